This design comes from an exercise in tuning for small area, a short achievable clock period and few clock cycles on the open sky130 flow, not from production work. Where RTL was checked, it was by simulation tests only, not by an equivalence proof against the original. Runs are listed by start time; runs that overlapped did not see each other's results, and the first one shown may already differ from the original design. Some runs may be left out. An edit can pass the tests and still lose a function that they never use. Only the layout flow was run in runs 1 and 3 to 10; the RTL was not checked for function there. Power is estimated from default activity; no workload was simulated.

==> flow/design.v <==
module rot_check (
    input  wire        clk,
    input  wire        rst,
    input  wire        ro_we,
    input  wire [5:0]  ro_addr,
    input  wire [9:0]  ro_data,
    input  wire        start,
    input  wire [6:0]  k_in,
    input  wire [5:0]  m_in,
    input  wire [10:0] pphi_in,
    input  wire        phi_valid,
    input  wire [5:0]  phi_data,
    output wire        phi_ready,
    output reg         tab_valid,
    output reg  [5:0]  tab_phi,
    output reg  [5:0]  tab_x,
    output reg  [5:0]  tab_row,
    output wire        idle,
    output reg         done,
    output reg  [3:0]  result,
    output reg  [5:0]  row_a,
    output reg  [5:0]  row_b,
    output reg  [9:0]  phase_index
);
    localparam [3:0] RES_PASS        = 4'd0;
    localparam [3:0] RES_FIRING_MAP  = 4'd1;
    localparam [3:0] RES_COVERAGE    = 4'd2;
    localparam [3:0] RES_PHASE_RANGE = 4'd5;
    localparam [3:0] RES_LIMIT       = 4'd6;
    localparam [2:0] S_IDLE   = 3'd0;
    localparam [2:0] S_STREAM = 3'd1;
    localparam [2:0] S_GCD    = 3'd2;
    localparam [2:0] S_FILL   = 3'd3;
    localparam [2:0] S_EMIT   = 3'd4;
    reg [2:0]  state;
    reg [6:0]  k;
    reg [5:0]  m;
    reg [10:0] pphi;
    reg [9:0]  row_ofs [0:63];
    reg [10:0] idx;                  
    reg [63:0] seen;                 
    reg [5:0]  dphi [0:63];          
    reg [9:0]  dpos [0:63];          
    reg [6:0]  ndist;                
    reg [6:0]  ga, gb;
    reg [6:0]  pass;                 
    reg [5:0]  r;
    reg [5:0]  s;
    reg [63:0] own_v;
    reg [5:0]  owner [0:63];
    reg [5:0]  xc;                   
    integer i;
    assign idle      = (state == S_IDLE);
    assign phi_ready = (state == S_STREAM);
    wire [10:0] tick_sum = {5'd0, r} + {1'b0, row_ofs[s]};
    wire [10:0] x_full   = tick_sum % {4'd0, k};
    wire [5:0]  x        = x_full[5:0];
    wire [6:0]  s_inc    = {1'b0, s} + {1'b0, m};
    wire [5:0]  s_next   = (s_inc >= k) ? (s_inc - k) : s_inc[5:0];
    wire        limit_bad = (k_in == 7'd0) || (k_in > 7'd64) || ({1'b0, m_in} >= k_in) ||
                            (pphi_in == 11'd0) || (pphi_in > 11'd1024);
    always @(posedge clk) begin
        if (ro_we && state == S_IDLE)
            row_ofs[ro_addr] <= ro_data;
    end
    always @(posedge clk) begin
        if (rst) begin
            state       <= S_IDLE;
            done        <= 1'b0;
            tab_valid   <= 1'b0;
            tab_phi     <= 6'd0;
            tab_x       <= 6'd0;
            tab_row     <= 6'd0;
            result      <= 4'd0;
            row_a       <= 6'd0;
            row_b       <= 6'd0;
            phase_index <= 10'd0;
            k           <= 7'd0;
            m           <= 6'd0;
            pphi        <= 11'd0;
            idx         <= 11'd0;
            seen        <= 64'd0;
            ndist       <= 7'd0;
            ga          <= 7'd0;
            gb          <= 7'd0;
            pass        <= 7'd0;
            r           <= 6'd0;
            s           <= 6'd0;
            own_v       <= 64'd0;
            xc          <= 6'd0;
        end else begin
            done      <= 1'b0;
            tab_valid <= 1'b0;
            case (state)
                S_IDLE: begin
                    if (start) begin
                        k     <= k_in;
                        m     <= m_in;
                        pphi  <= pphi_in;
                        idx   <= 11'd0;
                        seen  <= 64'd0;
                        ndist <= 7'd0;
                        if (limit_bad) begin
                            done        <= 1'b1;
                            result      <= RES_LIMIT;
                            row_a       <= 6'd0;
                            row_b       <= 6'd0;
                            phase_index <= 10'd0;
                        end else begin
                            state <= S_STREAM;
                        end
                    end
                end
                S_STREAM: begin
                    if (phi_valid) begin
                        if ({1'b0, phi_data} >= k) begin
                            state       <= S_IDLE;
                            done        <= 1'b1;
                            result      <= RES_PHASE_RANGE;
                            row_a       <= 6'd0;
                            row_b       <= 6'd0;
                            phase_index <= idx[9:0];
                        end else begin
                            if (!seen[phi_data]) begin
                                seen[phi_data]     <= 1'b1;
                                dphi[ndist[5:0]]   <= phi_data;
                                dpos[ndist[5:0]]   <= idx[9:0];
                                ndist              <= ndist + 7'd1;
                            end
                            idx <= idx + 11'd1;
                            if (idx + 11'd1 == pphi) begin
                                state <= S_GCD;
                                ga    <= k;
                                gb    <= {1'b0, m};
                            end
                        end
                    end
                end
                S_GCD: begin
                    if (gb != 7'd0) begin
                        ga <= gb;
                        gb <= ga % gb;
                    end else if (ga != 7'd1) begin
                        state       <= S_IDLE;
                        done        <= 1'b1;
                        result      <= RES_COVERAGE;
                        row_a       <= 6'd0;
                        row_b       <= 6'd0;
                        phase_index <= 10'd0;
                    end else begin
                        state <= S_FILL;
                        pass  <= 7'd0;
                        r     <= 6'd0;
                        s     <= dphi[0];
                        own_v <= 64'd0;
                    end
                end
                S_FILL: begin
                    if (own_v[x]) begin
                        state       <= S_IDLE;
                        done        <= 1'b1;
                        result      <= RES_FIRING_MAP;
                        row_a       <= owner[x];
                        row_b       <= s;
                        phase_index <= dpos[pass[5:0]];
                    end else begin
                        own_v[x] <= 1'b1;
                        owner[x] <= s;
                        r        <= r + 6'd1;
                        s        <= s_next;
                        if ({1'b0, r} == k - 7'd1) begin
                            state <= S_EMIT;
                            xc    <= 6'd0;
                        end
                    end
                end
                S_EMIT: begin
                    tab_valid <= 1'b1;
                    tab_phi   <= dphi[pass[5:0]];
                    tab_x     <= xc;
                    tab_row   <= owner[xc];
                    xc        <= xc + 6'd1;
                    if ({1'b0, xc} == k - 7'd1) begin
                        if (pass + 7'd1 == ndist) begin
                            state       <= S_IDLE;
                            done        <= 1'b1;
                            result      <= RES_PASS;
                            row_a       <= 6'd0;
                            row_b       <= 6'd0;
                            phase_index <= 10'd0;
                        end else begin
                            state <= S_FILL;
                            pass  <= pass + 7'd1;
                            r     <= 6'd0;
                            s     <= dphi[pass[5:0] + 6'd1];
                            own_v <= 64'd0;
                        end
                    end
                end
                default: state <= S_IDLE;
            endcase
        end
    end
endmodule
==> flow/run.sh <==
#!/bin/bash
# synth_recipe.tcl (not shown) runs the flow's synth.tcl, then flattens the netlist and writes it again
# the make line also repeats each setting of config.mk as NAME=value (left out here)
make -C /OpenROAD-flow-scripts/flow DESIGN_CONFIG=/design/flow/config.mk WORK_HOME=/design/flow/orfs CLKGATE_MAP_FILE= SYNTH_SCRIPT=/design/flow/synth_recipe.tcl finish
==> flow/config.mk <==
export PLATFORM = sky130hd
export DESIGN_NAME = rot_check
export DESIGN_NICKNAME = rot_check
export VERILOG_FILES = /design/flow/design.v
export SDC_FILE = /design/flow/constraint.sdc
export NUM_CORES = 4
export LEC_CHECK = 0
export CAP_MARGIN = 40
export CORE_MARGIN = 2
export CORE_UTILIZATION = 40
export SLEW_MARGIN = 40
==> flow/constraint.sdc <==
create_clock -name core_clock -period 27.0 [get_ports {clk}]
set_input_delay 5.4000 -clock core_clock [delete_from_list [all_inputs] [get_ports {clk}]]
set_output_delay 5.4000 -clock core_clock [all_outputs]
set_load 0.01 [all_outputs]
==> results of run 1 <==
## worst max-delay path by stage
stage	slack, ns	cells past startpoint	endpoint	from
after floorplan	0.69	121	owner[13][0]	flop
after global placement	-0.54	111	flop	flop
after detailed placement	-0.59	110	owner[12][0]	flop
after CTS	0.01	112	owner[37][0]	flop
after global routing	-0.06	111	flop	flop
final	1.44	108	flop	flop
## final cells by class
type	count	share of cell area, %
antenna	2	0.00426
clock buffer	309	5.40
clock inverter	139	1.34
inverter	79	0.252
multi-input combinational	3421	29.7
sequential	2317	57.0
tap	3366	3.58
timing repair buffer	351	2.70
## state kept, by name, indices dropped and copies added, names as in the netlist, 7 cells and up, named ones only
| name | cells |
|---|---|
| dpos | 640 |
| ndist | 7 |
| dphi | 384 |
| own_v | 64 |
| pass | 7 |
| row_ofs | 640 |
| phase_index | 10 |
| pphi | 11 |
| k | 7 |
| seen | 64 |
| owner | 384 |
| ga | 7 |
| idx | 11 |
| gb | 7 |
## layout by cell type (no fill, tap or decap), types with 24 or more instances in the layout
master / count
sky130_fd_sc_hd__a21o_1: 29
sky130_fd_sc_hd__a21oi_1: 246
sky130_fd_sc_hd__a31oi_1: 87
sky130_fd_sc_hd__and2_1: 31
sky130_fd_sc_hd__and3_1: 25
sky130_fd_sc_hd__buf_4: 222
sky130_fd_sc_hd__bufinv_16: 24
sky130_fd_sc_hd__clkbuf_1: 58
sky130_fd_sc_hd__clkbuf_16: 243
sky130_fd_sc_hd__clkdlybuf4s50_1: 80
sky130_fd_sc_hd__clkinv_1: 47
sky130_fd_sc_hd__clkinv_2: 39
sky130_fd_sc_hd__dfxtp_1: 236
sky130_fd_sc_hd__edfxtp_1: 2048
sky130_fd_sc_hd__ha_1: 129
sky130_fd_sc_hd__inv_1: 71
sky130_fd_sc_hd__mux2_2: 28
sky130_fd_sc_hd__mux2i_1: 88
sky130_fd_sc_hd__mux4_2: 788
sky130_fd_sc_hd__nand2_1: 448
sky130_fd_sc_hd__nand2b_1: 30
sky130_fd_sc_hd__nand3_1: 119
sky130_fd_sc_hd__nor2_1: 319
sky130_fd_sc_hd__nor2_2: 141
sky130_fd_sc_hd__nor2_4: 52
sky130_fd_sc_hd__nor2b_1: 31
sky130_fd_sc_hd__nor3_1: 59
sky130_fd_sc_hd__o211ai_1: 32
sky130_fd_sc_hd__o21a_1: 41
sky130_fd_sc_hd__o21ai_0: 96
sky130_fd_sc_hd__o22ai_1: 43
sky130_fd_sc_hd__xnor2_1: 71
sky130_fd_sc_hd__xor2_1: 30
## through the flow
stage	TNS [ns]	setup WS, ns	hold WS [ns]	utilization [%]
after global placement	-36.96	-0.541	0.440	42.5
after CTS	0	0.0113	0.451	45.8
final	0	1.44	0.453	46.1
after detailed placement	-107.86	-0.591	0.442	42.6
after floorplan	0	0.688	0.422	-
after global routing	-1.15	-0.0618	0.458	46.1
## timing repair
item,CTS,global route
gates cloned,0,6
setup buffers,3,24
endpoints found under the setup margin,360,501
hold buffers,0,0
gates resized for setup,59,108
pin swaps,3,14
## metal layers
layer / routed length [um] / up-vias / GRT usage [%] / part of all wire (%)
li1: - / 25500 / - / -
met3: 29100 / 498 / 4.79 / 9.7
met2: 135000 / 3184 / 33.9 / 45
met4: 8180 / 6 / 6.40 / 2.7
met1: 128000 / 32400 / 33.5 / 43
met5: 41 / - / 0 / 0.014
## kinds of logic (layout without fill, tap and decap cells)
| family | Yosys count | in the layout | synth area share [%] |
|---|---|---|---|
| other | 1 | 3 | 0.00366 |
| buffers and inverters | 460 | 878 | 1.84 |
| xor gates and xnor gates | 105 | 105 | 0.897 |
| AOI/OAI and AO/OA | 882 | 883 | 5.80 |
| adders and majority gates | 135 | 135 | 1.68 |
| DFF | 2317 | 2317 | 65.2 |
| and+or+nand+nor | 1384 | 1385 | 5.98 |
| muxes | 912 | 912 | 18.6 |
## critical path: cells and delay by family, from the launching register on
family | cells | cell delay [ns]
simple gates | 20 | 3.79
buf+inv | 9 | 1.65
compound gates | 57 | 11.84
flops | 1 | 0.50
fa+ha+maj | 13 | 4.12
mux | 9 | 3.43
==> impl_metrics.sql, run 1 <==
INSERT INTO impl_metrics (metric_group, metric, value, unit) VALUES
('status', 'run_status', 'timing/DRC/antenna clean', ''),
('floorplanning', 'num_io_pins', '99', ''),
('drt', 'drt-pass1-iter-count', '8', ''),
('setup_path', 'standard_cell_with_the_maximum_stage_delay_on_the_critical_path', 'sky130_fd_sc_hd__a211oi_4', ''),
('placement', 'dp_cells', '9501', ''),
('setup_path', 'cpMostUsedCell', 'sky130_fd_sc_hd__ha_1', ''),
('yosys', 'yosys_most_used_dff', 'sky130_fd_sc_hd__edfxtp_1', ''),
('yosys', 'synth_top_cell_area_share', '60.0', '%'),
('clocking', 'clockRootBuffer', 'sky130_fd_sc_hd__clkbuf_16', ''),
('clocking', 'clock-sinks', '2317', ''),
('setup_path', 'critical_path_arrival', '26.28', 'ns'),
('grt', 'grt_pass1_wl', '431000', 'um'),
('timing', 'portion_of_the_clock_cycle_consumed_by_the_worst_path_in_the_final_layout', '94.7', '%'),
('grt', 'grt_overflow', '0', ''),
('yosys', 'yosysSeqAreaShare', '65.2', '%'),
('grt', 'grt_pass1_vias', '59800', ''),
('yosys', 'dominant_cell_type_by_area_after_synthesis', 'sky130_fd_sc_hd__edfxtp_1', ''),
('finish', 'stdcell_count', '9984', ''),
('placement', 'post_dp_cell_area', '0.109', 'mm^2'),
('floorplanning', 'die_w', '510', 'um'),
('grt', 'grt_antenna_before_repair', '10', ''),
('yosys', 'yosys_register_bits', '2317', ''),
('timing', 'timing.final.setup_violations', '0', ''),
('drt', 'drt-wirelength-per-cell', '30.1', 'um'),
('finish', 'layout.nets', '6590', ''),
('floorplanning', 'die_area', '0.260', 'mm^2'),
('placement', 'detailed_place_hpwl', '192000', 'um'),
('yosys', 'synth_cell_types', '107', ''),
('drt', 'drc', '0', ''),
('placement', 'count_of_input_and_output_buffers', '97', ''),
('drt', 'avgViaCountPerCell', '6.17', ''),
('hold_path', 'worst_hold_path_type', 'reg -> reg', ''),
('setup_path', 'cp.required', '27.72', 'ns'),
('finish', 'syn2layout_area_growth', '14.6', '%'),
('hold_path', 'worst_hold_stages', '2', ''),
('drt', 'drt_iter0_drc', '8196', ''),
('grt', 'grt_start_max_net_pins', '87', ''),
('setup_path', 'critical_path_class', 'reg -> reg', ''),
('yosys', 'syn_inst', '6196', ''),
('yosys', 'synth_area_per_cell', '16.6', 'um^2'),
('finish', 'multi_input_comb_area', '0.0349', 'mm^2'),
('setup_path', 'regToRegSetupSlack', '1.44', 'ns'),
('setup_path', 'maximum_net_fanout_on_the_critical_path', '28', ''),
('timing', 'post-route-min-period', '25.56', 'ns'),
('floorplanning', 'rows', '185', ''),
('yosys', 'mappedNetlistArea', '0.103', 'mm^2'),
('clocking', 'cts_max_level', '4', ''),
('yosys', 'async_set_reset_flop_share_out_of_synthesis', '0', '%'),
('floorplanning', 'dieHeight', '510', 'um'),
('clocking', 'cts_buffers', '234', ''),
('yosys', 'number_of_enable_type_register_cells_in_the_synthesized_netlist', '2048', ''),
('clocking', 'clock_tree.buffer_depth', '3', ''),
('timing', 'final-hold-violation-count', '0', ''),
('setup_path', 'slowest_delay', '0.58', 'ns'),
('yosys', 'yosys.cell_count.top_type', 'sky130_fd_sc_hd__edfxtp_1', ''),
('placement', 'globalplace.congestion', '0.914', ''),
('clocking', 'worst_setup_hold_path_clk_slew', '0.06', 'ns'),
('clocking', 'cts_tree', 'done', ''),
('finish', 'num-fill-cells', '21600', ''),
('drt', 'detailed_route_via_count', '61600', ''),
('setup_path', 'setup.worst_path.end_class', 'flop', ''),
('yosys', 'synth_top_cells_by_count', 'sky130_fd_sc_hd__edfxtp_1 (2048), sky130_fd_sc_hd__mux4_2 (788), sky130_fd_sc_hd__nor2_1 (509)', ''),
('drt', 'drt.antenna.violating_nets', '0', ''),
('job', 'max_cap_violations', '0', ''),
('clocking', 'worst_skew_pair.late_latency', '0.93', 'ns'),
('floorplanning', 'initial_core_utilization', '40.3', '%'),
('grt', 'groute.usage.overall', '22.7', '%'),
('timing', 'worst-slew-pin-transition', '1.10', 'ns'),
('finish', 'register_area', '0.0670', 'mm^2'),
('hold_path', 'timing.hold.worst.start', 'tab_phi[1]', ''),
('timing', 'achievable-frequency', '39.1', 'MHz');
Power of run 1 is not shown: default switching activity piles up to over one toggle a cycle in this logic, so the estimate is an artifact.
==> run 2, diff against run 1 <==
==> flow/design.v (replaced) <==
module rot_check (
    input  wire        clk,
    input  wire        rst,
    input  wire        ro_we,
    input  wire [5:0]  ro_addr,
    input  wire [9:0]  ro_data,
    input  wire        start,
    input  wire [6:0]  k_in,
    input  wire [5:0]  m_in,
    input  wire [10:0] pphi_in,
    input  wire        phi_valid,
    input  wire [5:0]  phi_data,
    output wire        phi_ready,
    output reg         tab_valid,
    output reg  [5:0]  tab_phi,
    output reg  [5:0]  tab_x,
    output reg  [5:0]  tab_row,
    output wire        idle,
    output reg         done,
    output reg  [3:0]  result,
    output reg  [5:0]  row_a,
    output reg  [5:0]  row_b,
    output reg  [9:0]  phase_index
);
    localparam [3:0] RES_PASS        = 4'd0;
    localparam [3:0] RES_FIRING_MAP  = 4'd1;
    localparam [3:0] RES_COVERAGE    = 4'd2;
    localparam [3:0] RES_PHASE_RANGE = 4'd5;
    localparam [3:0] RES_LIMIT       = 4'd6;
    reg        idle_r;
    reg        ready_r;
    reg        st_first;             
    reg        st_run;               
    reg        st_emit;              
    assign idle      = idle_r;
    assign phi_ready = ready_r;
    reg [6:0]  k;
    reg [5:0]  m;
    reg [10:0] pphi;
    reg        we_q;
    reg [5:0]  wa_q;
    reg [9:0]  wd_q;
    reg [9:0]  row_ofs [0:63];
    always @(posedge clk) begin
        we_q <= ro_we & idle_r;
        wa_q <= ro_addr;
        wd_q <= ro_data;
        if (we_q)
            row_ofs[wa_q] <= wd_q;
    end
    reg        pv_q;                 
    reg [5:0]  pd_q;                 
    reg [10:0] idx;                  
    reg        stream_ok;            
    reg [63:0] seen;
    reg [5:0]  dphi [1:63];          
    reg [6:0]  ndist;
    reg [5:0]  phi0;
    wire       p_take  = pv_q & st_run & ~stream_ok;
    wire       p_bad   = {1'b0, pd_q} >= k;
    wire       p_new   = ~seen[pd_q];
    always @(posedge clk) begin
        pv_q <= phi_valid & ready_r;
        pd_q <= phi_data;
        if (p_take && !p_bad && p_new && ndist != 7'd0)
            dphi[ndist[5:0]] <= pd_q;
    end
    reg        a_v;
    reg [5:0]  a_s, a_r;
    reg        b_v;
    reg [5:0]  b_s, b_r;
    reg [9:0]  b_ofs;
    reg        c_v;
    reg [5:0]  c_s;
    reg [10:0] c_val;
    reg        d_v;
    reg [5:0]  d_s;
    reg [10:0] d_val;
    reg        e_v;
    reg [5:0]  e_s;
    reg [5:0]  e_x;
    reg        cov_bad;
    reg        fm_bad;
    reg [5:0]  fm_a, fm_b;
    reg [63:0] own_v;
    reg [5:0]  owner [0:63];
    wire [6:0] a_sinc  = {1'b0, a_s} + {1'b0, m};
    wire [5:0] a_snext = (a_sinc >= k) ? (a_sinc - k) : a_sinc[5:0];
    wire       a_last  = ({1'b0, a_r} == k - 7'd1);
    wire       a_cov   = (a_r != 6'd0) && (a_s == phi0);
    wire [10:0] dv [0:11];
    assign dv[11] = {1'b0, b_ofs} + {5'd0, b_r};
    genvar gi;
    generate
        for (gi = 10; gi >= 0; gi = gi - 1) begin : g_red
            wire [10:0] vin = (gi == 6) ? c_val : (gi == 2) ? d_val : dv[gi + 1];
            wire [10:0] sh  = vin >> gi;
            wire [7:0]  df  = {1'b0, sh[6:0]} - {1'b0, k};
            wire [10:0] lo  = vin & ((11'd1 << gi) - 11'd1);
            wire [17:0] up  = {10'd0, df} << gi;
            assign dv[gi] = df[7] ? vin : (up[10:0] | lo);
        end
    endgenerate
    wire       e_hit   = own_v[e_x];
    wire [5:0] own_rd;
    reg  [5:0] ptr;
    assign own_rd = owner[st_emit ? ptr : e_x];
    wire       walk_busy = a_v | b_v | c_v | d_v | e_v;
    always @(posedge clk) begin
        if (e_v && !e_hit)
            owner[e_x] <= e_s;
    end
    reg [5:0]  ecnt;
    reg [6:0]  jn;
    reg [5:0]  sacc, sd;
    reg [5:0]  cur_phi;
    wire [5:0] nphi    = dphi[jn[5:0]];
    wire [6:0] sinc    = {1'b0, sacc} + {1'b0, m};
    wire [5:0] snext   = (sinc >= k) ? (sinc - k) : sinc[5:0];
    wire [6:0] pinc    = {1'b0, ptr} + 7'd1;
    wire       e_lastx = ({1'b0, ecnt} == k - 7'd1);
    wire       limit_bad = (k == 7'd0) || (k > 7'd64) || ({1'b0, m} >= k) ||
                           (pphi == 11'd0) || (pphi > 11'd1024);
    integer i;
    always @(posedge clk) begin
        done      <= 1'b0;
        tab_valid <= 1'b0;
        if (idle_r) begin
            k    <= k_in;
            m    <= m_in;
            pphi <= pphi_in;
        end
        b_v   <= a_v & ~a_cov;
        b_s   <= a_s;
        b_r   <= a_r;
        b_ofs <= row_ofs[a_s];
        c_v   <= b_v;
        c_s   <= b_s;
        c_val <= dv[7];
        d_v   <= c_v;
        d_s   <= c_s;
        d_val <= dv[3];
        e_v   <= d_v;
        e_s   <= d_s;
        e_x   <= dv[0][5:0];
        if (a_v) begin
            if (a_cov) begin
                cov_bad <= 1'b1;
                a_v     <= 1'b0;
            end else begin
                a_s <= a_snext;
                a_r <= a_r + 6'd1;
                if (a_last) a_v <= 1'b0;
            end
        end
        if (e_v) begin
            if (e_hit) begin
                if (!fm_bad) begin
                    fm_bad <= 1'b1;
                    fm_a   <= own_rd;
                    fm_b   <= e_s;
                end
            end else begin
                own_v[e_x] <= 1'b1;
            end
        end
        if (st_first) begin
            st_first  <= 1'b0;
            seen      <= 64'd0;
            own_v     <= 64'd0;
            ndist     <= 7'd0;
            idx       <= 11'd0;
            stream_ok <= 1'b0;
            cov_bad   <= 1'b0;
            fm_bad    <= 1'b0;
            a_v       <= 1'b0;
            b_v       <= 1'b0;
            c_v       <= 1'b0;
            d_v       <= 1'b0;
            e_v       <= 1'b0;
            if (limit_bad) begin
                idle_r      <= 1'b1;
                ready_r     <= 1'b0;
                done        <= 1'b1;
                result      <= RES_LIMIT;
                row_a       <= 6'd0;
                row_b       <= 6'd0;
                phase_index <= 10'd0;
            end else begin
                st_run <= 1'b1;
            end
        end
        if (st_run) begin
            if (p_take) begin
                if (p_bad) begin
                    st_run      <= 1'b0;
                    idle_r      <= 1'b1;
                    ready_r     <= 1'b0;
                    done        <= 1'b1;
                    result      <= RES_PHASE_RANGE;
                    row_a       <= 6'd0;
                    row_b       <= 6'd0;
                    phase_index <= idx[9:0];
                end else begin
                    if (p_new) begin
                        seen[pd_q] <= 1'b1;
                        ndist      <= ndist + 7'd1;
                    end
                    if (idx == 11'd0) begin
                        phi0 <= pd_q;
                        a_v  <= 1'b1;
                        a_s  <= pd_q;
                        a_r  <= 6'd0;
                    end
                    idx <= idx + 11'd1;
                    if (idx + 11'd1 == pphi) begin
                        stream_ok <= 1'b1;
                        ready_r   <= 1'b0;
                    end
                end
            end else if (stream_ok && !walk_busy) begin
                st_run <= 1'b0;
                if (cov_bad || fm_bad) begin
                    idle_r      <= 1'b1;
                    done        <= 1'b1;
                    result      <= cov_bad ? RES_COVERAGE : RES_FIRING_MAP;
                    row_a       <= cov_bad ? 6'd0 : fm_a;
                    row_b       <= cov_bad ? 6'd0 : fm_b;
                    phase_index <= 10'd0;
                end else begin
                    st_emit <= 1'b1;
                    ptr     <= 6'd0;
                    ecnt    <= 6'd0;
                    jn      <= 7'd1;
                    cur_phi <= phi0;
                    sacc    <= phi0;
                    sd      <= 6'd0;
                end
            end
        end
        if (st_emit) begin
            tab_valid <= 1'b1;
            tab_phi   <= cur_phi;
            tab_x     <= ecnt;
            tab_row   <= own_rd;
            ecnt      <= ecnt + 6'd1;
            ptr       <= (pinc == {1'b0, k}) ? 6'd0 : pinc[5:0];
            if (sacc != nphi) begin
                sacc <= snext;
                sd   <= sd + 6'd1;
            end
            if (e_lastx) begin
                ecnt <= 6'd0;
                if (jn == ndist) begin
                    st_emit     <= 1'b0;
                    idle_r      <= 1'b1;
                    done        <= 1'b1;
                    result      <= RES_PASS;
                    row_a       <= 6'd0;
                    row_b       <= 6'd0;
                    phase_index <= 10'd0;
                end else begin
                    jn      <= jn + 7'd1;
                    cur_phi <= nphi;
                    ptr     <= sd;
                    sacc <= phi0;
                    sd   <= 6'd0;
                end
            end
        end
        if (idle_r && start) begin
            idle_r   <= 1'b0;
            ready_r  <= 1'b1;
            st_first <= 1'b1;
        end
        if (rst) begin
            idle_r    <= 1'b1;
            ready_r   <= 1'b0;
            st_first  <= 1'b0;
            st_run    <= 1'b0;
            st_emit   <= 1'b0;
            done      <= 1'b0;
            tab_valid <= 1'b0;
        end
    end
endmodule
==> run 2 against run 1 <==
- still clean on timing, DRC and antenna
- synthesized cell count decreased by 29%
- core utilization is 0.25 points lower
- wire length decreased by 42%
- hold slack got worse by 0.16 ns
==> impl_metrics.sql, run 2 <==
INSERT INTO impl_metrics (metric_group, metric, value, unit) VALUES
('status', 'run_status', 'timing/DRC/antenna clean', ''),
('drt', 'routed_wirelength', '173000', 'um'),
('grt', 'grt_overflow', '0', ''),
('timing', 'achievable-frequency', '119', 'MHz'),
('timing', 'worst-slew-pin-transition', '0.857', 'ns'),
('clocking', 'worst_setup_hold_path_clk_slew', '0.06', 'ns'),
('pwr', 'overall_power_of_the_completed_layout', '0.00781', 'W'),
('drt', 'detailed_route_via_count', '39200', ''),
('timing', 'tns', '0', 'ns'),
('yosys', 'yosys_register_bits', '1788', ''),
('clocking', 'ctsHoldBuffers', '0', ''),
('yosys', 'async_set_reset_flop_share_out_of_synthesis', '0', '%'),
('floorplanning', 'rows', '156', ''),
('job', 'max_cap_violations', '0', ''),
('yosys', 'post_synth_xor_area_fraction', '1.56', '%'),
('pwr', 'power_report.internal_total', '0.00550', 'W'),
('grt', 'grt_pass1_vias', '39400', ''),
('drt', 'drt-wirelength-per-cell', '24.5', 'um'),
('setup_path', 'standard_cell_with_the_maximum_stage_delay_on_the_critical_path', 'sky130_fd_sc_hd__inv_1', ''),
('grt', 'groute.usage.overall', '18.6', '%'),
('floorplanning', 'num_io_pins', '99', ''),
('clocking', 'worst_skew_pair.late_latency', '0.82', 'ns'),
('floorplanning', 'core_area', '0.181', 'mm^2'),
('yosys', 'yosys_most_used_dff', 'sky130_fd_sc_hd__edfxtp_1', ''),
('clocking', 'clockRootBuffer', 'sky130_fd_sc_hd__clkbuf_16', ''),
('yosys', 'dominant_cell_type_by_area_after_synthesis', 'sky130_fd_sc_hd__edfxtp_1', ''),
('drt', 'drt-pass1-iter-count', '5', ''),
('drt', 'avgViaCountPerCell', '5.55', ''),
('yosys', 'synthesis.nets', '4598', ''),
('pwr', 'seq_power_share', '41.5', '%'),
('clocking', 'clock_tree.buffer_depth', '3', ''),
('finish', 'registers.top_by_ff_count', 'row_ofs', ''),
('pwr', 'power_leakage', '26.9', 'nW'),
('yosys', 'synth_top_cell_area_share', '60.5', '%'),
('pwr', 'power_density', '93.8', 'mW/mm^2'),
('finish', 'largest_register_ff_count', '640', ''),
('floorplanning', 'die_area', '0.186', 'mm^2'),
('grt', 'grt_pass1_wl', '260000', 'um'),
('clocking', 'cts_tree', 'done', ''),
('finish', 'syn2layout_area_growth', '13.7', '%'),
('yosys', 'synth_adder_area_share', '2.44', '%'),
('pwr', 'switching_power', '0.00230', 'W'),
('placement', 'detailed_place_hpwl', '109000', 'um'),
('yosys', 'yosysSeqAreaShare', '69.1', '%'),
('yosys', 'post_synth_and_or_nand_nor_area_fraction', '5.79', '%'),
('yosys', 'synth_compound_area_share', '5.30', '%'),
('yosys', 'mappedNetlistArea', '0.0732', 'mm^2'),
('floorplanning', 'dieHeight', '432', 'um'),
('drt', 'drt.antenna.violating_nets', '0', ''),
('finish', 'final_layout_size_suffix_gt1_share', '19.5', '%'),
('grt', 'grt_antenna_before_repair', '4', ''),
('timing', 'grt_setup_unrepaired', 'no', ''),
('clocking', 'cts_buffers', '185', ''),
('placement', 'globalplace.congestion', '0.816', ''),
('yosys', 'yosys.cell_count.top_type', 'sky130_fd_sc_hd__edfxtp_1', ''),
('setup_path', 'critical_path_class', 'reg -> reg', ''),
('timing', 'timing.final.setup_violations', '0', ''),
('setup_path', 'cp.required', '27.70', 'ns'),
('timing', 'timing.clock.skew', '0.0691', 'ns'),
('setup_path', 'setup.worst_path.end_class', 'flop', ''),
('drt', 'drc', '0', ''),
('yosys', 'syn_inst', '4413', ''),
('yosys', 'synth_area_per_cell', '16.6', 'um^2'),
('setup_path', 'startpoint_type', 'flop', ''),
('clocking', 'post_cts.resized_instances', '0', ''),
('clocking', 'cts.repair_timing.setup_buffer_count', '0', ''),
('yosys', 'synth_top_cells_by_count', 'sky130_fd_sc_hd__edfxtp_1 (1474), sky130_fd_sc_hd__mux4_2 (387), sky130_fd_sc_hd__nor2_1 (369)', ''),
('setup_path', 'maximum_net_fanout_on_the_critical_path', '14', ''),
('setup_path', 'cpMostUsedCell', 'sky130_fd_sc_hd__o21ai_0', ''),
('yosys', 'yosysWarningCount', '1', ''),
('pwr', 'power_share_of_the_combinational_group', '26.2', '%'),
('pwr', 'power.share.clock', '32.3', '%'),
('yosys', 'synth_cell_types', '75', ''),
('timing', 'portion_of_the_clock_cycle_consumed_by_the_worst_path_in_the_final_layout', '31.2', '%'),
('finish', 'layout.nets', '4721', ''),
('yosys', 'number_of_enable_type_register_cells_in_the_synthesized_netlist', '1474', ''),
('pwr', 'vdd_drop_max', '0.0000581', 'V'),
('drt', 'drt_iter0_drc', '3663', ''),
('grt', 'grt_start_max_net_pins', '83', ''),
('timing', 'post-route-min-period', '8.42', 'ns'),
('setup_path', 'slowest_delay', '0.59', 'ns'),
('timing', 'maxSlewViolCount', '0', ''),
('hold_path', 'worst_hold_path_type', 'reg -> reg', ''),
('floorplanning', 'initial_core_utilization', '40.3', '%'),
('placement', 'count_of_input_and_output_buffers', '98', ''),
('pwr', 'p_sw_share', '29.5', '%'),
('clocking', 'clock-sinks', '1788', ''),
('yosys', 'synth_area_leaders', 'sky130_fd_sc_hd__edfxtp_1 (61%), sky130_fd_sc_hd__mux4_2 (12%), sky130_fd_sc_hd__dfxtp_1 (8.6%)', ''),
('timing', 'max-slew-margin-rel', '42.9', '%'),
('setup_path', 'critical_path_arrival', '9.12', 'ns'),
('placement', 'post_dp_cell_area', '0.0772', 'mm^2'),
('finish', 'postLayoutCellArea', '0.0832', 'mm^2'),
('yosys', 'dominant_combinational_cell_family_by_area_after_synthesis', 'multiplexers', ''),
('finish', 'mostFrequentLayoutCell', 'sky130_fd_sc_hd__edfxtp_1', ''),
('finish', 'final_cell_mix', 'sky130_fd_sc_hd__edfxtp_1 (1474), sky130_fd_sc_hd__mux4_2 (387), sky130_fd_sc_hd__nor2_1 (308)', ''),
('yosys', 'multiplexer_area_fraction_after_synthesis', '14.0', '%'),
('clocking', 'cts_max_level', '4', ''),
('timing', 'final-hold-violation-count', '0', ''),
('floorplanning', 'die_w', '432', 'um');
==> run 2: final timing paths <==
check | from | to | slack [ns] | cells after the start
max | k[2] | d_val[4] | 18.58 | 33
max reg2reg | k[2] | d_val[4] | 18.58 | 33
min | c_val[2] | d_val[2] | 0.29 | 0
min reg2reg | c_val[2] | d_val[2] | 0.29 | 0
==> run 2: routing by layer <==
metal	GRT usage [%]	share of wire, %	vias to the layer above
met3	2.84	5.2	217
met1	25.9	44	20300
li1	-	-	17600
met5	0	0	-
met4	4.69	2.0	0
met2	30.6	49	1091
==> run 2: final cells by class <==
type | instances | area [um^2]
antenna | 1 | 2.50
clock inverter | 88 | 863
tap | 2370 | 2970
fill | 15400 | 98100
sequential | 1788 | 50600
clock buffer | 258 | 5170
timing repair buffer | 178 | 1660
inverter | 85 | 322
multi-input combinational | 2298 | 21600
==> run 2: cell families after synthesis <==
| logic type | after synthesis |
|---|---|
| multiplexers | 537 |
| AND/OR/NAND/NOR | 927 |
| buffers and inverters | 327 |
| XOR/XNOR | 130 |
| AO/OA/AOI/OAI | 570 |
| flip-flops | 1788 |
| adder cells (fa/ha/maj) | 134 |
==> run 2: worst max-delay path: cells and delay by family, from the launching register on <==
kind	cells	cell delay, ns
AO/OA/AOI/OAI	21	4.80
adder cells (fa/ha/maj)	4	1.25
multiplexers	2	0.70
buffers and inverters	2	0.64
flip-flops	1	0.48
AND/OR/NAND/NOR	4	0.44
==> run 2: power by group through the flow <==
stage / Combinational [W] / Clock, W / Sequential (W)
2_1_floorplan: 0.00144 / 0 / 0.00330
3_3_place_gp: 0.00201 / 0 / 0.00333
3_5_place_dp: 0.00208 / 0 / 0.00330
4_1_cts: 0.00209 / 0.00257 / 0.00324
5_1_grt: 0.00223 / 0.00267 / 0.00325
6_report: 0.00204 / 0.00252 / 0.00324
==> run 2: per-stage QoR <==
stage                     util [%]  instances  hold slack (ns)  setup slack (ns)
after floorplan                  -       4413            0.310             19.07
after global placement        42.4       6713            0.310             18.56
after detailed placement      42.6       6719            0.312             18.43
after CTS                     45.9       7065            0.289             18.35
after global routing          45.9       7065            0.298             17.85
final                         45.9       7066            0.290             18.58
Testbench counts for the RTL of run 2, summed over its fixed seeds: cycles 171,501.
==> run 3, diff against run 2 <==
--- a/flow/design.v
+++ b/flow/design.v
@@ -72,11 +72,6 @@
     reg [9:0]  b_ofs;
-    reg        c_v;
-    reg [5:0]  c_s;
-    reg [10:0] c_val;
-    reg        d_v;
-    reg [5:0]  d_s;
-    reg [10:0] d_val;
-    reg        e_v;
-    reg [5:0]  e_s;
-    reg [5:0]  e_x;
+    reg        c_v, d_v, e_v, f_v, g_v;
+    reg [5:0]  c_s, d_s, e_s, f_s, g_s;
+    reg [10:0] c_val, d_val, e_val, f_val;
+    reg [5:0]  g_x;
     reg        cov_bad;
@@ -95,3 +90,4 @@
         for (gi = 10; gi >= 0; gi = gi - 1) begin : g_red
-            wire [10:0] vin = (gi == 6) ? c_val : (gi == 2) ? d_val : dv[gi + 1];
+            wire [10:0] vin = (gi == 7) ? c_val : (gi == 5) ? d_val :
+                              (gi == 3) ? e_val : (gi == 1) ? f_val : dv[gi + 1];
             wire [10:0] sh  = vin >> gi;
@@ -103,10 +99,10 @@
     endgenerate
-    wire       e_hit   = own_v[e_x];
+    wire       g_hit   = own_v[g_x];
     wire [5:0] own_rd;
     reg  [5:0] ptr;
-    assign own_rd = owner[st_emit ? ptr : e_x];
-    wire       walk_busy = a_v | b_v | c_v | d_v | e_v;
-    always @(posedge clk) begin
-        if (e_v && !e_hit)
-            owner[e_x] <= e_s;
+    assign own_rd = owner[st_emit ? ptr : g_x];
+    wire       walk_busy = a_v | b_v | c_v | d_v | e_v | f_v | g_v;
+    always @(posedge clk) begin
+        if (g_v && !g_hit)
+            owner[g_x] <= g_s;
     end
@@ -138,9 +134,15 @@
         c_s   <= b_s;
-        c_val <= dv[7];
+        c_val <= dv[8];
         d_v   <= c_v;
         d_s   <= c_s;
-        d_val <= dv[3];
+        d_val <= dv[6];
         e_v   <= d_v;
         e_s   <= d_s;
-        e_x   <= dv[0][5:0];
+        e_val <= dv[4];
+        f_v   <= e_v;
+        f_s   <= e_s;
+        f_val <= dv[2];
+        g_v   <= f_v;
+        g_s   <= f_s;
+        g_x   <= dv[0][5:0];
         if (a_v) begin
@@ -155,4 +157,4 @@
         end
-        if (e_v) begin
-            if (e_hit) begin
+        if (g_v) begin
+            if (g_hit) begin
                 if (!fm_bad) begin
@@ -160,6 +162,6 @@
                     fm_a   <= own_rd;
-                    fm_b   <= e_s;
+                    fm_b   <= g_s;
                 end
             end else begin
-                own_v[e_x] <= 1'b1;
+                own_v[g_x] <= 1'b1;
             end
@@ -180,2 +182,4 @@
             e_v       <= 1'b0;
+            f_v       <= 1'b0;
+            g_v       <= 1'b0;
             if (limit_bad) begin
==> run 3 against run 2 <==
- via count up 0.18%
- still clean on timing, DRC and antenna
- count of clock-buffer cells in the layout unchanged
- critical endpoint is now idle
- critical path type is now reg -> out
- power down 0.96%
- clock power up 3%
- area after synthesis up 0.98%
- flip-flop and latch count up 34
- critical path depth down 32
- die area up 0.97%
- largest cell class unchanged
- first-iteration DRC count down 0.55%
==> impl_metrics.sql, run 3 <==
INSERT INTO impl_metrics (metric_group, metric, value, unit) VALUES
('status', 'run_status', 'timing/DRC/antenna clean', ''),
('clocking', 'worst_setup_hold_path_clk_slew', '0.06', 'ns'),
('pwr', 'switching_power', '0.00221', 'W'),
('timing', 'post-route-min-period', '7.43', 'ns'),
('yosys', 'yosys_register_bits', '1822', ''),
('setup_path', 'standard_cell_with_the_maximum_stage_delay_on_the_critical_path', 'sky130_fd_sc_hd__clkdlybuf4s50_1', ''),
('finish', 'largest_register_ff_count', '640', ''),
('finish', 'multi_input_comb_area', '0.0216', 'mm^2'),
('drt', 'detailed_route_via_count', '39300', ''),
('yosys', 'mappedNetlistArea', '0.0739', 'mm^2'),
('clocking', 'clock-sinks', '1822', ''),
('finish', 'layout.nets', '4699', ''),
('finish', 'register_area', '0.0513', 'mm^2'),
('clocking', 'cts_max_level', '4', ''),
('pwr', 'power_leakage', '27.3', 'nW'),
('hold_path', 'timing.hold.worst.start', 'b_s[3]', ''),
('finish', 'final_cell_mix', 'sky130_fd_sc_hd__edfxtp_1 (1474), sky130_fd_sc_hd__mux4_2 (394), sky130_fd_sc_hd__nor2_1 (318)', ''),
('finish', 'registers.top_by_ff_count', 'row_ofs', ''),
('setup_path', 'slowest_delay', '0.85', 'ns'),
('setup_path', 'reg2regPathDepth', '8', ''),
('yosys', 'synth_cell_types', '90', ''),
('timing', 'achievable-frequency', '135', 'MHz'),
('floorplanning', 'num_io_pins', '99', ''),
('setup_path', 'startpoint_type', 'flop', ''),
('clocking', 'cts_buffers', '187', ''),
('pwr', 'vdd_drop_max', '0.0000686', 'V'),
('yosys', 'yosys_most_used_dff', 'sky130_fd_sc_hd__edfxtp_1', ''),
('finish', 'final_util', '45.9', '%'),
('yosys', 'yosys.cell_count.top_type', 'sky130_fd_sc_hd__edfxtp_1', ''),
('placement', 'dp_cells', '6788', ''),
('grt', 'grt_overflow', '0', ''),
('grt', 'grt_start_max_net_pins', '97', ''),
('clocking', 'clock_tree.buffer_depth', '3', ''),
('setup_path', 'critical_path_arrival', '2.03', 'ns'),
('timing', 'max-slew-margin-rel', '37.9', '%'),
('setup_path', 'timing.rr.start', 'pd_q[0]', ''),
('placement', 'count_of_input_and_output_buffers', '98', ''),
('timing', 'final-hold-violation-count', '0', ''),
('finish', 'syn2layout_area_growth', '14.0', '%'),
('clocking', 'clockRootBuffer', 'sky130_fd_sc_hd__clkbuf_16', ''),
('yosys', 'yosysWarningCount', '1', ''),
('hold_path', 'worst_hold_path_type', 'reg -> reg', ''),
('grt', 'grt_antenna_before_repair', '2', ''),
('drt', 'routed_wirelength', '175000', 'um'),
('yosys', 'number_of_enable_type_register_cells_in_the_synthesized_netlist', '1474', ''),
('timing', 'grt_setup_unrepaired', 'no', ''),
('floorplanning', 'die_w', '434', 'um'),
('yosys', 'dominant_cell_type_by_area_after_synthesis', 'sky130_fd_sc_hd__edfxtp_1', ''),
('yosys', 'synth_area_leaders', 'sky130_fd_sc_hd__edfxtp_1 (60%), sky130_fd_sc_hd__mux4_2 (12%), sky130_fd_sc_hd__dfxtp_1 (9.4%)', ''),
('yosys', 'yosysSeqAreaShare', '69.3', '%'),
('drt', 'drt-pass1-iter-count', '8', ''),
('placement', 'detailed_place_hpwl', '110000', 'um'),
('pwr', 'power_report.internal_total', '0.00552', 'W'),
('pwr', 'power.share.clock', '33.5', '%'),
('yosys', 'synth_top_cells_by_count', 'sky130_fd_sc_hd__edfxtp_1 (1474), sky130_fd_sc_hd__mux4_2 (394), sky130_fd_sc_hd__nor2_1 (372)', ''),
('timing', 'timing.clock.skew', '0.0378', 'ns'),
('pwr', 'seq_power_share', '43.1', '%'),
('floorplanning', 'dieHeight', '434', 'um'),
('finish', 'stdcell_count', '7139', ''),
('setup_path', 'reg2reg_to', 'dphi[41][1]', ''),
('hold_path', 'min_delay_worst_endpoint', 'c_s[3]', ''),
('timing', 'portion_of_the_clock_cycle_consumed_by_the_worst_path_in_the_final_layout', '27.5', '%'),
('hold_path', 'worst_hold_stages', '0', ''),
('clocking', 'worst_skew_pair.late_latency', '0.85', 'ns'),
('yosys', 'synth_top_cell_area_share', '59.9', '%'),
('yosys', 'synthesis.nets', '4565', ''),
('drt', 'drc', '0', ''),
('drt', 'drt.antenna.violating_nets', '0', ''),
('pwr', 'power_density', '91.8', 'mW/mm^2'),
('yosys', 'async_set_reset_flop_share_out_of_synthesis', '0', '%'),
('floorplanning', 'rows', '157', ''),
('drt', 'drt-wirelength-per-cell', '24.5', 'um'),
('pwr', 'p_sw_share', '28.7', '%'),
('drt', 'drt_iter0_drc', '3643', ''),
('setup_path', 'critical_path_class', 'reg -> out', ''),
('timing', 'worst-slew-pin-transition', '0.925', 'ns'),
('floorplanning', 'initial_core_utilization', '40.3', '%'),
('setup_path', 'cpLargestDelayFamily', 'buffers and inverters', ''),
('clocking', 'cts_tree', 'done', ''),
('job', 'max_cap_violations', '0', ''),
('clocking', 'ctsHoldBuffers', '0', ''),
('yosys', 'synth_area_per_cell', '16.9', 'um^2'),
('drt', 'avgViaCountPerCell', '5.50', ''),
('setup_path', 'cp_num_buf_inv', '1', ''),
('setup_path', 'setup.worst_path.end_class', 'primary output', ''),
('floorplanning', 'core_area', '0.183', 'mm^2'),
('grt', 'grt_pass1_vias', '39700', ''),
('timing', 'tns', '0', 'ns'),
('setup_path', 'cp.required', '21.60', 'ns'),
('timing', 'timing.final.setup_violations', '0', ''),
('finish', 'mostFrequentLayoutCell', 'sky130_fd_sc_hd__edfxtp_1', ''),
('clocking', 'cts.repair_timing.setup_buffer_count', '0', ''),
('floorplanning', 'die_area', '0.188', 'mm^2'),
('pwr', 'power_share_of_the_combinational_group', '23.4', '%'),
('setup_path', 'startpoint_of_the_worst_setup_timing_path', 'idle_r', ''),
('setup_path', 'regToRegSetupSlack', '21.36', 'ns'),
('yosys', 'syn_inst', '4380', ''),
('placement', 'globalplace.congestion', '0.836', ''),
('grt', 'groute.usage.overall', '18.6', '%'),
('setup_path', 'maximum_net_fanout_on_the_critical_path', '2', ''),
('timing', 'maxSlewViolCount', '0', ''),
('finish', 'num-fill-cells', '15600', ''),
('clocking', 'post_cts.resized_instances', '0', ''),
('finish', 'final_layout_size_suffix_gt1_share', '19.7', '%'),
('setup_path', 'timing.critical_path.cells', 'clkdlybuf4s50_1', ''),
('grt', 'grt_pass1_wl', '261000', 'um');
-- run 3: cell types whose count changed in the layout (fill, tap and decap cells not counted), sizes merged, moves of 10 or more --
cell,previous run,this run
nand3,83,69
mux2i,101,88
and2,40,50
inv,98,87
a21oi,108,121
a21o,36,49
nand2,229,171
o31ai,17,5
clkinv,59,71
dfxtp,314,348
mux4,387,400
a22oi,41,29
a22o,9,22
-- run 3: worst max path at each step --
stage / end / slack, ns / cells after the start
2_1_floorplan: idle / 20.70 / 0
3_3_place_gp: idle / 20.42 / 1
3_5_place_dp: idle / 20.44 / 1
4_1_cts: idle / 19.51 / 1
5_1_grt: idle / 19.54 / 1
6_report: idle / 19.57 / 1
-- run 3: kinds of logic after synthesis --
family | synth area share (%)
compound gates | 5.27
xor+xnor | 1.49
simple gates | 5.62
buf+inv | 1.80
flops | 69.3
mux | 14.1
fa+ha+maj | 2.41
-- run 3: layout make-up --
cell class | count | share of cell area, %
sequential | 1822 | 60.9
multi-input combinational | 2242 | 25.6
clock buffer | 258 | 6.26
tap | 2464 | 3.66
timing repair buffer | 178 | 2.03
clock inverter | 91 | 1.10
inverter | 83 | 0.370
antenna | 1 | 0.00297
-- run 3: worst reg2reg max path: stages (launching register included) --
cell and delay, ns:
sky130_fd_sc_hd__dfxtp_4 0.67, sky130_fd_sc_hd__buf_4 0.62, sky130_fd_sc_hd__mux4_2 0.63, sky130_fd_sc_hd__mux4_2 0.50, sky130_fd_sc_hd__mux4_2 0.55, sky130_fd_sc_hd__a211oi_4 0.65, sky130_fd_sc_hd__o21a_1 0.28, sky130_fd_sc_hd__nand3_1 0.62
sky130_fd_sc_hd__nor2_1 0.76
-- run 3: through the flow --
step	setup slack, ns	hold WS, ns	total power, W	cell area [um^2]
6_report	19.57	0.313	0.00773	84200
5_1_grt	19.54	0.319	0.00807	84200
4_1_cts	19.51	0.310	0.00781	84100
3_5_place_dp	20.44	0.312	0.00522	77900
3_3_place_gp	20.42	0.310	0.00518	77600
2_1_floorplan	20.70	0.310	0.00464	73900
-- run 3: metal layers --
metal  track usage [%]  routed length [um]
met5                 0                  17
met4              5.27                4150
met3              3.05                9210
met2              31.1               87200
met1              25.2               74300
-- run 3: power by group through the flow --
stage	Combinational (W)	Sequential, W	Clock (W)
2_1_floorplan	0.00128	0.00336	0
3_3_place_gp	0.00177	0.00340	0
3_5_place_dp	0.00182	0.00340	0
4_1_cts	0.00183	0.00334	0.00264
5_1_grt	0.00198	0.00335	0.00275
6_report	0.00181	0.00333	0.00259
==> run 4, diff against run 3 <==
--- a/flow/config.mk
+++ b/flow/config.mk
@@ -7,2 +7,3 @@
 export LEC_CHECK = 0
+export ABC_CLOCK_PERIOD_IN_PS = 5000
 export CAP_MARGIN = 40
==> run 4 against run 3 <==
- flip-flop and latch count did not move
- clock skew stayed put
- first-iteration DRC count unchanged
- count of clock-buffer cells in the layout unchanged
- worst setup slack did not move
- core utilization stayed put
- synthesized cell count did not move
- critical path type unchanged
- largest cell class unchanged
==> impl_metrics.sql, run 4 <==
INSERT INTO impl_metrics (metric_group, metric, value, unit) VALUES
('status', 'run_status', 'timing/DRC/antenna clean', ''),
('drt', 'drt.antenna.violating_nets', '0', ''),
('pwr', 'power_density', '91.8', 'mW/mm^2'),
('placement', 'detailed_place_hpwl', '110000', 'um'),
('drt', 'avgViaCountPerCell', '5.50', ''),
('drt', 'drt-pass1-iter-count', '8', ''),
('hold_path', 'min_delay_worst_endpoint', 'c_s[3]', ''),
('yosys', 'synth_cell_types', '90', ''),
('floorplanning', 'dieHeight', '434', 'um'),
('setup_path', 'maximum_net_fanout_on_the_critical_path', '2', ''),
('pwr', 'power_leakage', '27.3', 'nW'),
('hold_path', 'timing.hold.worst.start', 'b_s[3]', ''),
('finish', 'final_cell_mix', 'sky130_fd_sc_hd__edfxtp_1 (1474), sky130_fd_sc_hd__mux4_2 (394), sky130_fd_sc_hd__nor2_1 (318)', ''),
('setup_path', 'reg2reg_to', 'dphi[41][1]', ''),
('setup_path', 'reg2regPathDepth', '8', ''),
('yosys', 'synth_compound_area_share', '5.27', '%'),
('clocking', 'cts_buffers', '187', ''),
('finish', 'num-fill-cells', '15600', ''),
('floorplanning', 'core_area', '0.183', 'mm^2'),
('timing', 'worst-slew-pin-transition', '0.925', 'ns'),
('grt', 'groute.usage.overall', '18.6', '%'),
('clocking', 'clock-sinks', '1822', ''),
('yosys', 'yosys_most_used_dff', 'sky130_fd_sc_hd__edfxtp_1', ''),
('setup_path', 'cp_num_buf_inv', '1', ''),
('yosys', 'synth_adder_area_share', '2.41', '%'),
('yosys', 'dominant_cell_type_by_area_after_synthesis', 'sky130_fd_sc_hd__edfxtp_1', ''),
('yosys', 'yosys.cell_count.top_type', 'sky130_fd_sc_hd__edfxtp_1', ''),
('finish', 'postLayoutCellArea', '0.0842', 'mm^2'),
('pwr', 'power_share_of_the_combinational_group', '23.4', '%'),
('grt', 'grt_pass1_vias', '39700', ''),
('placement', 'dp_cells', '6788', ''),
('setup_path', 'cpLargestDelayFamily', 'buffers and inverters', ''),
('pwr', 'power_report.internal_total', '0.00552', 'W'),
('setup_path', 'cp.required', '21.60', 'ns'),
('clocking', 'ctsHoldBuffers', '0', ''),
('timing', 'achievable-frequency', '135', 'MHz'),
('yosys', 'dominant_combinational_cell_family_by_area_after_synthesis', 'multiplexers', ''),
('timing', 'timing.final.setup_violations', '0', ''),
('clocking', 'worst_setup_hold_path_clk_slew', '0.06', 'ns'),
('setup_path', 'slowest_delay', '0.85', 'ns'),
('clocking', 'post_cts.resized_instances', '0', ''),
('timing', 'post-route-min-period', '7.43', 'ns'),
('drt', 'detailed_route_via_count', '39300', ''),
('setup_path', 'regToRegSetupSlack', '21.36', 'ns'),
('grt', 'grt_antenna_before_repair', '2', ''),
('yosys', 'post_synth_xor_area_fraction', '1.49', '%'),
('finish', 'syn2layout_area_growth', '14.0', '%'),
('setup_path', 'critical_path_arrival', '2.03', 'ns'),
('finish', 'largest_register_ff_count', '640', ''),
('setup_path', 'standard_cell_with_the_maximum_stage_delay_on_the_critical_path', 'sky130_fd_sc_hd__clkdlybuf4s50_1', ''),
('clocking', 'clockRootBuffer', 'sky130_fd_sc_hd__clkbuf_16', ''),
('yosys', 'multiplexer_area_fraction_after_synthesis', '14.1', '%'),
('yosys', 'async_set_reset_flop_share_out_of_synthesis', '0', '%'),
('yosys', 'synth_area_per_cell', '16.9', 'um^2'),
('setup_path', 'critical_path_class', 'reg -> out', ''),
('yosys', 'synth_area_leaders', 'sky130_fd_sc_hd__edfxtp_1 (60%), sky130_fd_sc_hd__mux4_2 (12%), sky130_fd_sc_hd__dfxtp_1 (9.4%)', ''),
('yosys', 'number_of_enable_type_register_cells_in_the_synthesized_netlist', '1474', ''),
('drt', 'drc', '0', ''),
('job', 'max_cap_violations', '0', ''),
('timing', 'maxSlewViolCount', '0', ''),
('placement', 'count_of_input_and_output_buffers', '98', ''),
('clocking', 'cts.repair_timing.setup_buffer_count', '0', ''),
('clocking', 'cts_tree', 'done', ''),
('grt', 'grt_start_max_net_pins', '97', ''),
('floorplanning', 'initial_core_utilization', '40.3', '%'),
('finish', 'layout.nets', '4699', ''),
('pwr', 'seq_power_share', '43.1', '%'),
('floorplanning', 'die_area', '0.188', 'mm^2'),
('floorplanning', 'rows', '157', ''),
('setup_path', 'timing.rr.start', 'pd_q[0]', ''),
('grt', 'grt_pass1_wl', '261000', 'um'),
('pwr', 'power.share.clock', '33.5', '%'),
('hold_path', 'worst_hold_stages', '0', ''),
('yosys', 'synth_top_cell_area_share', '59.9', '%'),
('finish', 'mostFrequentLayoutCell', 'sky130_fd_sc_hd__edfxtp_1', ''),
('finish', 'registers.top_by_ff_count', 'row_ofs', ''),
('floorplanning', 'die_w', '434', 'um'),
('finish', 'final_layout_size_suffix_gt1_share', '19.7', '%'),
('placement', 'post_dp_cell_area', '0.0779', 'mm^2'),
('yosys', 'synthesis.nets', '4565', ''),
('timing', 'grt_setup_unrepaired', 'no', ''),
('setup_path', 'setup.worst_path.end_class', 'primary output', ''),
('timing', 'tns', '0', 'ns'),
('timing', 'max-slew-margin-rel', '37.9', '%'),
('yosys', 'yosys_register_bits', '1822', ''),
('yosys', 'yosysSeqAreaShare', '69.3', '%'),
('yosys', 'mappedNetlistArea', '0.0739', 'mm^2'),
('clocking', 'clock_tree.buffer_depth', '3', ''),
('clocking', 'cts_max_level', '4', ''),
('drt', 'routed_wirelength', '175000', 'um'),
('finish', 'stdcell_count', '7139', ''),
('pwr', 'vdd_drop_max', '0.0000686', 'V'),
('drt', 'drt-wirelength-per-cell', '24.5', 'um'),
('setup_path', 'startpoint_type', 'flop', ''),
('timing', 'final-hold-violation-count', '0', ''),
('timing', 'portion_of_the_clock_cycle_consumed_by_the_worst_path_in_the_final_layout', '27.5', '%'),
('floorplanning', 'num_io_pins', '99', ''),
('hold_path', 'worst_hold_path_type', 'reg -> reg', ''),
('drt', 'drt_iter0_drc', '3643', ''),
('pwr', 'switching_power', '0.00221', 'W'),
('placement', 'globalplace.congestion', '0.836', ''),
('yosys', 'post_synth_and_or_nand_nor_area_fraction', '5.62', '%'),
('pwr', 'p_sw_share', '28.7', '%'),
('yosys', 'synth_top_cells_by_count', 'sky130_fd_sc_hd__edfxtp_1 (1474), sky130_fd_sc_hd__mux4_2 (394), sky130_fd_sc_hd__nor2_1 (372)', ''),
('yosys', 'syn_inst', '4380', ''),
('yosys', 'yosysWarningCount', '1', ''),
('grt', 'grt_overflow', '0', ''),
('clocking', 'worst_skew_pair.late_latency', '0.85', 'ns'),
('setup_path', 'timing.critical_path.cells', 'clkdlybuf4s50_1', ''),
('timing', 'timing.clock.skew', '0.0378', 'ns');
==> run 4: cell counts after synthesis <==
No cell type changed its count.
==> run 4: worst max path at each step <==
stage            from    to  slack, ns  cells after the start
2_1_floorplan  idle_r  idle      20.70                      0
4_1_cts        idle_r  idle      19.51                      1
5_1_grt        idle_r  idle      19.54                      1
6_report       idle_r  idle      19.57                      1
3_5_place_dp   idle_r  idle      20.44                      1
3_3_place_gp   idle_r  idle      20.42                      1
==> run 4: routing by layer <==
| layer | up-vias | global-route usage, % | part of all wire [%] |
|---|---|---|---|
| met2 | 1071 | 31.1 | 50 |
| met3 | 240 | 3.05 | 5.3 |
| met1 | 20400 | 25.2 | 42 |
| met4 | 2 | 5.27 | 2.4 |
| li1 | 17500 | - | - |
| met5 | - | 0 | 0.0097 |
==> run 4: cell families after synthesis <==
kind of cell    after synthesis
flops                      1822
simple gates                881
mux                         530
compound gates              571
xor+xnor                    126
fa+ha+maj                   134
buf+inv                     316
==> run 4: power by group through the flow <==
stage | logic, W | clock network, W | registers [W]
finish | 0.00181 | 0.00259 | 0.00333
global route | 0.00198 | 0.00275 | 0.00335
CTS | 0.00183 | 0.00264 | 0.00334
detailed placement | 0.00182 | 0 | 0.00340
global placement | 0.00177 | 0 | 0.00340
floorplan | 0.00128 | 0 | 0.00336
==> run 4: layout make-up <==
cell class	instances	area (um^2)	area share [%]
inverter	83	312	0.370
antenna	1	2.50	0.00297
multi-input combinational	2242	21600	25.6
tap	2464	3080	3.66
timing repair buffer	178	1710	2.03
sequential	1822	51300	60.9
clock buffer	258	5270	6.26
clock inverter	91	926	1.10
==> run 4: per-stage QoR <==
stage	hold slack [ns]	total power [W]	setup slack [ns]	util (%)
floorplan	0.310	0.00464	20.70	-
global placement	0.310	0.00518	20.42	42.4
detailed placement	0.312	0.00522	20.44	42.5
CTS	0.310	0.00781	19.51	45.9
global route	0.319	0.00807	19.54	45.9
finish	0.313	0.00773	19.57	45.9
==> run 5, diff against run 4 <==
--- a/flow/design.v
+++ b/flow/design.v
@@ -35,2 +35,3 @@
     assign idle      = idle_r;
+    wire       idl = ~(st_first | st_run | st_emit);
     assign phi_ready = ready_r;
@@ -39,12 +40,6 @@
     reg [10:0] pphi;
-    reg        we_q;
-    reg [5:0]  wa_q;
-    reg [9:0]  wd_q;
     reg [9:0]  row_ofs [0:63];
     always @(posedge clk) begin
-        we_q <= ro_we & idle_r;
-        wa_q <= ro_addr;
-        wd_q <= ro_data;
-        if (we_q)
-            row_ofs[wa_q] <= wd_q;
+        if (ro_we && idl)
+            row_ofs[ro_addr] <= ro_data;
     end
@@ -74,3 +69,5 @@
     reg [5:0]  c_s, d_s, e_s, f_s, g_s;
-    reg [10:0] c_val, d_val, e_val, f_val;
+    reg [10:0] c_val, d_val;
+    reg [9:0]  e_val;
+    reg [7:0]  f_val;
     reg [5:0]  g_x;
@@ -78,3 +75,2 @@
     reg        fm_bad;
-    reg [5:0]  fm_a, fm_b;
     reg [63:0] own_v;
@@ -91,3 +87,3 @@
             wire [10:0] vin = (gi == 7) ? c_val : (gi == 5) ? d_val :
-                              (gi == 3) ? e_val : (gi == 1) ? f_val : dv[gi + 1];
+                              (gi == 3) ? {1'b0, e_val} : (gi == 1) ? {3'd0, f_val} : dv[gi + 1];
             wire [10:0] sh  = vin >> gi;
@@ -105,3 +101,3 @@
     always @(posedge clk) begin
-        if (g_v && !g_hit)
+        if (g_v)
             owner[g_x] <= g_s;
@@ -123,3 +119,3 @@
         tab_valid <= 1'b0;
-        if (idle_r) begin
+        if (idl) begin
             k    <= k_in;
@@ -140,6 +136,6 @@
         e_s   <= d_s;
-        e_val <= dv[4];
+        e_val <= dv[4][9:0];
         f_v   <= e_v;
         f_s   <= e_s;
-        f_val <= dv[2];
+        f_val <= dv[2][7:0];
         g_v   <= f_v;
@@ -158,10 +154,7 @@
         if (g_v) begin
-            if (g_hit) begin
-                if (!fm_bad) begin
-                    fm_bad <= 1'b1;
-                    fm_a   <= own_rd;
-                    fm_b   <= g_s;
-                end
-            end else begin
-                own_v[g_x] <= 1'b1;
+            own_v[g_x] <= 1'b1;
+            if (g_hit && !fm_bad) begin
+                fm_bad <= 1'b1;
+                row_a  <= own_rd;
+                row_b  <= g_s;
             end
@@ -177,2 +170,4 @@
             fm_bad    <= 1'b0;
+            row_a     <= 6'd0;
+            row_b     <= 6'd0;
             a_v       <= 1'b0;
@@ -189,4 +184,2 @@
                 result      <= RES_LIMIT;
-                row_a       <= 6'd0;
-                row_b       <= 6'd0;
                 phase_index <= 10'd0;
@@ -230,4 +223,6 @@
                     result      <= cov_bad ? RES_COVERAGE : RES_FIRING_MAP;
-                    row_a       <= cov_bad ? 6'd0 : fm_a;
-                    row_b       <= cov_bad ? 6'd0 : fm_b;
+                    if (cov_bad) begin
+                        row_a <= 6'd0;
+                        row_b <= 6'd0;
+                    end
                     phase_index <= 10'd0;
@@ -262,4 +257,2 @@
                     result      <= RES_PASS;
-                    row_a       <= 6'd0;
-                    row_b       <= 6'd0;
                     phase_index <= 10'd0;
@@ -274,3 +267,3 @@
         end
-        if (idle_r && start) begin
+        if (idl && start) begin
             idle_r   <= 1'b0;
==> flow/flow/run.sh (new file) <==
#!/bin/bash
# The standard layout (standard.sh: the standard flow's synthesis and ORFS flow, unchanged),
# except that the port buffers are sky130_fd_sc_hd__buf_2 instead of the
# smallest buffer buffer_ports picks on its own.
set -euo pipefail
export BUFFER_PORTS_ARGS="-buffer_cell sky130_fd_sc_hd__buf_2"
bash standard.sh finish > standard_flow.log 2>&1
==> flow/standard.sh (new file) <==
#!/bin/bash
# synth_recipe.tcl (not shown) runs the flow's synth.tcl, then flattens the netlist and writes it again
# the make line also repeats each setting of config.mk as NAME=value (left out here)
make -C /OpenROAD-flow-scripts/flow DESIGN_CONFIG=/design/flow/config.mk WORK_HOME=/design/flow/orfs CLKGATE_MAP_FILE= SYNTH_SCRIPT=/design/flow/synth_recipe.tcl "${@:-finish}"
--- a/flow/config.mk
+++ b/flow/config.mk
@@ -7,3 +7,2 @@
 export LEC_CHECK = 0
-export ABC_CLOCK_PERIOD_IN_PS = 5000
 export CAP_MARGIN = 40
@@ -11,2 +10,5 @@
 export CORE_UTILIZATION = 40
+export CTS_BUF_LIST = sky130_fd_sc_hd__clkbuf_8
+export CTS_CLUSTER_DIAMETER = 100
+export CTS_CLUSTER_SIZE = 14
 export SLEW_MARGIN = 40
removed: flow/run.sh
==> run 5 against run 4 <==
- still clean
- cell count is 3.3% lower
- flip-flop and latch count is 29 lower
- hold slack worse by 0.021 ns
- critical path type unchanged
- critical endpoint is now tab_valid
- largest cell class unchanged
- highest routed layer is now met4
==> impl_metrics.sql, run 5 <==
INSERT INTO impl_metrics (metric_group, metric, value, unit) VALUES
('finish', 'layout.nets', '4610', ''),
('drt', 'drc', '0', ''),
('pwr', 'overall_power_of_the_completed_layout', '0.00651', 'W'),
('drt', 'drt-pass1-iter-count', '5', ''),
('yosys', 'yosys.cell_count.top_type', 'sky130_fd_sc_hd__edfxtp_1', ''),
('clocking', 'worst_skew_pair.late_latency', '0.95', 'ns'),
('setup_path', 'standard_cell_with_the_maximum_stage_delay_on_the_critical_path', 'sky130_fd_sc_hd__dfxtp_1', ''),
('drt', 'drt.antenna.violating_nets', '0', ''),
('placement', 'globalplace.congestion', '0.823', ''),
('clocking', 'cts_buffers', '147', ''),
('finish', 'num-fill-cells', '15800', ''),
('drt', 'avgViaCountPerCell', '5.56', ''),
('setup_path', 'startpoint_type', 'flop', ''),
('status', 'run_status', 'timing/DRC/antenna clean', ''),
('drt', 'detailed_route_via_count', '38400', ''),
('timing', 'final-hold-violation-count', '0', ''),
('clocking', 'cts_tree', 'done', ''),
('timing', 'timing.final.setup_violations', '0', ''),
('yosys', 'synthesis.nets', '4519', ''),
('clocking', 'clock_tree.buffer_depth', '3', ''),
('timing', 'holdWs', '0.292', 'ns'),
('pwr', 'power.share.clock', '21.9', '%'),
('pwr', 'p_sw_share', '30.8', '%'),
('timing', 'grt_setup_unrepaired', 'no', ''),
('yosys', 'yosys_most_used_dff', 'sky130_fd_sc_hd__edfxtp_1', ''),
('placement', 'detailed_place_hpwl', '111000', 'um'),
('grt', 'grt_pass1_vias', '38700', ''),
('clocking', 'clockRootBuffer', 'sky130_fd_sc_hd__clkbuf_8', ''),
('yosys', 'yosysSeqAreaShare', '69.2', '%'),
('setup_path', 'timing.critical_path.cells', 'buf_2', ''),
('yosys', 'async_set_reset_flop_share_out_of_synthesis', '0', '%'),
('yosys', 'synth_top_cell_area_share', '60.1', '%'),
('yosys', 'yosys_register_bits', '1793', ''),
('grt', 'grt_antenna_before_repair', '5', ''),
('clocking', 'worst_setup_hold_path_clk_slew', '0.10', 'ns'),
('floorplanning', 'dieHeight', '431', 'um'),
('clocking', 'cts.repair_timing.setup_buffer_count', '0', ''),
('yosys', 'syn_inst', '4334', ''),
('yosys', 'synth_top_cells_by_count', 'sky130_fd_sc_hd__edfxtp_1 (1462), sky130_fd_sc_hd__nor2_1 (404), sky130_fd_sc_hd__mux4_2 (399)', ''),
('timing', 'achievable-frequency', '145', 'MHz'),
('yosys', 'multiplexer_area_fraction_after_synthesis', '14.4', '%'),
('pwr', 'power_leakage', '26.1', 'nW'),
('floorplanning', 'rows', '156', ''),
('floorplanning', 'initial_core_utilization', '40.3', '%'),
('finish', 'final_layout_size_suffix_gt1_share', '19.6', '%'),
('yosys', 'post_synth_and_or_nand_nor_area_fraction', '5.42', '%'),
('grt', 'grt_overflow', '0', ''),
('drt', 'dr_wl_met2', '86300', 'um'),
('yosys', 'synth_cell_types', '81', ''),
('setup_path', 'cp_num_buf_inv', '1', ''),
('grt', 'groute.usage.overall', '18.8', '%'),
('setup_path', 'setup.worst_path.end_class', 'primary output', ''),
('pwr', 'power_density', '82.4', 'mW/mm^2'),
('drt', 'met3WireLength', '9190', 'um'),
('pwr', 'power_share_of_the_combinational_group', '27.6', '%'),
('timing', 'max-slew-margin-rel', '38.0', '%'),
('yosys', 'mappedNetlistArea', '0.0730', 'mm^2'),
('floorplanning', 'core_area', '0.181', 'mm^2'),
('hold_path', 'worst_hold_path_type', 'reg -> reg', ''),
('clocking', 'clock-sinks', '1793', ''),
('floorplanning', 'num_io_pins', '99', ''),
('clocking', 'cts_max_level', '4', ''),
('finish', 'final_cell_mix', 'sky130_fd_sc_hd__edfxtp_1 (1462), sky130_fd_sc_hd__mux4_2 (399), sky130_fd_sc_hd__nor2_1 (349)', ''),
('pwr', 'power_report.internal_total', '0.00450', 'W'),
('timing', 'tns', '0', 'ns'),
('placement', 'count_of_input_and_output_buffers', '98', ''),
('yosys', 'dominant_cell_type_by_area_after_synthesis', 'sky130_fd_sc_hd__edfxtp_1', ''),
('drt', 'drt_iter0_drc', '3814', ''),
('yosys', 'synth_area_per_cell', '16.9', 'um^2'),
('yosys', 'synth_area_leaders', 'sky130_fd_sc_hd__edfxtp_1 (60%), sky130_fd_sc_hd__mux4_2 (12%), sky130_fd_sc_hd__dfxtp_1 (9.1%)', ''),
('drt', 'highest-signal-layer', 'met4', ''),
('yosys', 'synth_compound_area_share', '5.13', '%'),
('timing', 'final_critical_path_setup_slack', '20.12', 'ns'),
('setup_path', 'cp.required', '21.60', 'ns'),
('yosys', 'synth_adder_area_share', '2.44', '%'),
('job', 'max_cap_violations', '0', ''),
('yosys', 'post_synth_xor_area_fraction', '1.47', '%'),
('yosys', 'dominant_combinational_cell_family_by_area_after_synthesis', 'multiplexers', ''),
('yosys', 'number_of_enable_type_register_cells_in_the_synthesized_netlist', '1462', ''),
('finish', 'mostFrequentLayoutCell', 'sky130_fd_sc_hd__edfxtp_1', ''),
('floorplanning', 'die_area', '0.186', 'mm^2'),
('drt', 'routed_wirelength', '175000', 'um'),
('drt', 'drt-wirelength-per-cell', '25.4', 'um'),
('pwr', 'vdd_drop_max', '0.0000569', 'V'),
('clocking', 'ctsHoldBuffers', '0', ''),
('grt', 'grt_pass1_wl', '260000', 'um'),
('timing', 'maxSlewViolCount', '0', ''),
('finish', 'syn2layout_area_growth', '8.08', '%'),
('drt', 'wl_met1', '75800', 'um'),
('setup_path', 'maximum_net_fanout_on_the_critical_path', '1', ''),
('floorplanning', 'die_w', '431', 'um'),
('clocking', 'post_cts.resized_instances', '0', ''),
('pwr', 'seq_power_share', '50.5', '%'),
('setup_path', 'slowest_delay', '0.32', 'ns'),
('timing', 'post-route-min-period', '6.88', 'ns'),
('timing', 'timing.clock.skew', '0.0602', 'ns'),
('placement', 'dpl_worst_slack', '19.26', 'ns'),
('setup_path', 'cpLargestDelayFamily', 'flip-flops', ''),
('timing', 'worst-slew-pin-transition', '0.928', 'ns'),
('finish', 'largest_register_ff_count', '640', ''),
('setup_path', 'critical_path_arrival', '1.48', 'ns'),
('timing', 'portion_of_the_clock_cycle_consumed_by_the_worst_path_in_the_final_layout', '25.5', '%'),
('yosys', 'yosysWarningCount', '1', ''),
('grt', 'grt_start_max_net_pins', '78', ''),
('setup_path', 'critical_path_class', 'reg -> out', ''),
('finish', 'registers.top_by_ff_count', 'row_ofs', ''),
('pwr', 'switching_power', '0.00200', 'W');
run 5: worst paths after layout:
kind | slack [ns] | to | start | cells after the start
min | 0.29 | f_s[3] | e_s[3] | 0
max | 20.12 | tab_valid | tab_valid | 1
max reg2reg | 21.37 | f_val[5] | k[1] | 21
min reg2reg | 0.29 | f_s[3] | e_s[3] | 0
run 5: cells by family (layout without fill, tap and decap cells):
group           Yosys count  count (layout)
compound gates          550             550
xor+xnor                123             123
fa+ha+maj               134             134
buf+inv                 313             508
flops                  1793            1793
mux                     545             545
other cells               0               3
simple gates            876             876
run 5: layout make-up:
cell class / count / area [um^2] / area share, %
diodes: 3 / 7.51 / 0.00951
clock buffers: 153 / 2110 / 2.67
clock inverters: 100 / 447 / 0.566
inverters: 85 / 319 / 0.404
multi-input cells: 2228 / 21400 / 27.1
flip-flops and latches: 1793 / 50600 / 64.1
well taps: 2370 / 2970 / 3.76
repair buffers: 170 / 1150 / 1.46
run 5: per-layer routing:
metal / track usage (%) / up-vias
met4: 5.35 / 0
li1: - / 17100
met5: 0 / -
met3: 2.55 / 217
met1: 26.1 / 19900
met2: 31.0 / 1154
run 5: power groups by stage:
stage	registers, W	clock network [W]	logic [W]
detailed placement	0.00336	0	0.00181
global route	0.00331	0.00157	0.00196
floorplan	0.00330	0	0.00130
global placement	0.00336	0	0.00178
finish	0.00329	0.00143	0.00179
CTS	0.00329	0.00147	0.00182
run 5: through the flow:
step | utilization [%] | instances | instance area, um^2
CTS | 43.5 | 6898 | 78800
detailed placement | 42.1 | 6645 | 76200
floorplan | - | 4334 | 73000
finish | 43.6 | 6902 | 78900
global route | 43.6 | 6901 | 78900
global placement | 42.0 | 6642 | 76100
==> run 6, diff against run 5 <==
--- a/flow/config.mk
+++ b/flow/config.mk
@@ -10,5 +10,5 @@
 export CORE_UTILIZATION = 40
-export CTS_BUF_LIST = sky130_fd_sc_hd__clkbuf_8
-export CTS_CLUSTER_DIAMETER = 100
-export CTS_CLUSTER_SIZE = 14
+export CTS_BUF_LIST = sky130_fd_sc_hd__clkbuf_16
+export CTS_CLUSTER_DIAMETER = 150
+export CTS_CLUSTER_SIZE = 24
 export SLEW_MARGIN = 40
==> run 6 against run 5 <==
- sequential power barely moved
- first-iteration DRC count fell by 3.8%
- clock power rose by 3%
- global-route usage fell by 0.28 points
- area after synthesis did not move
- synthesized cell count did not move
- register-to-register slack barely moved
- critical endpoint is now row_ofs[38][1]
- cell count fell by 1.4%
==> impl_metrics.sql, run 6 <==
INSERT INTO impl_metrics (metric_group, metric, value, unit) VALUES
('setup_path', 'cpMostUsedCell', 'sky130_fd_sc_hd__nor2_1', ''),
('setup_path', 'maximum_net_fanout_on_the_critical_path', '10', ''),
('grt', 'groute.usage.overall', '18.5', '%'),
('finish', 'mostFrequentLayoutCell', 'sky130_fd_sc_hd__edfxtp_1', ''),
('setup_path', 'timing.rr.start', 'k[1]', ''),
('yosys', 'number_of_enable_type_register_cells_in_the_synthesized_netlist', '1462', ''),
('yosys', 'mappedNetlistArea', '0.0730', 'mm^2'),
('finish', 'postLayoutCellArea', '0.0789', 'mm^2'),
('pwr', 'power_density', '83.0', 'mW/mm^2'),
('clocking', 'cts_tree', 'done', ''),
('yosys', 'dominant_cell_type_by_area_after_synthesis', 'sky130_fd_sc_hd__edfxtp_1', ''),
('clocking', 'clock-sinks', '1793', ''),
('placement', 'globalplace.congestion', '0.823', ''),
('setup_path', 'critical_path_arrival', '7.36', 'ns'),
('drt', 'routed_wirelength', '174000', 'um'),
('setup_path', 'standard_cell_with_the_maximum_stage_delay_on_the_critical_path', 'sky130_fd_sc_hd__nor2_1', ''),
('placement', 'post_dp_cell_area', '0.0762', 'mm^2'),
('setup_path', 'startpoint_of_the_worst_setup_timing_path', 'ro_we', ''),
('yosys', 'synthesis.nets', '4519', ''),
('pwr', 'vdd_drop_max', '0.0000631', 'V'),
('clocking', 'cts_buffers', '85', ''),
('yosys', 'async_set_reset_flop_share_out_of_synthesis', '0', '%'),
('grt', 'grt_overflow', '0', ''),
('setup_path', 'critical_path_class', 'in -> reg', ''),
('clocking', 'clock_tree.buffer_depth', '3', ''),
('clocking', 'clockRootBuffer', 'sky130_fd_sc_hd__clkbuf_16', ''),
('placement', 'detailed_place_hpwl', '111000', 'um'),
('setup_path', 'cp.required', '27.37', 'ns'),
('clocking', 'worst_setup_hold_path_clk_slew', '0.10', 'ns'),
('timing', 'final_critical_path_setup_slack', '20.01', 'ns'),
('drt', 'drt_iter0_drc', '3669', ''),
('timing', 'post-route-min-period', '6.99', 'ns'),
('floorplanning', 'dieHeight', '431', 'um'),
('grt', 'grt_pass1_vias', '37900', ''),
('finish', 'final_layout_size_suffix_gt1_share', '18.5', '%'),
('drt', 'detailed_route_via_count', '38100', ''),
('grt', 'grt_pass1_wl', '256000', 'um'),
('setup_path', 'cp_num_buf_inv', '1', ''),
('floorplanning', 'num_io_pins', '99', ''),
('timing', 'portion_of_the_clock_cycle_consumed_by_the_worst_path_in_the_final_layout', '25.9', '%'),
('yosys', 'synth_top_cells_by_count', 'sky130_fd_sc_hd__edfxtp_1 (1462), sky130_fd_sc_hd__nor2_1 (404), sky130_fd_sc_hd__mux4_2 (399)', ''),
('yosys', 'yosysSeqAreaShare', '69.2', '%'),
('yosys', 'yosys.cell_count.top_type', 'sky130_fd_sc_hd__edfxtp_1', ''),
('timing', 'maxSlewViolCount', '0', ''),
('timing', 'timing.final.setup_violations', '0', ''),
('finish', 'layout.nets', '4549', ''),
('hold_path', 'timing.hold.worst.start', 'f_s[3]', ''),
('clocking', 'ctsHoldBuffers', '0', ''),
('yosys', 'yosys_most_used_dff', 'sky130_fd_sc_hd__edfxtp_1', ''),
('yosys', 'yosys_register_bits', '1793', ''),
('floorplanning', 'die_area', '0.186', 'mm^2'),
('hold_path', 'worst_hold_path_type', 'reg -> reg', ''),
('floorplanning', 'initial_core_utilization', '40.3', '%'),
('drt', 'drc', '0', ''),
('timing', 'max-slew-margin-rel', '40.2', '%'),
('timing', 'timing.clock.skew', '0.0614', 'ns'),
('timing', 'final-hold-violation-count', '0', ''),
('finish', 'syn2layout_area_growth', '8.06', '%'),
('clocking', 'cts.repair_timing.setup_buffer_count', '0', ''),
('clocking', 'worst_skew_pair.late_latency', '0.76', 'ns'),
('timing', 'grt_setup_unrepaired', 'no', ''),
('grt', 'grt_start_max_net_pins', '78', ''),
('clocking', 'post_cts.resized_instances', '0', ''),
('setup_path', 'timing.critical_path.cells', 'buf_2 > nand2_1 > nor2_1 > nand3_1 > nor2_1', ''),
('setup_path', 'regToRegSetupSlack', '21.38', 'ns'),
('setup_path', 'cpLargestDelayFamily', 'simple AND/OR/NAND/NOR gates', ''),
('yosys', 'synth_area_leaders', 'sky130_fd_sc_hd__edfxtp_1 (60%), sky130_fd_sc_hd__mux4_2 (12%), sky130_fd_sc_hd__dfxtp_1 (9.1%)', ''),
('clocking', 'cts_max_level', '3', ''),
('drt', 'drt-wirelength-per-cell', '25.5', 'um'),
('placement', 'count_of_input_and_output_buffers', '98', ''),
('drt', 'drt-pass1-iter-count', '6', ''),
('finish', 'final_cell_mix', 'sky130_fd_sc_hd__edfxtp_1 (1462), sky130_fd_sc_hd__mux4_2 (399), sky130_fd_sc_hd__nor2_1 (349)', ''),
('yosys', 'yosysWarningCount', '1', ''),
('setup_path', 'setup.worst_path.end_class', 'flop', ''),
('yosys', 'synth_cell_types', '81', ''),
('timing', 'achievable-frequency', '143', 'MHz'),
('floorplanning', 'rows', '156', ''),
('floorplanning', 'core_area', '0.181', 'mm^2'),
('pwr', 'power_leakage', '25.9', 'nW'),
('finish', 'registers.top_by_ff_count', 'row_ofs', ''),
('finish', 'largest_register_ff_count', '640', ''),
('drt', 'drt.antenna.violating_nets', '0', ''),
('yosys', 'syn_inst', '4334', ''),
('floorplanning', 'die_w', '431', 'um'),
('setup_path', 'startpoint_type', 'input port', ''),
('status', 'run_status', 'timing/DRC/antenna clean', ''),
('timing', 'worst-slew-pin-transition', '0.894', 'ns'),
('yosys', 'synth_area_per_cell', '16.9', 'um^2'),
('grt', 'grt_antenna_before_repair', '4', ''),
('job', 'max_cap_violations', '0', ''),
('placement', 'dpl_worst_slack', '19.26', 'ns'),
('yosys', 'synth_top_cell_area_share', '60.1', '%'),
('setup_path', 'slowest_delay', '0.88', 'ns'),
('timing', 'tns', '0', 'ns'),
('drt', 'avgViaCountPerCell', '5.60', '');
[run 6: cell counts after synthesis]
No cell type changed its count.
[run 6: where the power goes]
group	leakage, nW	total (W)	internal, W	switching [W]
clock	1.45	0.00147	0.000599	0.000871
sequential	15.8	0.00329	0.00316	0.000126
combinational	8.63	0.00180	0.000811	0.000985
total	25.9	0.00655	0.00457	0.00198
[run 6: area by class of cell]
type	count	area, um^2
Multi-Input combinational cell	2228	21400
Sequential cell	1793	50600
Clock buffer	87	2180
Timing Repair Buffer	171	1170
Inverter	85	319
Clock inverter	67	352
Fill cell	15700	102000
Antenna cell	1	2.50
Tap cell	2370	2970
[run 6: worst register-to-register path: stages, from the launching register on]
cell and delay (ns):
sky130_fd_sc_hd__edfxtp_1 0.85, sky130_fd_sc_hd__inv_1 0.54, sky130_fd_sc_hd__buf_4 0.35, sky130_fd_sc_hd__ha_1 0.30, sky130_fd_sc_hd__nor2b_1 0.12, sky130_fd_sc_hd__o21ai_0 0.20
sky130_fd_sc_hd__a21boi_0 0.15, sky130_fd_sc_hd__o21ai_0 0.17, sky130_fd_sc_hd__nand2b_1 0.11, sky130_fd_sc_hd__a21o_1 0.18, sky130_fd_sc_hd__a21o_1 0.28, sky130_fd_sc_hd__o21ai_0 0.38
sky130_fd_sc_hd__inv_1 0.09, sky130_fd_sc_hd__ha_1 0.29, sky130_fd_sc_hd__a21oi_1 0.16, sky130_fd_sc_hd__o21ai_0 0.10, sky130_fd_sc_hd__and2_1 0.17, sky130_fd_sc_hd__o21ai_0 0.15
sky130_fd_sc_hd__nand2b_1 0.11, sky130_fd_sc_hd__a21o_1 0.19, sky130_fd_sc_hd__a21o_1 0.28, sky130_fd_sc_hd__mux2_2 0.31
[run 6: metal layers]
metal / wire (um) / track usage, %
met4: 4510 / 5.24
met3: 9870 / 2.67
met1: 74400 / 25.5
met2: 84900 / 30.6
met5: 13 / 0
[run 6: kinds of logic after synthesis]
logic type,share of synthesized area [%]
mux,14.4
flops,69.2
compound gates,5.13
simple gates,5.42
buf+inv,1.92
fa+ha+maj,2.44
xor+xnor,1.47
[run 6: worst paths after layout]
path	end	cells past startpoint
hold reg to reg	g_s[3]	0
setup / recovery	row_ofs[38][1]	5
setup reg to reg	f_val[5]	21
hold / removal	g_s[3]	0
[run 6: per-stage QoR]
stage | hold WS [ns] | util (%) | total power, W | instances
after CTS | 0.317 | 43.5 | 0.00661 | 6799
final | 0.312 | 43.6 | 0.00655 | 6802
after floorplan | 0.310 | - | 0.00460 | 4334
after global placement | 0.310 | 42.0 | 0.00514 | 6642
after detailed placement | 0.312 | 42.1 | 0.00517 | 6645
after global routing | 0.316 | 43.6 | 0.00686 | 6802
==> run 7, diff against run 6 <==
--- a/flow/design.v
+++ b/flow/design.v
@@ -40,6 +40,12 @@
     reg [10:0] pphi;
+    reg        we_q;                 
+    reg [5:0]  wa_q;
+    reg [9:0]  wd_q;
     reg [9:0]  row_ofs [0:63];
     always @(posedge clk) begin
-        if (ro_we && idl)
-            row_ofs[ro_addr] <= ro_data;
+        we_q <= ro_we & idl;
+        wa_q <= ro_addr;
+        wd_q <= ro_data;
+        if (we_q)
+            row_ofs[wa_q] <= wd_q;
     end
@@ -74,2 +80,3 @@
     reg        cov_bad;
+    reg        w_started;            
     reg        fm_bad;
@@ -98,3 +105,3 @@
     reg  [5:0] ptr;
-    assign own_rd = owner[st_emit ? ptr : g_x];
+    assign own_rd = owner[g_v ? g_x : ptr];
     wire       walk_busy = a_v | b_v | c_v | d_v | e_v | f_v | g_v;
@@ -113,2 +120,9 @@
     wire       e_lastx = ({1'b0, ecnt} == k - 7'd1);
+    wire       last_in = (idx + 11'd1 == pphi);
+    wire       p_ok    = p_take & ~p_bad;
+    wire       s_done  = stream_ok | (p_ok & last_in);
+    wire       decide  = st_run & s_done & w_started & ~walk_busy;
+    wire       go      = decide & ~cov_bad & ~fm_bad;
+    wire       issue   = st_emit | go;
+    wire       lastph  = (p_ok & p_new) ? (jn == ndist + 7'd1) : (jn == ndist);
     wire       limit_bad = (k == 7'd0) || (k > 7'd64) || ({1'b0, m} >= k) ||
@@ -162,20 +176,37 @@
         if (st_first) begin
-            st_first  <= 1'b0;
-            seen      <= 64'd0;
-            own_v     <= 64'd0;
-            ndist     <= 7'd0;
-            idx       <= 11'd0;
-            stream_ok <= 1'b0;
-            cov_bad   <= 1'b0;
-            fm_bad    <= 1'b0;
-            row_a     <= 6'd0;
-            row_b     <= 6'd0;
-            a_v       <= 1'b0;
-            b_v       <= 1'b0;
-            c_v       <= 1'b0;
-            d_v       <= 1'b0;
-            e_v       <= 1'b0;
-            f_v       <= 1'b0;
-            g_v       <= 1'b0;
+            st_first    <= 1'b0;
+            seen        <= 64'd0;
+            own_v       <= 64'd0;
+            ndist       <= 7'd0;
+            idx         <= 11'd0;
+            stream_ok   <= 1'b0;
+            cov_bad     <= 1'b0;
+            w_started   <= 1'b0;
+            fm_bad      <= 1'b0;
+            row_a       <= 6'd0;
+            row_b       <= 6'd0;
+            phase_index <= 10'd0;
+            a_v         <= 1'b0;
+            b_v         <= 1'b0;
+            c_v         <= 1'b0;
+            d_v         <= 1'b0;
+            e_v         <= 1'b0;
+            f_v         <= 1'b0;
+            g_v         <= 1'b0;
+            ptr         <= 6'd0;
+            ecnt        <= 6'd0;
+            jn          <= 7'd1;
+            sd          <= 6'd0;
             if (limit_bad) begin
+                idle_r  <= 1'b1;
+                ready_r <= 1'b0;
+                done    <= 1'b1;
+                result  <= RES_LIMIT;
+            end else begin
+                st_run  <= 1'b1;
+            end
+        end
+        if (p_take) begin
+            if (p_bad) begin
+                st_run      <= 1'b0;
                 idle_r      <= 1'b1;
@@ -183,66 +214,49 @@
                 done        <= 1'b1;
-                result      <= RES_LIMIT;
-                phase_index <= 10'd0;
-            end else begin
-                st_run <= 1'b1;
-            end
-        end
-        if (st_run) begin
-            if (p_take) begin
-                if (p_bad) begin
-                    st_run      <= 1'b0;
-                    idle_r      <= 1'b1;
-                    ready_r     <= 1'b0;
-                    done        <= 1'b1;
-                    result      <= RES_PHASE_RANGE;
-                    row_a       <= 6'd0;
-                    row_b       <= 6'd0;
-                    phase_index <= idx[9:0];
-                end else begin
-                    if (p_new) begin
-                        seen[pd_q] <= 1'b1;
-                        ndist      <= ndist + 7'd1;
-                    end
-                    if (idx == 11'd0) begin
-                        phi0 <= pd_q;
-                        a_v  <= 1'b1;
-                        a_s  <= pd_q;
-                        a_r  <= 6'd0;
-                    end
-                    idx <= idx + 11'd1;
-                    if (idx + 11'd1 == pphi) begin
-                        stream_ok <= 1'b1;
-                        ready_r   <= 1'b0;
-                    end
-                end
-            end else if (stream_ok && !walk_busy) begin
-                st_run <= 1'b0;
-                if (cov_bad || fm_bad) begin
-                    idle_r      <= 1'b1;
-                    done        <= 1'b1;
-                    result      <= cov_bad ? RES_COVERAGE : RES_FIRING_MAP;
-                    if (cov_bad) begin
-                        row_a <= 6'd0;
-                        row_b <= 6'd0;
-                    end
-                    phase_index <= 10'd0;
-                end else begin
-                    st_emit <= 1'b1;
-                    ptr     <= 6'd0;
-                    ecnt    <= 6'd0;
-                    jn      <= 7'd1;
-                    cur_phi <= phi0;
-                    sacc    <= phi0;
-                    sd      <= 6'd0;
-                end
-            end
-        end
-        if (st_emit) begin
+                result      <= RES_PHASE_RANGE;
+                row_a       <= 6'd0;
+                row_b       <= 6'd0;
+                phase_index <= idx[9:0];
+            end else begin
+                if (p_new) begin
+                    seen[pd_q] <= 1'b1;
+                    ndist      <= ndist + 7'd1;
+                end
+                if (idx == 11'd0) begin
+                    phi0    <= pd_q;
+                    cur_phi <= pd_q;
+                    sacc    <= pd_q;
+                    a_v     <= 1'b1;
+                    w_started <= 1'b1;
+                    a_s     <= pd_q;
+                    a_r     <= 6'd0;
+                end
+                idx <= idx + 11'd1;
+                if (last_in) begin
+                    stream_ok <= 1'b1;
+                    ready_r   <= 1'b0;
+                end
+            end
+        end
+        if (decide) begin
+            st_run <= 1'b0;
+            if (cov_bad || fm_bad) begin
+                idle_r <= 1'b1;
+                done   <= 1'b1;
+                result <= cov_bad ? RES_COVERAGE : RES_FIRING_MAP;
+                if (cov_bad) begin
+                    row_a <= 6'd0;
+                    row_b <= 6'd0;
+                end
+            end else begin
+                st_emit <= 1'b1;
+            end
+        end
+        tab_phi <= cur_phi;
+        tab_x   <= ecnt;
+        tab_row <= own_rd;
+        if (issue) begin
             tab_valid <= 1'b1;
-            tab_phi   <= cur_phi;
-            tab_x     <= ecnt;
-            tab_row   <= own_rd;
             ecnt      <= ecnt + 6'd1;
             ptr       <= (pinc == {1'b0, k}) ? 6'd0 : pinc[5:0];
-            if (sacc != nphi) begin
+            if (sd == 6'd0 || sacc != nphi) begin
                 sacc <= snext;
@@ -252,8 +266,7 @@
                 ecnt <= 6'd0;
-                if (jn == ndist) begin
-                    st_emit     <= 1'b0;
-                    idle_r      <= 1'b1;
-                    done        <= 1'b1;
-                    result      <= RES_PASS;
-                    phase_index <= 10'd0;
+                if (lastph) begin
+                    st_emit <= 1'b0;
+                    idle_r  <= 1'b1;
+                    done    <= 1'b1;
+                    result  <= RES_PASS;
                 end else begin
@@ -262,4 +275,4 @@
                     ptr     <= sd;
-                    sacc <= phi0;
-                    sd   <= 6'd0;
+                    sacc    <= phi0;
+                    sd      <= 6'd0;
                 end
==> run 7 against run 6 <==
- wire length down 0.61%
- clock skew up 0.010 ns
- critical path type is now reg -> out
- clock power about the same
- critical endpoint is now phi_ready
- sequential share of layout area down 0.69 points
- worst setup slack better by 0.041 ns
==> impl_metrics.sql, run 7 <==
INSERT INTO impl_metrics (metric_group, metric, value, unit) VALUES
('timing', 'portion_of_the_clock_cycle_consumed_by_the_worst_path_in_the_final_layout', '25.7', '%'),
('clocking', 'ctsHoldBuffers', '0', ''),
('job', 'max_cap_violations', '0', ''),
('finish', 'register_area', '0.0508', 'mm^2'),
('finish', 'final_cell_mix', 'sky130_fd_sc_hd__edfxtp_1 (1444), sky130_fd_sc_hd__mux4_2 (383), sky130_fd_sc_hd__dfxtp_1 (334)', ''),
('setup_path', 'cpLargestDelayFamily', 'flip-flops', ''),
('status', 'run_status', 'timing/DRC/antenna clean', ''),
('finish', 'multi_input_comb_area', '0.0221', 'mm^2'),
('timing', 'timing.final.setup_violations', '0', ''),
('yosys', 'synth_area_per_cell', '16.5', 'um^2'),
('finish', 'mostFrequentLayoutCell', 'sky130_fd_sc_hd__edfxtp_1', ''),
('timing', 'maxSlewViolCount', '0', ''),
('clocking', 'clock_tree.buffer_depth', '3', ''),
('clocking', 'clock-sinks', '1811', ''),
('floorplanning', 'dieHeight', '434', 'um'),
('pwr', 'power_leakage', '26.1', 'nW'),
('setup_path', 'cp_num_buf_inv', '1', ''),
('drt', 'detailed_route_via_count', '38700', ''),
('yosys', 'yosys_most_used_dff', 'sky130_fd_sc_hd__edfxtp_1', ''),
('drt', 'drc', '0', ''),
('grt', 'grt_antenna_before_repair', '3', ''),
('yosys', 'yosysSeqAreaShare', '68.6', '%'),
('floorplanning', 'die_w', '434', 'um'),
('grt', 'grt_overflow', '0', ''),
('timing', 'final-hold-violation-count', '0', ''),
('clocking', 'cts_max_level', '3', ''),
('clocking', 'post_cts.resized_instances', '0', ''),
('grt', 'grt_start_max_net_pins', '97', ''),
('hold_path', 'timing.hold.worst.start', 'e_val[1]', ''),
('placement', 'detailed_place_hpwl', '110000', 'um'),
('timing', 'post-route-min-period', '6.95', 'ns'),
('setup_path', 'startpoint_of_the_worst_setup_timing_path', 'ready_r', ''),
('drt', 'drt.antenna.violating_nets', '0', ''),
('finish', 'syn2layout_area_growth', '8.35', '%'),
('timing', 'grt_setup_unrepaired', 'no', ''),
('timing', 'achievable-frequency', '144', 'MHz'),
('grt', 'grt_pass1_wl', '257000', 'um'),
('yosys', 'synth_area_leaders', 'sky130_fd_sc_hd__edfxtp_1 (59%), sky130_fd_sc_hd__mux4_2 (12%), sky130_fd_sc_hd__dfxtp_1 (9.9%)', ''),
('yosys', 'yosys.cell_count.top_type', 'sky130_fd_sc_hd__edfxtp_1', ''),
('drt', 'drt-wirelength-per-cell', '24.5', 'um'),
('floorplanning', 'core_area', '0.183', 'mm^2'),
('setup_path', 'setup.worst_path.end_class', 'primary output', ''),
('floorplanning', 'die_area', '0.188', 'mm^2'),
('yosys', 'dominant_cell_type_by_area_after_synthesis', 'sky130_fd_sc_hd__edfxtp_1', ''),
('clocking', 'worst_skew_pair.late_latency', '0.78', 'ns'),
('drt', 'drt-pass1-iter-count', '5', ''),
('finish', 'num-fill-cells', '16000', ''),
('finish', 'layout.nets', '4688', ''),
('setup_path', 'slowest_delay', '0.55', 'ns'),
('timing', 'worst-slew-pin-transition', '0.930', 'ns'),
('timing', 'tns', '0', 'ns'),
('timing', 'holdWs', '0.291', 'ns'),
('setup_path', 'maximum_net_fanout_on_the_critical_path', '3', ''),
('setup_path', 'cp.required', '21.60', 'ns'),
('finish', 'registers.top_by_ff_count', 'row_ofs', ''),
('yosys', 'number_of_enable_type_register_cells_in_the_synthesized_netlist', '1444', ''),
('setup_path', 'critical_path_class', 'reg -> out', ''),
('setup_path', 'critical_path_arrival', '1.55', 'ns'),
('clocking', 'worst_setup_hold_path_clk_slew', '0.10', 'ns'),
('yosys', 'synth_cell_types', '88', ''),
('setup_path', 'timing.rr.start', 'jn[1]', ''),
('hold_path', 'worst_hold_path_type', 'reg -> reg', ''),
('drt', 'avgViaCountPerCell', '5.50', ''),
('finish', 'final_layout_size_suffix_gt1_share', '18.6', '%'),
('setup_path', 'timing.critical_path.cells', 'buf_2', ''),
('finish', 'largest_register_ff_count', '640', ''),
('yosys', 'syn_inst', '4474', ''),
('drt', 'routed_wirelength', '173000', 'um'),
('pwr', 'power_density', '78.4', 'mW/mm^2'),
('yosys', 'yosys_register_bits', '1811', ''),
('yosys', 'async_set_reset_flop_share_out_of_synthesis', '0', '%'),
('yosys', 'synthesis.nets', '4660', ''),
('setup_path', 'startpoint_type', 'flop', ''),
('placement', 'globalplace.congestion', '0.843', ''),
('yosys', 'yosysWarningCount', '1', ''),
('grt', 'groute.usage.overall', '18.3', '%'),
('clocking', 'clockRootBuffer', 'sky130_fd_sc_hd__clkbuf_16', ''),
('yosys', 'synth_top_cell_area_share', '58.7', '%'),
('pwr', 'overall_power_of_the_completed_layout', '0.00628', 'W'),
('placement', 'count_of_input_and_output_buffers', '98', ''),
('clocking', 'cts_buffers', '86', ''),
('yosys', 'synth_top_cells_by_count', 'sky130_fd_sc_hd__edfxtp_1 (1444), sky130_fd_sc_hd__mux4_2 (383), sky130_fd_sc_hd__nor2_1 (381)', ''),
('floorplanning', 'num_io_pins', '99', ''),
('grt', 'grt_pass1_vias', '38900', ''),
('floorplanning', 'rows', '157', ''),
('clocking', 'cts.repair_timing.setup_buffer_count', '0', ''),
('clocking', 'cts_tree', 'done', ''),
('timing', 'max-slew-margin-rel', '38.0', '%'),
('setup_path', 'standard_cell_with_the_maximum_stage_delay_on_the_critical_path', 'sky130_fd_sc_hd__dfxtp_1', ''),
('drt', 'drt_iter0_drc', '3424', ''),
('floorplanning', 'initial_core_utilization', '40.3', '%'),
('pwr', 'vdd_drop_max', '0.0000601', 'V'),
('yosys', 'mappedNetlistArea', '0.0739', 'mm^2'),
('timing', 'timing.clock.skew', '0.0715', 'ns');
-- run 7: cells by family (layout without fill, tap and decap cells) --
logic type | count (synthesis) | count (layout) | share of synthesized area, %
compound gates | 536 | 536 | 4.99
mux | 567 | 567 | 14.5
simple gates | 964 | 964 | 5.96
xor+xnor | 128 | 128 | 1.56
other cells | 0 | 2 | 0
fa+ha+maj | 135 | 135 | 2.43
buf+inv | 333 | 434 | 1.96
flops | 1811 | 1811 | 68.6
-- run 7: where the power goes --
| part | switching (W) | internal (W) |
|---|---|---|
| Clock | 0.000893 | 0.000601 |
| Combinational | 0.000835 | 0.000664 |
| Sequential | 0.0000966 | 0.00319 |
| Total | 0.00182 | 0.00446 |
-- run 7: final timing paths --
path | endpoint | slack, ns | depth (start not counted)
max | phi_ready | 20.05 | 1
min | f_val[1] | 0.29 | 0
max reg2reg | sacc[4] | 21.65 | 11
min reg2reg | f_val[1] | 0.29 | 0
-- run 7: per-layer routing --
layer  wire (um)  vias up  GRT usage (%)
met4        5750        0           6.47
met5           0        -              0
met2       86000      968           30.7
met3        7640      219           1.99
li1            -    17500              -
met1       73300    20100           24.6
-- run 7: per-stage QoR --
stage	cells	utilization, %	cell area (um^2)	setup WS, ns
6_report	7041	43.7	80100	20.05
5_1_grt	7040	43.7	80100	20.00
4_1_cts	7037	43.7	80000	19.94
3_5_place_dp	6876	42.2	77400	20.76
3_3_place_gp	6872	42.1	77100	20.77
2_1_floorplan	4474	-	73900	21.12
-- run 7: cell type report --
cell class	count	share of cell area (%)
diodes	2	0.00625
clock inverters	75	0.567
well taps	2464	3.85
multi-input cells	2330	27.6
inverters	94	0.440
repair buffers	179	1.51
clock buffers	86	2.69
flip-flops and latches	1811	63.4
==> run 8, diff against run 7 <==
==> flow/flow/run.sh (replaced) <==
#!/bin/bash
# The standard layout (standard.sh: the standard flow's synthesis and ORFS flow, unchanged),
# except that the port buffers are sky130_fd_sc_hd__buf_2 instead of the
# smallest buffer buffer_ports picks on its own, and timing repair aims for
# more setup slack than the 27 ns clock leaves it to find on its own.
set -euo pipefail
export BUFFER_PORTS_ARGS="-buffer_cell sky130_fd_sc_hd__buf_2"
export SETUP_SLACK_MARGIN=20.5
bash standard.sh finish > standard_flow.log 2>&1
==> run 8 against run 7 <==
- clock power about the same
- non-clock buffer count rose by 5
- sequential share of layout area fell by 0.18 points
- register-to-register slack about the same
- critical endpoint unchanged
- flip-flop and latch count did not move
- largest power group unchanged
- final area increased by 0.37%
- count of clock-buffer cells in the layout unchanged
- clock skew is 0.00067 ns lower
- critical path type unchanged
==> impl_metrics.sql, run 8 <==
INSERT INTO impl_metrics (metric_group, metric, value, unit) VALUES
('clocking', 'cts_tree', 'done', ''),
('finish', 'final_util', '43.9', '%'),
('finish', 'final_cell_mix', 'sky130_fd_sc_hd__edfxtp_1 (1444), sky130_fd_sc_hd__mux4_2 (383), sky130_fd_sc_hd__nor2_1 (315)', ''),
('drt', 'drt-wirelength-per-cell', '24.6', 'um'),
('setup_path', 'standard_cell_with_the_maximum_stage_delay_on_the_critical_path', 'sky130_fd_sc_hd__dfxtp_4', ''),
('setup_path', 'critical_path_class', 'reg -> out', ''),
('floorplanning', 'dieHeight', '434', 'um'),
('yosys', 'synth_top_cells_by_count', 'sky130_fd_sc_hd__edfxtp_1 (1444), sky130_fd_sc_hd__mux4_2 (383), sky130_fd_sc_hd__nor2_1 (381)', ''),
('hold_path', 'timing.hold.worst.start', 'e_val[1]', ''),
('pwr', 'power.share.clock', '23.7', '%'),
('setup_path', 'reg2regPathDepth', '11', ''),
('timing', 'worst-slew-pin-transition', '0.942', 'ns'),
('finish', 'registers.top_by_ff_count', 'row_ofs', ''),
('clocking', 'clock-sinks', '1811', ''),
('setup_path', 'cpLargestDelayFamily', 'flip-flops', ''),
('grt', 'global_route.usage.met3', '2.02', '%'),
('finish', 'largest_register_ff_count', '640', ''),
('grt', 'groute.usage.overall', '18.3', '%'),
('yosys', 'dominant_cell_type_by_area_after_synthesis', 'sky130_fd_sc_hd__edfxtp_1', ''),
('clocking', 'worst_skew_pair.late_latency', '0.78', 'ns'),
('yosys', 'synthesis.nets', '4660', ''),
('grt', 'grt_antenna_before_repair', '3', ''),
('yosys', 'yosysSeqAreaShare', '68.6', '%'),
('timing', 'tns', '0', 'ns'),
('pwr', 'power_share_of_the_combinational_group', '23.9', '%'),
('status', 'run_status', 'timing/DRC/antenna clean', ''),
('setup_path', 'timing.critical_path.cells', 'buf_6', ''),
('hold_path', 'worst_hold_path_type', 'reg -> reg', ''),
('floorplanning', 'die_w', '434', 'um'),
('grt', 'grt_start_max_net_pins', '97', ''),
('drt', 'drt_iter0_drc', '3466', ''),
('drt', 'drc', '0', ''),
('pwr', 'power_density', '78.2', 'mW/mm^2'),
('yosys', 'mappedNetlistArea', '0.0739', 'mm^2'),
('finish', 'mostFrequentLayoutCell', 'sky130_fd_sc_hd__edfxtp_1', ''),
('yosys', 'synth_top_cell_area_share', '58.7', '%'),
('timing', 'timing.clock.skew', '0.0709', 'ns'),
('timing', 'grt_setup_unrepaired', 'yes', ''),
('drt', 'avgViaCountPerCell', '5.51', ''),
('timing', 'portion_of_the_clock_cycle_consumed_by_the_worst_path_in_the_final_layout', '24.9', '%'),
('setup_path', 'startpoint_type', 'flop', ''),
('floorplanning', 'rows', '157', ''),
('finish', 'stdcell_count', '7046', ''),
('setup_path', 'cp_num_buf_inv', '1', ''),
('timing', 'maxSlewViolCount', '0', ''),
('grt', 'grt-busiest-layer', 'met2', ''),
('floorplanning', 'initial_core_utilization', '40.3', '%'),
('yosys', 'number_of_enable_type_register_cells_in_the_synthesized_netlist', '1444', ''),
('grt', 'use_met2', '30.8', '%'),
('yosys', 'syn_inst', '4474', ''),
('setup_path', 'worstSetupPathDepth', '1', ''),
('pwr', 'switching_power', '0.00183', 'W'),
('timing', 'achievable-frequency', '149', 'MHz'),
('setup_path', 'regToRegSetupSlack', '21.65', 'ns'),
('pwr', 'power_report.internal_total', '0.00446', 'W'),
('setup_path', 'setup.worst_path.end_class', 'primary output', ''),
('timing', 'timing.final.setup_violations', '0', ''),
('pwr', 'vdd_drop_max', '0.0000600', 'V'),
('grt', 'grt_pass1_wl', '258000', 'um'),
('yosys', 'yosys_register_bits', '1811', ''),
('yosys', 'synth_area_leaders', 'sky130_fd_sc_hd__edfxtp_1 (59%), sky130_fd_sc_hd__mux4_2 (12%), sky130_fd_sc_hd__dfxtp_1 (9.9%)', ''),
('pwr', 'seq_power_share', '52.3', '%'),
('timing', 'holdWs', '0.289', 'ns'),
('drt', 'drt-pass1-iter-count', '7', ''),
('pwr', 'p_sw_share', '29.1', '%'),
('drt', 'detailed_route_via_count', '38800', ''),
('grt', 'grtUsageMet1', '24.6', '%'),
('clocking', 'clock_tree.buffer_depth', '3', ''),
('setup_path', 'timing.rr.start', 'jn[1]', ''),
('floorplanning', 'num_io_pins', '99', ''),
('floorplanning', 'core_area', '0.183', 'mm^2'),
('job', 'max_cap_violations', '0', ''),
('yosys', 'yosys_most_used_dff', 'sky130_fd_sc_hd__edfxtp_1', ''),
('setup_path', 'slowest_delay', '0.41', 'ns'),
('clocking', 'cts_max_level', '3', ''),
('yosys', 'synth_area_per_cell', '16.5', 'um^2'),
('yosys', 'async_set_reset_flop_share_out_of_synthesis', '0', '%'),
('clocking', 'clockRootBuffer', 'sky130_fd_sc_hd__clkbuf_16', ''),
('clocking', 'cts_buffers', '86', ''),
('yosys', 'synth_cell_types', '88', ''),
('setup_path', 'critical_path_arrival', '1.32', 'ns'),
('finish', 'layout.nets', '4693', ''),
('timing', 'final-hold-violation-count', '0', ''),
('timing', 'max-slew-margin-rel', '37.2', '%'),
('pwr', 'power_leakage', '26.2', 'nW'),
('drt', 'routed_wirelength', '173000', 'um'),
('timing', 'post-route-min-period', '6.72', 'ns'),
('placement', 'dp_cells', '6876', ''),
('placement', 'count_of_input_and_output_buffers', '98', ''),
('yosys', 'yosys.cell_count.top_type', 'sky130_fd_sc_hd__edfxtp_1', ''),
('finish', 'final_layout_size_suffix_gt1_share', '19.4', '%'),
('finish', 'syn2layout_area_growth', '8.75', '%'),
('floorplanning', 'die_area', '0.188', 'mm^2'),
('yosys', 'yosysWarningCount', '1', ''),
('pwr', 'overall_power_of_the_completed_layout', '0.00629', 'W'),
('setup_path', 'reg2reg_to', 'sacc[4]', ''),
('clocking', 'worst_setup_hold_path_clk_slew', '0.10', 'ns'),
('setup_path', 'endpoint', 'phi_ready', ''),
('grt', 'grt_overflow', '0', ''),
('placement', 'detailed_place_hpwl', '110000', 'um'),
('grt', 'grt_pass1_vias', '39000', ''),
('setup_path', 'startpoint_of_the_worst_setup_timing_path', 'ready_r', ''),
('setup_path', 'cp.required', '21.60', 'ns'),
('placement', 'globalplace.congestion', '0.843', ''),
('drt', 'drt.antenna.violating_nets', '0', ''),
('setup_path', 'maximum_net_fanout_on_the_critical_path', '2', '');
[run 8: cell counts after synthesis]
Identical to the previous run, type by type.
[run 8: power groups by stage]
stage	Combinational (W)	Sequential, W	Clock [W]
6_report	0.00150	0.00329	0.00149
3_5_place_dp	0.00152	0.00336	0
5_1_grt	0.00164	0.00331	0.00162
2_1_floorplan	0.00105	0.00335	0
4_1_cts	0.00153	0.00329	0.00154
3_3_place_gp	0.00149	0.00336	0
[run 8: worst min-delay path by stage]
stage | end | slack [ns] | cells past startpoint
after floorplan | c_s[0] | 0.31 | 0
after global placement | d_val[1] | 0.31 | 0
after detailed placement | c_s[3] | 0.31 | 0
after CTS | f_val[1] | 0.30 | 0
after global routing | f_val[1] | 0.33 | 0
final | f_val[1] | 0.29 | 0
[run 8: logic make-up (layout without fill, tap and decap cells)]
family,Yosys count,in the layout,share of synthesized area [%]
adders and majority gates,135,135,2.43
xor gates and xnor gates,128,128,1.56
AOI/OAI and AO/OA,536,536,4.99
DFF,1811,1811,68.6
and+or+nand+nor,964,964,5.96
buffers and inverters,333,439,1.96
other,0,2,0
muxes,567,567,14.5
[run 8: metal layers]
layer,part of all wire (%),up-vias
li1,-,17500
met1,42,20100
met2,50,984
met3,4.4,226
met4,3.4,0
met5,0,-
[run 8: layout make-up]
class	count	area, um^2
sequential	1811	50800
clock inverter	75	454
timing repair buffer	184	1460
antenna	2	5.00
fill	16000	103000
multi-input combinational	2330	22100
inverter	94	353
tap	2464	3080
clock buffer	86	2150
[run 8: repair_timing]
item                       CTS  global route
hold buffers                 0             0
pin swaps                    0             0
setup buffers                3             2
setup endpoints to repair   48            48
resized for setup           62             8
[run 8: through the flow]
stage | area, um^2 | setup WS (ns)
2_1_floorplan | 73900 | 21.12
3_3_place_gp | 77100 | 20.77
3_5_place_dp | 77400 | 20.76
4_1_cts | 80300 | 20.19
5_1_grt | 80400 | 20.23
6_report | 80400 | 20.28
==> run 9, diff against run 8 <==
--- a/flow/design.v
+++ b/flow/design.v
@@ -63,3 +63,3 @@
     always @(posedge clk) begin
-        pv_q <= phi_valid & ready_r;
+        pv_q <= phi_valid & (st_first | (st_run & ~stream_ok));
         pd_q <= phi_data;
@@ -71,6 +71,6 @@
     reg        b_v;
-    reg [5:0]  b_s, b_r;
+    reg [5:0]  b_r;
     reg [9:0]  b_ofs;
     reg        c_v, d_v, e_v, f_v, g_v;
-    reg [5:0]  c_s, d_s, e_s, f_s, g_s;
+    reg [5:0]  g_s;                  
     reg [10:0] c_val, d_val;
@@ -88,2 +88,4 @@
     wire       a_cov   = (a_r != 6'd0) && (a_s == phi0);
+    wire [6:0] g_sinc  = {1'b0, g_s} + {1'b0, m};
+    wire [5:0] g_snext = (g_sinc >= k) ? (g_sinc - k) : g_sinc[5:0];
     wire [10:0] dv [0:11];
@@ -139,3 +141,2 @@
         b_v   <= a_v & ~a_cov;
-        b_s   <= a_s;
         b_r   <= a_r;
@@ -143,15 +144,10 @@
         c_v   <= b_v;
-        c_s   <= b_s;
         c_val <= dv[8];
         d_v   <= c_v;
-        d_s   <= c_s;
         d_val <= dv[6];
         e_v   <= d_v;
-        e_s   <= d_s;
         e_val <= dv[4][9:0];
         f_v   <= e_v;
-        f_s   <= e_s;
         f_val <= dv[2][7:0];
         g_v   <= f_v;
-        g_s   <= f_s;
         g_x   <= dv[0][5:0];
@@ -168,2 +164,3 @@
         if (g_v) begin
+            g_s        <= g_snext;
             own_v[g_x] <= 1'b1;
@@ -230,2 +227,3 @@
                     a_s     <= pd_q;
+                    g_s     <= pd_q;
                     a_r     <= 6'd0;
==> run 9 against run 8 <==
- register-to-register slack got worse by 0.33 ns
- largest cell class unchanged
- synthesized cell count is 2.0% higher
- die area decreased by 0.25%
- power is 1.6% lower
- area after synthesis is 0.25% lower
- non-clock buffer count rose by 8
- global-route usage is 0.30 points higher
- critical path type unchanged
==> impl_metrics.sql, run 9 <==
INSERT INTO impl_metrics (metric_group, metric, value, unit) VALUES
('yosys', 'dominant_cell_type_by_area_after_synthesis', 'sky130_fd_sc_hd__edfxtp_1', ''),
('yosys', 'synth_top_cell_area_share', '58.8', '%'),
('finish', 'mostFrequentLayoutCell', 'sky130_fd_sc_hd__edfxtp_1', ''),
('yosys', 'synth_top_cells_by_count', 'sky130_fd_sc_hd__edfxtp_1 (1444), sky130_fd_sc_hd__nor2_1 (414), sky130_fd_sc_hd__mux4_2 (382)', ''),
('floorplanning', 'die_area', '0.188', 'mm^2'),
('finish', 'final_cell_mix', 'sky130_fd_sc_hd__edfxtp_1 (1444), sky130_fd_sc_hd__mux4_2 (382), sky130_fd_sc_hd__nor2_1 (350)', ''),
('timing', 'timing.final.setup_violations', '0', ''),
('grt', 'grt_antenna_before_repair', '2', ''),
('yosys', 'yosysWarningCount', '1', ''),
('drt', 'avgViaCountPerCell', '5.54', ''),
('floorplanning', 'dieHeight', '433', 'um'),
('yosys', 'syn_inst', '4562', ''),
('clocking', 'clockRootBuffer', 'sky130_fd_sc_hd__clkbuf_16', ''),
('yosys', 'yosysSeqAreaShare', '67.9', '%'),
('yosys', 'yosys_register_bits', '1781', ''),
('setup_path', 'timing.critical_path.cells', 'buf_2', ''),
('clocking', 'worst_skew_pair.late_latency', '0.77', 'ns'),
('finish', 'largest_register_ff_count', '640', ''),
('timing', 'timing.clock.skew', '0.0552', 'ns'),
('yosys', 'number_of_enable_type_register_cells_in_the_synthesized_netlist', '1444', ''),
('hold_path', 'worst_hold_path_type', 'reg -> reg', ''),
('grt', 'grt_overflow', '0', ''),
('finish', 'stdcell_count', '7137', ''),
('clocking', 'clock-sinks', '1781', ''),
('placement', 'globalplace.congestion', '0.835', ''),
('floorplanning', 'initial_core_utilization', '40.3', '%'),
('placement', 'detailed_place_hpwl', '110000', 'um'),
('setup_path', 'critical_path_arrival', '1.20', 'ns'),
('finish', 'layout.nets', '4799', ''),
('drt', 'routed_wirelength', '175000', 'um'),
('setup_path', 'slowest_delay', '0.32', 'ns'),
('setup_path', 'critical_path_class', 'reg -> out', ''),
('drt', 'drt-wirelength-per-cell', '24.6', 'um'),
('pwr', 'vdd_drop_max', '0.0000613', 'V'),
('drt', 'drt.antenna.violating_nets', '0', ''),
('drt', 'drt_iter0_drc', '4021', ''),
('finish', 'final_util', '43.9', '%'),
('clocking', 'ctsHoldBuffers', '0', ''),
('drt', 'drc', '0', ''),
('placement', 'count_of_input_and_output_buffers', '98', ''),
('clocking', 'clock_tree.buffer_depth', '3', ''),
('yosys', 'yosys_most_used_dff', 'sky130_fd_sc_hd__edfxtp_1', ''),
('timing', 'post-route-min-period', '6.60', 'ns'),
('drt', 'detailed_route_via_count', '39600', ''),
('yosys', 'mappedNetlistArea', '0.0737', 'mm^2'),
('setup_path', 'startpoint_type', 'flop', ''),
('timing', 'worst-slew-pin-transition', '0.872', 'ns'),
('placement', 'dp_cells', '6965', ''),
('setup_path', 'maximum_net_fanout_on_the_critical_path', '1', ''),
('clocking', 'cts_max_level', '3', ''),
('grt', 'groute.usage.overall', '18.6', '%'),
('floorplanning', 'num_io_pins', '99', ''),
('grt', 'grt_start_max_net_pins', '83', ''),
('clocking', 'cts_buffers', '85', ''),
('setup_path', 'standard_cell_with_the_maximum_stage_delay_on_the_critical_path', 'sky130_fd_sc_hd__dfxtp_2', ''),
('yosys', 'synth_cell_types', '80', ''),
('timing', 'final-hold-violation-count', '0', ''),
('timing', 'maxSlewViolCount', '0', ''),
('grt', 'grt_pass1_wl', '261000', 'um'),
('yosys', 'synth_area_leaders', 'sky130_fd_sc_hd__edfxtp_1 (59%), sky130_fd_sc_hd__mux4_2 (12%), sky130_fd_sc_hd__dfxtp_1 (9.1%)', ''),
('timing', 'tns', '0', 'ns'),
('pwr', 'overall_power_of_the_completed_layout', '0.00618', 'W'),
('finish', 'registers.top_by_ff_count', 'row_ofs', ''),
('yosys', 'synthesis.nets', '4763', ''),
('setup_path', 'cp.required', '21.60', 'ns'),
('timing', 'grt_setup_unrepaired', 'yes', ''),
('timing', 'achievable-frequency', '151', 'MHz'),
('floorplanning', 'rows', '157', ''),
('finish', 'final_layout_size_suffix_gt1_share', '18.7', '%'),
('drt', 'drt-pass1-iter-count', '5', ''),
('clocking', 'worst_setup_hold_path_clk_slew', '0.10', 'ns'),
('job', 'max_cap_violations', '0', ''),
('timing', 'max-slew-margin-rel', '41.7', '%'),
('setup_path', 'cp_num_buf_inv', '1', ''),
('timing', 'portion_of_the_clock_cycle_consumed_by_the_worst_path_in_the_final_layout', '24.5', '%'),
('grt', 'grt_pass1_vias', '39100', ''),
('floorplanning', 'die_w', '433', 'um'),
('yosys', 'synth_area_per_cell', '16.2', 'um^2'),
('finish', 'syn2layout_area_growth', '8.91', '%'),
('status', 'run_status', 'timing/DRC/antenna clean', ''),
('pwr', 'power_leakage', '26.3', 'nW'),
('setup_path', 'setup.worst_path.end_class', 'primary output', ''),
('setup_path', 'cpLargestDelayFamily', 'flip-flops', ''),
('yosys', 'yosys.cell_count.top_type', 'sky130_fd_sc_hd__edfxtp_1', ''),
('floorplanning', 'core_area', '0.183', 'mm^2'),
('clocking', 'cts_tree', 'done', ''),
('yosys', 'async_set_reset_flop_share_out_of_synthesis', '0', '%'),
('pwr', 'power_density', '77.0', 'mW/mm^2');
## run 9: cells by family (layout without fill, tap and decap cells)
kind of cell / after synthesis / count (layout) / synth area share, %
DFF: 1781 / 1781 / 67.9
and+or+nand+nor: 981 / 981 / 6.09
AOI/OAI and AO/OA: 607 / 607 / 5.59
muxes: 564 / 564 / 14.2
buffers and inverters: 344 / 453 / 1.85
adders and majority gates: 150 / 150 / 2.71
xor gates and xnor gates: 135 / 135 / 1.62
other: 0 / 2 / 0
## run 9: worst paths after layout
check | start | endpoint | slack [ns] | cells past startpoint
worst max-delay path | tab_phi[5] | tab_phi[5] | 20.40 | 1
worst min-delay path | e_val[0] | f_val[0] | 0.33 | 0
worst max register to register | pd_q[0] | sacc[0] | 21.32 | 15
worst min register to register | e_val[0] | f_val[0] | 0.33 | 0
## run 9: area by class of cell
cell class	count	area, um^2
fillers	16100	103000
multi-input cells	2437	22500
flip-flops and latches	1781	50200
diodes	2	5.00
clock buffers	89	2230
inverters	101	379
clock inverters	71	353
well taps	2464	3080
repair buffers	192	1520
## run 9: where the power goes
| part | switching, W | internal (W) | leakage, nW | total, W |
|---|---|---|---|---|
| sequential | 0.000104 | 0.00310 | 15.8 | 0.00320 |
| clock | 0.000865 | 0.000619 | 1.49 | 0.00148 |
| combinational | 0.000819 | 0.000678 | 9.00 | 0.00150 |
## run 9: layer usage
metal / global-route usage (%) / wire length [um]
met1: 27.1 / 79300
met2: 30.0 / 83800
met3: 2.32 / 8990
met4: 3.93 / 3180
met5: 0 / 0
## run 9: metrics by stage
step	setup WS, ns	hold WS [ns]	instance area (um^2)
finish	20.40	0.327	80300
global route	20.33	0.339	80300
CTS	20.32	0.332	80300
detailed placement	20.91	0.312	77400
global placement	20.95	0.311	77100
floorplan	21.12	0.310	73700
## run 9: what timing repair did
item                                   CTS  global route
endpoints found under the hold margin    0             0
pin swaps                                0             0
setup endpoints to repair               48            48
gates resized for setup                 62             7
setup buffers                            8             2
## run 9: worst reg2reg max path, stage by stage (launching register included)
cell and delay [ns]:
sky130_fd_sc_hd__dfxtp_4 0.49, sky130_fd_sc_hd__buf_4 0.68, sky130_fd_sc_hd__inv_1 0.38, sky130_fd_sc_hd__ha_1 0.35, sky130_fd_sc_hd__nand2b_1 0.14, sky130_fd_sc_hd__a211oi_1 0.31, sky130_fd_sc_hd__o221ai_1 0.18, sky130_fd_sc_hd__buf_4 0.23
sky130_fd_sc_hd__nor2_1 0.24, sky130_fd_sc_hd__a22o_1 0.42, sky130_fd_sc_hd__mux2_2 0.38, sky130_fd_sc_hd__a221o_1 0.42, sky130_fd_sc_hd__a222oi_1 0.63, sky130_fd_sc_hd__buf_4 0.42, sky130_fd_sc_hd__and4b_1 0.27, sky130_fd_sc_hd__a211oi_2 0.04
==> run 10, diff against run 9 <==
--- a/flow/config.mk
+++ b/flow/config.mk
@@ -9,3 +9,3 @@
 export CORE_MARGIN = 2
-export CORE_UTILIZATION = 40
+export CORE_UTILIZATION = 60
 export CTS_BUF_LIST = sky130_fd_sc_hd__clkbuf_16
==> run 10 against run 9 <==
- clock power fell by 3%
- first-iteration DRC count rose by 11%
- die area fell by 33%
- power fell by 0.63%
- count of clock-buffer cells in the layout fell by 5
- via count rose by 0.53%
- critical path type unchanged
- wire length fell by 2.2%
- highest routed layer unchanged
==> impl_metrics.sql, run 10 <==
INSERT INTO impl_metrics (metric_group, metric, value, unit) VALUES
('status', 'run_status', 'timing/DRC/antenna clean', ''),
('timing', 'achievable-frequency', '152', 'MHz'),
('placement', 'detailed_place_hpwl', '110000', 'um'),
('finish', 'register_area', '0.0502', 'mm^2'),
('yosys', 'syn_inst', '4562', ''),
('drt', 'routed_wirelength', '171000', 'um'),
('timing', 'final-hold-violation-count', '0', ''),
('timing', 'timing.clock.skew', '0.0277', 'ns'),
('floorplanning', 'die_w', '355', 'um'),
('setup_path', 'cp_num_buf_inv', '1', ''),
('timing', 'final_critical_path_setup_slack', '20.43', 'ns'),
('setup_path', 'critical_path_class', 'reg -> out', ''),
('timing', 'timing.final.setup_violations', '0', ''),
('grt', 'grt_pass1_wl', '256000', 'um'),
('yosys', 'post_synth_and_or_nand_nor_area_fraction', '6.09', '%'),
('floorplanning', 'initial_core_utilization', '60.5', '%'),
('yosys', 'async_set_reset_flop_share_out_of_synthesis', '0', '%'),
('floorplanning', 'die_area', '0.126', 'mm^2'),
('floorplanning', 'core_area', '0.122', 'mm^2'),
('clocking', 'worst_skew_pair.late_latency', '0.73', 'ns'),
('finish', 'multi_input_comb_area', '0.0225', 'mm^2'),
('placement', 'count_of_input_and_output_buffers', '98', ''),
('job', 'max_cap_violations', '0', ''),
('yosys', 'mappedNetlistArea', '0.0737', 'mm^2'),
('setup_path', 'cpLargestDelayFamily', 'flip-flops', ''),
('setup_path', 'setup.worst_path.end_class', 'primary output', ''),
('yosys', 'synth_top_cells_by_count', 'sky130_fd_sc_hd__edfxtp_1 (1444), sky130_fd_sc_hd__nor2_1 (414), sky130_fd_sc_hd__mux4_2 (382)', ''),
('setup_path', 'cp.required', '21.60', 'ns'),
('yosys', 'yosys.cell_count.top_type', 'sky130_fd_sc_hd__edfxtp_1', ''),
('drt', 'avgViaCountPerCell', '6.32', ''),
('yosys', 'dominant_cell_type_by_area_after_synthesis', 'sky130_fd_sc_hd__edfxtp_1', ''),
('finish', 'largest_register_ff_count', '640', ''),
('setup_path', 'timing.critical_path.cells', 'buf_6', ''),
('drt', 'drt_iter0_drc', '4461', ''),
('pwr', 'vdd_drop_max', '0.0000613', 'V'),
('clocking', 'cts_max_level', '3', ''),
('hold_path', 'worst_hold_path_type', 'reg -> reg', ''),
('clocking', 'clock_tree.buffer_depth', '3', ''),
('yosys', 'synth_compound_area_share', '5.59', '%'),
('floorplanning', 'dieHeight', '355', 'um'),
('yosys', 'synth_area_leaders', 'sky130_fd_sc_hd__edfxtp_1 (59%), sky130_fd_sc_hd__mux4_2 (12%), sky130_fd_sc_hd__dfxtp_1 (9.1%)', ''),
('pwr', 'power_density', '77.7', 'mW/mm^2'),
('grt', 'groute.usage.overall', '27.4', '%'),
('finish', 'layout.nets', '4797', ''),
('drt', 'drt.antenna.violating_nets', '0', ''),
('setup_path', 'startpoint_of_the_worst_setup_timing_path', 'row_b[4]', ''),
('setup_path', 'slowest_delay', '0.34', 'ns'),
('yosys', 'yosys_register_bits', '1781', ''),
('timing', 'worst-slew-pin-transition', '0.904', 'ns'),
('pwr', 'switching_power', '0.00179', 'W'),
('grt', 'grt_pass1_vias', '38900', ''),
('drt', 'drt-pass1-iter-count', '5', ''),
('finish', 'syn2layout_area_growth', '7.31', '%'),
('finish', 'mostFrequentLayoutCell', 'sky130_fd_sc_hd__edfxtp_1', ''),
('yosys', 'yosysSeqAreaShare', '67.9', '%'),
('drt', 'drc', '0', ''),
('timing', 'maxSlewViolCount', '0', ''),
('setup_path', 'maximum_net_fanout_on_the_critical_path', '2', ''),
('floorplanning', 'rows', '128', ''),
('yosys', 'yosysWarningCount', '1', ''),
('grt', 'grt_antenna_before_repair', '2', ''),
('hold_path', 'timing.hold.worst.start', 'c_val[3]', ''),
('pwr', 'power.share.clock', '23.3', '%'),
('timing', 'tns', '0', 'ns'),
('placement', 'globalplace.congestion', '0.896', ''),
('timing', 'portion_of_the_clock_cycle_consumed_by_the_worst_path_in_the_final_layout', '24.3', '%'),
('timing', 'post-route-min-period', '6.57', 'ns'),
('pwr', 'power_share_of_the_combinational_group', '24.6', '%'),
('yosys', 'post_synth_xor_area_fraction', '1.62', '%'),
('yosys', 'synthesis.nets', '4763', ''),
('clocking', 'clockRootBuffer', 'sky130_fd_sc_hd__clkbuf_16', ''),
('yosys', 'synth_adder_area_share', '2.71', '%'),
('hold_path', 'worst_hold_stages', '0', ''),
('grt', 'grt_start_max_net_pins', '97', ''),
('placement', 'dpl_worst_slack', '20.90', 'ns'),
('yosys', 'synth_top_cell_area_share', '58.8', '%'),
('finish', 'final_layout_size_suffix_gt1_share', '18.5', '%'),
('setup_path', 'timing.rr.start', 'jn[1]', ''),
('clocking', 'clock-sinks', '1781', ''),
('pwr', 'p_sw_share', '29.1', '%'),
('finish', 'num-fill-cells', '8627', ''),
('finish', 'registers.top_by_ff_count', 'row_ofs', ''),
('clocking', 'cts_buffers', '84', ''),
('finish', 'final_cell_mix', 'sky130_fd_sc_hd__edfxtp_1 (1444), sky130_fd_sc_hd__mux4_2 (382), sky130_fd_sc_hd__nor2_1 (350)', ''),
('setup_path', 'reg2regPathDepth', '11', ''),
('floorplanning', 'num_io_pins', '99', ''),
('pwr', 'power_leakage', '26.3', 'nW'),
('drt', 'drt-wirelength-per-cell', '27.2', 'um'),
('timing', 'grt_setup_unrepaired', 'yes', ''),
('clocking', 'cts_tree', 'done', ''),
('setup_path', 'standard_cell_with_the_maximum_stage_delay_on_the_critical_path', 'sky130_fd_sc_hd__dfxtp_2', ''),
('pwr', 'power_report.internal_total', '0.00436', 'W'),
('drt', 'detailed_route_via_count', '39800', ''),
('pwr', 'seq_power_share', '52.1', '%'),
('yosys', 'dominant_combinational_cell_family_by_area_after_synthesis', 'multiplexers', ''),
('setup_path', 'critical_path_arrival', '1.17', 'ns'),
('grt', 'grt_overflow', '0', ''),
('yosys', 'number_of_enable_type_register_cells_in_the_synthesized_netlist', '1444', ''),
('yosys', 'yosys_most_used_dff', 'sky130_fd_sc_hd__edfxtp_1', ''),
('yosys', 'multiplexer_area_fraction_after_synthesis', '14.2', '%'),
('timing', 'max-slew-margin-rel', '39.6', '%'),
('clocking', 'ctsHoldBuffers', '0', ''),
('setup_path', 'startpoint_type', 'flop', ''),
('yosys', 'synth_cell_types', '80', ''),
('yosys', 'synth_area_per_cell', '16.2', 'um^2'),
('clocking', 'worst_setup_hold_path_clk_slew', '0.10', 'ns'),
('setup_path', 'worstSetupPathDepth', '1', '');
## run 10: routing by layer
metal	global-route usage, %	part of all wire (%)
met5	0	0
met4	5.53	1.9
met3	3.76	6.0
met2	42.8	47
met1	42.0	45
## run 10: through the flow
stage                     hold WS [ns]  utilization, %  power (W)  cell area, um^2  std cells
after floorplan                  0.310               -    0.00433            73700       4562
after global placement           0.311            62.4    0.00476            76000       6119
after detailed placement         0.313            62.6    0.00478            76300       6123
after CTS                        0.336            64.8    0.00618            79000       6287
after global routing             0.342            64.9    0.00641            79100       6290
final                            0.334            64.9    0.00615            79100       6291
## run 10: final timing paths
kind              endpoint  slack, ns
setup reg to reg     sd[2]      21.57
setup / recovery  row_b[4]      20.43
hold reg to reg   d_val[3]       0.33
hold / removal    d_val[3]       0.33
## run 10: logic make-up (layout without fill, tap and decap cells)
family                     after synthesis  count (layout)
DFF                                   1781            1781
and+or+nand+nor                        981             981
AOI/OAI and AO/OA                      607             607
muxes                                  564             564
buffers and inverters                  344             447
adders and majority gates              150             150
xor gates and xnor gates               135             135
other                                    0               1
## run 10: cell type report
cell class	instances	share of cell area [%]
flip-flops and latches	1781	63.4
multi-input cells	2437	28.5
clock buffers	84	2.66
well taps	1625	2.57
repair buffers	191	1.89
inverters	101	0.479
clock inverters	71	0.470
diodes	1	0.00316
## run 10: repair_timing
item | CTS | global route
setup buffers | 9 | 1
setup endpoints to repair | 48 | 48
resized for setup | 58 | 12
## run 10: power by group through the flow
stage	Sequential (W)	Clock, W	Combinational (W)
5_1_grt	0.00322	0.00155	0.00165
6_report	0.00320	0.00143	0.00151
4_1_cts	0.00320	0.00146	0.00152
3_3_place_gp	0.00327	0	0.00148
2_1_floorplan	0.00324	0	0.00109
3_5_place_dp	0.00326	0	0.00151
==> run 11, diff against run 10 <==
--- a/flow/design.v
+++ b/flow/design.v
@@ -60,2 +60,4 @@
     wire       p_take  = pv_q & st_run & ~stream_ok;
+    wire       rdy_int = st_first | (st_run & ~stream_ok);    
+    wire       take0   = phi_valid & (st_first | (rdy_int & ~w_started));    
     wire       p_bad   = {1'b0, pd_q} >= k;
@@ -63,3 +65,3 @@
     always @(posedge clk) begin
-        pv_q <= phi_valid & (st_first | (st_run & ~stream_ok));
+        pv_q <= phi_valid & rdy_int;
         pd_q <= phi_data;
@@ -80,2 +82,3 @@
     reg        cov_bad;
+    reg        cov_ok;               
     reg        w_started;            
@@ -125,3 +128,4 @@
     wire       s_done  = stream_ok | (p_ok & last_in);
-    wire       decide  = st_run & s_done & w_started & ~walk_busy;
+    wire       fm_early = fm_bad & cov_ok;
+    wire       decide  = st_run & s_done & ((w_started & ~walk_busy) | fm_early);
     wire       go      = decide & ~cov_bad & ~fm_bad;
@@ -158,2 +162,3 @@
             end else begin
+                if (a_r == k[6:1]) cov_ok <= 1'b1;
                 a_s <= a_snext;
@@ -180,2 +185,3 @@
             cov_bad     <= 1'b0;
+            cov_ok      <= 1'b0;
             w_started   <= 1'b0;
@@ -220,12 +226,2 @@
                 end
-                if (idx == 11'd0) begin
-                    phi0    <= pd_q;
-                    cur_phi <= pd_q;
-                    sacc    <= pd_q;
-                    a_v     <= 1'b1;
-                    w_started <= 1'b1;
-                    a_s     <= pd_q;
-                    g_s     <= pd_q;
-                    a_r     <= 6'd0;
-                end
                 idx <= idx + 11'd1;
@@ -236,2 +232,12 @@
             end
+        end
+        if (take0) begin
+            phi0      <= phi_data;
+            cur_phi   <= phi_data;
+            sacc      <= phi_data;
+            a_v       <= 1'b1;
+            w_started <= 1'b1;
+            a_s       <= phi_data;
+            g_s       <= phi_data;
+            a_r       <= 6'd0;
         end
==> run 11 against run 10 <==
- flip-flop and latch count grew 1
- power up 5.2%
- area after synthesis hardly changed
- worst setup slack got worse by 0.0039 ns
- largest power group unchanged
==> impl_metrics.sql, run 11 <==
INSERT INTO impl_metrics (metric_group, metric, value, unit) VALUES
('status', 'run_status', 'timing/DRC/antenna clean', ''),
('yosys', 'dominant_cell_type_by_area_after_synthesis', 'sky130_fd_sc_hd__edfxtp_1', ''),
('placement', 'detailed_place_hpwl', '107000', 'um'),
('yosys', 'synth_compound_area_share', '5.23', '%'),
('finish', 'mostFrequentLayoutCell', 'sky130_fd_sc_hd__edfxtp_1', ''),
('floorplanning', 'die_w', '355', 'um'),
('drt', 'detailed_route_via_count', '38500', ''),
('finish', 'layout.nets', '4647', ''),
('grt', 'grt_antenna_before_repair', '7', ''),
('grt', 'grt_start_max_net_pins', '93', ''),
('setup_path', 'maximum_net_fanout_on_the_critical_path', '2', ''),
('timing', 'timing.clock.skew', '0.0273', 'ns'),
('drt', 'drt_iter0_drc', '4517', ''),
('clocking', 'ctsHoldBuffers', '0', ''),
('floorplanning', 'core_area', '0.122', 'mm^2'),
('setup_path', 'standard_cell_with_the_maximum_stage_delay_on_the_critical_path', 'sky130_fd_sc_hd__dfxtp_2', ''),
('timing', 'portion_of_the_clock_cycle_consumed_by_the_worst_path_in_the_final_layout', '24.4', '%'),
('drt', 'drt.antenna.violating_nets', '0', ''),
('setup_path', 'regToRegSetupSlack', '21.59', 'ns'),
('grt', 'grt_pass1_wl', '250000', 'um'),
('job', 'max_cap_violations', '0', ''),
('finish', 'final_layout_size_suffix_gt1_share', '20.0', '%'),
('floorplanning', 'num_io_pins', '99', ''),
('timing', 'max-slew-margin-rel', '41.2', '%'),
('yosys', 'multiplexer_area_fraction_after_synthesis', '14.5', '%'),
('setup_path', 'setup.worst_path.end_class', 'primary output', ''),
('pwr', 'power_density', '81.7', 'mW/mm^2'),
('pwr', 'overall_power_of_the_completed_layout', '0.00646', 'W'),
('finish', 'final_cell_mix', 'sky130_fd_sc_hd__edfxtp_1 (1456), sky130_fd_sc_hd__mux4_2 (404), sky130_fd_sc_hd__nor2_1 (329)', ''),
('timing', 'final-hold-violation-count', '0', ''),
('drt', 'avgViaCountPerCell', '6.27', ''),
('yosys', 'synthesis.nets', '4622', ''),
('floorplanning', 'initial_core_utilization', '60.5', '%'),
('clocking', 'cts_max_level', '3', ''),
('yosys', 'yosys_most_used_dff', 'sky130_fd_sc_hd__edfxtp_1', ''),
('timing', 'tns', '0', 'ns'),
('timing', 'post-route-min-period', '6.58', 'ns'),
('yosys', 'synth_area_leaders', 'sky130_fd_sc_hd__edfxtp_1 (59%), sky130_fd_sc_hd__mux4_2 (12%), sky130_fd_sc_hd__dfxtp_1 (8.8%)', ''),
('floorplanning', 'rows', '128', ''),
('yosys', 'synth_top_cell_area_share', '59.3', '%'),
('yosys', 'synth_top_cells_by_count', 'sky130_fd_sc_hd__edfxtp_1 (1456), sky130_fd_sc_hd__mux4_2 (404), sky130_fd_sc_hd__nor2_1 (391)', ''),
('timing', 'achievable-frequency', '152', 'MHz'),
('floorplanning', 'dieHeight', '355', 'um'),
('yosys', 'post_synth_xor_area_fraction', '1.76', '%'),
('timing', 'timing.final.setup_violations', '0', ''),
('clocking', 'clock_tree.buffer_depth', '3', ''),
('setup_path', 'critical_path_class', 'reg -> out', ''),
('placement', 'count_of_input_and_output_buffers', '98', ''),
('yosys', 'yosysWarningCount', '1', ''),
('yosys', 'async_set_reset_flop_share_out_of_synthesis', '0', '%'),
('finish', 'syn2layout_area_growth', '7.32', '%'),
('setup_path', 'slowest_delay', '0.36', 'ns'),
('timing', 'maxSlewViolCount', '0', ''),
('setup_path', 'timing.critical_path.cells', 'buf_6', ''),
('setup_path', 'cpLargestDelayFamily', 'flip-flops', ''),
('yosys', 'mappedNetlistArea', '0.0737', 'mm^2'),
('clocking', 'clockRootBuffer', 'sky130_fd_sc_hd__clkbuf_16', ''),
('yosys', 'synth_area_per_cell', '16.7', 'um^2'),
('grt', 'groute.usage.overall', '26.9', '%'),
('placement', 'globalplace.congestion', '0.839', ''),
('clocking', 'clock-sinks', '1782', ''),
('clocking', 'worst_setup_hold_path_clk_slew', '0.10', 'ns'),
('hold_path', 'worst_hold_path_type', 'reg -> reg', ''),
('yosys', 'yosys_register_bits', '1782', ''),
('setup_path', 'cp_num_buf_inv', '1', ''),
('yosys', 'dominant_combinational_cell_family_by_area_after_synthesis', 'multiplexers', ''),
('setup_path', 'critical_path_arrival', '1.18', 'ns'),
('drt', 'routed_wirelength', '167000', 'um'),
('setup_path', 'cp.required', '21.60', 'ns'),
('timing', 'grt_setup_unrepaired', 'yes', ''),
('clocking', 'cts_tree', 'done', ''),
('finish', 'largest_register_ff_count', '640', ''),
('drt', 'drc', '0', ''),
('timing', 'worst-slew-pin-transition', '0.879', 'ns'),
('yosys', 'yosysSeqAreaShare', '68.1', '%'),
('setup_path', 'startpoint_type', 'flop', ''),
('pwr', 'vdd_drop_max', '0.0000685', 'V'),
('clocking', 'cts_buffers', '84', ''),
('drt', 'drt-wirelength-per-cell', '27.1', 'um'),
('finish', 'registers.top_by_ff_count', 'row_ofs', ''),
('pwr', 'power_leakage', '26.3', 'nW'),
('floorplanning', 'die_area', '0.126', 'mm^2'),
('grt', 'grt_pass1_vias', '38500', ''),
('finish', 'num-fill-cells', '8543', ''),
('drt', 'drt-pass1-iter-count', '5', ''),
('yosys', 'yosys.cell_count.top_type', 'sky130_fd_sc_hd__edfxtp_1', ''),
('grt', 'grt_overflow', '0', ''),
('yosys', 'synth_cell_types', '89', ''),
('yosys', 'number_of_enable_type_register_cells_in_the_synthesized_netlist', '1456', ''),
('yosys', 'post_synth_and_or_nand_nor_area_fraction', '5.80', '%'),
('yosys', 'syn_inst', '4422', ''),
('clocking', 'worst_skew_pair.late_latency', '0.74', 'ns'),
('yosys', 'synth_adder_area_share', '2.69', '%');
run 11: cell count changes after synthesis, sizes merged, moves of 22 or more:
cell,delta
mux2i,-53
nand2,-29
mux4,+32
a22oi,-26
nor2,-22
run 11: routing by layer:
layer,vias up,wire length [um],track usage (%)
li1,17300,-,-
met1,19700,72000,39.9
met2,1298,78500,42.0
met3,197,11800,4.47
met4,2,4260,6.92
met5,-,13,0
run 11: kinds of logic after synthesis:
family / count (synthesis)
DFF: 1782
and+or+nand+nor: 920
xor gates and xnor gates: 143
AOI/OAI and AO/OA: 558
adders and majority gates: 149
buffers and inverters: 326
muxes: 544
run 11: final cells by class:
class	count	area (um^2)	area share, %
clock inverter	72	365	0.462
antenna	1	2.50	0.00316
sequential	1782	50300	63.6
multi-input combinational	2314	22400	28.4
tap	1625	2030	2.57
timing repair buffer	182	1520	1.92
inverter	83	314	0.397
clock buffer	85	2130	2.69
run 11: stage by stage:
stage	setup slack, ns	utilization [%]	std cells	hold WS (ns)	instance area, um^2
floorplan	20.50	-	4422	0.310	73800
global placement	19.67	62.2	5967	0.312	75800
detailed placement	19.69	62.6	5976	0.314	76300
CTS	20.37	64.8	6138	0.328	79000
global route	20.36	64.9	6143	0.327	79100
finish	20.42	64.9	6144	0.328	79100
run 11: final timing paths:
check	start	cells past startpoint	endpoint
max reg2reg	k[4]	12	dphi[46][4]
min reg2reg	d_val[1]	0	e_val[1]
max	phase_index[6]	1	phase_index[6]
min	d_val[1]	0	e_val[1]
run 11: power breakdown:
group	total (W)	internal, W	switching (W)
registers	0.00323	0.00312	0.000109
clock network	0.00143	0.000587	0.000841
logic	0.00180	0.000822	0.000979
total	0.00646	0.00453	0.00193
run 11: worst register-to-register path: cells and delay by family, from the launching register on:
kind,cells,cell delay (ns)
simple gates,6,2.67
compound gates,3,0.79
flops,1,0.67
buf+inv,2,0.60
fa+ha+maj,1,0.33
run 11: repair_timing:
action	in CTS	in global routing
setup buffers	5	3
gates resized for setup	61	15
pin swaps	0	0
endpoints found under the setup margin	49	49
Testbench counts for the RTL of run 11, summed over its fixed seeds: cycles 170,856.
==> run 12, diff against run 11 <==
--- a/flow/flow/run.sh
+++ b/flow/flow/run.sh
@@ -7,3 +7,3 @@
 export BUFFER_PORTS_ARGS="-buffer_cell sky130_fd_sc_hd__buf_2"
-export SETUP_SLACK_MARGIN=20.5
+export SETUP_SLACK_MARGIN=21
 bash standard.sh finish > standard_flow.log 2>&1
--- a/flow/config.mk
+++ b/flow/config.mk
@@ -9,3 +9,3 @@
 export CORE_MARGIN = 2
-export CORE_UTILIZATION = 60
+export CORE_UTILIZATION = 70
 export CTS_BUF_LIST = sky130_fd_sc_hd__clkbuf_16
==> run 12 against run 11 <==
- synthesized cell count unchanged
- largest power group unchanged
- clock skew increased by 0.0037 ns
- clock power is essentially flat
- power is 0.52% lower
- critical path depth is the same
- fmax rose by 0.16%
- critical path type unchanged
==> impl_metrics.sql, run 12 <==
INSERT INTO impl_metrics (metric_group, metric, value, unit) VALUES
('yosys', 'yosys.cell_count.top_type', 'sky130_fd_sc_hd__edfxtp_1', ''),
('yosys', 'synth_area_per_cell', '16.7', 'um^2'),
('timing', 'worst-slew-pin-transition', '0.911', 'ns'),
('yosys', 'yosysSeqAreaShare', '68.1', '%'),
('yosys', 'synth_cell_types', '89', ''),
('drt', 'highest-signal-layer', 'met5', ''),
('job', 'max_cap_violations', '0', ''),
('hold_path', 'worst_hold_stages', '0', ''),
('pwr', 'p_sw_share', '29.6', '%'),
('yosys', 'synth_top_cells_by_count', 'sky130_fd_sc_hd__edfxtp_1 (1456), sky130_fd_sc_hd__mux4_2 (404), sky130_fd_sc_hd__nor2_1 (391)', ''),
('grt', 'grt_pass1_wl', '249000', 'um'),
('drt', 'drt-pass1-iter-count', '6', ''),
('pwr', 'seq_power_share', '50.1', '%'),
('grt', 'grt_overflow', '0', ''),
('drt', 'drt.antenna.violating_nets', '0', ''),
('clocking', 'cts_max_level', '3', ''),
('clocking', 'cts_buffers', '84', ''),
('placement', 'count_of_input_and_output_buffers', '98', ''),
('timing', 'achievable-frequency', '152', 'MHz'),
('timing', 'max-slew-margin-rel', '39.1', '%'),
('floorplanning', 'initial_core_utilization', '70.4', '%'),
('pwr', 'power_density', '81.6', 'mW/mm^2'),
('setup_path', 'cp.required', '21.60', 'ns'),
('hold_path', 'timing.hold.worst.start', 'e_val[0]', ''),
('setup_path', 'slowest_delay', '0.37', 'ns'),
('floorplanning', 'core_area', '0.105', 'mm^2'),
('grt', 'grt_pass1_vias', '38700', ''),
('timing', 'timing.clock.skew', '0.0310', 'ns'),
('yosys', 'dominant_cell_type_by_area_after_synthesis', 'sky130_fd_sc_hd__edfxtp_1', ''),
('floorplanning', 'die_w', '329', 'um'),
('clocking', 'clock-sinks', '1782', ''),
('clocking', 'ctsHoldBuffers', '0', ''),
('setup_path', 'regToRegSetupSlack', '21.23', 'ns'),
('drt', 'detailed_route_via_count', '39600', ''),
('grt', 'grt_antenna_before_repair', '6', ''),
('timing', 'portion_of_the_clock_cycle_consumed_by_the_worst_path_in_the_final_layout', '24.3', '%'),
('timing', 'timing.final.setup_violations', '0', ''),
('grt', 'grt_start_max_net_pins', '97', ''),
('yosys', 'synth_area_leaders', 'sky130_fd_sc_hd__edfxtp_1 (59%), sky130_fd_sc_hd__mux4_2 (12%), sky130_fd_sc_hd__dfxtp_1 (8.8%)', ''),
('pwr', 'power_share_of_the_combinational_group', '28.1', '%'),
('clocking', 'cts_tree', 'done', ''),
('drt', 'routed_wirelength', '166000', 'um'),
('yosys', 'async_set_reset_flop_share_out_of_synthesis', '0', '%'),
('drt', 'drc', '0', ''),
('grt', 'groute.usage.overall', '31.3', '%'),
('yosys', 'syn_inst', '4422', ''),
('yosys', 'yosys_most_used_dff', 'sky130_fd_sc_hd__edfxtp_1', ''),
('finish', 'registers.top_by_ff_count', 'row_ofs', ''),
('timing', 'tns', '0', 'ns'),
('pwr', 'overall_power_of_the_completed_layout', '0.00643', 'W'),
('drt', 'avgViaCountPerCell', '6.70', ''),
('setup_path', 'critical_path_class', 'reg -> out', ''),
('drt', 'dr_wl_met2', '80000', 'um'),
('yosys', 'synthesis.nets', '4622', ''),
('yosys', 'number_of_enable_type_register_cells_in_the_synthesized_netlist', '1456', ''),
('drt', 'wl_met1', '67200', 'um'),
('pwr', 'switching_power', '0.00190', 'W'),
('placement', 'detailed_place_hpwl', '106000', 'um'),
('yosys', 'synth_top_cell_area_share', '59.3', '%'),
('timing', 'post-route-min-period', '6.57', 'ns'),
('setup_path', 'reg2reg_to', 'dphi[46][4]', ''),
('setup_path', 'timing.critical_path.cells', 'buf_6', ''),
('finish', 'largest_register_ff_count', '640', ''),
('drt', 'drt-wirelength-per-cell', '28.1', 'um'),
('setup_path', 'timing.rr.start', 'k[4]', ''),
('yosys', 'yosys_register_bits', '1782', ''),
('finish', 'layout.nets', '4643', ''),
('drt', 'drt_iter0_drc', '4606', ''),
('timing', 'maxSlewViolCount', '0', ''),
('floorplanning', 'num_io_pins', '99', ''),
('setup_path', 'startpoint_of_the_worst_setup_timing_path', 'phase_index[1]', ''),
('placement', 'dp_cells', '5734', ''),
('pwr', 'vdd_drop_max', '0.0000760', 'V'),
('setup_path', 'cp_num_buf_inv', '1', ''),
('clocking', 'worst_setup_hold_path_clk_slew', '0.09', 'ns'),
('clocking', 'worst_skew_pair.late_latency', '0.71', 'ns'),
('yosys', 'mappedNetlistArea', '0.0737', 'mm^2'),
('placement', 'globalplace.congestion', '0.883', ''),
('finish', 'stdcell_count', '5909', ''),
('setup_path', 'setup.worst_path.end_class', 'primary output', ''),
('setup_path', 'startpoint_type', 'flop', ''),
('finish', 'syn2layout_area_growth', '6.86', '%'),
('setup_path', 'maximum_net_fanout_on_the_critical_path', '2', ''),
('floorplanning', 'rows', '119', ''),
('setup_path', 'standard_cell_with_the_maximum_stage_delay_on_the_critical_path', 'sky130_fd_sc_hd__dfxtp_2', ''),
('pwr', 'power.share.clock', '21.8', '%'),
('finish', 'final_layout_size_suffix_gt1_share', '20.1', '%'),
('hold_path', 'min_delay_worst_endpoint', 'f_val[0]', ''),
('hold_path', 'worst_hold_path_type', 'reg -> reg', ''),
('pwr', 'power_report.internal_total', '0.00453', 'W'),
('floorplanning', 'dieHeight', '329', 'um'),
('floorplanning', 'die_area', '0.108', 'mm^2'),
('setup_path', 'cpLargestDelayFamily', 'flip-flops', ''),
('setup_path', 'critical_path_arrival', '1.17', 'ns'),
('status', 'run_status', 'timing/DRC/antenna clean', ''),
('drt', 'met3WireLength', '14100', 'um'),
('clocking', 'clockRootBuffer', 'sky130_fd_sc_hd__clkbuf_16', ''),
('finish', 'mostFrequentLayoutCell', 'sky130_fd_sc_hd__edfxtp_1', ''),
('yosys', 'yosysWarningCount', '1', ''),
('pwr', 'power_leakage', '26.3', 'nW'),
('clocking', 'clock_tree.buffer_depth', '3', ''),
('finish', 'final_cell_mix', 'sky130_fd_sc_hd__edfxtp_1 (1456), sky130_fd_sc_hd__mux4_2 (404), sky130_fd_sc_hd__nor2_1 (327)', ''),
('timing', 'grt_setup_unrepaired', 'yes', ''),
('setup_path', 'reg2regPathDepth', '11', ''),
('timing', 'final-hold-violation-count', '0', '');
run 12: final cells by class:
type	instances	area, um^2
diodes	4	10.0
clock buffers	85	2130
clock inverters	72	327
fillers	6128	26000
inverters	83	327
multi-input cells	2314	22500
flip-flops and latches	1782	50300
well taps	1391	1740
repair buffers	178	1420
run 12: timing repair:
action / in CTS / in global routing
gates resized for setup: 62 / 24
gates cloned: 0 / 0
setup buffers: 5 / 7
setup endpoints to repair: 49 / 61
run 12: worst max path at each step:
stage / endpoint / slack [ns] / depth (start not counted)
after CTS: phase_index[1] / 20.40 / 1
final: phase_index[1] / 20.43 / 1
after global routing: phase_index[1] / 20.38 / 1
after global placement: sacc[2] / 20.13 / 8
after detailed placement: sacc[2] / 20.10 / 8
after floorplan: a_s[0] / 20.66 / 6
run 12: power by group through the flow:
stage / sequential [W] / combinational (W) / clock [W]
5_1_grt: 0.00323 / 0.00196 / 0.00150
6_report: 0.00322 / 0.00181 / 0.00140
2_1_floorplan: 0.00327 / 0.00129 / 0
3_3_place_gp: 0.00328 / 0.00175 / 0
4_1_cts: 0.00322 / 0.00181 / 0.00142
3_5_place_dp: 0.00328 / 0.00180 / 0
run 12: layer usage:
| metal | vias up | GRT usage [%] |
|---|---|---|
| met1 | 20300 | 46.5 |
| met5 | - | 0 |
| met4 | 4 | 8.65 |
| met3 | 248 | 5.18 |
| met2 | 1778 | 49.2 |
| li1 | 17300 | - |
run 12: logic make-up after synthesis:
logic type      after synthesis  share of synthesized area [%]
fa+ha+maj                   149                           2.69
xor+xnor                    143                           1.76
simple gates                920                           5.80
mux                         544                           14.5
compound gates              558                           5.23
buf+inv                     326                           1.87
flops                      1782                           68.1
run 12: stage by stage:
step / instance area, um^2 / setup WS (ns) / util, % / hold slack, ns
after detailed placement: 75800 / 20.10 / 72.4 / 0.312
after global routing: 78800 / 20.38 / 75.2 / 0.338
after floorplan: 73800 / 20.66 / - / 0.310
after CTS: 78600 / 20.40 / 75.0 / 0.334
after global placement: 75500 / 20.13 / 72.1 / 0.311
final: 78800 / 20.43 / 75.2 / 0.333
==> run 13, diff against run 12 <==
--- a/flow/design.v
+++ b/flow/design.v
@@ -110,3 +110,18 @@
     reg  [5:0] ptr;
-    assign own_rd = owner[g_v ? g_x : ptr];
+    wire [5:0] own_a  = g_v ? g_x : ptr;
+    reg  [5:0] own_q;
+    integer    oi;
+    always @(*) begin
+        own_q = 6'd0;
+        for (oi = 0; oi < 64; oi = oi + 1)
+            own_q = own_q | (owner[oi] & {6{own_a == oi[5:0]}});
+    end
+    assign own_rd = own_q;
+    reg  [9:0] ofs_rd;
+    integer    ri;
+    always @(*) begin
+        ofs_rd = 10'd0;
+        for (ri = 0; ri < 64; ri = ri + 1)
+            ofs_rd = ofs_rd | (row_ofs[ri] & {10{a_s == ri[5:0]}});
+    end
     wire       walk_busy = a_v | b_v | c_v | d_v | e_v | f_v | g_v;
@@ -146,3 +161,3 @@
         b_r   <= a_r;
-        b_ofs <= row_ofs[a_s];
+        b_ofs <= ofs_rd;
         c_v   <= b_v;
==> run 13 against run 12 <==
- register-to-register slack hardly changed
- final area fell by 0.77%
- via count up 21%
- worst setup slack worse by 0.015 ns
- clock skew increased by 0.018 ns
- critical path depth stayed put
- die area down 1.9%
- largest power group unchanged
==> impl_metrics.sql, run 13 <==
INSERT INTO impl_metrics (metric_group, metric, value, unit) VALUES
('timing', 'maxSlewViolCount', '0', ''),
('clocking', 'clockRootBuffer', 'sky130_fd_sc_hd__clkbuf_16', ''),
('job', 'max_cap_violations', '0', ''),
('yosys', 'number_of_enable_type_register_cells_in_the_synthesized_netlist', '1456', ''),
('timing', 'final-hold-violation-count', '0', ''),
('placement', 'globalplace.congestion', '1.03', ''),
('pwr', 'power_density', '77.7', 'mW/mm^2'),
('finish', 'num-fill-cells', '6094', ''),
('clocking', 'clock-sinks', '1782', ''),
('finish', 'final_util', '76.6', '%'),
('setup_path', 'cpLargestDelayFamily', 'flip-flops', ''),
('yosys', 'synth_cell_types', '77', ''),
('timing', 'max-slew-margin-rel', '35.8', '%'),
('drt', 'met3WireLength', '30000', 'um'),
('clocking', 'ctsHoldBuffers', '0', ''),
('yosys', 'yosysWarningCount', '1', ''),
('status', 'run_status', 'timing/DRC/antenna clean', ''),
('yosys', 'synth_area_leaders', 'sky130_fd_sc_hd__edfxtp_1 (60%), sky130_fd_sc_hd__dfxtp_1 (9.0%), sky130_fd_sc_hd__nand4_1 (3.1%)', ''),
('finish', 'syn2layout_area_growth', '8.17', '%'),
('finish', 'register_area', '0.0503', 'mm^2'),
('setup_path', 'standard_cell_with_the_maximum_stage_delay_on_the_critical_path', 'sky130_fd_sc_hd__dfxtp_2', ''),
('timing', 'post-route-min-period', '6.58', 'ns'),
('timing', 'worst-slew-pin-transition', '0.963', 'ns'),
('drt', 'drt.antenna.violating_nets', '0', ''),
('timing', 'achievable-frequency', '152', 'MHz'),
('grt', 'grt_pass1_wl', '309000', 'um'),
('timing', 'holdWs', '0.333', 'ns'),
('clocking', 'worst_skew_pair.late_latency', '0.73', 'ns'),
('floorplanning', 'num_io_pins', '99', ''),
('setup_path', 'timing.rr.start', 'k[1]', ''),
('timing', 'timing.clock.skew', '0.0487', 'ns'),
('setup_path', 'setup.worst_path.end_class', 'primary output', ''),
('grt', 'grt_start_max_net_pins', '87', ''),
('setup_path', 'critical_path_class', 'reg -> out', ''),
('finish', 'final_cell_mix', 'sky130_fd_sc_hd__edfxtp_1 (1456), sky130_fd_sc_hd__nor2_1 (380), sky130_fd_sc_hd__nand4_1 (353)', ''),
('floorplanning', 'core_area', '0.102', 'mm^2'),
('setup_path', 'startpoint_type', 'flop', ''),
('drt', 'dr_wl_met2', '95000', 'um'),
('yosys', 'dominant_cell_type_by_area_after_synthesis', 'sky130_fd_sc_hd__edfxtp_1', ''),
('timing', 'timing.final.setup_violations', '0', ''),
('clocking', 'cts_buffers', '84', ''),
('clocking', 'clock_tree.buffer_depth', '3', ''),
('finish', 'registers.top_by_ff_count', 'row_ofs', ''),
('setup_path', 'cp_num_buf_inv', '1', ''),
('drt', 'detailed_route_via_count', '48000', ''),
('pwr', 'power_leakage', '26.2', 'nW'),
('finish', 'largest_register_ff_count', '640', ''),
('drt', 'routed_wirelength', '215000', 'um'),
('floorplanning', 'dieHeight', '325', 'um'),
('pwr', 'vdd_drop_max', '0.0000752', 'V'),
('drt', 'drt_iter0_drc', '8399', ''),
('finish', 'stdcell_count', '6507', ''),
('drt', 'drt-pass1-iter-count', '7', ''),
('clocking', 'worst_setup_hold_path_clk_slew', '0.09', 'ns'),
('setup_path', 'reg2reg_to', 'dphi[10][0]', ''),
('floorplanning', 'die_w', '325', 'um'),
('finish', 'layout.nets', '5265', ''),
('yosys', 'yosys.cell_count.top_type', 'sky130_fd_sc_hd__edfxtp_1', ''),
('drt', 'drc', '0', ''),
('setup_path', 'maximum_net_fanout_on_the_critical_path', '2', ''),
('hold_path', 'min_delay_worst_endpoint', 'e_val[1]', ''),
('yosys', 'yosys_register_bits', '1782', ''),
('setup_path', 'slowest_delay', '0.34', 'ns'),
('grt', 'grt_antenna_before_repair', '6', ''),
('yosys', 'yosysSeqAreaShare', '69.5', '%'),
('finish', 'mostFrequentLayoutCell', 'sky130_fd_sc_hd__edfxtp_1', ''),
('setup_path', 'cp.required', '21.60', 'ns'),
('drt', 'drt-wirelength-per-cell', '33.1', 'um'),
('timing', 'portion_of_the_clock_cycle_consumed_by_the_worst_path_in_the_final_layout', '24.4', '%'),
('clocking', 'cts_max_level', '3', ''),
('yosys', 'syn_inst', '4993', ''),
('yosys', 'async_set_reset_flop_share_out_of_synthesis', '0', '%'),
('placement', 'detailed_place_hpwl', '137000', 'um'),
('grt', 'grt_pass1_vias', '45000', ''),
('hold_path', 'timing.hold.worst.start', 'd_val[1]', ''),
('placement', 'dp_cells', '6341', ''),
('yosys', 'synth_area_per_cell', '14.5', 'um^2'),
('grt', 'groute.usage.overall', '40.3', '%'),
('yosys', 'synth_top_cells_by_count', 'sky130_fd_sc_hd__edfxtp_1 (1456), sky130_fd_sc_hd__nor2_1 (482), sky130_fd_sc_hd__nand4_1 (353)', ''),
('clocking', 'cts_tree', 'done', ''),
('yosys', 'mappedNetlistArea', '0.0723', 'mm^2'),
('setup_path', 'reg2regPathDepth', '12', ''),
('timing', 'grt_setup_unrepaired', 'yes', ''),
('yosys', 'yosys_most_used_dff', 'sky130_fd_sc_hd__edfxtp_1', ''),
('hold_path', 'worst_hold_path_type', 'reg -> reg', ''),
('setup_path', 'critical_path_arrival', '1.18', 'ns'),
('drt', 'avgViaCountPerCell', '7.38', ''),
('placement', 'dpl_worst_slack', '20.16', 'ns'),
('floorplanning', 'rows', '117', ''),
('drt', 'highest-signal-layer', 'met5', ''),
('finish', 'final_layout_size_suffix_gt1_share', '13.3', '%'),
('timing', 'final_critical_path_setup_slack', '20.42', 'ns'),
('grt', 'grt_overflow', '0', ''),
('yosys', 'synthesis.nets', '5193', ''),
('finish', 'multi_input_comb_area', '0.0214', 'mm^2'),
('floorplanning', 'die_area', '0.106', 'mm^2'),
('setup_path', 'regToRegSetupSlack', '21.22', 'ns'),
('setup_path', 'timing.critical_path.cells', 'buf_6', ''),
('floorplanning', 'initial_core_utilization', '70.9', '%'),
('placement', 'count_of_input_and_output_buffers', '98', ''),
('hold_path', 'worst_hold_stages', '0', ''),
('timing', 'tns', '0', 'ns'),
('yosys', 'synth_top_cell_area_share', '60.5', '%'),
('drt', 'wl_met1', '76400', 'um');
[run 13: worst max-delay path by stage]
stage                         startpoint             end  slack (ns)  cells after the start
after floorplan                phi_valid         sacc[5]       20.71                      7
after global placement         phi_valid         sacc[5]       20.14                      8
after detailed placement       phi_valid         sacc[5]       20.16                      8
after CTS                 phase_index[7]  phase_index[7]       20.41                      1
after global routing            row_b[2]        row_b[2]       20.39                      1
final                           row_a[0]        row_a[0]       20.42                      1
[run 13: cell type report]
| class | count | area share (%) |
|---|---|---|
| Clock buffer | 87 | 2.78 |
| Clock inverter | 71 | 0.402 |
| Timing Repair Buffer | 253 | 2.47 |
| Antenna cell | 2 | 0.00640 |
| Tap cell | 1368 | 2.19 |
| Multi-Input combinational cell | 2857 | 27.3 |
| Sequential cell | 1782 | 64.4 |
| Inverter | 87 | 0.437 |
[run 13: through the flow]
step | area (um^2) | power, W
final | 78200 | 0.00607
after global routing | 78200 | 0.00626
after CTS | 78000 | 0.00601
after detailed placement | 75300 | 0.00463
after global placement | 74900 | 0.00458
after floorplan | 72300 | 0.00415
[run 13: cells by family after synthesis]
family / Yosys count / synth area share [%]
AO/OA/AOI/OAI: 876 / 9.09
XOR/XNOR: 150 / 1.84
adder cells (fa/ha/maj): 149 / 2.74
buffers and inverters: 354 / 1.95
flip-flops: 1782 / 69.5
multiplexers: 232 / 4.86
AND/OR/NAND/NOR: 1450 / 10.0
[run 13: where the power goes]
| group | internal, W | switching (W) | total (W) |
|---|---|---|---|
| Clock | 0.000595 | 0.000845 | 0.00144 |
| Sequential | 0.00312 | 0.000104 | 0.00322 |
| Combinational | 0.000507 | 0.000907 | 0.00141 |
| Total | 0.00422 | 0.00186 | 0.00607 |
[run 13: layer usage]
metal | GRT usage, % | up-vias
li1 | - | 19800
met1 | 55.8 | 23500
met2 | 60.2 | 3954
met3 | 10.2 | 790
met4 | 20.2 | 10
met5 | 0 | -
[run 13: timing repair]
action                                 in CTS  in global routing
resized for setup                          62                 17
endpoints found under the hold margin       0                  0
setup buffers                               1                  1
setup endpoints to repair                 292                 49
Testbench counts for the RTL of run 13, summed over its fixed seeds: cycles 170,856.
==> run 14, diff against run 13 <==
==> flow/config.mk (replaced) <==
export PLATFORM = sky130hd
export DESIGN_NAME = rot_check
export DESIGN_NICKNAME = rot_check
export VERILOG_FILES = /design/flow/design.v
export SDC_FILE = /design/flow/constraint.sdc
export NUM_CORES = 4
export LEC_CHECK = 0
export CAP_MARGIN = 10
export CORE_MARGIN = 2
export CORE_UTILIZATION = 60
export CTS_BUF_LIST = sky130_fd_sc_hd__clkbuf_8
export CTS_CLUSTER_DIAMETER = 120
export CTS_CLUSTER_SIZE = 16
export SLEW_MARGIN = 10
==> run 14 against run 13 <==
- hold slack got worse by 0.039 ns
- clock power shrank about 10%
- via count shrank 2.0%
- die area increased by 16%
- combinational power hardly changed
- first-iteration DRC count is 12% lower
- power is 2.7% lower
- non-clock buffer count fell by 4
- synthesized cell count unchanged
- largest cell class unchanged
==> impl_metrics.sql, run 14 <==
INSERT INTO impl_metrics (metric_group, metric, value, unit) VALUES
('yosys', 'yosys.cell_count.top_type', 'sky130_fd_sc_hd__edfxtp_1', ''),
('yosys', 'yosysWarningCount', '1', ''),
('timing', 'max-slew-margin-rel', '4.01', '%'),
('clocking', 'cts_tree', 'done', ''),
('finish', 'syn2layout_area_growth', '7.44', '%'),
('yosys', 'synth_cell_types', '77', ''),
('yosys', 'synth_area_leaders', 'sky130_fd_sc_hd__edfxtp_1 (60%), sky130_fd_sc_hd__dfxtp_1 (9.0%), sky130_fd_sc_hd__nand4_1 (3.1%)', ''),
('drt', 'routed_wirelength', '224000', 'um'),
('floorplanning', 'die_w', '351', 'um'),
('timing', 'grt_setup_unrepaired', 'yes', ''),
('finish', 'multi_input_comb_area', '0.0210', 'mm^2'),
('yosys', 'dominant_cell_type_by_area_after_synthesis', 'sky130_fd_sc_hd__edfxtp_1', ''),
('floorplanning', 'dieHeight', '351', 'um'),
('finish', 'final_cell_mix', 'sky130_fd_sc_hd__edfxtp_1 (1456), sky130_fd_sc_hd__nor2_1 (411), sky130_fd_sc_hd__nand4_1 (353)', ''),
('placement', 'detailed_place_hpwl', '143000', 'um'),
('pwr', 'overall_power_of_the_completed_layout', '0.00591', 'W'),
('grt', 'grt_overflow', '0', ''),
('pwr', 'vdd_drop_max', '0.0000589', 'V'),
('yosys', 'synth_top_cells_by_count', 'sky130_fd_sc_hd__edfxtp_1 (1456), sky130_fd_sc_hd__nor2_1 (482), sky130_fd_sc_hd__nand4_1 (353)', ''),
('clocking', 'clock_tree.buffer_depth', '3', ''),
('placement', 'dpl_worst_slack', '20.07', 'ns'),
('yosys', 'synthesis.nets', '5193', ''),
('yosys', 'syn_inst', '4993', ''),
('drt', 'avgViaCountPerCell', '6.91', ''),
('setup_path', 'standard_cell_with_the_maximum_stage_delay_on_the_critical_path', 'sky130_fd_sc_hd__dfxtp_2', ''),
('floorplanning', 'core_area', '0.120', 'mm^2'),
('drt', 'drc', '0', ''),
('floorplanning', 'rows', '127', ''),
('timing', 'worst-slew-pin-transition', '1.43', 'ns'),
('yosys', 'synth_area_per_cell', '14.5', 'um^2'),
('setup_path', 'timing.rr.start', 'jn[1]', ''),
('finish', 'register_area', '0.0503', 'mm^2'),
('placement', 'count_of_input_and_output_buffers', '98', ''),
('grt', 'groute.usage.overall', '36.2', '%'),
('grt', 'grt_start_max_net_pins', '87', ''),
('clocking', 'clockRootBuffer', 'sky130_fd_sc_hd__clkbuf_8', ''),
('setup_path', 'worstSetupPathDepth', '1', ''),
('yosys', 'number_of_enable_type_register_cells_in_the_synthesized_netlist', '1456', ''),
('grt', 'grt_pass1_vias', '44000', ''),
('clocking', 'worst_skew_pair.late_latency', '0.94', 'ns'),
('hold_path', 'timing.hold.worst.start', 'e_val[1]', ''),
('yosys', 'yosysSeqAreaShare', '69.5', '%'),
('yosys', 'yosys_most_used_dff', 'sky130_fd_sc_hd__edfxtp_1', ''),
('finish', 'num-fill-cells', '8815', ''),
('setup_path', 'timing.critical_path.cells', 'buf_6', ''),
('timing', 'maxSlewViolCount', '0', ''),
('grt', 'grt_pass1_wl', '318000', 'um'),
('hold_path', 'worst_hold_stages', '0', ''),
('clocking', 'worst_setup_hold_path_clk_slew', '0.12', 'ns'),
('hold_path', 'worst_hold_path_type', 'reg -> reg', ''),
('yosys', 'yosys_register_bits', '1782', ''),
('yosys', 'async_set_reset_flop_share_out_of_synthesis', '0', '%'),
('timing', 'final-hold-violation-count', '0', ''),
('setup_path', 'setup.worst_path.end_class', 'primary output', ''),
('timing', 'timing.clock.skew', '0.0907', 'ns'),
('drt', 'drt.antenna.violating_nets', '0', ''),
('finish', 'layout.nets', '5298', ''),
('timing', 'timing.final.setup_violations', '0', ''),
('setup_path', 'cp_num_buf_inv', '1', ''),
('floorplanning', 'initial_core_utilization', '60.4', '%'),
('setup_path', 'slowest_delay', '0.35', 'ns'),
('job', 'max_cap_violations', '0', ''),
('timing', 'post-route-min-period', '6.76', 'ns'),
('drt', 'drt-pass1-iter-count', '8', ''),
('clocking', 'ctsHoldBuffers', '0', ''),
('setup_path', 'cp.required', '21.60', 'ns'),
('setup_path', 'reg2regPathDepth', '12', ''),
('setup_path', 'critical_path_arrival', '1.36', 'ns'),
('yosys', 'synth_top_cell_area_share', '60.5', '%'),
('setup_path', 'critical_path_class', 'reg -> out', ''),
('setup_path', 'startpoint_type', 'flop', ''),
('clocking', 'cts_max_level', '3', ''),
('drt', 'drt_iter0_drc', '7388', ''),
('finish', 'final_layout_size_suffix_gt1_share', '12.8', '%'),
('timing', 'final_critical_path_setup_slack', '20.24', 'ns'),
('finish', 'mostFrequentLayoutCell', 'sky130_fd_sc_hd__edfxtp_1', ''),
('timing', 'tns', '0', 'ns'),
('setup_path', 'maximum_net_fanout_on_the_critical_path', '2', ''),
('clocking', 'cts_buffers', '121', ''),
('floorplanning', 'num_io_pins', '99', ''),
('pwr', 'power_density', '76.1', 'mW/mm^2'),
('timing', 'achievable-frequency', '148', 'MHz'),
('finish', 'largest_register_ff_count', '640', ''),
('timing', 'portion_of_the_clock_cycle_consumed_by_the_worst_path_in_the_final_layout', '25.0', '%'),
('yosys', 'mappedNetlistArea', '0.0723', 'mm^2'),
('placement', 'globalplace.congestion', '0.987', ''),
('setup_path', 'startpoint_of_the_worst_setup_timing_path', 'result[0]', ''),
('finish', 'registers.top_by_ff_count', 'row_ofs', ''),
('grt', 'grt_antenna_before_repair', '10', ''),
('floorplanning', 'die_area', '0.123', 'mm^2'),
('drt', 'drt-wirelength-per-cell', '32.8', 'um'),
('setup_path', 'cpLargestDelayFamily', 'flip-flops', ''),
('drt', 'detailed_route_via_count', '47100', ''),
('clocking', 'clock-sinks', '1782', ''),
('pwr', 'power_leakage', '26.1', 'nW'),
('status', 'run_status', 'timing/DRC/antenna clean', '');
==> run 14: cell types whose count changed in the layout (fill, tap and decap cells not counted), sizes merged <==
| cell | change |
|---|---|
| clkbuf | +35 |
| clkinvlp | +3 |
| clkinv | +1 |
| diode | +2 |
| inv | +32 |
| buf | -4 |
==> run 14: worst paths after layout <==
check	to	slack [ns]
setup / recovery	result[0]	20.24
hold / removal	f_val[1]	0.29
setup reg to reg	sd[5]	21.29
hold reg to reg	f_val[1]	0.29
==> run 14: layout make-up <==
class / instances / area share, %
flip-flops and latches: 1782 / 64.8
diodes: 4 / 0.0129
clock inverters: 107 / 0.567
multi-input cells: 2857 / 27.1
repair buffers: 249 / 2.37
well taps: 1612 / 2.60
inverters: 87 / 0.437
clock buffers: 122 / 2.16
==> run 14: power by group <==
part	internal, W	switching [W]
Combinational	0.000499	0.000914
Clock	0.000426	0.000860
Sequential	0.00312	0.0000960
==> run 14: kinds of logic after synthesis <==
group	count (synthesis)	synth area share, %
compound gates	876	9.09
xor+xnor	150	1.84
fa+ha+maj	149	2.74
buf+inv	354	1.95
flops	1782	69.5
mux	232	4.86
simple gates	1450	10.0
==> run 14: routing by layer <==
layer / GRT usage (%) / share of wire (%) / up-vias / wire length [um]
li1: - / - / 19900 / -
met1: 50.9 / 39 / 23600 / 86100
met2: 54.8 / 45 / 3102 / 101000
met3: 8.02 / 11 / 524 / 25700
met4: 15.9 / 5.0 / 6 / 11100
met5: 0 / 0.015 / - / 34
==> run 14: timing repair <==
item                       4_1_cts  5_1_grt
setup buffers                    1        1
gates resized for setup         58       17
setup endpoints to repair       60       82
pin swaps                        0        0
hold endpoints to repair         0        0
==> run 14: per-stage QoR <==
step,util (%),hold slack [ns],std cells,instance area [um^2]
global route,64.9,0.321,6817,77700
finish,64.9,0.294,6820,77700
CTS,64.8,0.304,6814,77600
detailed placement,62.9,0.312,6584,75200
global placement,62.9,0.310,6584,75200
floorplan,-,0.310,4993,72300
==> run 15, diff against run 14 <==
--- a/flow/config.mk
+++ b/flow/config.mk
@@ -9,6 +9,6 @@
 export CORE_MARGIN = 2
-export CORE_UTILIZATION = 60
-export CTS_BUF_LIST = sky130_fd_sc_hd__clkbuf_8
-export CTS_CLUSTER_DIAMETER = 120
-export CTS_CLUSTER_SIZE = 16
+export CORE_UTILIZATION = 70
+export CTS_BUF_LIST = sky130_fd_sc_hd__clkbuf_16
+export CTS_CLUSTER_DIAMETER = 150
+export CTS_CLUSTER_SIZE = 24
 export SLEW_MARGIN = 10
==> run 15 against run 14 <==
- final area barely moved
- sequential share of layout area is 0.051 points lower
- via count increased by 1.8%
- flip-flop and latch count unchanged
- sequential power about the same
- wire length shrank 3.9%
- clock power grew 12%
- cell count decreased by 4.6%
- first-iteration DRC count up 14%
- global-route usage rose by 4.0 points
- critical path depth did not move
- critical path type unchanged
- highest routed layer unchanged
==> impl_metrics.sql, run 15 <==
INSERT INTO impl_metrics (metric_group, metric, value, unit) VALUES
('clocking', 'clock-sinks', '1782', ''),
('setup_path', 'worstSetupPathDepth', '1', ''),
('yosys', 'synth_top_cell_area_share', '60.5', '%'),
('job', 'max_cap_violations', '0', ''),
('finish', 'num-fill-cells', '6136', ''),
('yosys', 'yosysWarningCount', '1', ''),
('status', 'run_status', 'timing/DRC/antenna clean', ''),
('yosys', 'synth_area_per_cell', '14.5', 'um^2'),
('setup_path', 'reg2regPathDepth', '12', ''),
('yosys', 'yosysSeqAreaShare', '69.5', '%'),
('grt', 'grt_pass1_wl', '309000', 'um'),
('setup_path', 'startpoint_type', 'flop', ''),
('pwr', 'vdd_drop_max', '0.0000761', 'V'),
('floorplanning', 'die_w', '325', 'um'),
('setup_path', 'critical_path_class', 'reg -> out', ''),
('drt', 'drt-pass1-iter-count', '8', ''),
('finish', 'layout.nets', '5264', ''),
('finish', 'registers.top_by_ff_count', 'row_ofs', ''),
('setup_path', 'timing.critical_path.cells', 'buf_6', ''),
('yosys', 'syn_inst', '4993', ''),
('drt', 'drt-wirelength-per-cell', '33.0', 'um'),
('drt', 'avgViaCountPerCell', '7.37', ''),
('timing', 'final-hold-violation-count', '0', ''),
('floorplanning', 'num_io_pins', '99', ''),
('timing', 'worst-slew-pin-transition', '1.42', 'ns'),
('clocking', 'clockRootBuffer', 'sky130_fd_sc_hd__clkbuf_16', ''),
('placement', 'dpl_worst_slack', '20.15', 'ns'),
('grt', 'grt_overflow', '0', ''),
('floorplanning', 'initial_core_utilization', '70.9', '%'),
('yosys', 'yosys_most_used_dff', 'sky130_fd_sc_hd__edfxtp_1', ''),
('yosys', 'synth_cell_types', '77', ''),
('yosys', 'async_set_reset_flop_share_out_of_synthesis', '0', '%'),
('setup_path', 'endpoint', 'row_b[4]', ''),
('finish', 'register_area', '0.0503', 'mm^2'),
('setup_path', 'setup.worst_path.end_class', 'primary output', ''),
('timing', 'timing.final.setup_violations', '0', ''),
('drt', 'routed_wirelength', '215000', 'um'),
('finish', 'mostFrequentLayoutCell', 'sky130_fd_sc_hd__edfxtp_1', ''),
('timing', 'final_critical_path_setup_slack', '20.43', 'ns'),
('timing', 'tns', '0', 'ns'),
('finish', 'multi_input_comb_area', '0.0210', 'mm^2'),
('clocking', 'cts_tree', 'done', ''),
('pwr', 'power_leakage', '26.1', 'nW'),
('placement', 'dp_cells', '6334', ''),
('yosys', 'mappedNetlistArea', '0.0723', 'mm^2'),
('grt', 'grt_antenna_before_repair', '8', ''),
('finish', 'stdcell_count', '6504', ''),
('placement', 'count_of_input_and_output_buffers', '98', ''),
('floorplanning', 'dieHeight', '325', 'um'),
('yosys', 'dominant_cell_type_by_area_after_synthesis', 'sky130_fd_sc_hd__edfxtp_1', ''),
('setup_path', 'timing.rr.start', 'k[1]', ''),
('setup_path', 'startpoint_of_the_worst_setup_timing_path', 'row_b[4]', ''),
('hold_path', 'worst_hold_path_type', 'reg -> reg', ''),
('finish', 'final_cell_mix', 'sky130_fd_sc_hd__edfxtp_1 (1456), sky130_fd_sc_hd__nor2_1 (419), sky130_fd_sc_hd__nand4_1 (353)', ''),
('drt', 'drt_iter0_drc', '8390', ''),
('drt', 'drt.antenna.violating_nets', '0', ''),
('yosys', 'synthesis.nets', '5193', ''),
('finish', 'final_layout_size_suffix_gt1_share', '12.3', '%'),
('setup_path', 'reg2reg_to', 'dphi[10][5]', ''),
('finish', 'largest_register_ff_count', '640', ''),
('setup_path', 'slowest_delay', '0.36', 'ns'),
('setup_path', 'cpLargestDelayFamily', 'flip-flops', ''),
('setup_path', 'standard_cell_with_the_maximum_stage_delay_on_the_critical_path', 'sky130_fd_sc_hd__dfxtp_2', ''),
('finish', 'antenna_cells_inserted', '0', ''),
('finish', 'final_util', '76.2', '%'),
('floorplanning', 'core_area', '0.102', 'mm^2'),
('clocking', 'worst_skew_pair.late_latency', '0.72', 'ns'),
('floorplanning', 'die_area', '0.106', 'mm^2'),
('timing', 'post-route-min-period', '6.57', 'ns'),
('clocking', 'cts_buffers', '84', ''),
('yosys', 'synth_top_cells_by_count', 'sky130_fd_sc_hd__edfxtp_1 (1456), sky130_fd_sc_hd__nor2_1 (482), sky130_fd_sc_hd__nand4_1 (353)', ''),
('yosys', 'synth_area_leaders', 'sky130_fd_sc_hd__edfxtp_1 (60%), sky130_fd_sc_hd__dfxtp_1 (9.0%), sky130_fd_sc_hd__nand4_1 (3.1%)', ''),
('setup_path', 'maximum_net_fanout_on_the_critical_path', '2', ''),
('setup_path', 'critical_path_arrival', '1.17', 'ns'),
('pwr', 'power_density', '77.9', 'mW/mm^2'),
('finish', 'syn2layout_area_growth', '7.54', '%'),
('grt', 'grt_start_max_net_pins', '87', ''),
('timing', 'achievable-frequency', '152', 'MHz'),
('timing', 'grt_setup_unrepaired', 'yes', ''),
('clocking', 'worst_setup_hold_path_clk_slew', '0.09', 'ns'),
('drt', 'drc', '0', ''),
('yosys', 'yosys.cell_count.top_type', 'sky130_fd_sc_hd__edfxtp_1', ''),
('timing', 'timing.clock.skew', '0.0402', 'ns'),
('clocking', 'cts_max_level', '3', ''),
('setup_path', 'cp_num_buf_inv', '1', ''),
('clocking', 'ctsHoldBuffers', '0', ''),
('clocking', 'clock_tree.buffer_depth', '3', ''),
('setup_path', 'cp.required', '21.60', 'ns'),
('floorplanning', 'rows', '117', ''),
('setup_path', 'regToRegSetupSlack', '21.32', 'ns'),
('placement', 'globalplace.congestion', '1.03', ''),
('timing', 'max-slew-margin-rel', '5.21', '%'),
('yosys', 'number_of_enable_type_register_cells_in_the_synthesized_netlist', '1456', ''),
('timing', 'maxSlewViolCount', '0', ''),
('drt', 'detailed_route_via_count', '47900', ''),
('timing', 'portion_of_the_clock_cycle_consumed_by_the_worst_path_in_the_final_layout', '24.3', '%'),
('yosys', 'yosys_register_bits', '1782', ''),
('grt', 'groute.usage.overall', '40.2', '%'),
('grt', 'grt_pass1_vias', '44800', ''),
('placement', 'detailed_place_hpwl', '136000', 'um');
## run 15: power by group
group,internal (W),leakage (nW),switching (W),total [W]
clock,0.000595,1.46,0.000845,0.00144
combinational,0.000502,8.87,0.000893,0.00140
sequential,0.00312,15.8,0.000104,0.00322
total,0.00421,26.1,0.00184,0.00606
## run 15: cell families (layout without fill, tap and decap cells)
group | after synthesis | after routing | share of synthesized area, %
flip-flops | 1782 | 1782 | 69.5
AND/OR/NAND/NOR | 1450 | 1450 | 10.0
AO/OA/AOI/OAI | 876 | 876 | 9.09
buffers and inverters | 354 | 497 | 1.95
multiplexers | 232 | 232 | 4.86
XOR/XNOR | 150 | 150 | 1.84
adder cells (fa/ha/maj) | 149 | 149 | 2.74
## run 15: final cells by class
class | count | area share [%]
Clock buffer | 87 | 2.80
Clock inverter | 71 | 0.404
Inverter | 87 | 0.439
Multi-Input combinational cell | 2857 | 27.0
Sequential cell | 1782 | 64.7
Tap cell | 1368 | 2.20
Timing Repair Buffer | 252 | 2.40
## run 15: timing repair
action,4_1_cts,5_1_grt
cloned,0,0
setup buffers,2,9
setup endpoints to repair,361,380
resized for setup,63,16
## run 15: metal layers
| layer | vias to the layer above | share of wire [%] | track usage (%) |
|---|---|---|---|
| met5 | - | 0.042 | 0 |
| met4 | 12 | 6.2 | 19.9 |
| met3 | 733 | 14 | 10.1 |
| met2 | 3957 | 45 | 60.4 |
| met1 | 23400 | 35 | 55.6 |
| li1 | 19800 | - | - |
## run 15: per-stage QoR
stage,instance area (um^2),power (W),hold slack [ns]
finish,77700,0.00606,0.333
global route,77700,0.00624,0.338
CTS,77600,0.00600,0.333
detailed placement,74900,0.00461,0.312
global placement,74900,0.00458,0.310
floorplan,72300,0.00415,0.310
## run 15: how the worst min path moves through the flow
| stage | start | endpoint | slack, ns | cells after the start |
|---|---|---|---|---|
| after detailed placement | d_val[1] | e_val[1] | 0.31 | 0 |
| final | d_val[1] | e_val[1] | 0.33 | 0 |
| after global routing | e_val[1] | f_val[1] | 0.34 | 0 |
| after CTS | d_val[1] | e_val[1] | 0.33 | 0 |
| after global placement | e_val[0] | f_val[0] | 0.31 | 0 |
| after floorplan | c_val[0] | d_val[0] | 0.31 | 0 |
==> run 16, diff against run 15 <==
--- a/flow/config.mk
+++ b/flow/config.mk
@@ -7,5 +7,5 @@
 export LEC_CHECK = 0
-export CAP_MARGIN = 10
+export CAP_MARGIN = 0
 export CORE_MARGIN = 2
-export CORE_UTILIZATION = 70
+export CORE_UTILIZATION = 65
 export CTS_BUF_LIST = sky130_fd_sc_hd__clkbuf_16
@@ -13,2 +13,2 @@
 export CTS_CLUSTER_SIZE = 24
-export SLEW_MARGIN = 10
+export SLEW_MARGIN = 0
==> run 16 against run 15 <==
- still clean
- cell count rose by 1.8%
- first-iteration DRC count fell by 12%
- combinational power barely moved
- global-route usage fell by 2.4 points
- hold slack got worse by 0.0093 ns
- synthesized cell count did not move
- critical endpoint is now phase_index[6]
==> impl_metrics.sql, run 16 <==
INSERT INTO impl_metrics (metric_group, metric, value, unit) VALUES
('drt', 'drt.antenna.violating_nets', '0', ''),
('clocking', 'worst_setup_hold_path_clk_slew', '0.11', 'ns'),
('yosys', 'synth_adder_area_share', '2.74', '%'),
('clocking', 'worst_skew_pair.late_latency', '0.72', 'ns'),
('finish', 'largest_register_ff_count', '640', ''),
('yosys', 'dominant_combinational_cell_family_by_area_after_synthesis', 'simple AND/OR/NAND/NOR gates', ''),
('drt', 'drt-wirelength-per-cell', '32.6', 'um'),
('grt', 'grt_overflow', '0', ''),
('setup_path', 'worstSetupPathDepth', '1', ''),
('setup_path', 'slowest_delay', '0.36', 'ns'),
('yosys', 'synthesis.nets', '5193', ''),
('yosys', 'dominant_cell_type_by_area_after_synthesis', 'sky130_fd_sc_hd__edfxtp_1', ''),
('yosys', 'synth_compound_area_share', '9.09', '%'),
('floorplanning', 'rows', '122', ''),
('yosys', 'mappedNetlistArea', '0.0723', 'mm^2'),
('yosys', 'multiplexer_area_fraction_after_synthesis', '4.86', '%'),
('yosys', 'async_set_reset_flop_share_out_of_synthesis', '0', '%'),
('finish', 'final_cell_mix', 'sky130_fd_sc_hd__edfxtp_1 (1456), sky130_fd_sc_hd__nor2_1 (415), sky130_fd_sc_hd__nand4_1 (353)', ''),
('floorplanning', 'dieHeight', '338', 'um'),
('floorplanning', 'initial_core_utilization', '65.4', '%'),
('setup_path', 'endpoint', 'phase_index[6]', ''),
('pwr', 'power.share.clock', '23.7', '%'),
('drt', 'routed_wirelength', '216000', 'um'),
('finish', 'final_layout_size_suffix_gt1_share', '12.3', '%'),
('clocking', 'clock_tree.buffer_depth', '3', ''),
('floorplanning', 'core_area', '0.111', 'mm^2'),
('pwr', 'seq_power_share', '53.1', '%'),
('pwr', 'power_density', '77.7', 'mW/mm^2'),
('drt', 'drt_iter0_drc', '7363', ''),
('floorplanning', 'die_area', '0.114', 'mm^2'),
('timing', 'achievable-frequency', '152', 'MHz'),
('setup_path', 'startpoint_of_the_worst_setup_timing_path', 'phase_index[6]', ''),
('yosys', 'post_synth_and_or_nand_nor_area_fraction', '10.0', '%'),
('timing', 'grt_setup_unrepaired', 'yes', ''),
('yosys', 'synth_top_cell_area_share', '60.5', '%'),
('finish', 'postLayoutCellArea', '0.0779', 'mm^2'),
('hold_path', 'worst_hold_stages', '0', ''),
('setup_path', 'setup.worst_path.end_class', 'primary output', ''),
('finish', 'mostFrequentLayoutCell', 'sky130_fd_sc_hd__edfxtp_1', ''),
('timing', 'max-slew-margin-rel', '3.39', '%'),
('pwr', 'power_leakage', '26.1', 'nW'),
('drt', 'drt-pass1-iter-count', '6', ''),
('setup_path', 'cp_num_buf_inv', '1', ''),
('setup_path', 'cpLargestDelayFamily', 'flip-flops', ''),
('setup_path', 'critical_path_arrival', '1.16', 'ns'),
('setup_path', 'maximum_net_fanout_on_the_critical_path', '2', ''),
('placement', 'count_of_input_and_output_buffers', '98', ''),
('grt', 'grt_pass1_wl', '308000', 'um'),
('yosys', 'synth_top_cells_by_count', 'sky130_fd_sc_hd__edfxtp_1 (1456), sky130_fd_sc_hd__nor2_1 (482), sky130_fd_sc_hd__nand4_1 (353)', ''),
('pwr', 'p_sw_share', '30.6', '%'),
('timing', 'maxSlewViolCount', '0', ''),
('pwr', 'switching_power', '0.00185', 'W'),
('setup_path', 'critical_path_class', 'reg -> out', ''),
('finish', 'layout.nets', '5263', ''),
('drt', 'detailed_route_via_count', '47000', ''),
('setup_path', 'timing.rr.start', 'k[4]', ''),
('yosys', 'post_synth_xor_area_fraction', '1.84', '%'),
('floorplanning', 'die_w', '338', 'um'),
('clocking', 'cts_tree', 'done', ''),
('placement', 'globalplace.congestion', '1.01', ''),
('timing', 'timing.final.setup_violations', '0', ''),
('grt', 'grt_pass1_vias', '44000', ''),
('yosys', 'synth_cell_types', '77', ''),
('clocking', 'cts_buffers', '84', ''),
('setup_path', 'standard_cell_with_the_maximum_stage_delay_on_the_critical_path', 'sky130_fd_sc_hd__dfxtp_2', ''),
('yosys', 'yosys_most_used_dff', 'sky130_fd_sc_hd__edfxtp_1', ''),
('timing', 'final-hold-violation-count', '0', ''),
('timing', 'post-route-min-period', '6.56', 'ns'),
('setup_path', 'reg2regPathDepth', '10', ''),
('yosys', 'synth_area_per_cell', '14.5', 'um^2'),
('yosys', 'yosysWarningCount', '1', ''),
('drt', 'avgViaCountPerCell', '7.10', ''),
('clocking', 'clock-sinks', '1782', ''),
('timing', 'tns', '0', 'ns'),
('setup_path', 'timing.critical_path.cells', 'buf_6', ''),
('floorplanning', 'num_io_pins', '99', ''),
('finish', 'syn2layout_area_growth', '7.74', '%'),
('grt', 'grt_start_max_net_pins', '87', ''),
('yosys', 'yosys_register_bits', '1782', ''),
('clocking', 'clockRootBuffer', 'sky130_fd_sc_hd__clkbuf_16', ''),
('pwr', 'vdd_drop_max', '0.0000839', 'V'),
('yosys', 'yosysSeqAreaShare', '69.5', '%'),
('yosys', 'number_of_enable_type_register_cells_in_the_synthesized_netlist', '1456', ''),
('placement', 'detailed_place_hpwl', '138000', 'um'),
('grt', 'groute.usage.overall', '37.9', '%'),
('pwr', 'power_share_of_the_combinational_group', '23.2', '%'),
('yosys', 'yosys.cell_count.top_type', 'sky130_fd_sc_hd__edfxtp_1', ''),
('timing', 'worst-slew-pin-transition', '1.44', 'ns'),
('setup_path', 'reg2reg_to', 'dphi[49][2]', ''),
('status', 'run_status', 'timing/DRC/antenna clean', ''),
('job', 'max_cap_violations', '0', ''),
('setup_path', 'startpoint_type', 'flop', ''),
('placement', 'post_dp_cell_area', '0.0751', 'mm^2'),
('pwr', 'power_report.internal_total', '0.00421', 'W'),
('clocking', 'cts_max_level', '3', ''),
('timing', 'timing.clock.skew', '0.0423', 'ns'),
('setup_path', 'cp.required', '21.60', 'ns'),
('yosys', 'syn_inst', '4993', ''),
('yosys', 'synth_area_leaders', 'sky130_fd_sc_hd__edfxtp_1 (60%), sky130_fd_sc_hd__dfxtp_1 (9.0%), sky130_fd_sc_hd__nand4_1 (3.1%)', ''),
('setup_path', 'regToRegSetupSlack', '21.45', 'ns'),
('grt', 'grt_antenna_before_repair', '5', ''),
('hold_path', 'worst_hold_path_type', 'reg -> reg', ''),
('finish', 'registers.top_by_ff_count', 'row_ofs', ''),
('timing', 'portion_of_the_clock_cycle_consumed_by_the_worst_path_in_the_final_layout', '24.3', '%'),
('drt', 'drc', '0', '');
run 16: cell counts after synthesis:
Identical to the previous run, type by type.
run 16: repair_timing:
item,CTS,global route
endpoints found under the hold margin,0,0
endpoints found under the setup margin,253,380
gates resized for setup,60,23
setup buffers,1,4
hold buffers,0,0
run 16: layout make-up:
class	count	area (um^2)
Tap cell	1488	1860
Clock inverter	68	314
Fill cell	7514	32600
Multi-Input combinational cell	2857	21000
Timing Repair Buffer	251	1880
Sequential cell	1782	50300
Antenna cell	1	2.50
Inverter	87	342
Clock buffer	86	2150
run 16: per-stage QoR:
step | instances | setup WS (ns) | hold WS, ns | util [%] | total power [W]
floorplan | 4993 | 20.71 | 0.310 | - | 0.00415
global placement | 6460 | 20.13 | 0.311 | 67.9 | 0.00460
detailed placement | 6460 | 20.15 | 0.312 | 67.9 | 0.00463
CTS | 6615 | 20.41 | 0.328 | 70.4 | 0.00602
global route | 6619 | 20.39 | 0.335 | 70.5 | 0.00625
finish | 6620 | 20.44 | 0.324 | 70.5 | 0.00606
run 16: power groups by stage:
stage | Clock, W | Sequential, W | Combinational [W]
2_1_floorplan | 0 | 0.00326 | 0.000886
3_3_place_gp | 0 | 0.00327 | 0.00133
3_5_place_dp | 0 | 0.00327 | 0.00135
4_1_cts | 0.00144 | 0.00321 | 0.00137
5_1_grt | 0.00152 | 0.00323 | 0.00150
6_report | 0.00143 | 0.00322 | 0.00141
run 16: cell families after synthesis:
group | Yosys count
AOI/OAI and AO/OA | 876
buffers and inverters | 354
DFF | 1782
muxes | 232
adders and majority gates | 149
and+or+nand+nor | 1450
xor gates and xnor gates | 150
run 16: worst min path at each step:
stage                  start        to  slack (ns)
detailed placement  d_val[1]  e_val[1]        0.31
CTS                 c_val[0]  d_val[0]        0.33
finish              c_val[0]  d_val[0]        0.32
global route        c_val[0]  d_val[0]        0.33
global placement    d_val[0]  e_val[0]        0.31
floorplan           c_val[0]  d_val[0]        0.31
run 16: layer usage:
metal / track usage [%] / vias up / routed length, um
li1: - / 19800 / -
met1: 51.9 / 23300 / 79200
met2: 57.5 / 3316 / 97000
met3: 8.78 / 663 / 26500
met4: 18.9 / 10 / 13100
met5: 0 / - / 54

re-timing with driven ports:
The results above use ideal ports. As a check the final layouts listed here were re-extracted and re-timed, cells and wires unchanged. Step 1 assumes that a clkbuf_16 drives the clock port and a buf_2 every other input. Step 2 moves the port delays by t, midway between the first and last clock arrival at a register: inputs arrive t later, outputs are due t later. That takes back most of the time a late clock gives input paths. a / b / c = no drivers / after step 1 / after step 2; a / b = the first two.
run	t, ns	slack for setup (ns)	worst setup path at the end
run 1	0.961	1.440 / 1.440 / 1.440	register to register
run 2	0.867	18.581 / 18.581 / 18.581	register to register
run 3	0.909	19.574 / 19.498 / 20.406	register to output
run 4	0.909	19.574 / 19.498 / 20.406	register to output
run 5	0.996	20.125 / 20.048 / 19.227	input to register
run 6	0.802	20.011 / 20.065 / 19.262	input to register
run 7	0.826	20.052 / 19.979 / 20.797	input to register
run 8	0.824	20.281 / 20.208 / 20.785	input to register
run 9	0.824	20.395 / 20.316 / 20.872	input to register
run 10	0.797	20.426 / 20.348 / 20.856	input to register
run 11	0.794	20.422 / 20.348 / 19.924	input to register
run 12	0.771	20.432 / 20.356 / 20.257	input to register
run 13	0.792	20.417 / 20.333 / 20.296	input to register
run 14	0.974	20.241 / 20.165 / 20.205	input to register
run 15	0.786	20.431 / 20.347 / 20.333	input to register
run 16	0.778	20.438 / 20.359 / 20.324	input to register
After both steps every run listed still meets setup and hold. For run 5, which loses most, drivers alone change the setup slack by -0.077 ns; drivers and shift together by -0.898 ns.
